Source: an optimization exercise on an open RTL-to-GDS flow (aim: small area). Production flows keep margins and buffers that such runs may drop. At most, simulation tests tie the RTL to the original design; equivalence was not proved. The runs stand in the order in which they began. Some may have run side by side, so a run need not build on the results above it, and the first need not be the original design. The series may have gaps, and a smaller design here may also do less where the tests do not look. The RTL of runs 4 to 6 was laid out without a check of its function. No activity file was given, so power comes from the tool's default toggle rates.

<file path="flow/design.v">
module apg_datagen (
    input  wire        clk,
    input  wire        rst,         
    input  wire        cfg_we,
    input  wire [4:0]  cfg_addr,
    input  wire [31:0] cfg_wdata,
    input  wire        restart,
    input  wire        ev_valid,
    input  wire [3:0]  ev_func,
    input  wire        ev_inv,
    input  wire [4:0]  ev_wm1,      
    input  wire [15:0] ev_x,
    input  wire [15:0] ev_y,
    output reg         d_valid,
    output reg  [31:0] d,
    output reg         param_zero,
    output reg         bad_write
);
    localparam A_DCONST = 5'd0;
    localparam A_RSTEP  = 5'd1;
    localparam A_SHIFT  = 5'd2;
    localparam A_BARW   = 5'd3;
    localparam A_BAR0   = 5'd4;     
    localparam A_LCFG0  = 5'd12;    
    localparam A_SEED0  = 5'd16;    
    localparam F_SOLID   = 4'h0;
    localparam F_CHECKER = 4'h1;
    localparam F_HSTRIPE = 4'h2;
    localparam F_VSTRIPE = 4'h3;
    localparam F_RAMPX   = 4'h4;
    localparam F_RAMPY   = 4'h5;
    localparam F_RAMPXY  = 4'h6;
    localparam F_ADDRXOR = 4'h7;
    localparam F_BARS    = 4'h8;
    function [4:0] poly_m(input [2:0] p);
        case (p)
            3'd0: poly_m = 5'd7;
            3'd1: poly_m = 5'd9;
            3'd2: poly_m = 5'd11;
            3'd3: poly_m = 5'd15;
            3'd4: poly_m = 5'd23;
            default: poly_m = 5'd31;
        endcase
    endfunction
    function [4:0] poly_t(input [2:0] p);
        case (p)
            3'd0: poly_t = 5'd6;
            3'd1: poly_t = 5'd5;
            3'd2: poly_t = 5'd9;
            3'd3: poly_t = 5'd14;
            3'd4: poly_t = 5'd18;
            default: poly_t = 5'd28;
        endcase
    endfunction
    function [30:0] poly_mask(input [2:0] p);
        poly_mask = (31'h1 << poly_m(p)) - 31'h1;
    endfunction
    reg [31:0] dconst;
    reg [31:0] rstep;
    reg [3:0]  shift_x;
    reg [3:0]  shift_y;
    reg [16:0] barw;
    reg [31:0] bar [0:7];
    reg [2:0]  lfsr_poly [0:3];
    reg        lfsr_inv  [0:3];
    reg [30:0] lfsr_seed [0:3];
    reg [30:0] lfsr_state [0:3];
    wire [1:0]  wr_n      = cfg_addr[1:0];
    wire [2:0]  wr_poly   = cfg_wdata[2:0];
    wire [16:0] wr_barw   = cfg_wdata[16:0];
    integer i;
    always @(posedge clk) begin
        if (rst) begin
            dconst     <= 32'h0;
            rstep      <= 32'h0;
            shift_x    <= 4'h0;
            shift_y    <= 4'h0;
            barw       <= 17'd1;
            param_zero <= 1'b0;
            bad_write  <= 1'b0;
            for (i = 0; i < 8; i = i + 1)
                bar[i] <= 32'h0;
            for (i = 0; i < 4; i = i + 1) begin
                lfsr_poly[i] <= 3'd0;
                lfsr_inv[i]  <= 1'b0;
                lfsr_seed[i] <= 31'h7FFF_FFFF;
            end
        end else begin
            param_zero <= 1'b0;
            bad_write  <= 1'b0;
            if (cfg_we) begin
                if (cfg_addr == A_DCONST) begin
                    dconst <= cfg_wdata;
                end else if (cfg_addr == A_RSTEP) begin
                    rstep <= cfg_wdata;
                end else if (cfg_addr == A_SHIFT) begin
                    shift_x <= cfg_wdata[3:0];
                    shift_y <= cfg_wdata[7:4];
                end else if (cfg_addr == A_BARW) begin
                    if (wr_barw == 17'd0)
                        param_zero <= 1'b1;
                    else if (wr_barw > 17'd65536)
                        bad_write <= 1'b1;
                    else
                        barw <= wr_barw;
                end else if (cfg_addr >= A_BAR0 && cfg_addr < A_LCFG0) begin
                    bar[cfg_addr - A_BAR0] <= cfg_wdata;
                end else if (cfg_addr >= A_LCFG0 && cfg_addr < A_SEED0) begin
                    if (wr_poly > 3'd5) begin
                        bad_write <= 1'b1;
                    end else begin
                        lfsr_inv[wr_n] <= cfg_wdata[3];
                        if ((lfsr_seed[wr_n] & poly_mask(wr_poly)) == 31'h0)
                            param_zero <= 1'b1;
                        else
                            lfsr_poly[wr_n] <= wr_poly;
                    end
                end else if (cfg_addr >= A_SEED0 && cfg_addr < A_SEED0 + 5'd4) begin
                    if ((cfg_wdata[30:0] & poly_mask(lfsr_poly[wr_n])) == 31'h0)
                        param_zero <= 1'b1;
                    else
                        lfsr_seed[wr_n] <= cfg_wdata[30:0];
                end else begin
                    bad_write <= 1'b1;
                end
            end
        end
    end
    wire        is_prbs = (ev_func[3:2] == 2'b11);
    wire [1:0]  sel_n   = ev_func[1:0];
    wire [2:0]  sel_poly = lfsr_poly[sel_n];
    wire [4:0]  sel_m   = poly_m(sel_poly);
    wire [4:0]  sel_t   = poly_t(sel_poly);
    wire [30:0] sel_mask = poly_mask(sel_poly);
    wire [30:0] sel_start = restart ? (lfsr_seed[sel_n] & sel_mask) : lfsr_state[sel_n];
    reg  [30:0] prbs_state;
    reg  [31:0] prbs_bits;
    reg         fb;
    integer     j;
    always @(*) begin
        prbs_state = sel_start;
        prbs_bits  = 32'h0;
        for (j = 0; j < 32; j = j + 1) begin
            if (j <= ev_wm1) begin
                fb = prbs_state[sel_m - 5'd1] ^ prbs_state[sel_t - 5'd1];
                prbs_state = ((prbs_state << 1) | {30'h0, fb}) & sel_mask;
                prbs_bits[j] = fb ^ lfsr_inv[sel_n];
            end
        end
    end
    always @(posedge clk) begin
        if (rst) begin
            for (i = 0; i < 4; i = i + 1)
                lfsr_state[i] <= 31'h7F;        
        end else begin
            if (restart)
                for (i = 0; i < 4; i = i + 1)
                    lfsr_state[i] <= lfsr_seed[i] & poly_mask(lfsr_poly[i]);
            if (ev_valid && is_prbs)
                lfsr_state[sel_n] <= prbs_state;
        end
    end
    wire [15:0] xs = ev_x >> shift_x;
    wire [15:0] ys = ev_y >> shift_y;
    wire [15:0] bar_q = ev_x / barw;
    wire [2:0]  bar_idx = (bar_q > 16'd7) ? 3'd7 : bar_q[2:0];
    reg [31:0] f;
    always @(*) begin
        case (ev_func)
            F_SOLID:   f = dconst;
            F_CHECKER: f = dconst ^ {32{xs[0] ^ ys[0]}};
            F_HSTRIPE: f = dconst ^ {32{ys[0]}};
            F_VSTRIPE: f = dconst ^ {32{xs[0]}};
            F_RAMPX:   f = ev_x * rstep;
            F_RAMPY:   f = ev_y * rstep;
            F_RAMPXY:  f = ({1'b0, ev_x} + {1'b0, ev_y}) * rstep;
            F_ADDRXOR: f = {ev_y, ev_x} ^ dconst;
            F_BARS:    f = bar[bar_idx];
            4'hC, 4'hD, 4'hE, 4'hF:
                       f = prbs_bits;
            default:   f = 32'h0;
        endcase
    end
    wire [31:0] wmask = {32{1'b1}} >> (5'd31 - ev_wm1);
    always @(posedge clk) begin
        if (rst) begin
            d_valid <= 1'b0;
            d       <= 32'h0;
        end else begin
            d_valid <= ev_valid;
            if (ev_valid)
                d <= (f ^ {32{ev_inv}}) & wmask;
        end
    end
endmodule
</file>
<file path="flow/run.sh">
#!/bin/bash
# synth_recipe.tcl (not shown) runs the flow's synth.tcl, then flattens the netlist and writes it again
# the make line also repeats each setting of config.mk as NAME=value (left out here)
make -C /OpenROAD-flow-scripts/flow DESIGN_CONFIG=/design/flow/config.mk WORK_HOME=/design/flow/orfs CLKGATE_MAP_FILE= SYNTH_SCRIPT=/design/flow/synth_recipe.tcl finish
</file>
<file path="flow/config.mk">
export PLATFORM = sky130hd
export DESIGN_NAME = apg_datagen
export DESIGN_NICKNAME = apg_datagen
export VERILOG_FILES = /design/flow/design.v
export SDC_FILE = /design/flow/constraint.sdc
export NUM_CORES = 4
export LEC_CHECK = 0
export CAP_MARGIN = 20
export CORE_MARGIN = 2
export CORE_UTILIZATION = 25
export SLEW_MARGIN = 20
</file>
<file path="flow/constraint.sdc">
create_clock -name core_clock -period 60.0 [get_ports {clk}]
set_input_delay 12.0000 -clock core_clock [delete_from_list [all_inputs] [get_ports {clk}]]
set_output_delay 12.0000 -clock core_clock [all_outputs]
set_load 0.01 [all_outputs]
</file>
==> run notes, run 1 <==
- Final setup vio count: 0
- Pins Over Slew Limit: 0
- CP Launch Type: input pin
- Unrepaired setup endpoints after global routing: false
- Setup TNS: 0 ns
- DRC Markers: 0
- Syn Area/Cell: about 8 sq um
- Status: no timing/DRC/antenna violations
- GR Overflow Total: 0
- Number of DRC markers in iteration 0: 12200
- Area Growth Syn to Fin: 8.61%
- Final ANT Viol Nets: 0
- Die Span Y: 630 um
- Clock slew at reported path FFs: 0.07 ns
- # fillers: 42100
- CTS tree: done
- Initial Utilization: 25.2%
- Ys flop type: edfxtp_1
- Worst slew pin tran: 1.25 ns
- Post-synthesis adder-cell area fraction: 23.7%
- WP data arrival: 56.47 ns
- Final-report hold violation count: 0
- Synth top area share: 19.0%
- Count leader, synth: nand2_1
- Num CTS Buffers: 67
- Post-synth top area cell: fa_1
- Deepest clock path buffer count: 3
- Die width: between 600 and 700 um
- Clock Latency Late Sink: 0.65 ns
- Placed wire-length estimate: 307000 um
- Post-synth EDFFs: between 500 and 600
- Largest net degree at the start of global routing: 130
- Post-synthesis xor/xnor area fraction: 2.80%
- Post-DR vias/cell: 5.56
- Post-CTS Resized: 0
- Fmax: 17.9 MHz
- Count of cell types in the netlist: 139
- CP required: 60.55 ns
- Final core occ: 27.3%
- # hold bufs at CTS: 0
- # rows: ~230
- Routed wire length: about 430000 um
- Mux cell area share after synthesis: 4.87%
- Crit path time final: 55.93 ns
- Post-synthesis compound-gate area fraction: 20.2%
- Core area: a little under 400000 sq um
- MaxCap Viol Count: 0
- Port bufs: 118
- CP endpoint kind: flip-flop
- Number of global-route vias before repair: 91000
- Sequential area share after synthesis: between 10% and 20%
- CTS H-tree lvls: 3
- I/O pin total: 119
- Simple-gate share of the synthesized area: 20.9%
- Main combinational cell family by area after synthesis: adder cells
- Worst stage delay on the critical path: 0.77 ns
- Post-DR wirelength/cell: 25.0 um
- Vias: 94800
- Post-layout net count: between 10000 and 15000
- Yosys reg bits: 644
- Ranking of synthesized cells by area: fa_1 19%, edfxtp_1 16%, nand2_1 8.1%, ha_1 4.8%, inv_1 4.4%
- Most frequent cells after synthesis: 2104 x nand2_1, 1142 x inv_1, 928 x fa_1, 796 x nor2_1, 735 x a21oi_1
- Worst path most repeated cell: o21a_1
- Hold WC Path Type: flip-flop to flip-flop
- Synth Instances: 12200
- Period utilization: 93.2%
- Total GRT Usage: 20.8%
- Slew headroom: between 15 and 20%
- CP max stage cell: o211ai_1
- Share of cells above drive strength 1: 7.11%
- Yosys Warn Count: 1
- Worst clock skew: 0.0363 ns
- First-pass GRT wire length: 625000 um
- Initial antenna violation count: 46
- GPL Wtd Cong: 0.975
- Crit path max fanout: 57
- Crit path kind: input pin to flip-flop
- Die ar.: 397000 sq um
- Drt pass-1 iters: 9
- CTS root buf: clkbuf_16
- CTS sink count: 644
- Setup Fix Bufs, Post-CTS: 0
- Post-Syn Area: 98000 sq um
- Async SR Flop Fraction: 0%
[placed cells by master, fill, tap and decap left out, types with 88 or more instances in the layout]
cell	n
nand2_1	2099
inv_1	1141
fa_1	928
nor2_1	760
a21oi_1	725
and2_1	634
o21ai_0	568
edfxtp_1	520
ha_1	374
buf_4	330
mux2i_1	267
nor3_1	266
nand3_1	247
xnor2_1	199
o21a_1	146
o22ai_1	146
a31oi_1	138
a211oi_1	128
o31ai_1	114
o211ai_1	110
dfxtp_1	103
clkdlybuf4s50_1	101
o21bai_1	96
xor2_1	88
[kinds of logic (layout without fill, tap and decap cells)]
family | count (synthesis) | in the layout
AOI/OAI and AO/OA | 2972 | 2972
xor gates and xnor gates | 307 | 307
adders and majority gates | 1303 | 1303
buffers and inverters | 2103 | 1718
DFF | 644 | 644
muxes | 389 | 389
other | 2 | 30
and+or+nand+nor | 4503 | 4503
[worst paths after layout]
check	startpoint	to	slack, ns	cells past startpoint
max	ev_x[15]	d[31]$_SDFFE_PP0P_	4.07	215
min	barw[6]$_SDFFE_PP0P_	barw[6]$_SDFFE_PP0P_	0.46	2
max reg2reg	barw[16]$_SDFFE_PP0P_	d[31]$_SDFFE_PP0P_	14.57	217
min reg2reg	barw[6]$_SDFFE_PP0P_	barw[6]$_SDFFE_PP0P_	0.46	2
[routing by layer]
metal	track usage [%]	vias to the layer above	wire, um
li1	-	41100	-
met1	25.5	46500	158000
met2	32.8	5798	188000
met3	4.80	1389	46700
met4	13.4	30	33000
met5	0	-	207
[stage by stage]
| step | hold slack [ns] | setup slack (ns) | area [sq um] | cells |
|---|---|---|---|---|
| floorplan | 0.436 | 7.91 | 98100 | 12200 |
| global placement | 0.443 | 4.64 | 104000 | 16900 |
| detailed placement | 0.446 | 3.87 | 104000 | 16900 |
| CTS | 0.456 | 4.44 | 106000 | 17000 |
| global route | 0.481 | 0.560 | 106000 | 17100 |
| finish | 0.457 | 4.07 | 106000 | 17100 |
[critical path: cells and delay by family]
family	cells	cell delay (ns)
buffers and inverters	12	3.67
XOR/XNOR	1	0.18
AND/OR/NAND/NOR	25	2.80
adder cells (fa/ha/maj)	16	5.05
multiplexers	1	0.33
AO/OA/AOI/OAI	160	32.26
[layout make-up]
cell class                 instances  area, sq um  share of cell area, %
timing repair buffer             451         3650                   3.43
sequential                       644        18100                   17.0
tap                             5197         6500                   6.11
clock inverter                    34          368                  0.346
multi-input combinational       9487        71600                   67.3
clock buffer                      87         1810                   1.70
inverter                        1146         4310                   4.04
antenna                           17         42.5                 0.0400
[sequential cells by signal, summed over array words and instances, names as in the netlist]
| signal | count |
|---|---|
| rstep | 32 |
| d | 32 |
| param_zero | 1 |
| lfsr_inv | 4 |
| barw | 17 |
| shift_y | 4 |
| lfsr_state | 124 |
| bar | 256 |
| bad_write | 1 |
| shift_x | 4 |
| lfsr_poly | 12 |
| dconst | 32 |
| d_valid | 1 |
| lfsr_seed | 124 |
Power of run 1 is left out: the tool's default activity adds up to more than one toggle a clock period on the data nets, which glitch-free logic cannot reach.
==> run 2, diff against run 1 <==
==> flow/design.v (replaced) <==
module apg_datagen (
    input  wire        clk,
    input  wire        rst,         
    input  wire        cfg_we,
    input  wire [4:0]  cfg_addr,
    input  wire [31:0] cfg_wdata,
    input  wire        restart,
    input  wire        ev_valid,
    input  wire [3:0]  ev_func,
    input  wire        ev_inv,
    input  wire [4:0]  ev_wm1,      
    input  wire [15:0] ev_x,
    input  wire [15:0] ev_y,
    output reg         d_valid,
    output reg  [31:0] d,
    output reg         param_zero,
    output reg         bad_write
);
    function [30:0] poly_mask(input [2:0] p);
        case (p)
            3'd0: poly_mask = 31'h0000_007F;
            3'd1: poly_mask = 31'h0000_01FF;
            3'd2: poly_mask = 31'h0000_07FF;
            3'd3: poly_mask = 31'h0000_7FFF;
            3'd4: poly_mask = 31'h007F_FFFF;
            default: poly_mask = 31'h7FFF_FFFF;
        endcase
    endfunction
    function [5:0] seg_zero(input [30:0] v);
        seg_zero = {v[30:23] == 8'h0, v[22:15] == 8'h0, v[14:11] == 4'h0,
                    v[10:9] == 2'h0, v[8:7] == 2'h0, v[6:0] == 7'h0};
    endfunction
    function masked_zero(input [5:0] z, input [2:0] p);
        case (p)
            3'd0: masked_zero = z[0];
            3'd1: masked_zero = &z[1:0];
            3'd2: masked_zero = &z[2:0];
            3'd3: masked_zero = &z[3:0];
            3'd4: masked_zero = &z[4:0];
            default: masked_zero = &z[5:0];
        endcase
    endfunction
    reg [31:0] dconst;
    reg [31:0] rstep;
    reg [3:0]  shift_x;
    reg [3:0]  shift_y;
    reg [16:0] barw;
    reg [31:0] bar [0:7];
    reg [2:0]  lfsr_poly [0:3];
    reg        lfsr_inv  [0:3];
    reg [30:0] lfsr_seed [0:3];
    reg [30:0] lfsr_state [0:3];
    wire [1:0]  wr_n    = cfg_addr[1:0];
    wire [2:0]  wr_poly = cfg_wdata[2:0];
    wire [16:0] wr_barw = cfg_wdata[16:0];
    wire [5:0]  wr_z    = seg_zero(cfg_wdata[30:0]);
    wire [5:0]  seed_z0 = seg_zero(lfsr_seed[0]);
    wire [5:0]  seed_z1 = seg_zero(lfsr_seed[1]);
    wire [5:0]  seed_z2 = seg_zero(lfsr_seed[2]);
    wire [5:0]  seed_z3 = seg_zero(lfsr_seed[3]);
    wire [5:0]  seed_zw = (wr_n == 2'd0) ? seed_z0 :
                          (wr_n == 2'd1) ? seed_z1 :
                          (wr_n == 2'd2) ? seed_z2 : seed_z3;
    wire a_lcfg = (cfg_addr[4:2] == 3'b011);
    wire a_seed = (cfg_addr[4:2] == 3'b100);
    integer i;
    always @(posedge clk) begin
        if (rst) begin
            dconst     <= 32'h0;
            rstep      <= 32'h0;
            shift_x    <= 4'h0;
            shift_y    <= 4'h0;
            barw       <= 17'd1;
            param_zero <= 1'b0;
            bad_write  <= 1'b0;
            for (i = 0; i < 8; i = i + 1)
                bar[i] <= 32'h0;
            for (i = 0; i < 4; i = i + 1) begin
                lfsr_poly[i] <= 3'd0;
                lfsr_inv[i]  <= 1'b0;
                lfsr_seed[i] <= 31'h7FFF_FFFF;
            end
        end else begin
            param_zero <= 1'b0;
            bad_write  <= 1'b0;
            if (cfg_we) begin
                if (cfg_addr == 5'd0) begin
                    dconst <= cfg_wdata;
                end else if (cfg_addr == 5'd1) begin
                    rstep <= cfg_wdata;
                end else if (cfg_addr == 5'd2) begin
                    shift_x <= cfg_wdata[3:0];
                    shift_y <= cfg_wdata[7:4];
                end else if (cfg_addr == 5'd3) begin
                    if (wr_barw == 17'd0)
                        param_zero <= 1'b1;
                    else if (wr_barw[16] && wr_barw[15:0] != 16'd0)
                        bad_write <= 1'b1;
                    else
                        barw <= wr_barw;
                end else if (cfg_addr[4:2] == 3'b001 || cfg_addr[4:2] == 3'b010) begin
                    bar[cfg_addr[2:0] ^ 3'b100] <= cfg_wdata;
                end else if (a_lcfg) begin
                    if (wr_poly[2] && wr_poly[1]) begin
                        bad_write <= 1'b1;
                    end else begin
                        lfsr_inv[wr_n] <= cfg_wdata[3];
                        if (masked_zero(seed_zw, wr_poly))
                            param_zero <= 1'b1;
                        else
                            lfsr_poly[wr_n] <= wr_poly;
                    end
                end else if (a_seed) begin
                    if (masked_zero(wr_z, lfsr_poly[wr_n]))
                        param_zero <= 1'b1;
                    else
                        lfsr_seed[wr_n] <= cfg_wdata[30:0];
                end else begin
                    bad_write <= 1'b1;
                end
            end
        end
    end
    wire        is_prbs  = (ev_func[3:2] == 2'b11);
    wire [1:0]  sel_n    = ev_func[1:0];
    wire [2:0]  sel_poly = lfsr_poly[sel_n];
    wire        sel_inv  = lfsr_inv[sel_n];
    wire [30:0] sel_start = restart ? lfsr_seed[sel_n] : lfsr_state[sel_n];
    wire [31:0] pbits [0:5];
    genvar gp, gk;
    generate
        for (gp = 0; gp < 6; gp = gp + 1) begin : G_POLY
            localparam integer M = (gp == 0) ? 7 : (gp == 1) ? 9 : (gp == 2) ? 11 :
                                   (gp == 3) ? 15 : (gp == 4) ? 23 : 31;
            localparam integer T = (gp == 0) ? 6 : (gp == 1) ? 5 : (gp == 2) ? 9 :
                                   (gp == 3) ? 14 : (gp == 4) ? 18 : 28;
            wire [62:0] q;
            for (gk = 1; gk <= 31; gk = gk + 1) begin : G_S
                assign q[31 - gk] = sel_start[gk - 1];
            end
            for (gk = 0; gk < 32; gk = gk + 1) begin : G_B
                assign q[31 + gk] = q[31 + gk - M] ^ q[31 + gk - T];
            end
            assign pbits[gp] = q[62:31];
        end
    endgenerate
    wire [31:0] gen_bits = pbits[(sel_poly > 3'd5) ? 3'd5 : sel_poly];
    wire [62:0] stream;
    generate
        for (gk = 0; gk < 32; gk = gk + 1) begin : G_R
            assign stream[31 - gk] = gen_bits[gk];
        end
    endgenerate
    assign stream[62:32] = sel_start;
    wire [62:0] stream_sh = stream >> (~ev_wm1);
    wire [30:0] next_state = stream_sh[30:0] & poly_mask(sel_poly);
    wire prbs_step = ev_valid & is_prbs;
    always @(posedge clk) begin
        if (rst) begin
            for (i = 0; i < 4; i = i + 1)
                lfsr_state[i] <= 31'h7F;        
        end else begin
            if (restart)
                for (i = 0; i < 4; i = i + 1)
                    lfsr_state[i] <= lfsr_seed[i] & poly_mask(lfsr_poly[i]);
            if (prbs_step)
                lfsr_state[sel_n] <= next_state;
        end
    end
    wire [14:0] sub2 = {1'b0, ev_x[15:2]} - {1'b0, barw[13:0]};
    wire        q2   = ~sub2[14] & (barw[16:14] == 3'b0);
    wire [15:0] r1   = q2 ? {sub2[13:0], ev_x[1:0]} : ev_x;
    wire [15:0] sub1 = {1'b0, r1[15:1]} - {1'b0, barw[14:0]};
    wire        q1   = ~sub1[15] & (barw[16:15] == 2'b0);
    wire [15:0] r2   = q1 ? {sub1[14:0], r1[0]} : r1;
    wire [16:0] sub0 = {1'b0, r2} - {1'b0, barw[15:0]};
    wire        q0   = ~sub0[16] & ~barw[16];
    wire [2:0]  bar_idx = {q2, q1, q0};
    wire [15:0] xs = ev_x >> shift_x;
    wire [15:0] ys = ev_y >> shift_y;
    wire        use_x = (ev_func == 4'h4) | (ev_func == 4'h6);
    wire        use_y = (ev_func == 4'h5) | (ev_func == 4'h6);
    wire [16:0] mop   = {1'b0, ev_x & {16{use_x}}} + {1'b0, ev_y & {16{use_y}}};
    wire [31:0] ramp  = {15'h0, mop} * rstep;
    reg [31:0] f;
    always @(*) begin
        case (ev_func)
            4'h0:    f = dconst;
            4'h1:    f = dconst ^ {32{xs[0] ^ ys[0]}};
            4'h2:    f = dconst ^ {32{ys[0]}};
            4'h3:    f = dconst ^ {32{xs[0]}};
            4'h4, 4'h5, 4'h6:
                     f = ramp;
            4'h7:    f = {ev_y, ev_x} ^ dconst;
            4'h8:    f = bar[bar_idx];
            4'hC, 4'hD, 4'hE, 4'hF:
                     f = gen_bits ^ {32{sel_inv}};
            default: f = 32'h0;
        endcase
    end
    wire [31:0] wmask = {32{1'b1}} >> (5'd31 - ev_wm1);
    always @(posedge clk) begin
        if (rst)
            d_valid <= 1'b0;
        else
            d_valid <= ev_valid;
        d <= (f ^ {32{ev_inv}}) & wmask;
    end
endmodule
==> run notes, run 2 <==
- GPL Wtd Cong: 0.978 (+0.30%)
- Period utilization: 38.2% (-55 points)
- Post-DR vias/cell: 5.14 (-7.5%)
- Total GRT Usage: 18.6% (-2.2 points)
- I/O pin total: 119 (unchanged)
- Post-layout net count: 6118 (-54%)
- Deepest clock path buffer count: 3 (unchanged)
- Num CTS Buffers: 74 (+10%)
- DRC Markers: 0 (unchanged)
- Sequential area share after synthesis: 34.6% (+16 points)
- Clock slew at reported path FFs: 0.06 ns (about the same)
- Crit path time final: 22.92 ns (-33.00 ns)
- Final setup vio count: 0 (unchanged)
- # hold bufs at CTS: 0 (unchanged)
- Number of global-route vias before repair: 42300 (-54%)
- Drt pass-1 iters: 6 (-3)
- WP data arrival: 23.45 ns (-33.02 ns)
- Yosys Warn Count: 1 (unchanged)
- Top Registers: bar: 256 flops, lfsr_seed: 124 flops, lfsr_state: 124 flops
- Die width: 461 um (-27%)
- Crit path max fanout: 17 (-70%)
- Placed cell area: 56600 sq um (-46%)
- Initial Utilization: 25.2% (+0.062 points)
- Die Span Y: 461 um (-27%)
- Die ar.: 213000 sq um (-46%)
- CTS tree: done
- CTS H-tree lvls: 3 (unchanged)
- Core area: 207000 sq um (-47%)
- Slew headroom: 22.7% (+6.5 points)
- Final ANT Viol Nets: 0 (unchanged)
- Yosys reg bits: 644 (unchanged)
- Finished Cell Area: 59000 sq um (-45%)
- GR Overflow Total: 0 (unchanged)
- CP endpoint kind: flip-flop
- Synth Instances: 5634 (-54%)
- Area Growth Syn to Fin: 12.9%
- Worst clock skew: 0.0669 ns (+0.0306 ns)
- Synth top area share: 29.8% (+11 points)
- Crit path kind: input pin to flip-flop
- Worst slew pin tran: 1.16 ns (-0.0889 ns)
- Commonest non-fill, non-tap cell in the layout: nand2_1
- Number of DRC markers in iteration 0: 5239 (-57%)
- Fmax: 43.6 MHz (+140%)
- CP Launch Type: input pin
- Ys flop type: edfxtp_1
- # rows: 167 (-27%)
- Top reg by flops: bar
- Leak pwr: 22.4 nW
- Worst stage delay on the critical path: 0.93 ns (+0.16 ns)
- Ranking of synthesized cells by area: edfxtp_1 30%, fa_1 12%, nand2_1 7.7%, dfxtp_1 4.7%, and2_1 4.7%
- Post-synth top area cell: edfxtp_1
- Final-report hold violation count: 0 (unchanged)
- Final core occ: 28.5% (+1.1 points)
- Post-synth EDFFs: 520 (unchanged)
- Max reg flops: 256 (unchanged)
- Most frequent cells after synthesis: 1072 x nand2_1, 520 x edfxtp_1, 504 x inv_1, 396 x and2_1, 322 x fa_1
- Post-DR wirelength/cell: 24.0 um (-4.1%)
- Post-CTS Resized: 0 (unchanged)
- Commonest non-fill, non-tap cells in the layout: 1071 x nand2_1, 520 x edfxtp_1, 504 x inv_1
- FF-to-FF setup slack: 49.36 ns (+34.79 ns)
- Routed wire length: 202000 um (-53%)
- Hold WC Path Type: flip-flop to flip-flop
- Pins Over Slew Limit: 0 (unchanged)
- Unrepaired setup endpoints after global routing: false
- Cell Pwr Density: ~25 nW/um^2
- Largest net degree at the start of global routing: 100 (-23%)
- MaxCap Viol Count: 0 (unchanged)
- CTS sink count: 644 (unchanged)
- CP max stage cell: nor2_1
- Syn Area/Cell: 9.29 sq um (+16%)
- # fillers: 21700 (-48%)
- Setup TNS: 0 ns (unchanged)
- First-pass GRT wire length: 293000 um (-53%)
- Initial antenna violation count: 20 (-57%)
- Count of cell types in the netlist: 97 (-30%)
- Port bufs: 118 (unchanged)
- Worst path most repeated cell: fa_1
- Count leader, synth: nand2_1
- Post-Syn Area: 52300 sq um (-47%)
- Vias: 43400 (-54%)
- Tot Pwr: ~1.5 mW
- Peak supply drop: ~0.020 mV
- Share of cells above drive strength 1: 8.67% (+1.6 points)
- Setup Fix Bufs, Post-CTS: 0 (unchanged)
- CP required: 60.52 ns (-0.03 ns)
- Clock Latency Late Sink: 0.66 ns (about the same)
- Async SR Flop Fraction: 0% (unchanged)
- Placed wire-length estimate: 145000 um (-53%)
- CTS root buf: clkbuf_16
- Status: no timing/DRC/antenna violations
## run 2: changes by cell type in the layout (fill, tap and decap cells not counted), moves of 106 or more
cell / before / now
a21oi_1: 725 / 302
and2_1: 634 / 395
buf_4: 330 / 140
fa_1: 928 / 322
ha_1: 374 / 129
inv_1: 1141 / 504
mux2i_1: 267 / 96
nand2_1: 2099 / 1071
nor2_1: 760 / 233
nor3_1: 266 / 93
o21a_1: 146 / 15
o21ai_0: 568 / 148
o31ai_1: 114 / 8
## run 2: cell type report
cell class	instances	area [sq um]	share of cell area (%)
Inverter	510	1910	3.24
Clock buffer	94	1980	3.35
Tap cell	2788	3490	5.91
Timing Repair Buffer	254	2160	3.66
Antenna cell	6	15.0	0.0254
Multi-Input combinational cell	4099	30900	52.4
Clock inverter	40	458	0.776
Sequential cell	644	18100	30.6
## run 2: final timing paths
kind,from,cells past startpoint,end
worst max-delay path,ev_func[2],37,d[31]$_DFF_P_
worst min-delay path,rstep[15]$_SDFFE_PP0P_,2,rstep[15]$_SDFFE_PP0P_
worst max register to register,barw[0]$_SDFFE_PP1P_,34,d[1]$_DFF_P_
worst min register to register,rstep[15]$_SDFFE_PP0P_,2,rstep[15]$_SDFFE_PP0P_
## run 2: critical path, delay by kind of cell
family | cells | cell delay [ns]
AOI/OAI and AO/OA | 15 | 4.05
adders and majority gates | 9 | 3.79
and+or+nand+nor | 7 | 2.50
buffers and inverters | 5 | 0.93
xor gates and xnor gates | 1 | 0.17
## run 2: power by group
group	internal [mW]	switching (mW)	leakage, nW	total, mW
Combinational	0.152	0.327	15.0	0.479
Clock	0.263	0.196	1.18	0.459
Sequential	0.508	0.0178	6.15	0.526
## run 2: layer usage
metal / share of wire [%] / GRT usage, % / wire length, um
met5: 0.046 / 0 / 94
met4: 5.7 / 9.72 / 11600
met3: 9.1 / 3.61 / 18400
met2: 46 / 29.6 / 92700
met1: 39 / 23.8 / 79400
## run 2: cell families after synthesis
| group | count (synthesis) | synth area share, % |
|---|---|---|
| adder cells (fa/ha/maj) | 452 | 15.4 |
| AO/OA/AOI/OAI | 924 | 11.3 |
| flip-flops | 644 | 34.6 |
| multiplexers | 253 | 7.36 |
| AND/OR/NAND/NOR | 2127 | 18.6 |
| XOR/XNOR | 343 | 5.94 |
| buffers and inverters | 891 | 6.72 |
## run 2: per-stage QoR
stage          hold slack [ns]  cells  setup slack, ns
6_report                 0.456   8435            37.08
3_5_place_dp             0.448   8295            36.54
5_1_grt                  0.475   8432            36.46
3_3_place_gp             0.443   8295            36.58
2_1_floorplan            0.436   5634            37.68
4_1_cts                  0.456   8429            37.21
==> run 3, diff against run 2 <==
==> flow/design.v (replaced) <==
module apg_datagen (
    input  wire        clk,
    input  wire        rst,         
    input  wire        cfg_we,
    input  wire [4:0]  cfg_addr,
    input  wire [31:0] cfg_wdata,
    input  wire        restart,
    input  wire        ev_valid,
    input  wire [3:0]  ev_func,
    input  wire        ev_inv,
    input  wire [4:0]  ev_wm1,      
    input  wire [15:0] ev_x,
    input  wire [15:0] ev_y,
    output reg         d_valid,
    output reg  [31:0] d,
    output reg         param_zero,
    output reg         bad_write
);
    function [30:0] poly_mask(input [2:0] p);
        case (p)
            3'd0: poly_mask = 31'h0000_007F;
            3'd1: poly_mask = 31'h0000_01FF;
            3'd2: poly_mask = 31'h0000_07FF;
            3'd3: poly_mask = 31'h0000_7FFF;
            3'd4: poly_mask = 31'h007F_FFFF;
            default: poly_mask = 31'h7FFF_FFFF;
        endcase
    endfunction
    function [5:0] seg_zero(input [30:0] v);
        seg_zero = {v[30:23] == 8'h0, v[22:15] == 8'h0, v[14:11] == 4'h0,
                    v[10:9] == 2'h0, v[8:7] == 2'h0, v[6:0] == 7'h0};
    endfunction
    function masked_zero(input [5:0] z, input [2:0] p);
        case (p)
            3'd0: masked_zero = z[0];
            3'd1: masked_zero = &z[1:0];
            3'd2: masked_zero = &z[2:0];
            3'd3: masked_zero = &z[3:0];
            3'd4: masked_zero = &z[4:0];
            default: masked_zero = &z[5:0];
        endcase
    endfunction
    reg [31:0] dconst;
    reg [31:0] rstep;
    reg [3:0]  shift_x;
    reg [3:0]  shift_y;
    reg [16:0] nbarw;       
    reg [31:0] bar [0:7];
    reg [2:0]  lfsr_poly [0:3];
    reg        lfsr_inv  [0:3];
    reg [30:0] lfsr_seed [0:3];
    reg [30:0] lfsr_state [0:3];
    wire [1:0]  wr_n    = cfg_addr[1:0];
    wire [2:0]  wr_poly = cfg_wdata[2:0];
    wire [16:0] wr_barw = cfg_wdata[16:0];
    wire [5:0]  wr_z    = seg_zero(cfg_wdata[30:0]);
    wire [5:0]  seed_z0 = seg_zero(lfsr_seed[0]);
    wire [5:0]  seed_z1 = seg_zero(lfsr_seed[1]);
    wire [5:0]  seed_z2 = seg_zero(lfsr_seed[2]);
    wire [5:0]  seed_z3 = seg_zero(lfsr_seed[3]);
    wire [5:0]  seed_zw = (wr_n == 2'd0) ? seed_z0 :
                          (wr_n == 2'd1) ? seed_z1 :
                          (wr_n == 2'd2) ? seed_z2 : seed_z3;
    wire a_lcfg = (cfg_addr[4:2] == 3'b011);
    wire a_seed = (cfg_addr[4:2] == 3'b100);
    integer i;
    wire        we      = cfg_we & ~rst;
    wire        a_bar   = (cfg_addr[4:2] == 3'b001) | (cfg_addr[4:2] == 3'b010);
    wire [2:0]  bar_wn  = cfg_addr[2:0] ^ 3'b100;
    wire        bw_zero = (wr_barw == 17'd0);
    wire        bw_big  = wr_barw[16] & (wr_barw[15:0] != 16'd0);
    wire        lc_bad  = wr_poly[2] & wr_poly[1];
    wire        lc_zero = masked_zero(seed_zw, wr_poly);
    wire        sd_zero = masked_zero(wr_z, lfsr_poly[wr_n]);
    wire        a_res   = ~(cfg_addr[4:2] == 3'b000 | a_bar | a_lcfg | a_seed);
    wire        en_dconst = rst | (we & (cfg_addr == 5'd0));
    wire        en_rstep  = rst | (we & (cfg_addr == 5'd1));
    wire        en_shift  = rst | (we & (cfg_addr == 5'd2));
    wire        en_barw   = rst | (we & (cfg_addr == 5'd3) & ~bw_zero & ~bw_big);
    wire [31:0] wz = cfg_wdata & {32{~rst}};      
    wire [30:0] wo = cfg_wdata[30:0] | {31{rst}};  
    always @(posedge clk) begin
        if (en_dconst) dconst <= wz;
        if (en_rstep)  rstep  <= wz;
        if (en_shift) begin
            shift_x <= wz[3:0];
            shift_y <= wz[7:4];
        end
        if (en_barw)   nbarw  <= {~(cfg_wdata[16:1] & {16{~rst}}), ~(cfg_wdata[0] | rst)};
        for (i = 0; i < 8; i = i + 1)
            if (rst | (we & a_bar & (bar_wn == i))) bar[i] <= wz;
        for (i = 0; i < 4; i = i + 1) begin
            if (rst | (we & a_lcfg & (wr_n == i) & ~lc_bad))
                lfsr_inv[i] <= wz[3];
            if (rst | (we & a_lcfg & (wr_n == i) & ~lc_bad & ~lc_zero))
                lfsr_poly[i] <= wz[2:0];
            if (rst | (we & a_seed & (wr_n == i) & ~sd_zero))
                lfsr_seed[i] <= wo;
        end
    end
    always @(posedge clk) begin
        param_zero <= we & (((cfg_addr == 5'd3) & bw_zero) |
                            (a_lcfg & ~lc_bad & lc_zero) |
                            (a_seed & sd_zero));
        bad_write  <= we & (((cfg_addr == 5'd3) & ~bw_zero & bw_big) |
                            (a_lcfg & lc_bad) | a_res);
    end
    wire        is_prbs  = (ev_func[3:2] == 2'b11);
    wire [1:0]  sel_n    = ev_func[1:0];
    wire [2:0]  sel_poly = lfsr_poly[sel_n];
    wire        sel_inv  = lfsr_inv[sel_n];
    wire [3:0]  sel_oh    = 4'b1 << sel_n;
    wire [30:0] sel_start;
    apg_aomux #(.N(8), .W(31)) u_startmux (
        .d({lfsr_seed[3], lfsr_seed[2], lfsr_seed[1], lfsr_seed[0],
            lfsr_state[3], lfsr_state[2], lfsr_state[1], lfsr_state[0]}),
        .sel({sel_oh & {4{restart}}, sel_oh & {4{~restart}}}), .o(sel_start));
    wire [31:0] pbits [0:5];
    genvar gp, gk;
    generate
        for (gp = 0; gp < 6; gp = gp + 1) begin : G_POLY
            localparam integer M = (gp == 0) ? 7 : (gp == 1) ? 9 : (gp == 2) ? 11 :
                                   (gp == 3) ? 15 : (gp == 4) ? 23 : 31;
            localparam integer T = (gp == 0) ? 6 : (gp == 1) ? 5 : (gp == 2) ? 9 :
                                   (gp == 3) ? 14 : (gp == 4) ? 18 : 28;
            wire [62:0] q;
            for (gk = 1; gk <= 31; gk = gk + 1) begin : G_S
                assign q[31 - gk] = sel_start[gk - 1];
            end
            for (gk = 0; gk < 32; gk = gk + 1) begin : G_B
                assign q[31 + gk] = q[31 + gk - M] ^ q[31 + gk - T];
            end
            assign pbits[gp] = q[62:31];
        end
    endgenerate
    wire [5:0]  poly_oh = {sel_poly[2] & sel_poly[0], sel_poly[2] & ~sel_poly[0],
                           sel_poly == 3'd3, sel_poly == 3'd2,
                           sel_poly == 3'd1, sel_poly == 3'd0};
    wire [31:0] gen_bits;
    apg_aomux #(.N(6), .W(32)) u_polymux (
        .d({pbits[5], pbits[4], pbits[3], pbits[2], pbits[1], pbits[0]}),
        .sel(poly_oh), .o(gen_bits));
    wire [62:0] stream;
    generate
        for (gk = 0; gk < 32; gk = gk + 1) begin : G_R
            assign stream[31 - gk] = gen_bits[gk];
        end
    endgenerate
    assign stream[62:32] = sel_start;
    wire [62:0] stream_sh = stream >> (~ev_wm1);
    wire [30:0] next_state = stream_sh[30:0] & poly_mask(sel_poly);
    wire prbs_step = ev_valid & is_prbs;
    wire [30:0] next_r = rst ? 31'h7F : next_state;
    always @(posedge clk) begin
        for (i = 0; i < 4; i = i + 1)
            if (rst | restart | (prbs_step & (sel_n == i)))
                lfsr_state[i] <= (rst | (prbs_step & (sel_n == i))) ? next_r :
                                 (lfsr_seed[i] & poly_mask(lfsr_poly[i]));
    end
    wire [14:0] sub2 = {1'b0, ev_x[15:2]} + {1'b0, nbarw[13:0]} + 15'd1;
    wire        q2   = sub2[14] & (&nbarw[16:14]);
    wire [15:0] r1   = q2 ? {sub2[13:0], ev_x[1:0]} : ev_x;
    wire [15:0] sub1 = {1'b0, r1[15:1]} + {1'b0, nbarw[14:0]} + 16'd1;
    wire        q1   = sub1[15] & (&nbarw[16:15]);
    wire [15:0] r2   = q1 ? {sub1[14:0], r1[0]} : r1;
    wire [16:0] sub0 = {1'b0, r2} + {1'b0, nbarw[15:0]} + 17'd1;
    wire        q0   = sub0[16] & nbarw[16];
    wire [2:0]  bar_idx = {q2, q1, q0};
    wire [7:0]  bar_oh  = 8'b1 << bar_idx;
    wire [31:0] bar_rd;
    apg_aomux #(.N(8), .W(32)) u_barmux (
        .d({bar[7], bar[6], bar[5], bar[4], bar[3], bar[2], bar[1], bar[0]}),
        .sel(bar_oh), .o(bar_rd));
    wire [15:0] xs = ev_x >> shift_x;
    wire [15:0] ys = ev_y >> shift_y;
    wire        use_x = (ev_func == 4'h4) | (ev_func == 4'h6);
    wire        use_y = (ev_func == 4'h5) | (ev_func == 4'h6);
    wire [16:0] mop   = {1'b0, ev_x & {16{use_x}}} + {1'b0, ev_y & {16{use_y}}};
    wire [31:0] ramp;
    apg_mul u_mul (.a(mop), .b(rstep), .p(ramp));
    reg [31:0] f;
    always @(*) begin
        case (ev_func)
            4'h0:    f = dconst;
            4'h1:    f = dconst ^ {32{xs[0] ^ ys[0]}};
            4'h2:    f = dconst ^ {32{ys[0]}};
            4'h3:    f = dconst ^ {32{xs[0]}};
            4'h4, 4'h5, 4'h6:
                     f = ramp;
            4'h7:    f = {ev_y, ev_x} ^ dconst;
            4'h8:    f = bar_rd;
            4'hC, 4'hD, 4'hE, 4'hF:
                     f = gen_bits ^ {32{sel_inv}};
            default: f = 32'h0;
        endcase
    end
    wire [31:0] wmask = {32{1'b1}} >> (5'd31 - ev_wm1);
    always @(posedge clk) begin
        d_valid <= ev_valid & ~rst;
        d <= (f ^ {32{ev_inv}}) & wmask;
    end
endmodule
module apg_aomux #(parameter N = 8, parameter W = 32) (
    input  wire [N*W-1:0] d,
    input  wire [N-1:0]   sel,
    output reg  [W-1:0]   o
);
    integer i;
    always @(*) begin
        o = {W{1'b0}};
        for (i = 0; i < N; i = i + 1)
            o = o | (d[W*i +: W] & {W{sel[i]}});
    end
endmodule
module apg_mul (
    input  wire [16:0] a,
    input  wire [31:0] b,
    output wire [31:0] p
);
    wire [19:0] ae = {2'b00, a, 1'b0};
    wire [8:0] one, two, neg;
    genvar k;
    generate
        for (k = 0; k < 9; k = k + 1) begin : G_ENC
            wire [2:0] g = ae[2*k +: 3];
            assign one[k] = g[1] ^ g[0];
            assign two[k] = (g[2] & ~g[1] & ~g[0]) | (~g[2] & g[1] & g[0]);
            assign neg[k] = g[2] & ~(g[1] & g[0]);
        end
    endgenerate
    wire pp0_0 = (one[0] & b[0]) ^ neg[0];
    wire pp0_1 = ((one[0] & b[1]) | (two[0] & b[0])) ^ neg[0];
    wire pp0_2 = ((one[0] & b[2]) | (two[0] & b[1])) ^ neg[0];
    wire pp0_3 = ((one[0] & b[3]) | (two[0] & b[2])) ^ neg[0];
    wire pp0_4 = ((one[0] & b[4]) | (two[0] & b[3])) ^ neg[0];
    wire pp0_5 = ((one[0] & b[5]) | (two[0] & b[4])) ^ neg[0];
    wire pp0_6 = ((one[0] & b[6]) | (two[0] & b[5])) ^ neg[0];
    wire pp0_7 = ((one[0] & b[7]) | (two[0] & b[6])) ^ neg[0];
    wire pp0_8 = ((one[0] & b[8]) | (two[0] & b[7])) ^ neg[0];
    wire pp0_9 = ((one[0] & b[9]) | (two[0] & b[8])) ^ neg[0];
    wire pp0_10 = ((one[0] & b[10]) | (two[0] & b[9])) ^ neg[0];
    wire pp0_11 = ((one[0] & b[11]) | (two[0] & b[10])) ^ neg[0];
    wire pp0_12 = ((one[0] & b[12]) | (two[0] & b[11])) ^ neg[0];
    wire pp0_13 = ((one[0] & b[13]) | (two[0] & b[12])) ^ neg[0];
    wire pp0_14 = ((one[0] & b[14]) | (two[0] & b[13])) ^ neg[0];
    wire pp0_15 = ((one[0] & b[15]) | (two[0] & b[14])) ^ neg[0];
    wire pp0_16 = ((one[0] & b[16]) | (two[0] & b[15])) ^ neg[0];
    wire pp0_17 = ((one[0] & b[17]) | (two[0] & b[16])) ^ neg[0];
    wire pp0_18 = ((one[0] & b[18]) | (two[0] & b[17])) ^ neg[0];
    wire pp0_19 = ((one[0] & b[19]) | (two[0] & b[18])) ^ neg[0];
    wire pp0_20 = ((one[0] & b[20]) | (two[0] & b[19])) ^ neg[0];
    wire pp0_21 = ((one[0] & b[21]) | (two[0] & b[20])) ^ neg[0];
    wire pp0_22 = ((one[0] & b[22]) | (two[0] & b[21])) ^ neg[0];
    wire pp0_23 = ((one[0] & b[23]) | (two[0] & b[22])) ^ neg[0];
    wire pp0_24 = ((one[0] & b[24]) | (two[0] & b[23])) ^ neg[0];
    wire pp0_25 = ((one[0] & b[25]) | (two[0] & b[24])) ^ neg[0];
    wire pp0_26 = ((one[0] & b[26]) | (two[0] & b[25])) ^ neg[0];
    wire pp0_27 = ((one[0] & b[27]) | (two[0] & b[26])) ^ neg[0];
    wire pp0_28 = ((one[0] & b[28]) | (two[0] & b[27])) ^ neg[0];
    wire pp0_29 = ((one[0] & b[29]) | (two[0] & b[28])) ^ neg[0];
    wire pp0_30 = ((one[0] & b[30]) | (two[0] & b[29])) ^ neg[0];
    wire pp0_31 = ((one[0] & b[31]) | (two[0] & b[30])) ^ neg[0];
    wire pp1_2 = (one[1] & b[0]) ^ neg[1];
    wire pp1_3 = ((one[1] & b[1]) | (two[1] & b[0])) ^ neg[1];
    wire pp1_4 = ((one[1] & b[2]) | (two[1] & b[1])) ^ neg[1];
    wire pp1_5 = ((one[1] & b[3]) | (two[1] & b[2])) ^ neg[1];
    wire pp1_6 = ((one[1] & b[4]) | (two[1] & b[3])) ^ neg[1];
    wire pp1_7 = ((one[1] & b[5]) | (two[1] & b[4])) ^ neg[1];
    wire pp1_8 = ((one[1] & b[6]) | (two[1] & b[5])) ^ neg[1];
    wire pp1_9 = ((one[1] & b[7]) | (two[1] & b[6])) ^ neg[1];
    wire pp1_10 = ((one[1] & b[8]) | (two[1] & b[7])) ^ neg[1];
    wire pp1_11 = ((one[1] & b[9]) | (two[1] & b[8])) ^ neg[1];
    wire pp1_12 = ((one[1] & b[10]) | (two[1] & b[9])) ^ neg[1];
    wire pp1_13 = ((one[1] & b[11]) | (two[1] & b[10])) ^ neg[1];
    wire pp1_14 = ((one[1] & b[12]) | (two[1] & b[11])) ^ neg[1];
    wire pp1_15 = ((one[1] & b[13]) | (two[1] & b[12])) ^ neg[1];
    wire pp1_16 = ((one[1] & b[14]) | (two[1] & b[13])) ^ neg[1];
    wire pp1_17 = ((one[1] & b[15]) | (two[1] & b[14])) ^ neg[1];
    wire pp1_18 = ((one[1] & b[16]) | (two[1] & b[15])) ^ neg[1];
    wire pp1_19 = ((one[1] & b[17]) | (two[1] & b[16])) ^ neg[1];
    wire pp1_20 = ((one[1] & b[18]) | (two[1] & b[17])) ^ neg[1];
    wire pp1_21 = ((one[1] & b[19]) | (two[1] & b[18])) ^ neg[1];
    wire pp1_22 = ((one[1] & b[20]) | (two[1] & b[19])) ^ neg[1];
    wire pp1_23 = ((one[1] & b[21]) | (two[1] & b[20])) ^ neg[1];
    wire pp1_24 = ((one[1] & b[22]) | (two[1] & b[21])) ^ neg[1];
    wire pp1_25 = ((one[1] & b[23]) | (two[1] & b[22])) ^ neg[1];
    wire pp1_26 = ((one[1] & b[24]) | (two[1] & b[23])) ^ neg[1];
    wire pp1_27 = ((one[1] & b[25]) | (two[1] & b[24])) ^ neg[1];
    wire pp1_28 = ((one[1] & b[26]) | (two[1] & b[25])) ^ neg[1];
    wire pp1_29 = ((one[1] & b[27]) | (two[1] & b[26])) ^ neg[1];
    wire pp1_30 = ((one[1] & b[28]) | (two[1] & b[27])) ^ neg[1];
    wire pp1_31 = ((one[1] & b[29]) | (two[1] & b[28])) ^ neg[1];
    wire pp2_4 = (one[2] & b[0]) ^ neg[2];
    wire pp2_5 = ((one[2] & b[1]) | (two[2] & b[0])) ^ neg[2];
    wire pp2_6 = ((one[2] & b[2]) | (two[2] & b[1])) ^ neg[2];
    wire pp2_7 = ((one[2] & b[3]) | (two[2] & b[2])) ^ neg[2];
    wire pp2_8 = ((one[2] & b[4]) | (two[2] & b[3])) ^ neg[2];
    wire pp2_9 = ((one[2] & b[5]) | (two[2] & b[4])) ^ neg[2];
    wire pp2_10 = ((one[2] & b[6]) | (two[2] & b[5])) ^ neg[2];
    wire pp2_11 = ((one[2] & b[7]) | (two[2] & b[6])) ^ neg[2];
    wire pp2_12 = ((one[2] & b[8]) | (two[2] & b[7])) ^ neg[2];
    wire pp2_13 = ((one[2] & b[9]) | (two[2] & b[8])) ^ neg[2];
    wire pp2_14 = ((one[2] & b[10]) | (two[2] & b[9])) ^ neg[2];
    wire pp2_15 = ((one[2] & b[11]) | (two[2] & b[10])) ^ neg[2];
    wire pp2_16 = ((one[2] & b[12]) | (two[2] & b[11])) ^ neg[2];
    wire pp2_17 = ((one[2] & b[13]) | (two[2] & b[12])) ^ neg[2];
    wire pp2_18 = ((one[2] & b[14]) | (two[2] & b[13])) ^ neg[2];
    wire pp2_19 = ((one[2] & b[15]) | (two[2] & b[14])) ^ neg[2];
    wire pp2_20 = ((one[2] & b[16]) | (two[2] & b[15])) ^ neg[2];
    wire pp2_21 = ((one[2] & b[17]) | (two[2] & b[16])) ^ neg[2];
    wire pp2_22 = ((one[2] & b[18]) | (two[2] & b[17])) ^ neg[2];
    wire pp2_23 = ((one[2] & b[19]) | (two[2] & b[18])) ^ neg[2];
    wire pp2_24 = ((one[2] & b[20]) | (two[2] & b[19])) ^ neg[2];
    wire pp2_25 = ((one[2] & b[21]) | (two[2] & b[20])) ^ neg[2];
    wire pp2_26 = ((one[2] & b[22]) | (two[2] & b[21])) ^ neg[2];
    wire pp2_27 = ((one[2] & b[23]) | (two[2] & b[22])) ^ neg[2];
    wire pp2_28 = ((one[2] & b[24]) | (two[2] & b[23])) ^ neg[2];
    wire pp2_29 = ((one[2] & b[25]) | (two[2] & b[24])) ^ neg[2];
    wire pp2_30 = ((one[2] & b[26]) | (two[2] & b[25])) ^ neg[2];
    wire pp2_31 = ((one[2] & b[27]) | (two[2] & b[26])) ^ neg[2];
    wire pp3_6 = (one[3] & b[0]) ^ neg[3];
    wire pp3_7 = ((one[3] & b[1]) | (two[3] & b[0])) ^ neg[3];
    wire pp3_8 = ((one[3] & b[2]) | (two[3] & b[1])) ^ neg[3];
    wire pp3_9 = ((one[3] & b[3]) | (two[3] & b[2])) ^ neg[3];
    wire pp3_10 = ((one[3] & b[4]) | (two[3] & b[3])) ^ neg[3];
    wire pp3_11 = ((one[3] & b[5]) | (two[3] & b[4])) ^ neg[3];
    wire pp3_12 = ((one[3] & b[6]) | (two[3] & b[5])) ^ neg[3];
    wire pp3_13 = ((one[3] & b[7]) | (two[3] & b[6])) ^ neg[3];
    wire pp3_14 = ((one[3] & b[8]) | (two[3] & b[7])) ^ neg[3];
    wire pp3_15 = ((one[3] & b[9]) | (two[3] & b[8])) ^ neg[3];
    wire pp3_16 = ((one[3] & b[10]) | (two[3] & b[9])) ^ neg[3];
    wire pp3_17 = ((one[3] & b[11]) | (two[3] & b[10])) ^ neg[3];
    wire pp3_18 = ((one[3] & b[12]) | (two[3] & b[11])) ^ neg[3];
    wire pp3_19 = ((one[3] & b[13]) | (two[3] & b[12])) ^ neg[3];
    wire pp3_20 = ((one[3] & b[14]) | (two[3] & b[13])) ^ neg[3];
    wire pp3_21 = ((one[3] & b[15]) | (two[3] & b[14])) ^ neg[3];
    wire pp3_22 = ((one[3] & b[16]) | (two[3] & b[15])) ^ neg[3];
    wire pp3_23 = ((one[3] & b[17]) | (two[3] & b[16])) ^ neg[3];
    wire pp3_24 = ((one[3] & b[18]) | (two[3] & b[17])) ^ neg[3];
    wire pp3_25 = ((one[3] & b[19]) | (two[3] & b[18])) ^ neg[3];
    wire pp3_26 = ((one[3] & b[20]) | (two[3] & b[19])) ^ neg[3];
    wire pp3_27 = ((one[3] & b[21]) | (two[3] & b[20])) ^ neg[3];
    wire pp3_28 = ((one[3] & b[22]) | (two[3] & b[21])) ^ neg[3];
    wire pp3_29 = ((one[3] & b[23]) | (two[3] & b[22])) ^ neg[3];
    wire pp3_30 = ((one[3] & b[24]) | (two[3] & b[23])) ^ neg[3];
    wire pp3_31 = ((one[3] & b[25]) | (two[3] & b[24])) ^ neg[3];
    wire pp4_8 = (one[4] & b[0]) ^ neg[4];
    wire pp4_9 = ((one[4] & b[1]) | (two[4] & b[0])) ^ neg[4];
    wire pp4_10 = ((one[4] & b[2]) | (two[4] & b[1])) ^ neg[4];
    wire pp4_11 = ((one[4] & b[3]) | (two[4] & b[2])) ^ neg[4];
    wire pp4_12 = ((one[4] & b[4]) | (two[4] & b[3])) ^ neg[4];
    wire pp4_13 = ((one[4] & b[5]) | (two[4] & b[4])) ^ neg[4];
    wire pp4_14 = ((one[4] & b[6]) | (two[4] & b[5])) ^ neg[4];
    wire pp4_15 = ((one[4] & b[7]) | (two[4] & b[6])) ^ neg[4];
    wire pp4_16 = ((one[4] & b[8]) | (two[4] & b[7])) ^ neg[4];
    wire pp4_17 = ((one[4] & b[9]) | (two[4] & b[8])) ^ neg[4];
    wire pp4_18 = ((one[4] & b[10]) | (two[4] & b[9])) ^ neg[4];
    wire pp4_19 = ((one[4] & b[11]) | (two[4] & b[10])) ^ neg[4];
    wire pp4_20 = ((one[4] & b[12]) | (two[4] & b[11])) ^ neg[4];
    wire pp4_21 = ((one[4] & b[13]) | (two[4] & b[12])) ^ neg[4];
    wire pp4_22 = ((one[4] & b[14]) | (two[4] & b[13])) ^ neg[4];
    wire pp4_23 = ((one[4] & b[15]) | (two[4] & b[14])) ^ neg[4];
    wire pp4_24 = ((one[4] & b[16]) | (two[4] & b[15])) ^ neg[4];
    wire pp4_25 = ((one[4] & b[17]) | (two[4] & b[16])) ^ neg[4];
    wire pp4_26 = ((one[4] & b[18]) | (two[4] & b[17])) ^ neg[4];
    wire pp4_27 = ((one[4] & b[19]) | (two[4] & b[18])) ^ neg[4];
    wire pp4_28 = ((one[4] & b[20]) | (two[4] & b[19])) ^ neg[4];
    wire pp4_29 = ((one[4] & b[21]) | (two[4] & b[20])) ^ neg[4];
    wire pp4_30 = ((one[4] & b[22]) | (two[4] & b[21])) ^ neg[4];
    wire pp4_31 = ((one[4] & b[23]) | (two[4] & b[22])) ^ neg[4];
    wire pp5_10 = (one[5] & b[0]) ^ neg[5];
    wire pp5_11 = ((one[5] & b[1]) | (two[5] & b[0])) ^ neg[5];
    wire pp5_12 = ((one[5] & b[2]) | (two[5] & b[1])) ^ neg[5];
    wire pp5_13 = ((one[5] & b[3]) | (two[5] & b[2])) ^ neg[5];
    wire pp5_14 = ((one[5] & b[4]) | (two[5] & b[3])) ^ neg[5];
    wire pp5_15 = ((one[5] & b[5]) | (two[5] & b[4])) ^ neg[5];
    wire pp5_16 = ((one[5] & b[6]) | (two[5] & b[5])) ^ neg[5];
    wire pp5_17 = ((one[5] & b[7]) | (two[5] & b[6])) ^ neg[5];
    wire pp5_18 = ((one[5] & b[8]) | (two[5] & b[7])) ^ neg[5];
    wire pp5_19 = ((one[5] & b[9]) | (two[5] & b[8])) ^ neg[5];
    wire pp5_20 = ((one[5] & b[10]) | (two[5] & b[9])) ^ neg[5];
    wire pp5_21 = ((one[5] & b[11]) | (two[5] & b[10])) ^ neg[5];
    wire pp5_22 = ((one[5] & b[12]) | (two[5] & b[11])) ^ neg[5];
    wire pp5_23 = ((one[5] & b[13]) | (two[5] & b[12])) ^ neg[5];
    wire pp5_24 = ((one[5] & b[14]) | (two[5] & b[13])) ^ neg[5];
    wire pp5_25 = ((one[5] & b[15]) | (two[5] & b[14])) ^ neg[5];
    wire pp5_26 = ((one[5] & b[16]) | (two[5] & b[15])) ^ neg[5];
    wire pp5_27 = ((one[5] & b[17]) | (two[5] & b[16])) ^ neg[5];
    wire pp5_28 = ((one[5] & b[18]) | (two[5] & b[17])) ^ neg[5];
    wire pp5_29 = ((one[5] & b[19]) | (two[5] & b[18])) ^ neg[5];
    wire pp5_30 = ((one[5] & b[20]) | (two[5] & b[19])) ^ neg[5];
    wire pp5_31 = ((one[5] & b[21]) | (two[5] & b[20])) ^ neg[5];
    wire pp6_12 = (one[6] & b[0]) ^ neg[6];
    wire pp6_13 = ((one[6] & b[1]) | (two[6] & b[0])) ^ neg[6];
    wire pp6_14 = ((one[6] & b[2]) | (two[6] & b[1])) ^ neg[6];
    wire pp6_15 = ((one[6] & b[3]) | (two[6] & b[2])) ^ neg[6];
    wire pp6_16 = ((one[6] & b[4]) | (two[6] & b[3])) ^ neg[6];
    wire pp6_17 = ((one[6] & b[5]) | (two[6] & b[4])) ^ neg[6];
    wire pp6_18 = ((one[6] & b[6]) | (two[6] & b[5])) ^ neg[6];
    wire pp6_19 = ((one[6] & b[7]) | (two[6] & b[6])) ^ neg[6];
    wire pp6_20 = ((one[6] & b[8]) | (two[6] & b[7])) ^ neg[6];
    wire pp6_21 = ((one[6] & b[9]) | (two[6] & b[8])) ^ neg[6];
    wire pp6_22 = ((one[6] & b[10]) | (two[6] & b[9])) ^ neg[6];
    wire pp6_23 = ((one[6] & b[11]) | (two[6] & b[10])) ^ neg[6];
    wire pp6_24 = ((one[6] & b[12]) | (two[6] & b[11])) ^ neg[6];
    wire pp6_25 = ((one[6] & b[13]) | (two[6] & b[12])) ^ neg[6];
    wire pp6_26 = ((one[6] & b[14]) | (two[6] & b[13])) ^ neg[6];
    wire pp6_27 = ((one[6] & b[15]) | (two[6] & b[14])) ^ neg[6];
    wire pp6_28 = ((one[6] & b[16]) | (two[6] & b[15])) ^ neg[6];
    wire pp6_29 = ((one[6] & b[17]) | (two[6] & b[16])) ^ neg[6];
    wire pp6_30 = ((one[6] & b[18]) | (two[6] & b[17])) ^ neg[6];
    wire pp6_31 = ((one[6] & b[19]) | (two[6] & b[18])) ^ neg[6];
    wire pp7_14 = (one[7] & b[0]) ^ neg[7];
    wire pp7_15 = ((one[7] & b[1]) | (two[7] & b[0])) ^ neg[7];
    wire pp7_16 = ((one[7] & b[2]) | (two[7] & b[1])) ^ neg[7];
    wire pp7_17 = ((one[7] & b[3]) | (two[7] & b[2])) ^ neg[7];
    wire pp7_18 = ((one[7] & b[4]) | (two[7] & b[3])) ^ neg[7];
    wire pp7_19 = ((one[7] & b[5]) | (two[7] & b[4])) ^ neg[7];
    wire pp7_20 = ((one[7] & b[6]) | (two[7] & b[5])) ^ neg[7];
    wire pp7_21 = ((one[7] & b[7]) | (two[7] & b[6])) ^ neg[7];
    wire pp7_22 = ((one[7] & b[8]) | (two[7] & b[7])) ^ neg[7];
    wire pp7_23 = ((one[7] & b[9]) | (two[7] & b[8])) ^ neg[7];
    wire pp7_24 = ((one[7] & b[10]) | (two[7] & b[9])) ^ neg[7];
    wire pp7_25 = ((one[7] & b[11]) | (two[7] & b[10])) ^ neg[7];
    wire pp7_26 = ((one[7] & b[12]) | (two[7] & b[11])) ^ neg[7];
    wire pp7_27 = ((one[7] & b[13]) | (two[7] & b[12])) ^ neg[7];
    wire pp7_28 = ((one[7] & b[14]) | (two[7] & b[13])) ^ neg[7];
    wire pp7_29 = ((one[7] & b[15]) | (two[7] & b[14])) ^ neg[7];
    wire pp7_30 = ((one[7] & b[16]) | (two[7] & b[15])) ^ neg[7];
    wire pp7_31 = ((one[7] & b[17]) | (two[7] & b[16])) ^ neg[7];
    wire pp8_16 = (one[8] & b[0]) ^ neg[8];
    wire pp8_17 = ((one[8] & b[1]) | (two[8] & b[0])) ^ neg[8];
    wire pp8_18 = ((one[8] & b[2]) | (two[8] & b[1])) ^ neg[8];
    wire pp8_19 = ((one[8] & b[3]) | (two[8] & b[2])) ^ neg[8];
    wire pp8_20 = ((one[8] & b[4]) | (two[8] & b[3])) ^ neg[8];
    wire pp8_21 = ((one[8] & b[5]) | (two[8] & b[4])) ^ neg[8];
    wire pp8_22 = ((one[8] & b[6]) | (two[8] & b[5])) ^ neg[8];
    wire pp8_23 = ((one[8] & b[7]) | (two[8] & b[6])) ^ neg[8];
    wire pp8_24 = ((one[8] & b[8]) | (two[8] & b[7])) ^ neg[8];
    wire pp8_25 = ((one[8] & b[9]) | (two[8] & b[8])) ^ neg[8];
    wire pp8_26 = ((one[8] & b[10]) | (two[8] & b[9])) ^ neg[8];
    wire pp8_27 = ((one[8] & b[11]) | (two[8] & b[10])) ^ neg[8];
    wire pp8_28 = ((one[8] & b[12]) | (two[8] & b[11])) ^ neg[8];
    wire pp8_29 = ((one[8] & b[13]) | (two[8] & b[12])) ^ neg[8];
    wire pp8_30 = ((one[8] & b[14]) | (two[8] & b[13])) ^ neg[8];
    wire pp8_31 = ((one[8] & b[15]) | (two[8] & b[14])) ^ neg[8];
    wire s0, c0;
    apg_ha u_ha1 (.a(pp0_0), .b(neg[0]), .s(s0), .co(c0));
    assign p[0] = s0;
    wire s1, c1;
    apg_ha u_ha2 (.a(pp0_1), .b(c0), .s(s1), .co(c1));
    assign p[1] = s1;
    wire s2, c2;
    apg_fa u_fa3 (.a(pp0_2), .b(pp1_2), .c(neg[1]), .s(s2), .co(c2));
    wire s3, c3;
    apg_ha u_ha4 (.a(c1), .b(s2), .s(s3), .co(c3));
    assign p[2] = s3;
    wire s4, c4;
    apg_fa u_fa5 (.a(pp0_3), .b(pp1_3), .c(c2), .s(s4), .co(c4));
    wire s5, c5;
    apg_ha u_ha6 (.a(c3), .b(s4), .s(s5), .co(c5));
    assign p[3] = s5;
    wire s6, c6;
    apg_fa u_fa7 (.a(pp0_4), .b(pp1_4), .c(pp2_4), .s(s6), .co(c6));
    wire s7, c7;
    apg_fa u_fa8 (.a(neg[2]), .b(c4), .c(c5), .s(s7), .co(c7));
    wire s8, c8;
    apg_ha u_ha9 (.a(s6), .b(s7), .s(s8), .co(c8));
    assign p[4] = s8;
    wire s9, c9;
    apg_fa u_fa10 (.a(pp0_5), .b(pp1_5), .c(pp2_5), .s(s9), .co(c9));
    wire s10, c10;
    apg_fa u_fa11 (.a(c6), .b(c7), .c(c8), .s(s10), .co(c10));
    wire s11, c11;
    apg_ha u_ha12 (.a(s9), .b(s10), .s(s11), .co(c11));
    assign p[5] = s11;
    wire s12, c12;
    apg_fa u_fa13 (.a(pp0_6), .b(pp1_6), .c(pp2_6), .s(s12), .co(c12));
    wire s13, c13;
    apg_fa u_fa14 (.a(pp3_6), .b(neg[3]), .c(c9), .s(s13), .co(c13));
    wire s14, c14;
    apg_fa u_fa15 (.a(c10), .b(c11), .c(s12), .s(s14), .co(c14));
    wire s15, c15;
    apg_ha u_ha16 (.a(s13), .b(s14), .s(s15), .co(c15));
    assign p[6] = s15;
    wire s16, c16;
    apg_fa u_fa17 (.a(pp0_7), .b(pp1_7), .c(pp2_7), .s(s16), .co(c16));
    wire s17, c17;
    apg_fa u_fa18 (.a(pp3_7), .b(c12), .c(c13), .s(s17), .co(c17));
    wire s18, c18;
    apg_fa u_fa19 (.a(c14), .b(c15), .c(s16), .s(s18), .co(c18));
    wire s19, c19;
    apg_ha u_ha20 (.a(s17), .b(s18), .s(s19), .co(c19));
    assign p[7] = s19;
    wire s20, c20;
    apg_fa u_fa21 (.a(pp0_8), .b(pp1_8), .c(pp2_8), .s(s20), .co(c20));
    wire s21, c21;
    apg_fa u_fa22 (.a(pp3_8), .b(pp4_8), .c(neg[4]), .s(s21), .co(c21));
    wire s22, c22;
    apg_fa u_fa23 (.a(c16), .b(c17), .c(c18), .s(s22), .co(c22));
    wire s23, c23;
    apg_fa u_fa24 (.a(c19), .b(s20), .c(s21), .s(s23), .co(c23));
    wire s24, c24;
    apg_ha u_ha25 (.a(s22), .b(s23), .s(s24), .co(c24));
    assign p[8] = s24;
    wire s25, c25;
    apg_fa u_fa26 (.a(pp0_9), .b(pp1_9), .c(pp2_9), .s(s25), .co(c25));
    wire s26, c26;
    apg_fa u_fa27 (.a(pp3_9), .b(pp4_9), .c(c20), .s(s26), .co(c26));
    wire s27, c27;
    apg_fa u_fa28 (.a(c21), .b(c22), .c(c23), .s(s27), .co(c27));
    wire s28, c28;
    apg_fa u_fa29 (.a(c24), .b(s25), .c(s26), .s(s28), .co(c28));
    wire s29, c29;
    apg_ha u_ha30 (.a(s27), .b(s28), .s(s29), .co(c29));
    assign p[9] = s29;
    wire s30, c30;
    apg_fa u_fa31 (.a(pp0_10), .b(pp1_10), .c(pp2_10), .s(s30), .co(c30));
    wire s31, c31;
    apg_fa u_fa32 (.a(pp3_10), .b(pp4_10), .c(pp5_10), .s(s31), .co(c31));
    wire s32, c32;
    apg_fa u_fa33 (.a(neg[5]), .b(c25), .c(c26), .s(s32), .co(c32));
    wire s33, c33;
    apg_fa u_fa34 (.a(c27), .b(c28), .c(c29), .s(s33), .co(c33));
    wire s34, c34;
    apg_fa u_fa35 (.a(s30), .b(s31), .c(s32), .s(s34), .co(c34));
    wire s35, c35;
    apg_ha u_ha36 (.a(s33), .b(s34), .s(s35), .co(c35));
    assign p[10] = s35;
    wire s36, c36;
    apg_fa u_fa37 (.a(pp0_11), .b(pp1_11), .c(pp2_11), .s(s36), .co(c36));
    wire s37, c37;
    apg_fa u_fa38 (.a(pp3_11), .b(pp4_11), .c(pp5_11), .s(s37), .co(c37));
    wire s38, c38;
    apg_fa u_fa39 (.a(c30), .b(c31), .c(c32), .s(s38), .co(c38));
    wire s39, c39;
    apg_fa u_fa40 (.a(c33), .b(c34), .c(c35), .s(s39), .co(c39));
    wire s40, c40;
    apg_fa u_fa41 (.a(s36), .b(s37), .c(s38), .s(s40), .co(c40));
    wire s41, c41;
    apg_ha u_ha42 (.a(s39), .b(s40), .s(s41), .co(c41));
    assign p[11] = s41;
    wire s42, c42;
    apg_fa u_fa43 (.a(pp0_12), .b(pp1_12), .c(pp2_12), .s(s42), .co(c42));
    wire s43, c43;
    apg_fa u_fa44 (.a(pp3_12), .b(pp4_12), .c(pp5_12), .s(s43), .co(c43));
    wire s44, c44;
    apg_fa u_fa45 (.a(pp6_12), .b(neg[6]), .c(c36), .s(s44), .co(c44));
    wire s45, c45;
    apg_fa u_fa46 (.a(c37), .b(c38), .c(c39), .s(s45), .co(c45));
    wire s46, c46;
    apg_fa u_fa47 (.a(c40), .b(c41), .c(s42), .s(s46), .co(c46));
    wire s47, c47;
    apg_fa u_fa48 (.a(s43), .b(s44), .c(s45), .s(s47), .co(c47));
    wire s48, c48;
    apg_ha u_ha49 (.a(s46), .b(s47), .s(s48), .co(c48));
    assign p[12] = s48;
    wire s49, c49;
    apg_fa u_fa50 (.a(pp0_13), .b(pp1_13), .c(pp2_13), .s(s49), .co(c49));
    wire s50, c50;
    apg_fa u_fa51 (.a(pp3_13), .b(pp4_13), .c(pp5_13), .s(s50), .co(c50));
    wire s51, c51;
    apg_fa u_fa52 (.a(pp6_13), .b(c42), .c(c43), .s(s51), .co(c51));
    wire s52, c52;
    apg_fa u_fa53 (.a(c44), .b(c45), .c(c46), .s(s52), .co(c52));
    wire s53, c53;
    apg_fa u_fa54 (.a(c47), .b(c48), .c(s49), .s(s53), .co(c53));
    wire s54, c54;
    apg_fa u_fa55 (.a(s50), .b(s51), .c(s52), .s(s54), .co(c54));
    wire s55, c55;
    apg_ha u_ha56 (.a(s53), .b(s54), .s(s55), .co(c55));
    assign p[13] = s55;
    wire s56, c56;
    apg_fa u_fa57 (.a(pp0_14), .b(pp1_14), .c(pp2_14), .s(s56), .co(c56));
    wire s57, c57;
    apg_fa u_fa58 (.a(pp3_14), .b(pp4_14), .c(pp5_14), .s(s57), .co(c57));
    wire s58, c58;
    apg_fa u_fa59 (.a(pp6_14), .b(pp7_14), .c(neg[7]), .s(s58), .co(c58));
    wire s59, c59;
    apg_fa u_fa60 (.a(c49), .b(c50), .c(c51), .s(s59), .co(c59));
    wire s60, c60;
    apg_fa u_fa61 (.a(c52), .b(c53), .c(c54), .s(s60), .co(c60));
    wire s61, c61;
    apg_fa u_fa62 (.a(c55), .b(s56), .c(s57), .s(s61), .co(c61));
    wire s62, c62;
    apg_fa u_fa63 (.a(s58), .b(s59), .c(s60), .s(s62), .co(c62));
    wire s63, c63;
    apg_ha u_ha64 (.a(s61), .b(s62), .s(s63), .co(c63));
    assign p[14] = s63;
    wire s64, c64;
    apg_fa u_fa65 (.a(pp0_15), .b(pp1_15), .c(pp2_15), .s(s64), .co(c64));
    wire s65, c65;
    apg_fa u_fa66 (.a(pp3_15), .b(pp4_15), .c(pp5_15), .s(s65), .co(c65));
    wire s66, c66;
    apg_fa u_fa67 (.a(pp6_15), .b(pp7_15), .c(c56), .s(s66), .co(c66));
    wire s67, c67;
    apg_fa u_fa68 (.a(c57), .b(c58), .c(c59), .s(s67), .co(c67));
    wire s68, c68;
    apg_fa u_fa69 (.a(c60), .b(c61), .c(c62), .s(s68), .co(c68));
    wire s69, c69;
    apg_fa u_fa70 (.a(c63), .b(s64), .c(s65), .s(s69), .co(c69));
    wire s70, c70;
    apg_fa u_fa71 (.a(s66), .b(s67), .c(s68), .s(s70), .co(c70));
    wire s71, c71;
    apg_ha u_ha72 (.a(s69), .b(s70), .s(s71), .co(c71));
    assign p[15] = s71;
    wire s72, c72;
    apg_fa u_fa73 (.a(pp0_16), .b(pp1_16), .c(pp2_16), .s(s72), .co(c72));
    wire s73, c73;
    apg_fa u_fa74 (.a(pp3_16), .b(pp4_16), .c(pp5_16), .s(s73), .co(c73));
    wire s74, c74;
    apg_fa u_fa75 (.a(pp6_16), .b(pp7_16), .c(pp8_16), .s(s74), .co(c74));
    wire s75, c75;
    apg_fa u_fa76 (.a(c64), .b(c65), .c(c66), .s(s75), .co(c75));
    wire s76, c76;
    apg_fa u_fa77 (.a(c67), .b(c68), .c(c69), .s(s76), .co(c76));
    wire s77, c77;
    apg_fa u_fa78 (.a(c70), .b(c71), .c(s72), .s(s77), .co(c77));
    wire s78, c78;
    apg_fa u_fa79 (.a(s73), .b(s74), .c(s75), .s(s78), .co(c78));
    wire s79, c79;
    apg_fa u_fa80 (.a(s76), .b(s77), .c(s78), .s(s79), .co(c79));
    assign p[16] = s79;
    wire s80, c80;
    apg_fa u_fa81 (.a(pp0_17), .b(pp1_17), .c(pp2_17), .s(s80), .co(c80));
    wire s81, c81;
    apg_fa u_fa82 (.a(pp3_17), .b(pp4_17), .c(pp5_17), .s(s81), .co(c81));
    wire s82, c82;
    apg_fa u_fa83 (.a(pp6_17), .b(pp7_17), .c(pp8_17), .s(s82), .co(c82));
    wire s83, c83;
    apg_fa u_fa84 (.a(c72), .b(c73), .c(c74), .s(s83), .co(c83));
    wire s84, c84;
    apg_fa u_fa85 (.a(c75), .b(c76), .c(c77), .s(s84), .co(c84));
    wire s85, c85;
    apg_fa u_fa86 (.a(c78), .b(c79), .c(s80), .s(s85), .co(c85));
    wire s86, c86;
    apg_fa u_fa87 (.a(s81), .b(s82), .c(s83), .s(s86), .co(c86));
    wire s87, c87;
    apg_fa u_fa88 (.a(s84), .b(s85), .c(s86), .s(s87), .co(c87));
    assign p[17] = s87;
    wire s88, c88;
    apg_fa u_fa89 (.a(pp0_18), .b(pp1_18), .c(pp2_18), .s(s88), .co(c88));
    wire s89, c89;
    apg_fa u_fa90 (.a(pp3_18), .b(pp4_18), .c(pp5_18), .s(s89), .co(c89));
    wire s90, c90;
    apg_fa u_fa91 (.a(pp6_18), .b(pp7_18), .c(pp8_18), .s(s90), .co(c90));
    wire s91, c91;
    apg_fa u_fa92 (.a(c80), .b(c81), .c(c82), .s(s91), .co(c91));
    wire s92, c92;
    apg_fa u_fa93 (.a(c83), .b(c84), .c(c85), .s(s92), .co(c92));
    wire s93, c93;
    apg_fa u_fa94 (.a(c86), .b(c87), .c(s88), .s(s93), .co(c93));
    wire s94, c94;
    apg_fa u_fa95 (.a(s89), .b(s90), .c(s91), .s(s94), .co(c94));
    wire s95, c95;
    apg_fa u_fa96 (.a(s92), .b(s93), .c(s94), .s(s95), .co(c95));
    assign p[18] = s95;
    wire s96, c96;
    apg_fa u_fa97 (.a(pp0_19), .b(pp1_19), .c(pp2_19), .s(s96), .co(c96));
    wire s97, c97;
    apg_fa u_fa98 (.a(pp3_19), .b(pp4_19), .c(pp5_19), .s(s97), .co(c97));
    wire s98, c98;
    apg_fa u_fa99 (.a(pp6_19), .b(pp7_19), .c(pp8_19), .s(s98), .co(c98));
    wire s99, c99;
    apg_fa u_fa100 (.a(c88), .b(c89), .c(c90), .s(s99), .co(c99));
    wire s100, c100;
    apg_fa u_fa101 (.a(c91), .b(c92), .c(c93), .s(s100), .co(c100));
    wire s101, c101;
    apg_fa u_fa102 (.a(c94), .b(c95), .c(s96), .s(s101), .co(c101));
    wire s102, c102;
    apg_fa u_fa103 (.a(s97), .b(s98), .c(s99), .s(s102), .co(c102));
    wire s103, c103;
    apg_fa u_fa104 (.a(s100), .b(s101), .c(s102), .s(s103), .co(c103));
    assign p[19] = s103;
    wire s104, c104;
    apg_fa u_fa105 (.a(pp0_20), .b(pp1_20), .c(pp2_20), .s(s104), .co(c104));
    wire s105, c105;
    apg_fa u_fa106 (.a(pp3_20), .b(pp4_20), .c(pp5_20), .s(s105), .co(c105));
    wire s106, c106;
    apg_fa u_fa107 (.a(pp6_20), .b(pp7_20), .c(pp8_20), .s(s106), .co(c106));
    wire s107, c107;
    apg_fa u_fa108 (.a(c96), .b(c97), .c(c98), .s(s107), .co(c107));
    wire s108, c108;
    apg_fa u_fa109 (.a(c99), .b(c100), .c(c101), .s(s108), .co(c108));
    wire s109, c109;
    apg_fa u_fa110 (.a(c102), .b(c103), .c(s104), .s(s109), .co(c109));
    wire s110, c110;
    apg_fa u_fa111 (.a(s105), .b(s106), .c(s107), .s(s110), .co(c110));
    wire s111, c111;
    apg_fa u_fa112 (.a(s108), .b(s109), .c(s110), .s(s111), .co(c111));
    assign p[20] = s111;
    wire s112, c112;
    apg_fa u_fa113 (.a(pp0_21), .b(pp1_21), .c(pp2_21), .s(s112), .co(c112));
    wire s113, c113;
    apg_fa u_fa114 (.a(pp3_21), .b(pp4_21), .c(pp5_21), .s(s113), .co(c113));
    wire s114, c114;
    apg_fa u_fa115 (.a(pp6_21), .b(pp7_21), .c(pp8_21), .s(s114), .co(c114));
    wire s115, c115;
    apg_fa u_fa116 (.a(c104), .b(c105), .c(c106), .s(s115), .co(c115));
    wire s116, c116;
    apg_fa u_fa117 (.a(c107), .b(c108), .c(c109), .s(s116), .co(c116));
    wire s117, c117;
    apg_fa u_fa118 (.a(c110), .b(c111), .c(s112), .s(s117), .co(c117));
    wire s118, c118;
    apg_fa u_fa119 (.a(s113), .b(s114), .c(s115), .s(s118), .co(c118));
    wire s119, c119;
    apg_fa u_fa120 (.a(s116), .b(s117), .c(s118), .s(s119), .co(c119));
    assign p[21] = s119;
    wire s120, c120;
    apg_fa u_fa121 (.a(pp0_22), .b(pp1_22), .c(pp2_22), .s(s120), .co(c120));
    wire s121, c121;
    apg_fa u_fa122 (.a(pp3_22), .b(pp4_22), .c(pp5_22), .s(s121), .co(c121));
    wire s122, c122;
    apg_fa u_fa123 (.a(pp6_22), .b(pp7_22), .c(pp8_22), .s(s122), .co(c122));
    wire s123, c123;
    apg_fa u_fa124 (.a(c112), .b(c113), .c(c114), .s(s123), .co(c123));
    wire s124, c124;
    apg_fa u_fa125 (.a(c115), .b(c116), .c(c117), .s(s124), .co(c124));
    wire s125, c125;
    apg_fa u_fa126 (.a(c118), .b(c119), .c(s120), .s(s125), .co(c125));
    wire s126, c126;
    apg_fa u_fa127 (.a(s121), .b(s122), .c(s123), .s(s126), .co(c126));
    wire s127, c127;
    apg_fa u_fa128 (.a(s124), .b(s125), .c(s126), .s(s127), .co(c127));
    assign p[22] = s127;
    wire s128, c128;
    apg_fa u_fa129 (.a(pp0_23), .b(pp1_23), .c(pp2_23), .s(s128), .co(c128));
    wire s129, c129;
    apg_fa u_fa130 (.a(pp3_23), .b(pp4_23), .c(pp5_23), .s(s129), .co(c129));
    wire s130, c130;
    apg_fa u_fa131 (.a(pp6_23), .b(pp7_23), .c(pp8_23), .s(s130), .co(c130));
    wire s131, c131;
    apg_fa u_fa132 (.a(c120), .b(c121), .c(c122), .s(s131), .co(c131));
    wire s132, c132;
    apg_fa u_fa133 (.a(c123), .b(c124), .c(c125), .s(s132), .co(c132));
    wire s133, c133;
    apg_fa u_fa134 (.a(c126), .b(c127), .c(s128), .s(s133), .co(c133));
    wire s134, c134;
    apg_fa u_fa135 (.a(s129), .b(s130), .c(s131), .s(s134), .co(c134));
    wire s135, c135;
    apg_fa u_fa136 (.a(s132), .b(s133), .c(s134), .s(s135), .co(c135));
    assign p[23] = s135;
    wire s136, c136;
    apg_fa u_fa137 (.a(pp0_24), .b(pp1_24), .c(pp2_24), .s(s136), .co(c136));
    wire s137, c137;
    apg_fa u_fa138 (.a(pp3_24), .b(pp4_24), .c(pp5_24), .s(s137), .co(c137));
    wire s138, c138;
    apg_fa u_fa139 (.a(pp6_24), .b(pp7_24), .c(pp8_24), .s(s138), .co(c138));
    wire s139, c139;
    apg_fa u_fa140 (.a(c128), .b(c129), .c(c130), .s(s139), .co(c139));
    wire s140, c140;
    apg_fa u_fa141 (.a(c131), .b(c132), .c(c133), .s(s140), .co(c140));
    wire s141, c141;
    apg_fa u_fa142 (.a(c134), .b(c135), .c(s136), .s(s141), .co(c141));
    wire s142, c142;
    apg_fa u_fa143 (.a(s137), .b(s138), .c(s139), .s(s142), .co(c142));
    wire s143, c143;
    apg_fa u_fa144 (.a(s140), .b(s141), .c(s142), .s(s143), .co(c143));
    assign p[24] = s143;
    wire s144, c144;
    apg_fa u_fa145 (.a(pp0_25), .b(pp1_25), .c(pp2_25), .s(s144), .co(c144));
    wire s145, c145;
    apg_fa u_fa146 (.a(pp3_25), .b(pp4_25), .c(pp5_25), .s(s145), .co(c145));
    wire s146, c146;
    apg_fa u_fa147 (.a(pp6_25), .b(pp7_25), .c(pp8_25), .s(s146), .co(c146));
    wire s147, c147;
    apg_fa u_fa148 (.a(c136), .b(c137), .c(c138), .s(s147), .co(c147));
    wire s148, c148;
    apg_fa u_fa149 (.a(c139), .b(c140), .c(c141), .s(s148), .co(c148));
    wire s149, c149;
    apg_fa u_fa150 (.a(c142), .b(c143), .c(s144), .s(s149), .co(c149));
    wire s150, c150;
    apg_fa u_fa151 (.a(s145), .b(s146), .c(s147), .s(s150), .co(c150));
    wire s151, c151;
    apg_fa u_fa152 (.a(s148), .b(s149), .c(s150), .s(s151), .co(c151));
    assign p[25] = s151;
    wire s152, c152;
    apg_fa u_fa153 (.a(pp0_26), .b(pp1_26), .c(pp2_26), .s(s152), .co(c152));
    wire s153, c153;
    apg_fa u_fa154 (.a(pp3_26), .b(pp4_26), .c(pp5_26), .s(s153), .co(c153));
    wire s154, c154;
    apg_fa u_fa155 (.a(pp6_26), .b(pp7_26), .c(pp8_26), .s(s154), .co(c154));
    wire s155, c155;
    apg_fa u_fa156 (.a(c144), .b(c145), .c(c146), .s(s155), .co(c155));
    wire s156, c156;
    apg_fa u_fa157 (.a(c147), .b(c148), .c(c149), .s(s156), .co(c156));
    wire s157, c157;
    apg_fa u_fa158 (.a(c150), .b(c151), .c(s152), .s(s157), .co(c157));
    wire s158, c158;
    apg_fa u_fa159 (.a(s153), .b(s154), .c(s155), .s(s158), .co(c158));
    wire s159, c159;
    apg_fa u_fa160 (.a(s156), .b(s157), .c(s158), .s(s159), .co(c159));
    assign p[26] = s159;
    wire s160, c160;
    apg_fa u_fa161 (.a(pp0_27), .b(pp1_27), .c(pp2_27), .s(s160), .co(c160));
    wire s161, c161;
    apg_fa u_fa162 (.a(pp3_27), .b(pp4_27), .c(pp5_27), .s(s161), .co(c161));
    wire s162, c162;
    apg_fa u_fa163 (.a(pp6_27), .b(pp7_27), .c(pp8_27), .s(s162), .co(c162));
    wire s163, c163;
    apg_fa u_fa164 (.a(c152), .b(c153), .c(c154), .s(s163), .co(c163));
    wire s164, c164;
    apg_fa u_fa165 (.a(c155), .b(c156), .c(c157), .s(s164), .co(c164));
    wire s165, c165;
    apg_fa u_fa166 (.a(c158), .b(c159), .c(s160), .s(s165), .co(c165));
    wire s166, c166;
    apg_fa u_fa167 (.a(s161), .b(s162), .c(s163), .s(s166), .co(c166));
    wire s167, c167;
    apg_fa u_fa168 (.a(s164), .b(s165), .c(s166), .s(s167), .co(c167));
    assign p[27] = s167;
    wire s168, c168;
    apg_fa u_fa169 (.a(pp0_28), .b(pp1_28), .c(pp2_28), .s(s168), .co(c168));
    wire s169, c169;
    apg_fa u_fa170 (.a(pp3_28), .b(pp4_28), .c(pp5_28), .s(s169), .co(c169));
    wire s170, c170;
    apg_fa u_fa171 (.a(pp6_28), .b(pp7_28), .c(pp8_28), .s(s170), .co(c170));
    wire s171, c171;
    apg_fa u_fa172 (.a(c160), .b(c161), .c(c162), .s(s171), .co(c171));
    wire s172, c172;
    apg_fa u_fa173 (.a(c163), .b(c164), .c(c165), .s(s172), .co(c172));
    wire s173, c173;
    apg_fa u_fa174 (.a(c166), .b(c167), .c(s168), .s(s173), .co(c173));
    wire s174, c174;
    apg_fa u_fa175 (.a(s169), .b(s170), .c(s171), .s(s174), .co(c174));
    wire s175, c175;
    apg_fa u_fa176 (.a(s172), .b(s173), .c(s174), .s(s175), .co(c175));
    assign p[28] = s175;
    wire s176, c176;
    apg_fa u_fa177 (.a(pp0_29), .b(pp1_29), .c(pp2_29), .s(s176), .co(c176));
    wire s177, c177;
    apg_fa u_fa178 (.a(pp3_29), .b(pp4_29), .c(pp5_29), .s(s177), .co(c177));
    wire s178, c178;
    apg_fa u_fa179 (.a(pp6_29), .b(pp7_29), .c(pp8_29), .s(s178), .co(c178));
    wire s179, c179;
    apg_fa u_fa180 (.a(c168), .b(c169), .c(c170), .s(s179), .co(c179));
    wire s180, c180;
    apg_fa u_fa181 (.a(c171), .b(c172), .c(c173), .s(s180), .co(c180));
    wire s181, c181;
    apg_fa u_fa182 (.a(c174), .b(c175), .c(s176), .s(s181), .co(c181));
    wire s182, c182;
    apg_fa u_fa183 (.a(s177), .b(s178), .c(s179), .s(s182), .co(c182));
    wire s183, c183;
    apg_fa u_fa184 (.a(s180), .b(s181), .c(s182), .s(s183), .co(c183));
    assign p[29] = s183;
    wire s184, c184;
    apg_fa u_fa185 (.a(pp0_30), .b(pp1_30), .c(pp2_30), .s(s184), .co(c184));
    wire s185, c185;
    apg_fa u_fa186 (.a(pp3_30), .b(pp4_30), .c(pp5_30), .s(s185), .co(c185));
    wire s186, c186;
    apg_fa u_fa187 (.a(pp6_30), .b(pp7_30), .c(pp8_30), .s(s186), .co(c186));
    wire s187, c187;
    apg_fa u_fa188 (.a(c176), .b(c177), .c(c178), .s(s187), .co(c187));
    wire s188, c188;
    apg_fa u_fa189 (.a(c179), .b(c180), .c(c181), .s(s188), .co(c188));
    wire s189, c189;
    apg_fa u_fa190 (.a(c182), .b(c183), .c(s184), .s(s189), .co(c189));
    wire s190, c190;
    apg_fa u_fa191 (.a(s185), .b(s186), .c(s187), .s(s190), .co(c190));
    wire s191, c191;
    apg_fa u_fa192 (.a(s188), .b(s189), .c(s190), .s(s191), .co(c191));
    assign p[30] = s191;
    assign p[31] = pp0_31 ^ pp1_31 ^ pp2_31 ^ pp3_31 ^ pp4_31 ^ pp5_31 ^ pp6_31 ^ pp7_31 ^ pp8_31 ^ c184 ^ c185 ^ c186 ^ c187 ^ c188 ^ c189 ^ c190 ^ c191;
endmodule
module apg_fa (input wire a, input wire b, input wire c, output wire s, output wire co);
    assign s  = a ^ b ^ c;
    assign co = (a & b) | (a & c) | (b & c);
endmodule
module apg_ha (input wire a, input wire b, output wire s, output wire co);
    assign s  = a ^ b;
    assign co = a & b;
endmodule
--- a/flow/config.mk
+++ b/flow/config.mk
@@ -9,3 +9,5 @@
 export CORE_MARGIN = 2
 export CORE_UTILIZATION = 25
 export SLEW_MARGIN = 20
+export SYNTH_HIERARCHICAL = 1
+export SYNTH_MINIMUM_KEEP_SIZE = 0
==> run notes, run 3 <==
- Post-synthesis adder-cell area fraction: 10.4% (-5.1 points)
- Drt pass-1 iters: 7 (+1)
- CTS tree: done
- Reg-to-reg critical path startpoint: rstep[2]$_DFFE_PP_
- Grt met2 use: 29.0% (-0.59 points)
- Post-DR vias/cell: 5.53 (+7.5%)
- Count of cell types in the netlist: 77 (-21%)
- Cell Count, Final, Fillers Out: 6385 (-24%)
- Share of cells above drive strength 1: 11.6% (+3.0 points)
- Met1 Use GR: 22.6% (-1.2 points)
- Top reg by flops: bar
- Number of DRC markers in iteration 0: 4918 (-6.1%)
- Hold path start: lfsr_seed[0][18]$_DFFE_PP_
- Setup TNS: 0 ns (unchanged)
- Sw frac: 45.4% (+8.4 points)
- Yosys reg bits: 644 (unchanged)
- Max reg flops: 256 (unchanged)
- Count leader, synth: edfxtp_1
- Total GRT Usage: 17.8% (-0.81 points)
- Crit path kind: input pin to flip-flop
- Area Growth Syn to Fin: 12.9% (about the same)
- Unrepaired setup endpoints after global routing: false
- Synth top area share: 40.6% (+11 points)
- Largest net degree at the start of global routing: 86 (-14%)
- Switching power: 1.11 mW (+100%)
- Post-CTS Resized: 0 (unchanged)
- Setup Fix Bufs, Post-CTS: 0 (unchanged)
- GR peak layer: met2
- CP Launch Type: input pin
- Hold WC Path Type: flip-flop to flip-flop
- Die ar.: 184000 sq um (-14%)
- Yosys Warn Count: 15 (+14)
- First-pass GRT wire length: 244000 um (-17%)
- Post-synthesis compound-gate area fraction: 17.7% (+6.4 points)
- Sequential share of power: 23.3% (-13 points)
- Commonest non-fill, non-tap cell in the layout: edfxtp_1
- Placed insts: 6253 (-25%)
- Num CTS Buffers: 68 (-8.1%)
- Worst stage delay on the critical path: 0.88 ns (-0.05 ns)
- Initial Utilization: 25.2% (about the same)
- Placed wire-length estimate: 121000 um (-17%)
- Post-layout net count: 4318 (-29%)
- Final-report hold violation count: 0 (unchanged)
- Vias: 35300 (-19%)
- Cell Pwr Density: 48.1 nW/um^2 (+94%)
- Final WS setup: 17.95 ns (-19.12 ns)
- Leak pwr: 17.7 nW (-21%)
- WP data arrival: 42.58 ns (+19.13 ns)
- Most frequent cells after synthesis: 609 x edfxtp_1, 525 x a22oi_1, 276 x xnor2_1, 272 x nand2_1, 202 x clkbuf_1
- Clock Latency Late Sink: 0.65 ns (about the same)
- Setup WS pre-CTS: 17.36 ns (-19.19 ns)
- Async SR Flop Fraction: 0% (unchanged)
- GR Overflow Total: 0 (unchanged)
- CTS H-tree lvls: 3 (unchanged)
- Clock power share: 17.3% (-14 points)
- CP required: 60.53 ns (about the same)
- Final ANT Viol Nets: 0 (unchanged)
- Slew headroom: 13.0% (-9.7 points)
- Main combinational cell family by area after synthesis: compound AO/OA/AOI/OAI gates
- Post-synth EDFFs: 609 (+17%)
- Die width: 429 um (-7.1%)
- GPL Wtd Cong: 0.977 (-0.11%)
- Post-DR wirelength/cell: 26.6 um (+11%)
- CTS root buf: clkbuf_16
- # hold bufs at CTS: 0 (unchanged)
- CP max stage cell: ha_1
- Fmax: 23.8 MHz (-45%)
- Synth Instances: 4026 (-29%)
- Post-synthesis xor/xnor area fraction: 9.07% (+3.1 points)
- CP endpoint kind: flip-flop
- DRC Markers: 0 (unchanged)
- Pins Over Slew Limit: 0 (unchanged)
- Deepest clock path buffer count: 3 (unchanged)
- Crit path max fanout: 55 (+38)
- Crit path time final: 42.05 ns (+19.12 ns)
- Mux cell area share after synthesis: 6.78% (-0.59 points)
- Die Span Y: 429 um (-7.1%)
- Worst path most repeated cell: fa_1
- Worst slew pin tran: 1.30 ns (+0.143 ns)
- Final setup vio count: 0 (unchanged)
- Combinational share of power: 59.4% (+27 points)
- Worst clock skew: 0.0168 ns (-0.0501 ns)
- Ys flop type: edfxtp_1
- Number of global-route vias before repair: 33900 (-20%)
- Routed wire length: 170000 um (-16%)
- Sequential area share after synthesis: 42.1% (+7.5 points)
- Post-synth top area cell: edfxtp_1
- MaxCap Viol Count: 0 (unchanged)
- Internal power: 1.34 mW (+45%)
- I/O pin total: 119 (unchanged)
- Clock slew at reported path FFs: 0.07 ns (about the same)
- Initial antenna violation count: 6 (-70%)
- Ranking of synthesized cells by area: edfxtp_1 41%, a22oi_1 8.7%, fa_1 8.0%, xnor2_1 5.4%, xor2_1 3.4%
- Commonest non-fill, non-tap cells in the layout: 609 x edfxtp_1, 525 x a22oi_1, 276 x xnor2_1
- Top Registers: bar: 256 flops, lfsr_seed: 124 flops, lfsr_state: 124 flops
- Core area: 179000 sq um (-14%)
- GRT met3 Usage: 3.25% (-0.36 points)
- Port bufs: 118 (unchanged)
- Peak supply drop: 0.120 mV (+500%)
- Post-Syn Area: 45100 sq um (-14%)
- # rows: 155 (-7.2%)
- Status: no timing/DRC/antenna violations
- Simple-gate share of the synthesized area: 9.24% (-9.4 points)
- Period utilization: 70.1% (+32 points)
- CP Launch Point: ev_func[3]
- CTS sink count: 644 (unchanged)
- Syn Area/Cell: 11.2 sq um (+21%)
[run 3: path summary, 6_finish.rpt]
kind                                               endpoint  slack (ns)  cells past startpoint
worst min-delay path            lfsr_state[0][18]$_DFFE_PP_        0.62                      2
worst min register to register  lfsr_state[0][18]$_DFFE_PP_        0.62                      2
worst max register to register                d[31]$_DFF_P_       33.08                     69
worst max-delay path                          d[31]$_DFF_P_       17.95                     80
[run 3: logic make-up after synthesis]
| family | count (synthesis) |
|---|---|
| and+or+nand+nor | 862 |
| muxes | 208 |
| AOI/OAI and AO/OA | 1126 |
| xor gates and xnor gates | 458 |
| DFF | 644 |
| adders and majority gates | 266 |
| buffers and inverters | 462 |
[run 3: cell type report]
cell class,count,area [sq um]
diodes,9,22.5
clock buffers,86,1830
clock inverters,37,368
fillers,18400,128000
inverters,90,338
multi-input cells,2920,24300
flip-flops and latches,644,19000
well taps,2355,2950
repair buffers,244,2100
[run 3: critical path: cells and delay by family]
family | cells | cell delay [ns]
fa+ha+maj | 60 | 25.07
xor+xnor | 6 | 1.43
simple gates | 4 | 1.52
compound gates | 4 | 0.73
mux | 1 | 0.13
buf+inv | 5 | 1.62
[run 3: layer usage]
metal,up-vias,part of all wire [%]
li1,15100,-
met1,17800,38
met2,2050,47
met3,323,9.0
met4,0,5.4
met5,-,0
[run 3: power groups by stage]
| stage | Sequential, mW | Combinational [mW] | Clock (mW) |
|---|---|---|---|
| floorplan | 0.567 | 0.977 | 0 |
| global placement | 0.579 | 1.43 | 0 |
| detailed placement | 0.580 | 1.43 | 0 |
| CTS | 0.571 | 1.44 | 0.427 |
| global route | 0.574 | 1.53 | 0.445 |
| finish | 0.570 | 1.45 | 0.423 |
[run 3: through the flow]
stage               power [mW]  hold slack, ns  util (%)  area [sq um]
floorplan                 1.54           0.548         -         45100
global placement          2.01           0.593      27.2         48600
detailed placement        2.01           0.600      27.2         48600
CTS                       2.43           0.610      28.4         50800
global route              2.55           0.633      28.4         50900
finish                    2.44           0.615      28.4         50900
[run 3: per-module statistics from Yosys (local to each module, per instance), excerpt]
module	times used	flip-flops and latches
apg_datagen	1	644
apg_mul	1	0
apg_fa	176	0
apg_ha	16	0
==> run 4, diff against run 3 <==
--- a/flow/design.v
+++ b/flow/design.v
@@ -44,12 +44,13 @@
     reg [31:0] rstep;
     reg [3:0]  shift_x;
     reg [3:0]  shift_y;
-    reg [16:0] nbarw;       
+    reg [16:0] nbarw;           
     reg [31:0] bar [0:7];
     reg [2:0]  lfsr_poly [0:3];
     reg        lfsr_inv  [0:3];
     reg [30:0] lfsr_seed [0:3];
     reg [30:0] lfsr_state [0:3];
+    integer i;
     wire [1:0]  wr_n    = cfg_addr[1:0];
     wire [2:0]  wr_poly = cfg_wdata[2:0];
     wire [16:0] wr_barw = cfg_wdata[16:0];
@@ -61,24 +62,25 @@
     wire [5:0]  seed_zw = (wr_n == 2'd0) ? seed_z0 :
                           (wr_n == 2'd1) ? seed_z1 :
                           (wr_n == 2'd2) ? seed_z2 : seed_z3;
-    wire a_lcfg = (cfg_addr[4:2] == 3'b011);
-    wire a_seed = (cfg_addr[4:2] == 3'b100);
-    integer i;
     wire        we      = cfg_we & ~rst;
+    wire        a_low   = (cfg_addr[4:2] == 3'b000);
     wire        a_bar   = (cfg_addr[4:2] == 3'b001) | (cfg_addr[4:2] == 3'b010);
+    wire        a_lcfg  = (cfg_addr[4:2] == 3'b011);
+    wire        a_seed  = (cfg_addr[4:2] == 3'b100);
+    wire        a_res   = ~(a_low | a_bar | a_lcfg | a_seed);
+    wire        a_barw  = a_low & (cfg_addr[1:0] == 2'd3);
     wire [2:0]  bar_wn  = cfg_addr[2:0] ^ 3'b100;
     wire        bw_zero = (wr_barw == 17'd0);
     wire        bw_big  = wr_barw[16] & (wr_barw[15:0] != 16'd0);
     wire        lc_bad  = wr_poly[2] & wr_poly[1];
     wire        lc_zero = masked_zero(seed_zw, wr_poly);
     wire        sd_zero = masked_zero(wr_z, lfsr_poly[wr_n]);
-    wire        a_res   = ~(cfg_addr[4:2] == 3'b000 | a_bar | a_lcfg | a_seed);
-    wire        en_dconst = rst | (we & (cfg_addr == 5'd0));
-    wire        en_rstep  = rst | (we & (cfg_addr == 5'd1));
-    wire        en_shift  = rst | (we & (cfg_addr == 5'd2));
-    wire        en_barw   = rst | (we & (cfg_addr == 5'd3) & ~bw_zero & ~bw_big);
-    wire [31:0] wz = cfg_wdata & {32{~rst}};      
-    wire [30:0] wo = cfg_wdata[30:0] | {31{rst}};  
+    wire        en_dconst = rst | (we & a_low & (cfg_addr[1:0] == 2'd0));
+    wire        en_rstep  = rst | (we & a_low & (cfg_addr[1:0] == 2'd1));
+    wire        en_shift  = rst | (we & a_low & (cfg_addr[1:0] == 2'd2));
+    wire        en_barw   = rst | (we & a_barw & ~bw_zero & ~bw_big);
+    wire [31:0] wz = cfg_wdata & {32{~rst}};        
+    wire [30:0] wo = cfg_wdata[30:0] | {31{rst}};   
     always @(posedge clk) begin
         if (en_dconst) dconst <= wz;
         if (en_rstep)  rstep  <= wz;
@@ -86,7 +88,7 @@
             shift_x <= wz[3:0];
             shift_y <= wz[7:4];
         end
-        if (en_barw)   nbarw  <= {~(cfg_wdata[16:1] & {16{~rst}}), ~(cfg_wdata[0] | rst)};
+        if (en_barw)   nbarw  <= {~wz[16:1], ~(cfg_wdata[0] | rst)};
         for (i = 0; i < 8; i = i + 1)
             if (rst | (we & a_bar & (bar_wn == i))) bar[i] <= wz;
         for (i = 0; i < 4; i = i + 1) begin
@@ -99,56 +101,28 @@
         end
     end
     always @(posedge clk) begin
-        param_zero <= we & (((cfg_addr == 5'd3) & bw_zero) |
+        param_zero <= we & ((a_barw & bw_zero) |
                             (a_lcfg & ~lc_bad & lc_zero) |
                             (a_seed & sd_zero));
-        bad_write  <= we & (((cfg_addr == 5'd3) & ~bw_zero & bw_big) |
-                            (a_lcfg & lc_bad) | a_res);
+        bad_write  <= we & ((a_barw & bw_big) | (a_lcfg & lc_bad) | a_res);
     end
     wire        is_prbs  = (ev_func[3:2] == 2'b11);
     wire [1:0]  sel_n    = ev_func[1:0];
+    wire [3:0]  sel_oh   = 4'b1 << sel_n;
     wire [2:0]  sel_poly = lfsr_poly[sel_n];
     wire        sel_inv  = lfsr_inv[sel_n];
-    wire [3:0]  sel_oh    = 4'b1 << sel_n;
+    wire [5:0]  poly_oh  = {sel_poly[2] & sel_poly[0], sel_poly[2] & ~sel_poly[0],
+                            sel_poly == 3'd3, sel_poly == 3'd2,
+                            sel_poly == 3'd1, sel_poly == 3'd0};
     wire [30:0] sel_start;
     apg_aomux #(.N(8), .W(31)) u_startmux (
         .d({lfsr_seed[3], lfsr_seed[2], lfsr_seed[1], lfsr_seed[0],
             lfsr_state[3], lfsr_state[2], lfsr_state[1], lfsr_state[0]}),
         .sel({sel_oh & {4{restart}}, sel_oh & {4{~restart}}}), .o(sel_start));
-    wire [31:0] pbits [0:5];
-    genvar gp, gk;
-    generate
-        for (gp = 0; gp < 6; gp = gp + 1) begin : G_POLY
-            localparam integer M = (gp == 0) ? 7 : (gp == 1) ? 9 : (gp == 2) ? 11 :
-                                   (gp == 3) ? 15 : (gp == 4) ? 23 : 31;
-            localparam integer T = (gp == 0) ? 6 : (gp == 1) ? 5 : (gp == 2) ? 9 :
-                                   (gp == 3) ? 14 : (gp == 4) ? 18 : 28;
-            wire [62:0] q;
-            for (gk = 1; gk <= 31; gk = gk + 1) begin : G_S
-                assign q[31 - gk] = sel_start[gk - 1];
-            end
-            for (gk = 0; gk < 32; gk = gk + 1) begin : G_B
-                assign q[31 + gk] = q[31 + gk - M] ^ q[31 + gk - T];
-            end
-            assign pbits[gp] = q[62:31];
-        end
-    endgenerate
-    wire [5:0]  poly_oh = {sel_poly[2] & sel_poly[0], sel_poly[2] & ~sel_poly[0],
-                           sel_poly == 3'd3, sel_poly == 3'd2,
-                           sel_poly == 3'd1, sel_poly == 3'd0};
     wire [31:0] gen_bits;
-    apg_aomux #(.N(6), .W(32)) u_polymux (
-        .d({pbits[5], pbits[4], pbits[3], pbits[2], pbits[1], pbits[0]}),
-        .sel(poly_oh), .o(gen_bits));
-    wire [62:0] stream;
-    generate
-        for (gk = 0; gk < 32; gk = gk + 1) begin : G_R
-            assign stream[31 - gk] = gen_bits[gk];
-        end
-    endgenerate
-    assign stream[62:32] = sel_start;
-    wire [62:0] stream_sh = stream >> (~ev_wm1);
-    wire [30:0] next_state = stream_sh[30:0] & poly_mask(sel_poly);
+    wire [30:0] next_state;
+    apg_prbs u_prbs (.s(sel_start), .poly_oh(poly_oh), .wm1(ev_wm1),
+                     .bits(gen_bits), .next(next_state));
     wire prbs_step = ev_valid & is_prbs;
     wire [30:0] next_r = rst ? 31'h7F : next_state;
     always @(posedge clk) begin
@@ -157,47 +131,49 @@
                 lfsr_state[i] <= (rst | (prbs_step & (sel_n == i))) ? next_r :
                                  (lfsr_seed[i] & poly_mask(lfsr_poly[i]));
     end
-    wire [14:0] sub2 = {1'b0, ev_x[15:2]} + {1'b0, nbarw[13:0]} + 15'd1;
-    wire        q2   = sub2[14] & (&nbarw[16:14]);
-    wire [15:0] r1   = q2 ? {sub2[13:0], ev_x[1:0]} : ev_x;
-    wire [15:0] sub1 = {1'b0, r1[15:1]} + {1'b0, nbarw[14:0]} + 16'd1;
-    wire        q1   = sub1[15] & (&nbarw[16:15]);
-    wire [15:0] r2   = q1 ? {sub1[14:0], r1[0]} : r1;
-    wire [16:0] sub0 = {1'b0, r2} + {1'b0, nbarw[15:0]} + 17'd1;
-    wire        q0   = sub0[16] & nbarw[16];
-    wire [2:0]  bar_idx = {q2, q1, q0};
-    wire [7:0]  bar_oh  = 8'b1 << bar_idx;
+    wire [2:0]  bar_idx;
+    apg_bardiv u_bardiv (.x(ev_x), .nb(nbarw), .q(bar_idx));
+    wire [7:0]  bar_oh = 8'b1 << bar_idx;
     wire [31:0] bar_rd;
     apg_aomux #(.N(8), .W(32)) u_barmux (
         .d({bar[7], bar[6], bar[5], bar[4], bar[3], bar[2], bar[1], bar[0]}),
         .sel(bar_oh), .o(bar_rd));
-    wire [15:0] xs = ev_x >> shift_x;
-    wire [15:0] ys = ev_y >> shift_y;
     wire        use_x = (ev_func == 4'h4) | (ev_func == 4'h6);
     wire        use_y = (ev_func == 4'h5) | (ev_func == 4'h6);
-    wire [16:0] mop   = {1'b0, ev_x & {16{use_x}}} + {1'b0, ev_y & {16{use_y}}};
+    wire [15:0] gx = ev_x & {16{use_x}};
+    wire [15:0] gy = ev_y & {16{use_y}};
+    wire [16:0] mc;
+    wire [16:0] mop;
+    assign mc[0] = 1'b0;
+    genvar gm;
+    generate
+        for (gm = 0; gm < 16; gm = gm + 1) begin : G_MOP
+            assign mop[gm]  = gx[gm] ^ gy[gm] ^ mc[gm];
+            assign mc[gm+1] = (gx[gm] & gy[gm]) | (gx[gm] & mc[gm]) | (gy[gm] & mc[gm]);
+        end
+    endgenerate
+    assign mop[16] = mc[16];
     wire [31:0] ramp;
     apg_mul u_mul (.a(mop), .b(rstep), .p(ramp));
-    reg [31:0] f;
-    always @(*) begin
-        case (ev_func)
-            4'h0:    f = dconst;
-            4'h1:    f = dconst ^ {32{xs[0] ^ ys[0]}};
-            4'h2:    f = dconst ^ {32{ys[0]}};
-            4'h3:    f = dconst ^ {32{xs[0]}};
-            4'h4, 4'h5, 4'h6:
-                     f = ramp;
-            4'h7:    f = {ev_y, ev_x} ^ dconst;
-            4'h8:    f = bar_rd;
-            4'hC, 4'hD, 4'hE, 4'hF:
-                     f = gen_bits ^ {32{sel_inv}};
-            default: f = 32'h0;
-        endcase
-    end
-    wire [31:0] wmask = {32{1'b1}} >> (5'd31 - ev_wm1);
+    wire [15:0] xs = ev_x >> shift_x;
+    wire [15:0] ys = ev_y >> shift_y;
+    wire        flip_c = (ev_func[1:0] == 2'd1) ? (xs[0] ^ ys[0]) :
+                         (ev_func[1:0] == 2'd2) ? ys[0] :
+                         (ev_func[1:0] == 2'd3) ? xs[0] : 1'b0;
+    wire        s_c   = (ev_func[3:2] == 2'b00) | (ev_func == 4'h7);
+    wire        s_r   = (ev_func[3:2] == 2'b01) & (ev_func[1:0] != 2'b11);
+    wire        s_b   = (ev_func == 4'h8);
+    wire        s_xy  = (ev_func == 4'h7);
+    wire        inv_s = ev_inv ^ (s_c & ~s_xy & flip_c) ^ (is_prbs & sel_inv);
+    wire [31:0] f_sel;
+    apg_aomux #(.N(5), .W(32)) u_fmux (
+        .d({dconst ^ {ev_y, ev_x}, gen_bits, bar_rd, ramp, dconst}),
+        .sel({s_xy, is_prbs, s_b, s_r, s_c & ~s_xy}), .o(f_sel));
+    wire [31:0] wmask  = {32{1'b1}} >> (5'd31 - ev_wm1);
+    wire [31:0] d_next = (f_sel ^ {32{inv_s}}) & wmask;
     always @(posedge clk) begin
         d_valid <= ev_valid & ~rst;
-        d <= (f ^ {32{ev_inv}}) & wmask;
+        d       <= d_next;
     end
 endmodule
 module apg_aomux #(parameter N = 8, parameter W = 32) (
@@ -212,6 +188,85 @@
             o = o | (d[W*i +: W] & {W{sel[i]}});
     end
 endmodule
+module apg_bardiv (
+    input  wire [15:0] x,
+    input  wire [16:0] nb,
+    output wire [2:0]  q
+);
+    wire [13:0] d2;
+    wire [14:0] c2;
+    wire [14:0] d1;
+    wire [15:0] c1;
+    wire [16:0] c0;
+    wire [15:0] r1, r2;
+    assign c2[0] = 1'b1;
+    assign c1[0] = 1'b1;
+    assign c0[0] = 1'b1;
+    genvar i;
+    generate
+        for (i = 0; i < 14; i = i + 1) begin : G2
+            assign d2[i]   = x[i+2] ^ nb[i] ^ c2[i];
+            assign c2[i+1] = (x[i+2] & nb[i]) | (x[i+2] & c2[i]) | (nb[i] & c2[i]);
+        end
+    endgenerate
+    wire q2 = c2[14] & (&nb[16:14]);
+    assign r1 = q2 ? {d2, x[1:0]} : x;
+    generate
+        for (i = 0; i < 15; i = i + 1) begin : G1
+            assign d1[i]   = r1[i+1] ^ nb[i] ^ c1[i];
+            assign c1[i+1] = (r1[i+1] & nb[i]) | (r1[i+1] & c1[i]) | (nb[i] & c1[i]);
+        end
+    endgenerate
+    wire q1 = c1[15] & (&nb[16:15]);
+    assign r2 = q1 ? {d1, r1[0]} : r1;
+    generate
+        for (i = 0; i < 16; i = i + 1) begin : G0
+            assign c0[i+1] = (r2[i] & nb[i]) | (r2[i] & c0[i]) | (nb[i] & c0[i]);
+        end
+    endgenerate
+    wire q0 = c0[16] & nb[16];
+    assign q = {q2, q1, q0};
+endmodule
+module apg_prbs (
+    input  wire [30:0] s,
+    input  wire [5:0]  poly_oh,
+    input  wire [4:0]  wm1,
+    output wire [31:0] bits,
+    output wire [30:0] next
+);
+    wire [31:0] pbits [0:5];
+    genvar gp, gk;
+    generate
+        for (gp = 0; gp < 6; gp = gp + 1) begin : G_POLY
+            localparam integer M = (gp == 0) ? 7 : (gp == 1) ? 9 : (gp == 2) ? 11 :
+                                   (gp == 3) ? 15 : (gp == 4) ? 23 : 31;
+            localparam integer T = (gp == 0) ? 6 : (gp == 1) ? 5 : (gp == 2) ? 9 :
+                                   (gp == 3) ? 14 : (gp == 4) ? 18 : 28;
+            wire [62:0] q;
+            for (gk = 1; gk <= 31; gk = gk + 1) begin : G_S
+                assign q[31 - gk] = s[gk - 1];
+            end
+            for (gk = 0; gk < 32; gk = gk + 1) begin : G_B
+                assign q[31 + gk] = q[31 + gk - M] ^ q[31 + gk - T];
+            end
+            assign pbits[gp] = q[62:31];
+        end
+    endgenerate
+    apg_aomux #(.N(6), .W(32)) u_polymux (
+        .d({pbits[5], pbits[4], pbits[3], pbits[2], pbits[1], pbits[0]}),
+        .sel(poly_oh), .o(bits));
+    wire [62:0] stream;
+    generate
+        for (gk = 0; gk < 32; gk = gk + 1) begin : G_R
+            assign stream[31 - gk] = bits[gk];
+        end
+    endgenerate
+    assign stream[62:32] = s;
+    wire [62:0] stream_sh = stream >> (~wm1);
+    wire [30:0] mask = {{8{poly_oh[5]}}, {8{|poly_oh[5:4]}}, {4{|poly_oh[5:3]}},
+                        {2{|poly_oh[5:2]}}, {2{|poly_oh[5:1]}}, 7'h7F};
+    assign next = stream_sh[30:0] & mask;
+endmodule
 module apg_mul (
     input  wire [16:0] a,
     input  wire [31:0] b,
--- a/flow/config.mk
+++ b/flow/config.mk
@@ -8,6 +8,7 @@
 export CAP_MARGIN = 20
 export CORE_MARGIN = 2
 export CORE_UTILIZATION = 25
+export CTS_BUF_LIST = sky130_fd_sc_hd__clkbuf_4
 export SLEW_MARGIN = 20
 export SYNTH_HIERARCHICAL = 1
 export SYNTH_MINIMUM_KEEP_SIZE = 0
==> run notes, run 4 <==
- Status: no timing/DRC/antenna violations
- CTS root buf: clkbuf_4
- Share of cells above drive strength 1: 15.4% (+3.7 points)
- Deepest clock path buffer count: 3 (unchanged)
- Multi-input logic area: 23600 sq um (-3.0%)
- Post-DR vias/cell: 5.46 (-1.2%)
- Placed wire-length estimate: 112000 um (-7.1%)
- CTS H-tree lvls: 4 (+1)
- Count of cell types in the netlist: 86 (+12%)
- CP endpoint kind: flip-flop
- Hold Path Stages: 2 (unchanged)
- Worst path most repeated cell: fa_1
- Routed wire length: 163000 um (-3.9%)
- Setup TNS: 0 ns (unchanged)
- Finished Cell Area: 49900 sq um (-1.9%)
- I/O pin total: 119 (unchanged)
- Number of DRC markers in iteration 0: 4770 (-3.0%)
- Reg2reg path depth: 69 (unchanged)
- Hold WC Path Type: flip-flop to flip-flop
- Synth top area share: 41.0% (+0.41 points)
- Clock Latency Late Sink: 1.09 ns (+0.44 ns)
- Die Span Y: 426 um (-0.50%)
- CP required: 60.90 ns (+0.37 ns)
- Async SR Flop Fraction: 0% (unchanged)
- Fmax: 24.0 MHz (+0.94%)
- Worst slew pin tran: 1.31 ns (+0.00272 ns)
- Reg-to-reg critical path startpoint: rstep[2]$_DFFE_PP_
- Post-Syn Area: 44600 sq um (-1.0%)
- Ranking of synthesized cells by area: edfxtp_1 41%, fa_1 9.8%, a22oi_1 9.2%, mux4_2 4.9%, xnor2_1 4.5%
- Port bufs: 118 (unchanged)
- Initial antenna violation count: 15 (+9)
- Hold path start: lfsr_seed[3][1]$_DFFE_PP_
- CTS sink count: 644 (unchanged)
- # fillers: 18200 (-1.1%)
- Final-report hold violation count: 0 (unchanged)
- Sequential area share after synthesis: 42.6% (+0.43 points)
- Die ar.: 182000 sq um (-1.0%)
- Slew headroom: 12.8% (-0.18 points)
- Pins Over Slew Limit: 0 (unchanged)
- Kind of cell adding the most delay to the critical path: adder cells
- Cell Pwr Density: 44.5 nW/um^2 (-7.5%)
- Peak supply drop: 0.0587 mV (-51%)
- Count leader, synth: edfxtp_1
- Post-layout net count: 4067 (-5.8%)
- Period utilization: 69.4% (-0.65 points)
- Synth Instances: 3722 (-7.6%)
- FF-to-FF End: d[31]$_DFF_P_
- Max reg flops: 256 (unchanged)
- Die width: 426 um (-0.50%)
- Number of global-route vias before repair: 33500 (-1.2%)
- Top Registers: bar: 256 flops, lfsr_seed: 124 flops, lfsr_state: 124 flops
- # hold bufs at CTS: 0 (unchanged)
- Yosys Warn Count: 17 (+2)
- MaxCap Viol Count: 0 (unchanged)
- Worst clock skew: 0.0955 ns (+0.0787 ns)
- Largest net degree at the start of global routing: 83 (-3.5%)
- Crit path time final: 41.66 ns (-0.391 ns)
- CP Launch Type: input pin
- Final setup vio count: 0 (unchanged)
- Worst Hold End: lfsr_state[3][1]$_DFFE_PP_
- Area Growth Syn to Fin: 11.9%
- Num CTS Buffers: 166 (+140%)
- Commonest non-fill, non-tap cell in the layout: edfxtp_1
- Crit path max fanout: 55 (unchanged)
- Total GRT Usage: 17.6% (-0.12 points)
- Final ANT Viol Nets: 0 (unchanged)
- Commonest non-fill, non-tap cells in the layout: 609 x edfxtp_1, 548 x a22oi_1, 256 x nand2_1
- Post-CTS Resized: 0 (unchanged)
- Placed cell area: 47800 sq um (-1.8%)
- CP max stage cell: ha_1
- Core area: 178000 sq um (-0.54%)
- DRC Markers: 0 (unchanged)
- Worst stage delay on the critical path: 0.91 ns (+0.03 ns)
- FF+latch area: 19000 sq um (unchanged)
- Crit path kind: input pin to flip-flop
- GPL Wtd Cong: 0.942 (-3.6%)
- Vias: 33900 (-3.9%)
- Syn Area/Cell: 12.0 sq um (+7.1%)
- WP buf/inv: 5 (unchanged)
- Clock slew at reported path FFs: 0.07 ns (about the same)
- Leak pwr: 17.6 nW (-0.55%)
- Top reg by flops: bar
- Post-synth EDFFs: 609 (unchanged)
- WP data arrival: 42.56 ns (-0.02 ns)
- Setup Fix Bufs, Post-CTS: 0 (unchanged)
- Drt pass-1 iters: 10 (+3)
- Unrepaired setup endpoints after global routing: false
- GR Overflow Total: 0 (unchanged)
- CTS tree: done
- Post-synth top area cell: edfxtp_1
- FF-to-FF setup slack: 32.98 ns (-0.10 ns)
- # rows: 155 (unchanged)
- Yosys reg bits: 644 (unchanged)
- Placed insts: 5924 (-5.3%)
- Initial Utilization: 25.1% (-0.12 points)
- First-pass GRT wire length: 237000 um (-3.1%)
- Ys flop type: edfxtp_1
- Post-DR wirelength/cell: 26.3 um (-1.2%)
- Most frequent cells after synthesis: 609 x edfxtp_1, 548 x a22oi_1, 256 x nand2_1, 227 x xnor2_1, 218 x fa_1
- Cell Count, Final, Fillers Out: 6212 (-2.7%)
-- run 4: changes by cell type in the layout (fill, tap and decap cells not counted), moves of 39 or more --
| cell | before | now |
|---|---|---|
| xnor2_1 | 276 | 227 |
| nor2_1 | 152 | 47 |
| fa_1 | 179 | 218 |
| o21ai_0 | 180 | 50 |
| clkbuf_16 | 69 | 0 |
| ha_1 | 87 | 27 |
| clkbuf_4 | 0 | 222 |
-- run 4: how the worst max path moves through the flow --
stage / depth (start not counted) / slack (ns) / endpoint / startpoint
after floorplan: 81 / 19.76 / d[31]$_DFF_P_ / ev_func[0]
after global placement: 80 / 17.67 / d[31]$_DFF_P_ / ev_func[2]
after detailed placement: 80 / 17.37 / d[31]$_DFF_P_ / ev_func[2]
after CTS: 80 / 18.43 / d[31]$_DFF_P_ / ev_func[2]
after global routing: 80 / 17.29 / d[31]$_DFF_P_ / ev_func[2]
final: 80 / 18.34 / d[31]$_DFF_P_ / ev_func[2]
-- run 4: final cells by class --
cell class | instances | area share, %
inverters | 101 | 0.759
well taps | 2355 | 5.90
clock inverters | 56 | 0.892
multi-input cells | 2607 | 47.2
repair buffers | 218 | 3.85
clock buffers | 222 | 3.34
flip-flops and latches | 644 | 38.0
diodes | 9 | 0.0451
-- run 4: per-stage QoR --
stage          total power [mW]  hold WS [ns]  utilization [%]  setup WS, ns
4_1_cts                    2.20         0.581             28.0         18.43
3_3_place_gp               1.80         0.581             26.9         17.67
2_1_floorplan              1.57         0.561                -         19.76
5_1_grt                    2.34         0.615             28.1         17.29
3_5_place_dp               1.82         0.580             26.9         17.37
6_report                   2.22         0.586             28.1         18.34
-- run 4: cells by family after synthesis --
group	share of synthesized area (%)
AOI/OAI and AO/OA	15.8
xor gates and xnor gates	10.3
adders and majority gates	10.6
buffers and inverters	5.17
DFF	42.6
muxes	6.75
and+or+nand+nor	8.78
-- run 4: routing by layer --
| layer | vias to the layer above | GRT usage, % | wire [um] |
|---|---|---|---|
| met5 | - | 0 | 43 |
| met4 | 8 | 11.7 | 11700 |
| met3 | 421 | 3.23 | 13200 |
| met2 | 2103 | 29.6 | 80100 |
| met1 | 17100 | 20.6 | 58400 |
| li1 | 14200 | - | - |
-- run 4: power breakdown --
group	total (mW)	switching [mW]	leakage, nW	internal (mW)
sequential	0.572	0.0305	6.33	0.541
combinational	1.26	0.701	10.0	0.560
clock	0.387	0.188	1.24	0.199
-- run 4: modules after synthesis, one instance, submodules excluded, a selection --
module | copies in the design | flip-flops and latches
apg_bardiv | 1 | 0
apg_datagen | 1 | 644
apg_fa | 176 | 0
apg_ha | 16 | 0
apg_mul | 1 | 0
apg_prbs | 1 | 0
-- run 4: worst register-to-register path: cells and delay by family (launching register included) --
family	cells	cell delay (ns)
adder cells (fa/ha/maj)	57	23.80
XOR/XNOR	7	1.62
flip-flops	1	0.90
AO/OA/AOI/OAI	2	0.35
AND/OR/NAND/NOR	3	0.23
==> run 5, diff against run 4 <==
==> flow/flow/run.sh (new file) <==
#!/bin/bash
# Standard ORFS layout with three changes that only affect the cells added by
# the layout itself:
#  - port buffers are sky130_fd_sc_hd__buf_1 (every input and output port
#    still gets its own buffer);
#  - the clock tree is built from sky130_fd_sc_hd__clkbuf_4 without dummy
#    loads;
#  - after global routing, cells with timing slack are downsized
#    (repair_timing -recover_power).
# Each tool's full output stays in its ORFS log (orfs/logs/...); make's
# output goes to standard.log.
set -euo pipefail
export BUFFER_PORTS_ARGS="-buffer_cell sky130_fd_sc_hd__buf_1"
export CTS_ARGS="-sink_clustering_enable -repair_clock_nets -buf_list sky130_fd_sc_hd__clkbuf_4 -dont_use_dummy_load"
export RECOVER_POWER=100
bash standard.sh > standard.log 2>&1
==> flow/standard.sh (new file) <==
#!/bin/bash
# synth_recipe.tcl (not shown) runs the flow's synth.tcl, then flattens the netlist and writes it again
# the make line also repeats each setting of config.mk as NAME=value (left out here)
make -C /OpenROAD-flow-scripts/flow DESIGN_CONFIG=/design/flow/config.mk WORK_HOME=/design/flow/orfs CLKGATE_MAP_FILE= SYNTH_SCRIPT=/design/flow/synth_recipe.tcl "${@:-finish}"
--- a/flow/config.mk
+++ b/flow/config.mk
@@ -8,7 +8,6 @@
 export CAP_MARGIN = 20
 export CORE_MARGIN = 2
 export CORE_UTILIZATION = 25
-export CTS_BUF_LIST = sky130_fd_sc_hd__clkbuf_4
 export SLEW_MARGIN = 20
 export SYNTH_HIERARCHICAL = 1
 export SYNTH_MINIMUM_KEEP_SIZE = 0
removed: flow/run.sh
==> run notes, run 5 <==
- Num CTS Buffers: 161 (-3.0%)
- Reg-to-reg critical path startpoint: rstep[2]$_DFFE_PP_
- Clock slew at reported path FFs: 0.06 ns (about the same)
- Post-Syn Area: 44600 sq um (unchanged)
- Synth Instances: 3722 (unchanged)
- Setup Fix Bufs, Post-CTS: 0 (unchanged)
- MaxCap Viol Count: 24 (+24)
- DRC Markers: 0 (unchanged)
- Violated checks: capacitance limit, slew limit
- Status: failed layout checks
- Die width: 426 um (unchanged)
- Commonest non-fill, non-tap cells in the layout: 609 x edfxtp_1, 548 x a22oi_1, 256 x nand2_1
- Critical Path Stages: 77 (-3.8%)
- Worst clock skew: 0.179 ns (+0.0836 ns)
- Share of cells above drive strength 1: 12.0% (-3.3 points)
- WP buf/inv: 4 (-1)
- Grt met2 use: 30.2% (+0.61 points)
- Core area: 178000 sq um (unchanged)
- CTS tree: done
- Unrepaired setup endpoints after global routing: false
- Crit path time final: 45.26 ns (+3.60 ns)
- Final setup vio count: 0 (unchanged)
- Placed insts: 5926 (+0.034%)
- GRT met3 Usage: 2.70% (-0.54 points)
- Hold WC Path Type: flip-flop to flip-flop
- Top Registers: bar: 256 flops, lfsr_seed: 124 flops, lfsr_state: 124 flops
- CP endpoint kind: flip-flop
- FF-to-FF setup slack: 32.86 ns (-0.12 ns)
- Post-CTS Resized: 0 (unchanged)
- Top reg by flops: bar
- Sequential area share after synthesis: 42.6% (unchanged)
- Count of cell types in the netlist: 86 (unchanged)
- Cell Count, Final, Fillers Out: 6098 (-1.8%)
- GPL Wtd Cong: 0.949 (+0.78%)
- Post-DR vias/cell: 5.53 (+1.2%)
- Hold Path Stages: 1 (-1)
- Fmax: 22.1 MHz (-8.0%)
- Period utilization: 75.4% (+6.0 points)
- WP data arrival: 46.12 ns (+3.56 ns)
- # rows: 155 (unchanged)
- Peak supply drop: 0.0702 mV (+20%)
- Die ar.: 182000 sq um (unchanged)
- Post-synth EDFFs: 609 (unchanged)
- Area Growth Syn to Fin: 7.86%
- Drt pass-1 iters: 8 (-2)
- Most frequent cells after synthesis: 609 x edfxtp_1, 548 x a22oi_1, 256 x nand2_1, 227 x xnor2_1, 218 x fa_1
- Worst stage delay on the critical path: 2.56 ns (+1.65 ns)
- Leak pwr: 16.6 nW (-5.2%)
- Placed wire-length estimate: 116000 um (+3.4%)
- Yosys reg bits: 644 (unchanged)
- Total GRT Usage: 17.8% (+0.15 points)
- Async SR Flop Fraction: 0% (unchanged)
- Final ANT Viol Nets: 0 (unchanged)
- Ys flop type: edfxtp_1
- Worst slew pin tran: 3.30 ns (+2.00 ns)
- Worst Hold End: lfsr_state[0][28]$_DFFE_PP_
- Routed wire length: 166000 um (+1.8%)
- FF-to-FF End: d[31]$_DFF_P_
- GR Overflow Total: 0 (unchanged)
- Kind of cell adding the most delay to the critical path: adder cells
- First-pass GRT wire length: 237000 um (+0.14%)
- CTS root buf: clkbuf_4
- # hold bufs at CTS: 0 (unchanged)
- CP required: 60.86 ns (-0.04 ns)
- CTS sink count: 644 (unchanged)
- Largest net degree at the start of global routing: 73 (-12%)
- Max reg flops: 256 (unchanged)
- Die Span Y: 426 um (unchanged)
- Crit path max fanout: 55 (unchanged)
- Slew headroom: -120% (-130 points)
- Number of DRC markers in iteration 0: 4797 (+0.57%)
- Post-layout net count: 4063 (-0.098%)
- Count leader, synth: edfxtp_1
- Clock Latency Late Sink: 1.10 ns (about the same)
- Reg2reg path depth: 69 (unchanged)
- Setup TNS: 0 ns (unchanged)
- Vias: 33700 (-0.61%)
- CP max stage cell: a21oi_1
- Post-DR wirelength/cell: 27.3 um (+3.7%)
- Initial Utilization: 25.1% (unchanged)
- Hold path start: lfsr_seed[0][28]$_DFFE_PP_
- Ranking of synthesized cells by area: edfxtp_1 41%, fa_1 9.8%, a22oi_1 9.2%, mux4_2 4.9%, xnor2_1 4.5%
- Post-synth top area cell: edfxtp_1
- Syn Area/Cell: 12.0 sq um (unchanged)
- Deepest clock path buffer count: 3 (unchanged)
- Crit path kind: input pin to flip-flop
- Synth top area share: 41.0% (unchanged)
- I/O pin total: 119 (unchanged)
- Pins Over Slew Limit: 854 (+854)
- Number of global-route vias before repair: 32700 (-2.4%)
- GR peak layer: met2
- CTS H-tree lvls: 4 (unchanged)
- Final core occ: 27.1% (-1.0 points)
- Commonest non-fill, non-tap cell in the layout: edfxtp_1
- CP Launch Type: input pin
- Initial antenna violation count: 21 (+6)
- Yosys Warn Count: 17 (unchanged)
- Worst path most repeated cell: fa_1
- Port bufs: 118 (unchanged)
- Met1 Use GR: 21.3% (+0.78 points)
- Cell Pwr Density: 45.0 nW/um^2 (+1.1%)
- Final-report hold violation count: 0 (unchanged)
## run 5: area by class of cell
| cell class | count | area, sq um |
|---|---|---|
| Timing Repair Buffer | 219 | 1130 |
| Antenna cell | 11 | 27.5 |
| Fill cell | 18400 | 130000 |
| Tap cell | 2355 | 2950 |
| Multi-Input combinational cell | 2607 | 23400 |
| Clock buffer | 161 | 1210 |
| Inverter | 101 | 379 |
| Sequential cell | 644 | 19000 |
## run 5: layer usage
layer | vias up | share of wire, %
met3 | 386 | 8.7
li1 | 14100 | -
met4 | 8 | 6.3
met2 | 2121 | 49
met1 | 17100 | 36
met5 | - | 0.032
## run 5: metrics by stage
| step | cell area (sq um) | hold WS (ns) | power, mW | worst slack (ns) |
|---|---|---|---|---|
| after global routing | 48100 | 0.612 | 2.27 | 13.39 |
| after CTS | 48300 | 0.585 | 2.16 | 18.83 |
| after detailed placement | 47100 | 0.582 | 1.88 | 17.83 |
| after floorplan | 44600 | 0.561 | 1.57 | 19.76 |
| after global placement | 47100 | 0.584 | 1.86 | 18.20 |
| final | 48100 | 0.595 | 2.16 | 14.74 |
## run 5: Yosys stat by module, one instance, submodules excluded, a selection
module | times used | cells | cell area [sq um]
apg_datagen | 1 | 1517 | 25000
apg_prbs | 1 | 563 | 5530
apg_mul | 1 | 652 | 4600
apg_bardiv | 1 | 178 | 1370
apg_fa | 176 | 1 | 20.0
apg_ha | 16 | 1 | 12.5
## run 5: cell families (layout without fill, tap and decap cells)
group	count (synthesis)	in the layout	share of synthesized area, %
buf+inv	471	481	5.17
compound gates	966	966	15.8
simple gates	761	761	8.78
xor+xnor	459	459	10.3
other cells	0	11	0
fa+ha+maj	249	249	10.6
mux	172	172	6.75
flops	644	644	42.6
## run 5: how the worst max path moves through the flow
| stage | start | end | slack [ns] |
|---|---|---|---|
| 3_3_place_gp | ev_func[0] | d[31]$_DFF_P_ | 18.20 |
| 2_1_floorplan | ev_func[0] | d[31]$_DFF_P_ | 19.76 |
| 4_1_cts | ev_func[0] | d[31]$_DFF_P_ | 18.83 |
| 3_5_place_dp | ev_func[0] | d[31]$_DFF_P_ | 17.83 |
| 5_1_grt | ev_func[0] | d[31]$_DFF_P_ | 13.39 |
| 6_report | ev_func[0] | d[31]$_DFF_P_ | 14.74 |
## run 5: power breakdown
group / switching (mW) / total [mW] / internal (mW)
Clock: 0.158 / 0.280 / 0.121
Combinational: 0.756 / 1.31 / 0.554
Sequential: 0.0306 / 0.573 / 0.542
Total: 0.945 / 2.16 / 1.22
==> run 6, diff against run 5 <==
--- a/flow/design.v
+++ b/flow/design.v
@@ -125,12 +125,22 @@
                      .bits(gen_bits), .next(next_state));
     wire prbs_step = ev_valid & is_prbs;
     wire [30:0] next_r = rst ? 31'h7F : next_state;
-    always @(posedge clk) begin
-        for (i = 0; i < 4; i = i + 1)
-            if (rst | restart | (prbs_step & (sel_n == i)))
-                lfsr_state[i] <= (rst | (prbs_step & (sel_n == i))) ? next_r :
-                                 (lfsr_seed[i] & poly_mask(lfsr_poly[i]));
-    end
+    genvar gn;
+    generate
+        for (gn = 0; gn < 4; gn = gn + 1) begin : G_ST
+            wire [2:0] pl      = lfsr_poly[gn];
+            wire       sel_new = rst | (prbs_step & sel_oh[gn]);
+            wire       sel_sd  = ~sel_new & restart;
+            wire       hold    = ~sel_new & ~restart;
+            wire [5:0] grp = {pl[2] & pl[0], pl[2], pl[2] | (pl[1] & pl[0]),
+                              pl[2] | pl[1], pl[2] | pl[1] | pl[0], 1'b1};
+            wire [30:0] d_st;
+            apg_lfsrd u_d (.nx(next_r), .sd(lfsr_seed[gn]), .q(lfsr_state[gn]),
+                           .sel_new(sel_new), .sel_sd(grp & {6{sel_sd}}),
+                           .hold(hold), .d(d_st));
+            always @(posedge clk) lfsr_state[gn] <= d_st;
+        end
+    endgenerate
     wire [2:0]  bar_idx;
     apg_bardiv u_bardiv (.x(ev_x), .nb(nbarw), .q(bar_idx));
     wire [7:0]  bar_oh = 8'b1 << bar_idx;
@@ -188,6 +198,19 @@
             o = o | (d[W*i +: W] & {W{sel[i]}});
     end
 endmodule
+module apg_lfsrd (
+    input  wire [30:0] nx,
+    input  wire [30:0] sd,
+    input  wire [30:0] q,
+    input  wire        sel_new,
+    input  wire [5:0]  sel_sd,      
+    input  wire        hold,
+    output wire [30:0] d
+);
+    wire [30:0] sg = {{8{sel_sd[5]}}, {8{sel_sd[4]}}, {4{sel_sd[3]}},
+                      {2{sel_sd[2]}}, {2{sel_sd[1]}}, {7{sel_sd[0]}}};
+    assign d = ({31{sel_new}} & nx) | (sg & sd) | ({31{hold}} & q);
+endmodule
 module apg_bardiv (
     input  wire [15:0] x,
     input  wire [16:0] nb,
==> flow/flow/run.sh (replaced) <==
#!/bin/bash
# Standard ORFS layout with two changes that only affect the cells added by
# the layout itself:
#  - port buffers are sky130_fd_sc_hd__buf_1 (every input and output port
#    still gets its own buffer);
#  - the clock tree is built from sky130_fd_sc_hd__clkbuf_4 without dummy
#    loads.
# Each tool's full output stays in its ORFS log (orfs/logs/...); make's
# output goes to standard.log.
set -euo pipefail
export BUFFER_PORTS_ARGS="-buffer_cell sky130_fd_sc_hd__buf_1"
export CTS_ARGS="-sink_clustering_enable -repair_clock_nets -buf_list sky130_fd_sc_hd__clkbuf_4 -dont_use_dummy_load"
bash standard.sh > standard.log 2>&1
--- a/flow/config.mk
+++ b/flow/config.mk
@@ -7,7 +7,7 @@
 export LEC_CHECK = 0
 export CAP_MARGIN = 20
 export CORE_MARGIN = 2
-export CORE_UTILIZATION = 25
+export CORE_UTILIZATION = 50
 export SLEW_MARGIN = 20
 export SYNTH_HIERARCHICAL = 1
 export SYNTH_MINIMUM_KEEP_SIZE = 0
==> run notes, run 6 <==
- Max reg flops: 256 (unchanged)
- Final ANT Viol Nets: 0 (unchanged)
- GR Overflow Total: 0 (unchanged)
- Sequential share of power: 28.0% (+1.5 points)
- Deepest clock path buffer count: 3 (unchanged)
- Ys flop type: edfxtp_1
- WP data arrival: 41.59 ns (-4.53 ns)
- Cell Pwr Density: 44.1 nW/um^2 (-1.9%)
- Kind of cell adding the most delay to the critical path: adder cells
- Count leader, synth: a22oi_1
- Die ar.: 90100 sq um (-50%)
- Area Growth Syn to Fin: 4.50%
- Status: no timing/DRC/antenna violations
- Commonest non-fill, non-tap cells in the layout: 543 x a22oi_1, 485 x edfxtp_1, 233 x inv_1
- Post-DR wirelength/cell: 30.6 um (+12%)
- Clock slew at reported path FFs: 0.05 ns (about the same)
- Post-Syn Area: 43800 sq um (-1.7%)
- Crit path kind: input pin to flip-flop
- Drt pass-1 iters: 10 (+2)
- Sequential area share after synthesis: 40.5% (-2.1 points)
- Fmax: 24.5 MHz (+11%)
- FF-to-FF setup slack: 32.85 ns (about the same)
- Final-report hold violation count: 0 (unchanged)
- # fillers: 7637 (-59%)
- Core area: 86900 sq um (-51%)
- Setup Fix Bufs, Post-CTS: 0 (unchanged)
- Ranking of synthesized cells by area: edfxtp_1 33%, fa_1 10%, a22oi_1 9.3%, dfxtp_1 7.3%, mux4_2 4.9%
- Most frequent cells after synthesis: 543 x a22oi_1, 485 x edfxtp_1, 234 x inv_1, 228 x xnor2_1, 220 x xor2_1
- Internal power: 1.16 mW (-4.9%)
- Die Span Y: 300 um (-30%)
- Final WS setup: 19.25 ns (+4.51 ns)
- Final setup vio count: 0 (unchanged)
- CP max stage cell: nor2b_1
- Hold WC Path Type: flip-flop to flip-flop
- Syn Area/Cell: 11.6 sq um (-3.3%)
- Count of cell types in the netlist: 92 (+7.0%)
- Number of global-route vias before repair: 32100 (-1.9%)
- Die width: 300 um (-30%)
- CP required: 60.84 ns (-0.02 ns)
- Post-CTS Resized: 0 (unchanged)
- Worst clock skew: 0.130 ns (-0.0493 ns)
- CTS sink count: 644 (unchanged)
- Number of DRC markers in iteration 0: 5482 (+14%)
- Top reg by flops: bar
- Worst path most repeated cell: fa_1
- Initial Utilization: 50.5% (+25 points)
- Combinational share of power: 58.0% (-2.6 points)
- GPL Wtd Cong: 0.947 (-0.21%)
- Crit path time final: 40.75 ns (-4.51 ns)
- First-pass GRT wire length: 221000 um (-6.7%)
- Vias: 33700 (-0.015%)
- Peak supply drop: 0.0609 mV (-13%)
- Period utilization: 67.9% (-7.5 points)
- Worst slew pin tran: 1.23 ns (-2.07 ns)
- Unrepaired setup endpoints after global routing: false
- CP endpoint kind: flip-flop
- Switching power: 0.862 mW (-8.8%)
- Post-synth top area cell: edfxtp_1
- CTS root buf: clkbuf_4
- Sw frac: 42.7% (-1.0 points)
- Num CTS Buffers: 166 (+3.1%)
- # hold bufs at CTS: 0 (unchanged)
- CP Launch Type: input pin
- Slew headroom: 17.9% (+140 points)
- Pins Over Slew Limit: 0 (-100%)
- Async SR Flop Fraction: 0% (unchanged)
- Post-DR vias/cell: 6.79 (+23%)
- Total GRT Usage: 33.4% (+16 points)
- WP buf/inv: 8 (+4)
- Clock power share: 14.0% (+1.1 points)
- Commonest non-fill, non-tap cell in the layout: a22oi_1
- Yosys reg bits: 644 (unchanged)
- Clock Latency Late Sink: 1.04 ns (-0.06 ns)
- DRC Markers: 0 (unchanged)
- # rows: 108 (-30%)
- MaxCap Viol Count: 0 (-100%)
- CTS tree: done
- Port bufs: 118 (unchanged)
- Synth top area share: 33.2% (-7.8 points)
- Crit path max fanout: 55 (unchanged)
- Post-layout net count: 4128 (+1.6%)
- I/O pin total: 119 (unchanged)
- Post-synth EDFFs: 485 (-20%)
- Share of cells above drive strength 1: 13.5% (+1.5 points)
- Top Registers: bar: 256 flops, lfsr_seed: 124 flops, lfsr_state: 124 flops
- Setup TNS: 0 ns (unchanged)
- Synth Instances: 3784 (+1.7%)
- Yosys Warn Count: 22 (+5)
- CTS H-tree lvls: 4 (unchanged)
- Leak pwr: 17.4 nW (+4.8%)
- Worst stage delay on the critical path: 0.72 ns (-1.84 ns)
- Largest net degree at the start of global routing: 76 (+4.1%)
- Initial antenna violation count: 12 (-43%)
- Placed wire-length estimate: 103000 um (-11%)
- Routed wire length: 152000 um (-8.7%)
- Setup WS pre-CTS: 18.36 ns (+0.532 ns)
## run 6: metal layers
layer	part of all wire (%)	GRT usage, %	wire length [um]	vias to the layer above
met5	0.017	0	26	-
met4	5.8	17.2	8740	4
met2	47	53.2	70800	2113
met3	9.5	5.82	14400	385
met1	38	44.1	57900	16900
li1	-	-	-	14300
## run 6: worst min-delay path, stage by stage (launching register included)
cell	delay, ns
dfxtp_1	0.32
a222oi_1	0.06
inv_1	0.05
## run 6: modules after synthesis, one instance, submodules excluded, excerpt
module,copies in the design,cells inside,cell area [sq um],flops+latches
apg_prbs,1,556,5520,0
apg_fa,176,1,20.0,0
apg_datagen,1,1306,22300,644
apg_bardiv,1,178,1370,0
apg_ha,16,1,12.5,0
apg_lfsrd,4,70,485,0
apg_mul,1,652,4600,0
## run 6: final timing paths
check / from / end / cells after the start
hold reg to reg: lfsr_state[1][3]$_DFF_P_ / lfsr_state[1][3]$_DFF_P_ / 2
setup / recovery: ev_func[0] / d[31]$_DFF_P_ / 82
setup reg to reg: rstep[2]$_DFFE_PP_ / d[31]$_DFF_P_ / 70
hold / removal: lfsr_state[1][3]$_DFF_P_ / lfsr_state[1][3]$_DFF_P_ / 2
## run 6: logic make-up after synthesis
logic type,share of synthesized area [%]
AO/OA/AOI/OAI,17.5
flip-flops,40.5
AND/OR/NAND/NOR,7.73
buffers and inverters,6.92
XOR/XNOR,9.42
adder cells (fa/ha/maj),10.8
multiplexers,7.15
## run 6: through the flow
stage               total power, mW  instance area [sq um]  util, %  instances  hold WS (ns)
floorplan                      1.56                  43800        -       3784         0.434
global placement               1.72                  44500     51.3       4786         0.445
detailed placement             1.73                  44500     51.3       4786         0.451
CTS                            2.02                  45800     52.7       4952         0.463
global route                   2.14                  45800     52.7       4960         0.478
finish                         2.02                  45800     52.7       4964         0.463
## run 6: power groups by stage
stage / combinational, mW / sequential (mW) / clock [mW]
floorplan: 0.999 / 0.560 / 0
global placement: 1.14 / 0.572 / 0
detailed placement: 1.16 / 0.572 / 0
CTS: 1.17 / 0.564 / 0.288
global route: 1.26 / 0.569 / 0.309
finish: 1.17 / 0.565 / 0.284
## run 6: layout make-up
class                   instances  area (sq um)  share of cell area [%]
inverters                     240           901                    1.97
clock buffers                 166          1250                    2.72
multi-input cells            2528         23200                    50.7
diodes                         12          30.0                  0.0655
flip-flops and latches        644         17700                    38.7
well taps                    1155          1450                    3.15
repair buffers                219          1220                    2.65
==> run 7, diff against run 6 <==
--- a/flow/design.v
+++ b/flow/design.v
@@ -257,27 +257,24 @@
     output wire [31:0] bits,
     output wire [30:0] next
 );
-    wire [31:0] pbits [0:5];
+    wire [62:0] q;
     genvar gp, gk;
     generate
-        for (gp = 0; gp < 6; gp = gp + 1) begin : G_POLY
-            localparam integer M = (gp == 0) ? 7 : (gp == 1) ? 9 : (gp == 2) ? 11 :
-                                   (gp == 3) ? 15 : (gp == 4) ? 23 : 31;
-            localparam integer T = (gp == 0) ? 6 : (gp == 1) ? 5 : (gp == 2) ? 9 :
-                                   (gp == 3) ? 14 : (gp == 4) ? 18 : 28;
-            wire [62:0] q;
-            for (gk = 1; gk <= 31; gk = gk + 1) begin : G_S
-                assign q[31 - gk] = s[gk - 1];
-            end
-            for (gk = 0; gk < 32; gk = gk + 1) begin : G_B
-                assign q[31 + gk] = q[31 + gk - M] ^ q[31 + gk - T];
-            end
-            assign pbits[gp] = q[62:31];
+        for (gk = 1; gk <= 31; gk = gk + 1) begin : G_S
+            assign q[31 - gk] = s[gk - 1];
+        end
+        for (gk = 0; gk < 32; gk = gk + 1) begin : G_B
+            wire ta, tb;
+            apg_aomux #(.N(6), .W(1)) u_ta (
+                .d({q[gk], q[gk + 8], q[gk + 16], q[gk + 20], q[gk + 22], q[gk + 24]}),
+                .sel(poly_oh), .o(ta));
+            apg_aomux #(.N(6), .W(1)) u_tb (
+                .d({q[gk + 3], q[gk + 13], q[gk + 17], q[gk + 22], q[gk + 26], q[gk + 25]}),
+                .sel(poly_oh), .o(tb));
+            assign q[31 + gk] = ta ^ tb;
         end
     endgenerate
-    apg_aomux #(.N(6), .W(32)) u_polymux (
-        .d({pbits[5], pbits[4], pbits[3], pbits[2], pbits[1], pbits[0]}),
-        .sel(poly_oh), .o(bits));
+    assign bits = q[62:31];
     wire [62:0] stream;
     generate
         for (gk = 0; gk < 32; gk = gk + 1) begin : G_R
@@ -285,7 +282,28 @@
         end
     endgenerate
     assign stream[62:32] = s;
-    wire [62:0] stream_sh = stream >> (~wm1);
+    wire [45:0] l1;
+    wire [37:0] l2;
+    wire [33:0] l3;
+    wire [31:0] l4;
+    wire [30:0] stream_sh;
+    generate
+        for (gk = 0; gk < 46; gk = gk + 1) begin : G_L1
+            assign l1[gk] = wm1[4] ? stream[gk] : stream[gk + 16];
+        end
+        for (gk = 0; gk < 38; gk = gk + 1) begin : G_L2
+            assign l2[gk] = wm1[3] ? l1[gk] : l1[gk + 8];
+        end
+        for (gk = 0; gk < 34; gk = gk + 1) begin : G_L3
+            assign l3[gk] = wm1[2] ? l2[gk] : l2[gk + 4];
+        end
+        for (gk = 0; gk < 32; gk = gk + 1) begin : G_L4
+            assign l4[gk] = wm1[1] ? l3[gk] : l3[gk + 2];
+        end
+        for (gk = 0; gk < 31; gk = gk + 1) begin : G_L5
+            assign stream_sh[gk] = wm1[0] ? l4[gk] : l4[gk + 1];
+        end
+    endgenerate
     wire [30:0] mask = {{8{poly_oh[5]}}, {8{|poly_oh[5:4]}}, {4{|poly_oh[5:3]}},
                         {2{|poly_oh[5:2]}}, {2{|poly_oh[5:1]}}, 7'h7F};
     assign next = stream_sh[30:0] & mask;
==> flow/flow/run.sh (replaced) <==
#!/bin/bash
# Standard ORFS layout with two changes that only affect the cells added by
# the layout itself:
#  - port buffers are sky130_fd_sc_hd__buf_1 (every input and output port
#    still gets its own buffer);
#  - the clock tree is built from sky130_fd_sc_hd__clkbuf_8, with clusters
#    of at most 16 flip-flops and 60 um, and without dummy loads.
# Each tool's full output stays in its ORFS log (orfs/logs/...); make's
# output goes to standard.log.
set -euo pipefail
export BUFFER_PORTS_ARGS="-buffer_cell sky130_fd_sc_hd__buf_1"
export CTS_ARGS="-sink_clustering_enable -repair_clock_nets -buf_list sky130_fd_sc_hd__clkbuf_8 -sink_clustering_size 16 -sink_clustering_max_diameter 60 -dont_use_dummy_load"
bash standard.sh > standard.log 2>&1
==> run notes, run 7 <==
- # rows: 106 (-1.9%)
- Largest net degree at the start of global routing: 86 (+13%)
- Routed metal-1 wirelength: 64800 um (+12%)
- Die width: 295 um (-1.6%)
- Top Registers: bar: 256 flops, lfsr_seed: 124 flops, lfsr_state: 124 flops
- Placed wire-length estimate: 109000 um (+5.9%)
- GPL Wtd Cong: 0.983 (+3.8%)
- Routed wire length: 159000 um (+4.6%)
- Max reg flops: 256 (unchanged)
- Clock slew at reported path FFs: 0.09 ns (+0.04 ns)
- FF-to-FF setup slack: 32.85 ns (about the same)
- Yosys Warn Count: 21 (-4.5%)
- Cell Pwr Density: 45.9 nW/um^2 (+4.1%)
- Share of cells above drive strength 1: 9.40% (-4.1 points)
- Count of cell types in the netlist: 92 (unchanged)
- Number of DRC markers in iteration 0: 6675 (+22%)
- Final ANT Viol Nets: 0 (unchanged)
- Kind of cell adding the most delay to the critical path: adder cells
- CP endpoint kind: flip-flop
- Final setup vio count: 0 (unchanged)
- Fmax: 24.2 MHz (-1.5%)
- Max Used Layer: met5
- Initial antenna violation count: 16 (+4)
- MaxCap Viol Count: 0 (unchanged)
- Finished Cell Area: 44300 sq um (-3.3%)
- Slew headroom: 18.8% (+0.90 points)
- Syn Area/Cell: 11.4 sq um (-1.9%)
- CTS sink count: 644 (unchanged)
- Post-Syn Area: 42400 sq um (-3.3%)
- Post-DR vias/cell: 7.12 (+4.8%)
- CP Launch Type: input pin
- FF-to-FF End: d[31]$_DFF_P_
- Port bufs: 118 (unchanged)
- Core area: 83800 sq um (-3.5%)
- Status: no timing/DRC/antenna violations
- WL met2: 63500 um (-10%)
- Post-DR wirelength/cell: 32.9 um (+7.5%)
- Worst slew pin tran: 1.22 ns (-0.0138 ns)
- CP Launch Point: ev_func[2]
- Crit path time final: 41.37 ns (+0.622 ns)
- Reg2reg path depth: 70 (unchanged)
- Die Span Y: 295 um (-1.6%)
- Deepest clock path buffer count: 3 (unchanged)
- Vias: 34400 (+2.0%)
- Drt pass-1 iters: 13 (+3)
- Peak supply drop: 0.0583 mV (-4.2%)
- I/O pin total: 119 (unchanged)
- Count leader, synth: a22oi_1
- CP max stage cell: nor2b_1
- Top reg by flops: bar
- Initial Utilization: 50.6% (+0.13 points)
- Setup Fix Bufs, Post-CTS: 0 (unchanged)
- Critical Path Stages: 82 (unchanged)
- WP buf/inv: 6 (-2)
- Async SR Flop Fraction: 0% (unchanged)
- Worst stage delay on the critical path: 0.70 ns (-0.02 ns)
- Placed cell area: 43500 sq um (-2.2%)
- Num CTS Buffers: 54 (-67%)
- Leak pwr: 16.4 nW (-5.8%)
- Crit path kind: input pin to flip-flop
- CTS tree: done
- Final WS setup: 18.63 ns (-0.622 ns)
- Final-report hold violation count: 0 (unchanged)
- Pins Over Slew Limit: 0 (unchanged)
- Worst clock skew: 0.121 ns (-0.00835 ns)
- Yosys reg bits: 644 (unchanged)
- Commonest non-fill, non-tap cells in the layout: 648 x a22oi_1, 485 x edfxtp_1, 240 x inv_1
- Post-synth top area cell: edfxtp_1
- Area Growth Syn to Fin: 4.53% (about the same)
- CTS H-tree lvls: 2 (-2)
- Number of global-route vias before repair: 32800 (+2.2%)
- Reg-to-reg critical path startpoint: rstep[2]$_DFFE_PP_
- Period utilization: 69.0% (+1.0 points)
- Post-CTS Resized: 0 (unchanged)
- Final core occ: 52.9% (+0.15 points)
- Crit path max fanout: 55 (unchanged)
- Sequential area share after synthesis: 41.9% (+1.4 points)
- CTS root buf: clkbuf_8
- Met3 wire len: 24600 um (+70%)
- Ys flop type: edfxtp_1
- First-pass GRT wire length: 229000 um (+3.5%)
- Setup WS pre-CTS: 17.89 ns (-0.468 ns)
- Crit path to: d[31]$_DFF_P_
- Synth top area share: 34.3% (+1.1 points)
- Most frequent cells after synthesis: 648 x a22oi_1, 485 x edfxtp_1, 241 x inv_1, 218 x fa_1, 204 x xnor2_1
- Unrepaired setup endpoints after global routing: false
- CP required: 60.58 ns (-0.26 ns)
- Total GRT Usage: 35.9% (+2.5 points)
- Hold WC Path Type: flip-flop to flip-flop
- Commonest non-fill, non-tap cell in the layout: a22oi_1
- # hold bufs at CTS: 0 (unchanged)
- Die ar.: 87200 sq um (-3.2%)
- Synth Instances: 3730 (-1.4%)
- Setup TNS: 0 ns (unchanged)
- GR Overflow Total: 0 (unchanged)
- WP data arrival: 41.95 ns (+0.36 ns)
- DRC Markers: 0 (unchanged)
- Ranking of synthesized cells by area: edfxtp_1 34%, a22oi_1 11%, fa_1 10%, dfxtp_1 7.5%, xnor2_1 4.2%
- Post-layout net count: 4021 (-2.6%)
- Worst path most repeated cell: fa_1
- Clock Latency Late Sink: 0.72 ns (-0.32 ns)
- Post-synth EDFFs: 485 (unchanged)
-- run 7: worst min-delay path: stages, from the launching register on --
cell and delay [ns]:
dfxtp_1 0.33, a222oi_1 0.07, inv_1 0.05
-- run 7: worst min-delay path by stage --
stage,from,end,slack [ns],cells past startpoint
2_1_floorplan,lfsr_state[1][0]$_DFF_P_,lfsr_state[1][0]$_DFF_P_,0.43,2
3_3_place_gp,lfsr_state[2][16]$_DFF_P_,lfsr_state[2][16]$_DFF_P_,0.44,2
3_5_place_dp,lfsr_state[2][16]$_DFF_P_,lfsr_state[2][16]$_DFF_P_,0.45,2
4_1_cts,lfsr_state[1][30]$_DFF_P_,lfsr_state[1][30]$_DFF_P_,0.47,2
5_1_grt,lfsr_state[1][28]$_DFF_P_,lfsr_state[1][28]$_DFF_P_,0.50,2
6_report,lfsr_state[1][30]$_DFF_P_,lfsr_state[1][30]$_DFF_P_,0.47,2
-- run 7: kinds of logic after synthesis --
family	share of synthesized area, %
AO/OA/AOI/OAI	20.8
XOR/XNOR	6.59
adder cells (fa/ha/maj)	11.2
buffers and inverters	6.30
flip-flops	41.9
multiplexers	4.70
AND/OR/NAND/NOR	8.61
-- run 7: layer usage --
layer,global-route usage (%),vias to the layer above
li1,-,14200
met3,12.5,358
met5,0,-
met2,48.5,2550
met1,53.4,17200
met4,11.6,12
-- run 7: Yosys stat by module, one instance, submodules excluded, a selection --
module / cells inside / flops+latches / times used
apg_prbs: 388 / 0 / 1
apg_ha: 1 / 0 / 16
apg_fa: 1 / 0 / 176
apg_mul: 652 / 0 / 1
apg_bardiv: 178 / 0 / 1
apg_datagen: 1310 / 644 / 1
apg_lfsrd: 70 / 0 / 4
-- run 7: per-stage QoR --
| step | std cells | hold slack [ns] | total power [mW] |
|---|---|---|---|
| 2_1_floorplan | 3730 | 0.434 | 1.56 |
| 3_3_place_gp | 4770 | 0.443 | 1.76 |
| 3_5_place_dp | 4770 | 0.451 | 1.79 |
| 4_1_cts | 4824 | 0.469 | 2.01 |
| 5_1_grt | 4829 | 0.497 | 2.16 |
| 6_report | 4832 | 0.473 | 2.03 |
-- run 7: cell type report --
type / instances / area [sq um]
Multi-Input combinational cell: 2523 / 22200
Timing Repair Buffer: 220 / 1220
Sequential cell: 644 / 17700
Tap cell: 1134 / 1420
Clock buffer: 54 / 743
Antenna cell: 8 / 20.0
Fill cell: 7452 / 39500
Inverter: 249 / 935
-- run 7: power by group --
| group | switching, mW | total [mW] | internal, mW |
|---|---|---|---|
| clock | 0.138 | 0.218 | 0.0797 |
| combinational | 0.742 | 1.25 | 0.507 |
| sequential | 0.0359 | 0.568 | 0.532 |
==> run 8, diff against run 7 <==
==> flow/design.v (replaced) <==
module apg_datagen (
    input  wire        clk,
    input  wire        rst,         
    input  wire        cfg_we,
    input  wire [4:0]  cfg_addr,
    input  wire [31:0] cfg_wdata,
    input  wire        restart,
    input  wire        ev_valid,
    input  wire [3:0]  ev_func,
    input  wire        ev_inv,
    input  wire [4:0]  ev_wm1,      
    input  wire [15:0] ev_x,
    input  wire [15:0] ev_y,
    output reg         d_valid,
    output reg  [31:0] d,
    output reg         param_zero,
    output reg         bad_write
);
    function [30:0] poly_mask(input [2:0] p);
        case (p)
            3'd0: poly_mask = 31'h0000_007F;
            3'd1: poly_mask = 31'h0000_01FF;
            3'd2: poly_mask = 31'h0000_07FF;
            3'd3: poly_mask = 31'h0000_7FFF;
            3'd4: poly_mask = 31'h007F_FFFF;
            default: poly_mask = 31'h7FFF_FFFF;
        endcase
    endfunction
    function [5:0] seg_zero(input [30:0] v);
        seg_zero = {v[30:23] == 8'h0, v[22:15] == 8'h0, v[14:11] == 4'h0,
                    v[10:9] == 2'h0, v[8:7] == 2'h0, v[6:0] == 7'h0};
    endfunction
    function masked_zero(input [5:0] z, input [2:0] p);
        case (p)
            3'd0: masked_zero = z[0];
            3'd1: masked_zero = &z[1:0];
            3'd2: masked_zero = &z[2:0];
            3'd3: masked_zero = &z[3:0];
            3'd4: masked_zero = &z[4:0];
            default: masked_zero = &z[5:0];
        endcase
    endfunction
    reg [31:0] dconst;
    reg [31:0] rstep;
    reg [3:0]  shift_x;
    reg [3:0]  shift_y;
    reg [16:0] nbarw;           
    reg [31:0] bar [0:7];
    reg [2:0]  lfsr_poly [0:3];
    reg        lfsr_inv  [0:3];
    reg [30:0] lfsr_seed [0:3];
    reg [30:0] lfsr_state [0:3];
    integer i;
    wire [1:0]  wr_n    = cfg_addr[1:0];
    wire [2:0]  wr_poly = cfg_wdata[2:0];
    wire [16:0] wr_barw = cfg_wdata[16:0];
    wire [5:0]  wr_z    = seg_zero(cfg_wdata[30:0]);
    wire [5:0]  seed_z0 = seg_zero(lfsr_seed[0]);
    wire [5:0]  seed_z1 = seg_zero(lfsr_seed[1]);
    wire [5:0]  seed_z2 = seg_zero(lfsr_seed[2]);
    wire [5:0]  seed_z3 = seg_zero(lfsr_seed[3]);
    wire [5:0]  seed_zw = (wr_n == 2'd0) ? seed_z0 :
                          (wr_n == 2'd1) ? seed_z1 :
                          (wr_n == 2'd2) ? seed_z2 : seed_z3;
    wire        we      = cfg_we & ~rst;
    wire        a_low   = (cfg_addr[4:2] == 3'b000);
    wire        a_bar   = (cfg_addr[4:2] == 3'b001) | (cfg_addr[4:2] == 3'b010);
    wire        a_lcfg  = (cfg_addr[4:2] == 3'b011);
    wire        a_seed  = (cfg_addr[4:2] == 3'b100);
    wire        a_res   = ~(a_low | a_bar | a_lcfg | a_seed);
    wire        a_barw  = a_low & (cfg_addr[1:0] == 2'd3);
    wire [2:0]  bar_wn  = cfg_addr[2:0] ^ 3'b100;
    wire        bw_zero = (wr_barw == 17'd0);
    wire        bw_big  = wr_barw[16] & (wr_barw[15:0] != 16'd0);
    wire        lc_bad  = wr_poly[2] & wr_poly[1];
    wire        lc_zero = masked_zero(seed_zw, wr_poly);
    wire        sd_zero = masked_zero(wr_z, lfsr_poly[wr_n]);
    wire        en_dconst = rst | (we & a_low & (cfg_addr[1:0] == 2'd0));
    wire        en_rstep  = rst | (we & a_low & (cfg_addr[1:0] == 2'd1));
    wire        en_shift  = rst | (we & a_low & (cfg_addr[1:0] == 2'd2));
    wire        en_barw   = rst | (we & a_barw & ~bw_zero & ~bw_big);
    wire [31:0] wz = cfg_wdata & {32{~rst}};        
    wire [30:0] wo = cfg_wdata[30:0] | {31{rst}};   
    always @(posedge clk) begin
        if (en_dconst) dconst <= wz;
        if (en_rstep)  rstep  <= wz;
        if (en_shift) begin
            shift_x <= wz[3:0];
            shift_y <= wz[7:4];
        end
        if (en_barw)   nbarw  <= {~wz[16:1], ~(cfg_wdata[0] | rst)};
        for (i = 0; i < 8; i = i + 1)
            if (rst | (we & a_bar & (bar_wn == i))) bar[i] <= wz;
        for (i = 0; i < 4; i = i + 1) begin
            if (rst | (we & a_lcfg & (wr_n == i) & ~lc_bad))
                lfsr_inv[i] <= wz[3];
            if (rst | (we & a_lcfg & (wr_n == i) & ~lc_bad & ~lc_zero))
                lfsr_poly[i] <= wz[2:0];
            if (rst | (we & a_seed & (wr_n == i) & ~sd_zero))
                lfsr_seed[i] <= wo;
        end
    end
    always @(posedge clk) begin
        param_zero <= we & ((a_barw & bw_zero) |
                            (a_lcfg & ~lc_bad & lc_zero) |
                            (a_seed & sd_zero));
        bad_write  <= we & ((a_barw & bw_big) | (a_lcfg & lc_bad) | a_res);
    end
    wire        is_prbs  = (ev_func[3:2] == 2'b11);
    wire [1:0]  sel_n    = ev_func[1:0];
    wire [3:0]  sel_oh   = 4'b1 << sel_n;
    wire [2:0]  sel_poly = lfsr_poly[sel_n];
    wire        sel_inv  = lfsr_inv[sel_n];
    wire [5:0]  poly_oh  = {sel_poly[2] & sel_poly[0], sel_poly[2] & ~sel_poly[0],
                            sel_poly == 3'd3, sel_poly == 3'd2,
                            sel_poly == 3'd1, sel_poly == 3'd0};
    wire [30:0] sel_start;
    apg_aomux #(.N(8), .W(31)) u_startmux (
        .d({lfsr_seed[3], lfsr_seed[2], lfsr_seed[1], lfsr_seed[0],
            lfsr_state[3], lfsr_state[2], lfsr_state[1], lfsr_state[0]}),
        .sel({sel_oh & {4{restart}}, sel_oh & {4{~restart}}}), .o(sel_start));
    wire [31:0] gen_bits;
    wire [30:0] next_state;
    apg_prbs u_prbs (.s(sel_start), .poly_oh(poly_oh), .wm1(ev_wm1), .rst(rst),
                     .bits(gen_bits), .next(next_state));
    wire prbs_step = ev_valid & is_prbs;
    wire [30:0] next_r = next_state;    
    genvar gn;
    generate
        for (gn = 0; gn < 4; gn = gn + 1) begin : G_ST
            wire [2:0] pl      = lfsr_poly[gn];
            wire       sel_new = rst | (prbs_step & sel_oh[gn]);
            wire       sel_sd  = ~sel_new & restart;
            wire       hold    = ~sel_new & ~restart;
            wire [5:0] grp = {pl[2] & pl[0], pl[2], pl[2] | (pl[1] & pl[0]),
                              pl[2] | pl[1], pl[2] | pl[1] | pl[0], 1'b1};
            wire [30:0] d_st;
            apg_lfsrd u_d (.nx(next_r), .sd(lfsr_seed[gn]), .q(lfsr_state[gn]),
                           .sel_new(sel_new), .sel_sd(grp & {6{sel_sd}}),
                           .hold(hold), .d(d_st));
            always @(posedge clk) lfsr_state[gn] <= d_st;
        end
    endgenerate
    wire [2:0]  bar_idx;
    apg_bardiv u_bardiv (.x(ev_x), .nb(nbarw), .q(bar_idx));
    wire [7:0]  bar_oh = 8'b1 << bar_idx;
    wire        use_x = (ev_func == 4'h4) | (ev_func == 4'h6);
    wire        use_y = (ev_func == 4'h5) | (ev_func == 4'h6);
    wire [15:0] gx = ev_x & {16{use_x}};
    wire [15:0] gy = ev_y & {16{use_y}};
    wire [16:0] mc;
    wire [16:0] mop;
    assign mc[0] = 1'b0;
    genvar gm;
    generate
        for (gm = 0; gm < 16; gm = gm + 1) begin : G_MOP
            assign mop[gm]  = gx[gm] ^ gy[gm] ^ mc[gm];
            assign mc[gm+1] = (gx[gm] & gy[gm]) | (gx[gm] & mc[gm]) | (gy[gm] & mc[gm]);
        end
    endgenerate
    assign mop[16] = mc[16];
    wire [31:0] ramp;
    apg_mul u_mul (.a(mop), .b(rstep), .p(ramp));
    wire [15:0] xs = ev_x >> shift_x;
    wire [15:0] ys = ev_y >> shift_y;
    wire        flip_c = (ev_func[1:0] == 2'd1) ? (xs[0] ^ ys[0]) :
                         (ev_func[1:0] == 2'd2) ? ys[0] :
                         (ev_func[1:0] == 2'd3) ? xs[0] : 1'b0;
    wire        s_c   = (ev_func[3:2] == 2'b00) | (ev_func == 4'h7);
    wire        s_r   = (ev_func[3:2] == 2'b01) & (ev_func[1:0] != 2'b11);
    wire        s_b   = (ev_func == 4'h8);
    wire        s_xy  = (ev_func == 4'h7);
    wire        inv_s = ev_inv ^ (s_c & ~s_xy & flip_c) ^ (is_prbs & sel_inv);
    wire [31:0] f_sel;
    apg_aomux #(.N(12), .W(32)) u_fmux (
        .d({dconst ^ {ev_y, ev_x}, gen_bits, ramp, dconst,
            bar[7], bar[6], bar[5], bar[4], bar[3], bar[2], bar[1], bar[0]}),
        .sel({s_xy, is_prbs, s_r, s_c & ~s_xy, bar_oh & {8{s_b}}}), .o(f_sel));
    wire [31:0] wmask  = {32{1'b1}} >> (5'd31 - ev_wm1);
    wire [31:0] d_next = (f_sel ^ {32{inv_s}}) & wmask;
    always @(posedge clk) begin
        d_valid <= ev_valid & ~rst;
        d       <= d_next;
    end
endmodule
module apg_aomux #(parameter N = 8, parameter W = 32) (
    input  wire [N*W-1:0] d,
    input  wire [N-1:0]   sel,
    output wire [W-1:0]   o
);
    localparam G = (N + 2) / 3;
    wire [G*W-1:0] gn;
    genvar g;
    generate
        for (g = 0; g < G; g = g + 1) begin : G_GRP
            if (3*g + 3 <= N) begin : G3
                apg_aoi222 #(.W(W)) u (.a0(d[W*(3*g) +: W]), .a1(d[W*(3*g+1) +: W]),
                                       .a2(d[W*(3*g+2) +: W]), .s0(sel[3*g]),
                                       .s1(sel[3*g+1]), .s2(sel[3*g+2]),
                                       .y(gn[W*g +: W]));
            end else if (3*g + 2 == N) begin : G2
                apg_aoi22 #(.W(W)) u (.a0(d[W*(3*g) +: W]), .a1(d[W*(3*g+1) +: W]),
                                      .s0(sel[3*g]), .s1(sel[3*g+1]),
                                      .y(gn[W*g +: W]));
            end else begin : G1
                apg_nand2v #(.W(W)) u (.a(d[W*(3*g) +: W]), .s(sel[3*g]),
                                       .y(gn[W*g +: W]));
            end
        end
    endgenerate
    apg_nandg #(.G(G), .W(W)) u_nand (.a(gn), .y(o));
endmodule
module apg_aoi222 #(parameter W = 32) (
    input  wire [W-1:0] a0, a1, a2,
    input  wire         s0, s1, s2,
    output wire [W-1:0] y
);
    assign y = ~((a0 & {W{s0}}) | (a1 & {W{s1}}) | (a2 & {W{s2}}));
endmodule
module apg_aoi22 #(parameter W = 32) (
    input  wire [W-1:0] a0, a1,
    input  wire         s0, s1,
    output wire [W-1:0] y
);
    assign y = ~((a0 & {W{s0}}) | (a1 & {W{s1}}));
endmodule
module apg_nand2v #(parameter W = 32) (
    input  wire [W-1:0] a,
    input  wire         s,
    output wire [W-1:0] y
);
    assign y = ~(a & {W{s}});
endmodule
module apg_nandg #(parameter G = 3, parameter W = 32) (
    input  wire [G*W-1:0] a,
    output reg  [W-1:0]   y
);
    integer i;
    always @(*) begin
        y = {W{1'b1}};
        for (i = 0; i < G; i = i + 1)
            y = y & a[W*i +: W];
        y = ~y;
    end
endmodule
module apg_lfsrd (
    input  wire [30:0] nx,
    input  wire [30:0] sd,
    input  wire [30:0] q,
    input  wire        sel_new,
    input  wire [5:0]  sel_sd,      
    input  wire        hold,
    output wire [30:0] d
);
    wire [30:0] sg = {{8{sel_sd[5]}}, {8{sel_sd[4]}}, {4{sel_sd[3]}},
                      {2{sel_sd[2]}}, {2{sel_sd[1]}}, {7{sel_sd[0]}}};
    assign d = ({31{sel_new}} & nx) | (sg & sd) | ({31{hold}} & q);
endmodule
module apg_bardiv (
    input  wire [15:0] x,
    input  wire [16:0] nb,
    output wire [2:0]  q
);
    wire [13:0] d2;
    wire [14:0] c2;
    wire [14:0] d1;
    wire [15:0] c1;
    wire [16:0] c0;
    wire [15:0] r1, r2;
    assign c2[0] = 1'b1;
    assign c1[0] = 1'b1;
    assign c0[0] = 1'b1;
    genvar i;
    generate
        for (i = 0; i < 14; i = i + 1) begin : G2
            assign d2[i]   = x[i+2] ^ nb[i] ^ c2[i];
            assign c2[i+1] = (x[i+2] & nb[i]) | (x[i+2] & c2[i]) | (nb[i] & c2[i]);
        end
    endgenerate
    wire q2 = c2[14] & (&nb[16:14]);
    assign r1 = q2 ? {d2, x[1:0]} : x;
    generate
        for (i = 0; i < 15; i = i + 1) begin : G1
            assign d1[i]   = r1[i+1] ^ nb[i] ^ c1[i];
            assign c1[i+1] = (r1[i+1] & nb[i]) | (r1[i+1] & c1[i]) | (nb[i] & c1[i]);
        end
    endgenerate
    wire q1 = c1[15] & (&nb[16:15]);
    assign r2 = q1 ? {d1, r1[0]} : r1;
    generate
        for (i = 0; i < 16; i = i + 1) begin : G0
            assign c0[i+1] = (r2[i] & nb[i]) | (r2[i] & c0[i]) | (nb[i] & c0[i]);
        end
    endgenerate
    wire q0 = c0[16] & nb[16];
    assign q = {q2, q1, q0};
endmodule
module apg_prbs (
    input  wire [30:0] s,
    input  wire [5:0]  poly_oh,
    input  wire [4:0]  wm1,
    input  wire        rst,         
    output wire [31:0] bits,
    output wire [30:0] next
);
    wire [62:0] q;
    genvar gp, gk;
    generate
        for (gk = 1; gk <= 31; gk = gk + 1) begin : G_S
            assign q[31 - gk] = s[gk - 1];
        end
        for (gk = 0; gk < 32; gk = gk + 1) begin : G_B
            wire ta, tb;
            apg_aomux #(.N(6), .W(1)) u_ta (
                .d({q[gk], q[gk + 8], q[gk + 16], q[gk + 20], q[gk + 22], q[gk + 24]}),
                .sel(poly_oh), .o(ta));
            apg_aomux #(.N(6), .W(1)) u_tb (
                .d({q[gk + 3], q[gk + 13], q[gk + 17], q[gk + 22], q[gk + 26], q[gk + 25]}),
                .sel(poly_oh), .o(tb));
            assign q[31 + gk] = ta ^ tb;
        end
    endgenerate
    assign bits = q[62:31];
    wire [62:0] stream;
    generate
        for (gk = 0; gk < 32; gk = gk + 1) begin : G_R
            assign stream[31 - gk] = bits[gk];
        end
    endgenerate
    assign stream[62:32] = s;
    wire [4:0]  sh    = ~wm1;
    wire [3:0]  sh_hi = 4'b1 << sh[4:3];
    wire [3:0]  sh_md = 4'b1 << sh[2:1];
    wire [37:0] l1;
    wire [31:0] l2;
    wire [30:0] stream_sh;
    generate
        for (gk = 0; gk < 38; gk = gk + 1) begin : G_L1
            apg_aomux #(.N(4), .W(1)) u (
                .d({stream[gk + 24], stream[gk + 16], stream[gk + 8], stream[gk]}),
                .sel(sh_hi), .o(l1[gk]));
        end
        for (gk = 0; gk < 32; gk = gk + 1) begin : G_L2
            apg_aomux #(.N(4), .W(1)) u (
                .d({l1[gk + 6], l1[gk + 4], l1[gk + 2], l1[gk]}),
                .sel(sh_md), .o(l2[gk]));
        end
        for (gk = 0; gk < 31; gk = gk + 1) begin : G_L3
            assign stream_sh[gk] = sh[0] ? l2[gk + 1] : l2[gk];
        end
    endgenerate
    wire [5:1] mgrp = {poly_oh[5], |poly_oh[5:4], |poly_oh[5:3],
                       |poly_oh[5:2], |poly_oh[5:1]} & {5{~rst}};
    wire [30:0] mask = {{8{mgrp[5]}}, {8{mgrp[4]}}, {4{mgrp[3]}},
                        {2{mgrp[2]}}, {2{mgrp[1]}}, 7'h7F};
    assign next = (stream_sh[30:0] & mask) | {24'h0, {7{rst}}};
endmodule
module apg_mul (
    input  wire [16:0] a,
    input  wire [31:0] b,
    output wire [31:0] p
);
    wire [31:0] b3;
    wire [30:0] c3;
    assign b3[0] = b[0];
    apg_ha u_b3_1 (.a(b[1]), .b(b[0]), .s(b3[1]), .co(c3[1]));
    apg_fa u_b3_2 (.a(b[2]), .b(b[1]), .c(c3[1]), .s(b3[2]), .co(c3[2]));
    apg_fa u_b3_3 (.a(b[3]), .b(b[2]), .c(c3[2]), .s(b3[3]), .co(c3[3]));
    apg_fa u_b3_4 (.a(b[4]), .b(b[3]), .c(c3[3]), .s(b3[4]), .co(c3[4]));
    apg_fa u_b3_5 (.a(b[5]), .b(b[4]), .c(c3[4]), .s(b3[5]), .co(c3[5]));
    apg_fa u_b3_6 (.a(b[6]), .b(b[5]), .c(c3[5]), .s(b3[6]), .co(c3[6]));
    apg_fa u_b3_7 (.a(b[7]), .b(b[6]), .c(c3[6]), .s(b3[7]), .co(c3[7]));
    apg_fa u_b3_8 (.a(b[8]), .b(b[7]), .c(c3[7]), .s(b3[8]), .co(c3[8]));
    apg_fa u_b3_9 (.a(b[9]), .b(b[8]), .c(c3[8]), .s(b3[9]), .co(c3[9]));
    apg_fa u_b3_10 (.a(b[10]), .b(b[9]), .c(c3[9]), .s(b3[10]), .co(c3[10]));
    apg_fa u_b3_11 (.a(b[11]), .b(b[10]), .c(c3[10]), .s(b3[11]), .co(c3[11]));
    apg_fa u_b3_12 (.a(b[12]), .b(b[11]), .c(c3[11]), .s(b3[12]), .co(c3[12]));
    apg_fa u_b3_13 (.a(b[13]), .b(b[12]), .c(c3[12]), .s(b3[13]), .co(c3[13]));
    apg_fa u_b3_14 (.a(b[14]), .b(b[13]), .c(c3[13]), .s(b3[14]), .co(c3[14]));
    apg_fa u_b3_15 (.a(b[15]), .b(b[14]), .c(c3[14]), .s(b3[15]), .co(c3[15]));
    apg_fa u_b3_16 (.a(b[16]), .b(b[15]), .c(c3[15]), .s(b3[16]), .co(c3[16]));
    apg_fa u_b3_17 (.a(b[17]), .b(b[16]), .c(c3[16]), .s(b3[17]), .co(c3[17]));
    apg_fa u_b3_18 (.a(b[18]), .b(b[17]), .c(c3[17]), .s(b3[18]), .co(c3[18]));
    apg_fa u_b3_19 (.a(b[19]), .b(b[18]), .c(c3[18]), .s(b3[19]), .co(c3[19]));
    apg_fa u_b3_20 (.a(b[20]), .b(b[19]), .c(c3[19]), .s(b3[20]), .co(c3[20]));
    apg_fa u_b3_21 (.a(b[21]), .b(b[20]), .c(c3[20]), .s(b3[21]), .co(c3[21]));
    apg_fa u_b3_22 (.a(b[22]), .b(b[21]), .c(c3[21]), .s(b3[22]), .co(c3[22]));
    apg_fa u_b3_23 (.a(b[23]), .b(b[22]), .c(c3[22]), .s(b3[23]), .co(c3[23]));
    apg_fa u_b3_24 (.a(b[24]), .b(b[23]), .c(c3[23]), .s(b3[24]), .co(c3[24]));
    apg_fa u_b3_25 (.a(b[25]), .b(b[24]), .c(c3[24]), .s(b3[25]), .co(c3[25]));
    apg_fa u_b3_26 (.a(b[26]), .b(b[25]), .c(c3[25]), .s(b3[26]), .co(c3[26]));
    apg_fa u_b3_27 (.a(b[27]), .b(b[26]), .c(c3[26]), .s(b3[27]), .co(c3[27]));
    apg_fa u_b3_28 (.a(b[28]), .b(b[27]), .c(c3[27]), .s(b3[28]), .co(c3[28]));
    apg_fa u_b3_29 (.a(b[29]), .b(b[28]), .c(c3[28]), .s(b3[29]), .co(c3[29]));
    apg_fa u_b3_30 (.a(b[30]), .b(b[29]), .c(c3[29]), .s(b3[30]), .co(c3[30]));
    assign b3[31] = b[31] ^ b[30] ^ c3[30];
    assign c3[0] = 1'b0;
    wire [20:0] ae = {3'b000, a, 1'b0};
    wire [5:0] s1, s2, s3, s4, neg;
    genvar k;
    generate
        for (k = 0; k < 6; k = k + 1) begin : G_ENC
            wire [3:0] g = ae[3*k +: 4];
            reg [4:0] e;    
            always @(*) begin
                case (g)
                    4'd0: e = 5'b00000;
                    4'd1: e = 5'b00001;
                    4'd2: e = 5'b00001;
                    4'd3: e = 5'b00010;
                    4'd4: e = 5'b00010;
                    4'd5: e = 5'b00100;
                    4'd6: e = 5'b00100;
                    4'd7: e = 5'b01000;
                    4'd8: e = 5'b11000;
                    4'd9: e = 5'b10100;
                    4'd10: e = 5'b10100;
                    4'd11: e = 5'b10010;
                    4'd12: e = 5'b10010;
                    4'd13: e = 5'b10001;
                    4'd14: e = 5'b10001;
                    4'd15: e = 5'b00000;
                endcase
            end
            assign {neg[k], s4[k], s3[k], s2[k], s1[k]} = e;
        end
    endgenerate
    wire pp0_0 = ((s1[0] & b[0]) | (s3[0] & b3[0])) ^ neg[0];
    wire pp0_1 = ((s1[0] & b[1]) | (s2[0] & b[0]) | (s3[0] & b3[1])) ^ neg[0];
    wire pp0_2;
    apg_pp8 u_pp0_2 (.d1(b[2]), .d2(b[1]), .d3(b3[2]), .d4(b[0]),
                   .s1(s1[0]), .s2(s2[0]), .s3(s3[0]), .s4(s4[0]), .neg(neg[0]), .p(pp0_2));
    wire pp0_3;
    apg_pp8 u_pp0_3 (.d1(b[3]), .d2(b[2]), .d3(b3[3]), .d4(b[1]),
                   .s1(s1[0]), .s2(s2[0]), .s3(s3[0]), .s4(s4[0]), .neg(neg[0]), .p(pp0_3));
    wire pp0_4;
    apg_pp8 u_pp0_4 (.d1(b[4]), .d2(b[3]), .d3(b3[4]), .d4(b[2]),
                   .s1(s1[0]), .s2(s2[0]), .s3(s3[0]), .s4(s4[0]), .neg(neg[0]), .p(pp0_4));
    wire pp0_5;
    apg_pp8 u_pp0_5 (.d1(b[5]), .d2(b[4]), .d3(b3[5]), .d4(b[3]),
                   .s1(s1[0]), .s2(s2[0]), .s3(s3[0]), .s4(s4[0]), .neg(neg[0]), .p(pp0_5));
    wire pp0_6;
    apg_pp8 u_pp0_6 (.d1(b[6]), .d2(b[5]), .d3(b3[6]), .d4(b[4]),
                   .s1(s1[0]), .s2(s2[0]), .s3(s3[0]), .s4(s4[0]), .neg(neg[0]), .p(pp0_6));
    wire pp0_7;
    apg_pp8 u_pp0_7 (.d1(b[7]), .d2(b[6]), .d3(b3[7]), .d4(b[5]),
                   .s1(s1[0]), .s2(s2[0]), .s3(s3[0]), .s4(s4[0]), .neg(neg[0]), .p(pp0_7));
    wire pp0_8;
    apg_pp8 u_pp0_8 (.d1(b[8]), .d2(b[7]), .d3(b3[8]), .d4(b[6]),
                   .s1(s1[0]), .s2(s2[0]), .s3(s3[0]), .s4(s4[0]), .neg(neg[0]), .p(pp0_8));
    wire pp0_9;
    apg_pp8 u_pp0_9 (.d1(b[9]), .d2(b[8]), .d3(b3[9]), .d4(b[7]),
                   .s1(s1[0]), .s2(s2[0]), .s3(s3[0]), .s4(s4[0]), .neg(neg[0]), .p(pp0_9));
    wire pp0_10;
    apg_pp8 u_pp0_10 (.d1(b[10]), .d2(b[9]), .d3(b3[10]), .d4(b[8]),
                   .s1(s1[0]), .s2(s2[0]), .s3(s3[0]), .s4(s4[0]), .neg(neg[0]), .p(pp0_10));
    wire pp0_11;
    apg_pp8 u_pp0_11 (.d1(b[11]), .d2(b[10]), .d3(b3[11]), .d4(b[9]),
                   .s1(s1[0]), .s2(s2[0]), .s3(s3[0]), .s4(s4[0]), .neg(neg[0]), .p(pp0_11));
    wire pp0_12;
    apg_pp8 u_pp0_12 (.d1(b[12]), .d2(b[11]), .d3(b3[12]), .d4(b[10]),
                   .s1(s1[0]), .s2(s2[0]), .s3(s3[0]), .s4(s4[0]), .neg(neg[0]), .p(pp0_12));
    wire pp0_13;
    apg_pp8 u_pp0_13 (.d1(b[13]), .d2(b[12]), .d3(b3[13]), .d4(b[11]),
                   .s1(s1[0]), .s2(s2[0]), .s3(s3[0]), .s4(s4[0]), .neg(neg[0]), .p(pp0_13));
    wire pp0_14;
    apg_pp8 u_pp0_14 (.d1(b[14]), .d2(b[13]), .d3(b3[14]), .d4(b[12]),
                   .s1(s1[0]), .s2(s2[0]), .s3(s3[0]), .s4(s4[0]), .neg(neg[0]), .p(pp0_14));
    wire pp0_15;
    apg_pp8 u_pp0_15 (.d1(b[15]), .d2(b[14]), .d3(b3[15]), .d4(b[13]),
                   .s1(s1[0]), .s2(s2[0]), .s3(s3[0]), .s4(s4[0]), .neg(neg[0]), .p(pp0_15));
    wire pp0_16;
    apg_pp8 u_pp0_16 (.d1(b[16]), .d2(b[15]), .d3(b3[16]), .d4(b[14]),
                   .s1(s1[0]), .s2(s2[0]), .s3(s3[0]), .s4(s4[0]), .neg(neg[0]), .p(pp0_16));
    wire pp0_17;
    apg_pp8 u_pp0_17 (.d1(b[17]), .d2(b[16]), .d3(b3[17]), .d4(b[15]),
                   .s1(s1[0]), .s2(s2[0]), .s3(s3[0]), .s4(s4[0]), .neg(neg[0]), .p(pp0_17));
    wire pp0_18;
    apg_pp8 u_pp0_18 (.d1(b[18]), .d2(b[17]), .d3(b3[18]), .d4(b[16]),
                   .s1(s1[0]), .s2(s2[0]), .s3(s3[0]), .s4(s4[0]), .neg(neg[0]), .p(pp0_18));
    wire pp0_19;
    apg_pp8 u_pp0_19 (.d1(b[19]), .d2(b[18]), .d3(b3[19]), .d4(b[17]),
                   .s1(s1[0]), .s2(s2[0]), .s3(s3[0]), .s4(s4[0]), .neg(neg[0]), .p(pp0_19));
    wire pp0_20;
    apg_pp8 u_pp0_20 (.d1(b[20]), .d2(b[19]), .d3(b3[20]), .d4(b[18]),
                   .s1(s1[0]), .s2(s2[0]), .s3(s3[0]), .s4(s4[0]), .neg(neg[0]), .p(pp0_20));
    wire pp0_21;
    apg_pp8 u_pp0_21 (.d1(b[21]), .d2(b[20]), .d3(b3[21]), .d4(b[19]),
                   .s1(s1[0]), .s2(s2[0]), .s3(s3[0]), .s4(s4[0]), .neg(neg[0]), .p(pp0_21));
    wire pp0_22;
    apg_pp8 u_pp0_22 (.d1(b[22]), .d2(b[21]), .d3(b3[22]), .d4(b[20]),
                   .s1(s1[0]), .s2(s2[0]), .s3(s3[0]), .s4(s4[0]), .neg(neg[0]), .p(pp0_22));
    wire pp0_23;
    apg_pp8 u_pp0_23 (.d1(b[23]), .d2(b[22]), .d3(b3[23]), .d4(b[21]),
                   .s1(s1[0]), .s2(s2[0]), .s3(s3[0]), .s4(s4[0]), .neg(neg[0]), .p(pp0_23));
    wire pp0_24;
    apg_pp8 u_pp0_24 (.d1(b[24]), .d2(b[23]), .d3(b3[24]), .d4(b[22]),
                   .s1(s1[0]), .s2(s2[0]), .s3(s3[0]), .s4(s4[0]), .neg(neg[0]), .p(pp0_24));
    wire pp0_25;
    apg_pp8 u_pp0_25 (.d1(b[25]), .d2(b[24]), .d3(b3[25]), .d4(b[23]),
                   .s1(s1[0]), .s2(s2[0]), .s3(s3[0]), .s4(s4[0]), .neg(neg[0]), .p(pp0_25));
    wire pp0_26;
    apg_pp8 u_pp0_26 (.d1(b[26]), .d2(b[25]), .d3(b3[26]), .d4(b[24]),
                   .s1(s1[0]), .s2(s2[0]), .s3(s3[0]), .s4(s4[0]), .neg(neg[0]), .p(pp0_26));
    wire pp0_27;
    apg_pp8 u_pp0_27 (.d1(b[27]), .d2(b[26]), .d3(b3[27]), .d4(b[25]),
                   .s1(s1[0]), .s2(s2[0]), .s3(s3[0]), .s4(s4[0]), .neg(neg[0]), .p(pp0_27));
    wire pp0_28;
    apg_pp8 u_pp0_28 (.d1(b[28]), .d2(b[27]), .d3(b3[28]), .d4(b[26]),
                   .s1(s1[0]), .s2(s2[0]), .s3(s3[0]), .s4(s4[0]), .neg(neg[0]), .p(pp0_28));
    wire pp0_29;
    apg_pp8 u_pp0_29 (.d1(b[29]), .d2(b[28]), .d3(b3[29]), .d4(b[27]),
                   .s1(s1[0]), .s2(s2[0]), .s3(s3[0]), .s4(s4[0]), .neg(neg[0]), .p(pp0_29));
    wire pp0_30;
    apg_pp8 u_pp0_30 (.d1(b[30]), .d2(b[29]), .d3(b3[30]), .d4(b[28]),
                   .s1(s1[0]), .s2(s2[0]), .s3(s3[0]), .s4(s4[0]), .neg(neg[0]), .p(pp0_30));
    wire pp0_31;
    apg_pp8 u_pp0_31 (.d1(b[31]), .d2(b[30]), .d3(b3[31]), .d4(b[29]),
                   .s1(s1[0]), .s2(s2[0]), .s3(s3[0]), .s4(s4[0]), .neg(neg[0]), .p(pp0_31));
    wire pp1_3 = ((s1[1] & b[0]) | (s3[1] & b3[0])) ^ neg[1];
    wire pp1_4 = ((s1[1] & b[1]) | (s2[1] & b[0]) | (s3[1] & b3[1])) ^ neg[1];
    wire pp1_5;
    apg_pp8 u_pp1_5 (.d1(b[2]), .d2(b[1]), .d3(b3[2]), .d4(b[0]),
                   .s1(s1[1]), .s2(s2[1]), .s3(s3[1]), .s4(s4[1]), .neg(neg[1]), .p(pp1_5));
    wire pp1_6;
    apg_pp8 u_pp1_6 (.d1(b[3]), .d2(b[2]), .d3(b3[3]), .d4(b[1]),
                   .s1(s1[1]), .s2(s2[1]), .s3(s3[1]), .s4(s4[1]), .neg(neg[1]), .p(pp1_6));
    wire pp1_7;
    apg_pp8 u_pp1_7 (.d1(b[4]), .d2(b[3]), .d3(b3[4]), .d4(b[2]),
                   .s1(s1[1]), .s2(s2[1]), .s3(s3[1]), .s4(s4[1]), .neg(neg[1]), .p(pp1_7));
    wire pp1_8;
    apg_pp8 u_pp1_8 (.d1(b[5]), .d2(b[4]), .d3(b3[5]), .d4(b[3]),
                   .s1(s1[1]), .s2(s2[1]), .s3(s3[1]), .s4(s4[1]), .neg(neg[1]), .p(pp1_8));
    wire pp1_9;
    apg_pp8 u_pp1_9 (.d1(b[6]), .d2(b[5]), .d3(b3[6]), .d4(b[4]),
                   .s1(s1[1]), .s2(s2[1]), .s3(s3[1]), .s4(s4[1]), .neg(neg[1]), .p(pp1_9));
    wire pp1_10;
    apg_pp8 u_pp1_10 (.d1(b[7]), .d2(b[6]), .d3(b3[7]), .d4(b[5]),
                   .s1(s1[1]), .s2(s2[1]), .s3(s3[1]), .s4(s4[1]), .neg(neg[1]), .p(pp1_10));
    wire pp1_11;
    apg_pp8 u_pp1_11 (.d1(b[8]), .d2(b[7]), .d3(b3[8]), .d4(b[6]),
                   .s1(s1[1]), .s2(s2[1]), .s3(s3[1]), .s4(s4[1]), .neg(neg[1]), .p(pp1_11));
    wire pp1_12;
    apg_pp8 u_pp1_12 (.d1(b[9]), .d2(b[8]), .d3(b3[9]), .d4(b[7]),
                   .s1(s1[1]), .s2(s2[1]), .s3(s3[1]), .s4(s4[1]), .neg(neg[1]), .p(pp1_12));
    wire pp1_13;
    apg_pp8 u_pp1_13 (.d1(b[10]), .d2(b[9]), .d3(b3[10]), .d4(b[8]),
                   .s1(s1[1]), .s2(s2[1]), .s3(s3[1]), .s4(s4[1]), .neg(neg[1]), .p(pp1_13));
    wire pp1_14;
    apg_pp8 u_pp1_14 (.d1(b[11]), .d2(b[10]), .d3(b3[11]), .d4(b[9]),
                   .s1(s1[1]), .s2(s2[1]), .s3(s3[1]), .s4(s4[1]), .neg(neg[1]), .p(pp1_14));
    wire pp1_15;
    apg_pp8 u_pp1_15 (.d1(b[12]), .d2(b[11]), .d3(b3[12]), .d4(b[10]),
                   .s1(s1[1]), .s2(s2[1]), .s3(s3[1]), .s4(s4[1]), .neg(neg[1]), .p(pp1_15));
    wire pp1_16;
    apg_pp8 u_pp1_16 (.d1(b[13]), .d2(b[12]), .d3(b3[13]), .d4(b[11]),
                   .s1(s1[1]), .s2(s2[1]), .s3(s3[1]), .s4(s4[1]), .neg(neg[1]), .p(pp1_16));
    wire pp1_17;
    apg_pp8 u_pp1_17 (.d1(b[14]), .d2(b[13]), .d3(b3[14]), .d4(b[12]),
                   .s1(s1[1]), .s2(s2[1]), .s3(s3[1]), .s4(s4[1]), .neg(neg[1]), .p(pp1_17));
    wire pp1_18;
    apg_pp8 u_pp1_18 (.d1(b[15]), .d2(b[14]), .d3(b3[15]), .d4(b[13]),
                   .s1(s1[1]), .s2(s2[1]), .s3(s3[1]), .s4(s4[1]), .neg(neg[1]), .p(pp1_18));
    wire pp1_19;
    apg_pp8 u_pp1_19 (.d1(b[16]), .d2(b[15]), .d3(b3[16]), .d4(b[14]),
                   .s1(s1[1]), .s2(s2[1]), .s3(s3[1]), .s4(s4[1]), .neg(neg[1]), .p(pp1_19));
    wire pp1_20;
    apg_pp8 u_pp1_20 (.d1(b[17]), .d2(b[16]), .d3(b3[17]), .d4(b[15]),
                   .s1(s1[1]), .s2(s2[1]), .s3(s3[1]), .s4(s4[1]), .neg(neg[1]), .p(pp1_20));
    wire pp1_21;
    apg_pp8 u_pp1_21 (.d1(b[18]), .d2(b[17]), .d3(b3[18]), .d4(b[16]),
                   .s1(s1[1]), .s2(s2[1]), .s3(s3[1]), .s4(s4[1]), .neg(neg[1]), .p(pp1_21));
    wire pp1_22;
    apg_pp8 u_pp1_22 (.d1(b[19]), .d2(b[18]), .d3(b3[19]), .d4(b[17]),
                   .s1(s1[1]), .s2(s2[1]), .s3(s3[1]), .s4(s4[1]), .neg(neg[1]), .p(pp1_22));
    wire pp1_23;
    apg_pp8 u_pp1_23 (.d1(b[20]), .d2(b[19]), .d3(b3[20]), .d4(b[18]),
                   .s1(s1[1]), .s2(s2[1]), .s3(s3[1]), .s4(s4[1]), .neg(neg[1]), .p(pp1_23));
    wire pp1_24;
    apg_pp8 u_pp1_24 (.d1(b[21]), .d2(b[20]), .d3(b3[21]), .d4(b[19]),
                   .s1(s1[1]), .s2(s2[1]), .s3(s3[1]), .s4(s4[1]), .neg(neg[1]), .p(pp1_24));
    wire pp1_25;
    apg_pp8 u_pp1_25 (.d1(b[22]), .d2(b[21]), .d3(b3[22]), .d4(b[20]),
                   .s1(s1[1]), .s2(s2[1]), .s3(s3[1]), .s4(s4[1]), .neg(neg[1]), .p(pp1_25));
    wire pp1_26;
    apg_pp8 u_pp1_26 (.d1(b[23]), .d2(b[22]), .d3(b3[23]), .d4(b[21]),
                   .s1(s1[1]), .s2(s2[1]), .s3(s3[1]), .s4(s4[1]), .neg(neg[1]), .p(pp1_26));
    wire pp1_27;
    apg_pp8 u_pp1_27 (.d1(b[24]), .d2(b[23]), .d3(b3[24]), .d4(b[22]),
                   .s1(s1[1]), .s2(s2[1]), .s3(s3[1]), .s4(s4[1]), .neg(neg[1]), .p(pp1_27));
    wire pp1_28;
    apg_pp8 u_pp1_28 (.d1(b[25]), .d2(b[24]), .d3(b3[25]), .d4(b[23]),
                   .s1(s1[1]), .s2(s2[1]), .s3(s3[1]), .s4(s4[1]), .neg(neg[1]), .p(pp1_28));
    wire pp1_29;
    apg_pp8 u_pp1_29 (.d1(b[26]), .d2(b[25]), .d3(b3[26]), .d4(b[24]),
                   .s1(s1[1]), .s2(s2[1]), .s3(s3[1]), .s4(s4[1]), .neg(neg[1]), .p(pp1_29));
    wire pp1_30;
    apg_pp8 u_pp1_30 (.d1(b[27]), .d2(b[26]), .d3(b3[27]), .d4(b[25]),
                   .s1(s1[1]), .s2(s2[1]), .s3(s3[1]), .s4(s4[1]), .neg(neg[1]), .p(pp1_30));
    wire pp1_31;
    apg_pp8 u_pp1_31 (.d1(b[28]), .d2(b[27]), .d3(b3[28]), .d4(b[26]),
                   .s1(s1[1]), .s2(s2[1]), .s3(s3[1]), .s4(s4[1]), .neg(neg[1]), .p(pp1_31));
    wire pp2_6 = ((s1[2] & b[0]) | (s3[2] & b3[0])) ^ neg[2];
    wire pp2_7 = ((s1[2] & b[1]) | (s2[2] & b[0]) | (s3[2] & b3[1])) ^ neg[2];
    wire pp2_8;
    apg_pp8 u_pp2_8 (.d1(b[2]), .d2(b[1]), .d3(b3[2]), .d4(b[0]),
                   .s1(s1[2]), .s2(s2[2]), .s3(s3[2]), .s4(s4[2]), .neg(neg[2]), .p(pp2_8));
    wire pp2_9;
    apg_pp8 u_pp2_9 (.d1(b[3]), .d2(b[2]), .d3(b3[3]), .d4(b[1]),
                   .s1(s1[2]), .s2(s2[2]), .s3(s3[2]), .s4(s4[2]), .neg(neg[2]), .p(pp2_9));
    wire pp2_10;
    apg_pp8 u_pp2_10 (.d1(b[4]), .d2(b[3]), .d3(b3[4]), .d4(b[2]),
                   .s1(s1[2]), .s2(s2[2]), .s3(s3[2]), .s4(s4[2]), .neg(neg[2]), .p(pp2_10));
    wire pp2_11;
    apg_pp8 u_pp2_11 (.d1(b[5]), .d2(b[4]), .d3(b3[5]), .d4(b[3]),
                   .s1(s1[2]), .s2(s2[2]), .s3(s3[2]), .s4(s4[2]), .neg(neg[2]), .p(pp2_11));
    wire pp2_12;
    apg_pp8 u_pp2_12 (.d1(b[6]), .d2(b[5]), .d3(b3[6]), .d4(b[4]),
                   .s1(s1[2]), .s2(s2[2]), .s3(s3[2]), .s4(s4[2]), .neg(neg[2]), .p(pp2_12));
    wire pp2_13;
    apg_pp8 u_pp2_13 (.d1(b[7]), .d2(b[6]), .d3(b3[7]), .d4(b[5]),
                   .s1(s1[2]), .s2(s2[2]), .s3(s3[2]), .s4(s4[2]), .neg(neg[2]), .p(pp2_13));
    wire pp2_14;
    apg_pp8 u_pp2_14 (.d1(b[8]), .d2(b[7]), .d3(b3[8]), .d4(b[6]),
                   .s1(s1[2]), .s2(s2[2]), .s3(s3[2]), .s4(s4[2]), .neg(neg[2]), .p(pp2_14));
    wire pp2_15;
    apg_pp8 u_pp2_15 (.d1(b[9]), .d2(b[8]), .d3(b3[9]), .d4(b[7]),
                   .s1(s1[2]), .s2(s2[2]), .s3(s3[2]), .s4(s4[2]), .neg(neg[2]), .p(pp2_15));
    wire pp2_16;
    apg_pp8 u_pp2_16 (.d1(b[10]), .d2(b[9]), .d3(b3[10]), .d4(b[8]),
                   .s1(s1[2]), .s2(s2[2]), .s3(s3[2]), .s4(s4[2]), .neg(neg[2]), .p(pp2_16));
    wire pp2_17;
    apg_pp8 u_pp2_17 (.d1(b[11]), .d2(b[10]), .d3(b3[11]), .d4(b[9]),
                   .s1(s1[2]), .s2(s2[2]), .s3(s3[2]), .s4(s4[2]), .neg(neg[2]), .p(pp2_17));
    wire pp2_18;
    apg_pp8 u_pp2_18 (.d1(b[12]), .d2(b[11]), .d3(b3[12]), .d4(b[10]),
                   .s1(s1[2]), .s2(s2[2]), .s3(s3[2]), .s4(s4[2]), .neg(neg[2]), .p(pp2_18));
    wire pp2_19;
    apg_pp8 u_pp2_19 (.d1(b[13]), .d2(b[12]), .d3(b3[13]), .d4(b[11]),
                   .s1(s1[2]), .s2(s2[2]), .s3(s3[2]), .s4(s4[2]), .neg(neg[2]), .p(pp2_19));
    wire pp2_20;
    apg_pp8 u_pp2_20 (.d1(b[14]), .d2(b[13]), .d3(b3[14]), .d4(b[12]),
                   .s1(s1[2]), .s2(s2[2]), .s3(s3[2]), .s4(s4[2]), .neg(neg[2]), .p(pp2_20));
    wire pp2_21;
    apg_pp8 u_pp2_21 (.d1(b[15]), .d2(b[14]), .d3(b3[15]), .d4(b[13]),
                   .s1(s1[2]), .s2(s2[2]), .s3(s3[2]), .s4(s4[2]), .neg(neg[2]), .p(pp2_21));
    wire pp2_22;
    apg_pp8 u_pp2_22 (.d1(b[16]), .d2(b[15]), .d3(b3[16]), .d4(b[14]),
                   .s1(s1[2]), .s2(s2[2]), .s3(s3[2]), .s4(s4[2]), .neg(neg[2]), .p(pp2_22));
    wire pp2_23;
    apg_pp8 u_pp2_23 (.d1(b[17]), .d2(b[16]), .d3(b3[17]), .d4(b[15]),
                   .s1(s1[2]), .s2(s2[2]), .s3(s3[2]), .s4(s4[2]), .neg(neg[2]), .p(pp2_23));
    wire pp2_24;
    apg_pp8 u_pp2_24 (.d1(b[18]), .d2(b[17]), .d3(b3[18]), .d4(b[16]),
                   .s1(s1[2]), .s2(s2[2]), .s3(s3[2]), .s4(s4[2]), .neg(neg[2]), .p(pp2_24));
    wire pp2_25;
    apg_pp8 u_pp2_25 (.d1(b[19]), .d2(b[18]), .d3(b3[19]), .d4(b[17]),
                   .s1(s1[2]), .s2(s2[2]), .s3(s3[2]), .s4(s4[2]), .neg(neg[2]), .p(pp2_25));
    wire pp2_26;
    apg_pp8 u_pp2_26 (.d1(b[20]), .d2(b[19]), .d3(b3[20]), .d4(b[18]),
                   .s1(s1[2]), .s2(s2[2]), .s3(s3[2]), .s4(s4[2]), .neg(neg[2]), .p(pp2_26));
    wire pp2_27;
    apg_pp8 u_pp2_27 (.d1(b[21]), .d2(b[20]), .d3(b3[21]), .d4(b[19]),
                   .s1(s1[2]), .s2(s2[2]), .s3(s3[2]), .s4(s4[2]), .neg(neg[2]), .p(pp2_27));
    wire pp2_28;
    apg_pp8 u_pp2_28 (.d1(b[22]), .d2(b[21]), .d3(b3[22]), .d4(b[20]),
                   .s1(s1[2]), .s2(s2[2]), .s3(s3[2]), .s4(s4[2]), .neg(neg[2]), .p(pp2_28));
    wire pp2_29;
    apg_pp8 u_pp2_29 (.d1(b[23]), .d2(b[22]), .d3(b3[23]), .d4(b[21]),
                   .s1(s1[2]), .s2(s2[2]), .s3(s3[2]), .s4(s4[2]), .neg(neg[2]), .p(pp2_29));
    wire pp2_30;
    apg_pp8 u_pp2_30 (.d1(b[24]), .d2(b[23]), .d3(b3[24]), .d4(b[22]),
                   .s1(s1[2]), .s2(s2[2]), .s3(s3[2]), .s4(s4[2]), .neg(neg[2]), .p(pp2_30));
    wire pp2_31;
    apg_pp8 u_pp2_31 (.d1(b[25]), .d2(b[24]), .d3(b3[25]), .d4(b[23]),
                   .s1(s1[2]), .s2(s2[2]), .s3(s3[2]), .s4(s4[2]), .neg(neg[2]), .p(pp2_31));
    wire pp3_9 = ((s1[3] & b[0]) | (s3[3] & b3[0])) ^ neg[3];
    wire pp3_10 = ((s1[3] & b[1]) | (s2[3] & b[0]) | (s3[3] & b3[1])) ^ neg[3];
    wire pp3_11;
    apg_pp8 u_pp3_11 (.d1(b[2]), .d2(b[1]), .d3(b3[2]), .d4(b[0]),
                   .s1(s1[3]), .s2(s2[3]), .s3(s3[3]), .s4(s4[3]), .neg(neg[3]), .p(pp3_11));
    wire pp3_12;
    apg_pp8 u_pp3_12 (.d1(b[3]), .d2(b[2]), .d3(b3[3]), .d4(b[1]),
                   .s1(s1[3]), .s2(s2[3]), .s3(s3[3]), .s4(s4[3]), .neg(neg[3]), .p(pp3_12));
    wire pp3_13;
    apg_pp8 u_pp3_13 (.d1(b[4]), .d2(b[3]), .d3(b3[4]), .d4(b[2]),
                   .s1(s1[3]), .s2(s2[3]), .s3(s3[3]), .s4(s4[3]), .neg(neg[3]), .p(pp3_13));
    wire pp3_14;
    apg_pp8 u_pp3_14 (.d1(b[5]), .d2(b[4]), .d3(b3[5]), .d4(b[3]),
                   .s1(s1[3]), .s2(s2[3]), .s3(s3[3]), .s4(s4[3]), .neg(neg[3]), .p(pp3_14));
    wire pp3_15;
    apg_pp8 u_pp3_15 (.d1(b[6]), .d2(b[5]), .d3(b3[6]), .d4(b[4]),
                   .s1(s1[3]), .s2(s2[3]), .s3(s3[3]), .s4(s4[3]), .neg(neg[3]), .p(pp3_15));
    wire pp3_16;
    apg_pp8 u_pp3_16 (.d1(b[7]), .d2(b[6]), .d3(b3[7]), .d4(b[5]),
                   .s1(s1[3]), .s2(s2[3]), .s3(s3[3]), .s4(s4[3]), .neg(neg[3]), .p(pp3_16));
    wire pp3_17;
    apg_pp8 u_pp3_17 (.d1(b[8]), .d2(b[7]), .d3(b3[8]), .d4(b[6]),
                   .s1(s1[3]), .s2(s2[3]), .s3(s3[3]), .s4(s4[3]), .neg(neg[3]), .p(pp3_17));
    wire pp3_18;
    apg_pp8 u_pp3_18 (.d1(b[9]), .d2(b[8]), .d3(b3[9]), .d4(b[7]),
                   .s1(s1[3]), .s2(s2[3]), .s3(s3[3]), .s4(s4[3]), .neg(neg[3]), .p(pp3_18));
    wire pp3_19;
    apg_pp8 u_pp3_19 (.d1(b[10]), .d2(b[9]), .d3(b3[10]), .d4(b[8]),
                   .s1(s1[3]), .s2(s2[3]), .s3(s3[3]), .s4(s4[3]), .neg(neg[3]), .p(pp3_19));
    wire pp3_20;
    apg_pp8 u_pp3_20 (.d1(b[11]), .d2(b[10]), .d3(b3[11]), .d4(b[9]),
                   .s1(s1[3]), .s2(s2[3]), .s3(s3[3]), .s4(s4[3]), .neg(neg[3]), .p(pp3_20));
    wire pp3_21;
    apg_pp8 u_pp3_21 (.d1(b[12]), .d2(b[11]), .d3(b3[12]), .d4(b[10]),
                   .s1(s1[3]), .s2(s2[3]), .s3(s3[3]), .s4(s4[3]), .neg(neg[3]), .p(pp3_21));
    wire pp3_22;
    apg_pp8 u_pp3_22 (.d1(b[13]), .d2(b[12]), .d3(b3[13]), .d4(b[11]),
                   .s1(s1[3]), .s2(s2[3]), .s3(s3[3]), .s4(s4[3]), .neg(neg[3]), .p(pp3_22));
    wire pp3_23;
    apg_pp8 u_pp3_23 (.d1(b[14]), .d2(b[13]), .d3(b3[14]), .d4(b[12]),
                   .s1(s1[3]), .s2(s2[3]), .s3(s3[3]), .s4(s4[3]), .neg(neg[3]), .p(pp3_23));
    wire pp3_24;
    apg_pp8 u_pp3_24 (.d1(b[15]), .d2(b[14]), .d3(b3[15]), .d4(b[13]),
                   .s1(s1[3]), .s2(s2[3]), .s3(s3[3]), .s4(s4[3]), .neg(neg[3]), .p(pp3_24));
    wire pp3_25;
    apg_pp8 u_pp3_25 (.d1(b[16]), .d2(b[15]), .d3(b3[16]), .d4(b[14]),
                   .s1(s1[3]), .s2(s2[3]), .s3(s3[3]), .s4(s4[3]), .neg(neg[3]), .p(pp3_25));
    wire pp3_26;
    apg_pp8 u_pp3_26 (.d1(b[17]), .d2(b[16]), .d3(b3[17]), .d4(b[15]),
                   .s1(s1[3]), .s2(s2[3]), .s3(s3[3]), .s4(s4[3]), .neg(neg[3]), .p(pp3_26));
    wire pp3_27;
    apg_pp8 u_pp3_27 (.d1(b[18]), .d2(b[17]), .d3(b3[18]), .d4(b[16]),
                   .s1(s1[3]), .s2(s2[3]), .s3(s3[3]), .s4(s4[3]), .neg(neg[3]), .p(pp3_27));
    wire pp3_28;
    apg_pp8 u_pp3_28 (.d1(b[19]), .d2(b[18]), .d3(b3[19]), .d4(b[17]),
                   .s1(s1[3]), .s2(s2[3]), .s3(s3[3]), .s4(s4[3]), .neg(neg[3]), .p(pp3_28));
    wire pp3_29;
    apg_pp8 u_pp3_29 (.d1(b[20]), .d2(b[19]), .d3(b3[20]), .d4(b[18]),
                   .s1(s1[3]), .s2(s2[3]), .s3(s3[3]), .s4(s4[3]), .neg(neg[3]), .p(pp3_29));
    wire pp3_30;
    apg_pp8 u_pp3_30 (.d1(b[21]), .d2(b[20]), .d3(b3[21]), .d4(b[19]),
                   .s1(s1[3]), .s2(s2[3]), .s3(s3[3]), .s4(s4[3]), .neg(neg[3]), .p(pp3_30));
    wire pp3_31;
    apg_pp8 u_pp3_31 (.d1(b[22]), .d2(b[21]), .d3(b3[22]), .d4(b[20]),
                   .s1(s1[3]), .s2(s2[3]), .s3(s3[3]), .s4(s4[3]), .neg(neg[3]), .p(pp3_31));
    wire pp4_12 = ((s1[4] & b[0]) | (s3[4] & b3[0])) ^ neg[4];
    wire pp4_13 = ((s1[4] & b[1]) | (s2[4] & b[0]) | (s3[4] & b3[1])) ^ neg[4];
    wire pp4_14;
    apg_pp8 u_pp4_14 (.d1(b[2]), .d2(b[1]), .d3(b3[2]), .d4(b[0]),
                   .s1(s1[4]), .s2(s2[4]), .s3(s3[4]), .s4(s4[4]), .neg(neg[4]), .p(pp4_14));
    wire pp4_15;
    apg_pp8 u_pp4_15 (.d1(b[3]), .d2(b[2]), .d3(b3[3]), .d4(b[1]),
                   .s1(s1[4]), .s2(s2[4]), .s3(s3[4]), .s4(s4[4]), .neg(neg[4]), .p(pp4_15));
    wire pp4_16;
    apg_pp8 u_pp4_16 (.d1(b[4]), .d2(b[3]), .d3(b3[4]), .d4(b[2]),
                   .s1(s1[4]), .s2(s2[4]), .s3(s3[4]), .s4(s4[4]), .neg(neg[4]), .p(pp4_16));
    wire pp4_17;
    apg_pp8 u_pp4_17 (.d1(b[5]), .d2(b[4]), .d3(b3[5]), .d4(b[3]),
                   .s1(s1[4]), .s2(s2[4]), .s3(s3[4]), .s4(s4[4]), .neg(neg[4]), .p(pp4_17));
    wire pp4_18;
    apg_pp8 u_pp4_18 (.d1(b[6]), .d2(b[5]), .d3(b3[6]), .d4(b[4]),
                   .s1(s1[4]), .s2(s2[4]), .s3(s3[4]), .s4(s4[4]), .neg(neg[4]), .p(pp4_18));
    wire pp4_19;
    apg_pp8 u_pp4_19 (.d1(b[7]), .d2(b[6]), .d3(b3[7]), .d4(b[5]),
                   .s1(s1[4]), .s2(s2[4]), .s3(s3[4]), .s4(s4[4]), .neg(neg[4]), .p(pp4_19));
    wire pp4_20;
    apg_pp8 u_pp4_20 (.d1(b[8]), .d2(b[7]), .d3(b3[8]), .d4(b[6]),
                   .s1(s1[4]), .s2(s2[4]), .s3(s3[4]), .s4(s4[4]), .neg(neg[4]), .p(pp4_20));
    wire pp4_21;
    apg_pp8 u_pp4_21 (.d1(b[9]), .d2(b[8]), .d3(b3[9]), .d4(b[7]),
                   .s1(s1[4]), .s2(s2[4]), .s3(s3[4]), .s4(s4[4]), .neg(neg[4]), .p(pp4_21));
    wire pp4_22;
    apg_pp8 u_pp4_22 (.d1(b[10]), .d2(b[9]), .d3(b3[10]), .d4(b[8]),
                   .s1(s1[4]), .s2(s2[4]), .s3(s3[4]), .s4(s4[4]), .neg(neg[4]), .p(pp4_22));
    wire pp4_23;
    apg_pp8 u_pp4_23 (.d1(b[11]), .d2(b[10]), .d3(b3[11]), .d4(b[9]),
                   .s1(s1[4]), .s2(s2[4]), .s3(s3[4]), .s4(s4[4]), .neg(neg[4]), .p(pp4_23));
    wire pp4_24;
    apg_pp8 u_pp4_24 (.d1(b[12]), .d2(b[11]), .d3(b3[12]), .d4(b[10]),
                   .s1(s1[4]), .s2(s2[4]), .s3(s3[4]), .s4(s4[4]), .neg(neg[4]), .p(pp4_24));
    wire pp4_25;
    apg_pp8 u_pp4_25 (.d1(b[13]), .d2(b[12]), .d3(b3[13]), .d4(b[11]),
                   .s1(s1[4]), .s2(s2[4]), .s3(s3[4]), .s4(s4[4]), .neg(neg[4]), .p(pp4_25));
    wire pp4_26;
    apg_pp8 u_pp4_26 (.d1(b[14]), .d2(b[13]), .d3(b3[14]), .d4(b[12]),
                   .s1(s1[4]), .s2(s2[4]), .s3(s3[4]), .s4(s4[4]), .neg(neg[4]), .p(pp4_26));
    wire pp4_27;
    apg_pp8 u_pp4_27 (.d1(b[15]), .d2(b[14]), .d3(b3[15]), .d4(b[13]),
                   .s1(s1[4]), .s2(s2[4]), .s3(s3[4]), .s4(s4[4]), .neg(neg[4]), .p(pp4_27));
    wire pp4_28;
    apg_pp8 u_pp4_28 (.d1(b[16]), .d2(b[15]), .d3(b3[16]), .d4(b[14]),
                   .s1(s1[4]), .s2(s2[4]), .s3(s3[4]), .s4(s4[4]), .neg(neg[4]), .p(pp4_28));
    wire pp4_29;
    apg_pp8 u_pp4_29 (.d1(b[17]), .d2(b[16]), .d3(b3[17]), .d4(b[15]),
                   .s1(s1[4]), .s2(s2[4]), .s3(s3[4]), .s4(s4[4]), .neg(neg[4]), .p(pp4_29));
    wire pp4_30;
    apg_pp8 u_pp4_30 (.d1(b[18]), .d2(b[17]), .d3(b3[18]), .d4(b[16]),
                   .s1(s1[4]), .s2(s2[4]), .s3(s3[4]), .s4(s4[4]), .neg(neg[4]), .p(pp4_30));
    wire pp4_31;
    apg_pp8 u_pp4_31 (.d1(b[19]), .d2(b[18]), .d3(b3[19]), .d4(b[17]),
                   .s1(s1[4]), .s2(s2[4]), .s3(s3[4]), .s4(s4[4]), .neg(neg[4]), .p(pp4_31));
    wire pp5_15 = ((s1[5] & b[0]) | (s3[5] & b3[0])) ^ neg[5];
    wire pp5_16 = ((s1[5] & b[1]) | (s2[5] & b[0]) | (s3[5] & b3[1])) ^ neg[5];
    wire pp5_17;
    apg_pp8p u_pp5_17 (.d1(b[2]), .d2(b[1]), .d3(b3[2]), .d4(b[0]),
                    .s1(s1[5]), .s2(s2[5]), .s3(s3[5]), .s4(s4[5]), .p(pp5_17));
    wire pp5_18;
    apg_pp8p u_pp5_18 (.d1(b[3]), .d2(b[2]), .d3(b3[3]), .d4(b[1]),
                    .s1(s1[5]), .s2(s2[5]), .s3(s3[5]), .s4(s4[5]), .p(pp5_18));
    wire pp5_19;
    apg_pp8p u_pp5_19 (.d1(b[4]), .d2(b[3]), .d3(b3[4]), .d4(b[2]),
                    .s1(s1[5]), .s2(s2[5]), .s3(s3[5]), .s4(s4[5]), .p(pp5_19));
    wire pp5_20;
    apg_pp8p u_pp5_20 (.d1(b[5]), .d2(b[4]), .d3(b3[5]), .d4(b[3]),
                    .s1(s1[5]), .s2(s2[5]), .s3(s3[5]), .s4(s4[5]), .p(pp5_20));
    wire pp5_21;
    apg_pp8p u_pp5_21 (.d1(b[6]), .d2(b[5]), .d3(b3[6]), .d4(b[4]),
                    .s1(s1[5]), .s2(s2[5]), .s3(s3[5]), .s4(s4[5]), .p(pp5_21));
    wire pp5_22;
    apg_pp8p u_pp5_22 (.d1(b[7]), .d2(b[6]), .d3(b3[7]), .d4(b[5]),
                    .s1(s1[5]), .s2(s2[5]), .s3(s3[5]), .s4(s4[5]), .p(pp5_22));
    wire pp5_23;
    apg_pp8p u_pp5_23 (.d1(b[8]), .d2(b[7]), .d3(b3[8]), .d4(b[6]),
                    .s1(s1[5]), .s2(s2[5]), .s3(s3[5]), .s4(s4[5]), .p(pp5_23));
    wire pp5_24;
    apg_pp8p u_pp5_24 (.d1(b[9]), .d2(b[8]), .d3(b3[9]), .d4(b[7]),
                    .s1(s1[5]), .s2(s2[5]), .s3(s3[5]), .s4(s4[5]), .p(pp5_24));
    wire pp5_25;
    apg_pp8p u_pp5_25 (.d1(b[10]), .d2(b[9]), .d3(b3[10]), .d4(b[8]),
                    .s1(s1[5]), .s2(s2[5]), .s3(s3[5]), .s4(s4[5]), .p(pp5_25));
    wire pp5_26;
    apg_pp8p u_pp5_26 (.d1(b[11]), .d2(b[10]), .d3(b3[11]), .d4(b[9]),
                    .s1(s1[5]), .s2(s2[5]), .s3(s3[5]), .s4(s4[5]), .p(pp5_26));
    wire pp5_27;
    apg_pp8p u_pp5_27 (.d1(b[12]), .d2(b[11]), .d3(b3[12]), .d4(b[10]),
                    .s1(s1[5]), .s2(s2[5]), .s3(s3[5]), .s4(s4[5]), .p(pp5_27));
    wire pp5_28;
    apg_pp8p u_pp5_28 (.d1(b[13]), .d2(b[12]), .d3(b3[13]), .d4(b[11]),
                    .s1(s1[5]), .s2(s2[5]), .s3(s3[5]), .s4(s4[5]), .p(pp5_28));
    wire pp5_29;
    apg_pp8p u_pp5_29 (.d1(b[14]), .d2(b[13]), .d3(b3[14]), .d4(b[12]),
                    .s1(s1[5]), .s2(s2[5]), .s3(s3[5]), .s4(s4[5]), .p(pp5_29));
    wire pp5_30;
    apg_pp8p u_pp5_30 (.d1(b[15]), .d2(b[14]), .d3(b3[15]), .d4(b[13]),
                    .s1(s1[5]), .s2(s2[5]), .s3(s3[5]), .s4(s4[5]), .p(pp5_30));
    wire pp5_31;
    apg_pp8p u_pp5_31 (.d1(b[16]), .d2(b[15]), .d3(b3[16]), .d4(b[14]),
                    .s1(s1[5]), .s2(s2[5]), .s3(s3[5]), .s4(s4[5]), .p(pp5_31));
    wire t_s0, t_c0;
    apg_ha u_ha1 (.a(pp0_0), .b(neg[0]), .s(t_s0), .co(t_c0));
    assign p[0] = t_s0;
    wire t_s1, t_c1;
    apg_ha u_ha2 (.a(pp0_1), .b(t_c0), .s(t_s1), .co(t_c1));
    assign p[1] = t_s1;
    wire t_s2, t_c2;
    apg_ha u_ha3 (.a(pp0_2), .b(t_c1), .s(t_s2), .co(t_c2));
    assign p[2] = t_s2;
    wire t_s3, t_c3;
    apg_fa u_fa4 (.a(pp0_3), .b(pp1_3), .c(neg[1]), .s(t_s3), .co(t_c3));
    wire t_s4, t_c4;
    apg_ha u_ha5 (.a(t_c2), .b(t_s3), .s(t_s4), .co(t_c4));
    assign p[3] = t_s4;
    wire t_s5, t_c5;
    apg_fa u_fa6 (.a(pp0_4), .b(pp1_4), .c(t_c3), .s(t_s5), .co(t_c5));
    wire t_s6, t_c6;
    apg_ha u_ha7 (.a(t_c4), .b(t_s5), .s(t_s6), .co(t_c6));
    assign p[4] = t_s6;
    wire t_s7, t_c7;
    apg_fa u_fa8 (.a(pp0_5), .b(pp1_5), .c(t_c5), .s(t_s7), .co(t_c7));
    wire t_s8, t_c8;
    apg_ha u_ha9 (.a(t_c6), .b(t_s7), .s(t_s8), .co(t_c8));
    assign p[5] = t_s8;
    wire t_s9, t_c9;
    apg_fa u_fa10 (.a(pp0_6), .b(pp1_6), .c(pp2_6), .s(t_s9), .co(t_c9));
    wire t_s10, t_c10;
    apg_fa u_fa11 (.a(neg[2]), .b(t_c7), .c(t_c8), .s(t_s10), .co(t_c10));
    wire t_s11, t_c11;
    apg_ha u_ha12 (.a(t_s9), .b(t_s10), .s(t_s11), .co(t_c11));
    assign p[6] = t_s11;
    wire t_s12, t_c12;
    apg_fa u_fa13 (.a(pp0_7), .b(pp1_7), .c(pp2_7), .s(t_s12), .co(t_c12));
    wire t_s13, t_c13;
    apg_fa u_fa14 (.a(t_c9), .b(t_c10), .c(t_c11), .s(t_s13), .co(t_c13));
    wire t_s14, t_c14;
    apg_ha u_ha15 (.a(t_s12), .b(t_s13), .s(t_s14), .co(t_c14));
    assign p[7] = t_s14;
    wire t_s15, t_c15;
    apg_fa u_fa16 (.a(pp0_8), .b(pp1_8), .c(pp2_8), .s(t_s15), .co(t_c15));
    wire t_s16, t_c16;
    apg_fa u_fa17 (.a(t_c12), .b(t_c13), .c(t_c14), .s(t_s16), .co(t_c16));
    wire t_s17, t_c17;
    apg_ha u_ha18 (.a(t_s15), .b(t_s16), .s(t_s17), .co(t_c17));
    assign p[8] = t_s17;
    wire t_s18, t_c18;
    apg_fa u_fa19 (.a(pp0_9), .b(pp1_9), .c(pp2_9), .s(t_s18), .co(t_c18));
    wire t_s19, t_c19;
    apg_fa u_fa20 (.a(pp3_9), .b(neg[3]), .c(t_c15), .s(t_s19), .co(t_c19));
    wire t_s20, t_c20;
    apg_fa u_fa21 (.a(t_c16), .b(t_c17), .c(t_s18), .s(t_s20), .co(t_c20));
    wire t_s21, t_c21;
    apg_ha u_ha22 (.a(t_s19), .b(t_s20), .s(t_s21), .co(t_c21));
    assign p[9] = t_s21;
    wire t_s22, t_c22;
    apg_fa u_fa23 (.a(pp0_10), .b(pp1_10), .c(pp2_10), .s(t_s22), .co(t_c22));
    wire t_s23, t_c23;
    apg_fa u_fa24 (.a(pp3_10), .b(t_c18), .c(t_c19), .s(t_s23), .co(t_c23));
    wire t_s24, t_c24;
    apg_fa u_fa25 (.a(t_c20), .b(t_c21), .c(t_s22), .s(t_s24), .co(t_c24));
    wire t_s25, t_c25;
    apg_ha u_ha26 (.a(t_s23), .b(t_s24), .s(t_s25), .co(t_c25));
    assign p[10] = t_s25;
    wire t_s26, t_c26;
    apg_fa u_fa27 (.a(pp0_11), .b(pp1_11), .c(pp2_11), .s(t_s26), .co(t_c26));
    wire t_s27, t_c27;
    apg_fa u_fa28 (.a(pp3_11), .b(t_c22), .c(t_c23), .s(t_s27), .co(t_c27));
    wire t_s28, t_c28;
    apg_fa u_fa29 (.a(t_c24), .b(t_c25), .c(t_s26), .s(t_s28), .co(t_c28));
    wire t_s29, t_c29;
    apg_ha u_ha30 (.a(t_s27), .b(t_s28), .s(t_s29), .co(t_c29));
    assign p[11] = t_s29;
    wire t_s30, t_c30;
    apg_fa u_fa31 (.a(pp0_12), .b(pp1_12), .c(pp2_12), .s(t_s30), .co(t_c30));
    wire t_s31, t_c31;
    apg_fa u_fa32 (.a(pp3_12), .b(pp4_12), .c(neg[4]), .s(t_s31), .co(t_c31));
    wire t_s32, t_c32;
    apg_fa u_fa33 (.a(t_c26), .b(t_c27), .c(t_c28), .s(t_s32), .co(t_c32));
    wire t_s33, t_c33;
    apg_fa u_fa34 (.a(t_c29), .b(t_s30), .c(t_s31), .s(t_s33), .co(t_c33));
    wire t_s34, t_c34;
    apg_ha u_ha35 (.a(t_s32), .b(t_s33), .s(t_s34), .co(t_c34));
    assign p[12] = t_s34;
    wire t_s35, t_c35;
    apg_fa u_fa36 (.a(pp0_13), .b(pp1_13), .c(pp2_13), .s(t_s35), .co(t_c35));
    wire t_s36, t_c36;
    apg_fa u_fa37 (.a(pp3_13), .b(pp4_13), .c(t_c30), .s(t_s36), .co(t_c36));
    wire t_s37, t_c37;
    apg_fa u_fa38 (.a(t_c31), .b(t_c32), .c(t_c33), .s(t_s37), .co(t_c37));
    wire t_s38, t_c38;
    apg_fa u_fa39 (.a(t_c34), .b(t_s35), .c(t_s36), .s(t_s38), .co(t_c38));
    wire t_s39, t_c39;
    apg_ha u_ha40 (.a(t_s37), .b(t_s38), .s(t_s39), .co(t_c39));
    assign p[13] = t_s39;
    wire t_s40, t_c40;
    apg_fa u_fa41 (.a(pp0_14), .b(pp1_14), .c(pp2_14), .s(t_s40), .co(t_c40));
    wire t_s41, t_c41;
    apg_fa u_fa42 (.a(pp3_14), .b(pp4_14), .c(t_c35), .s(t_s41), .co(t_c41));
    wire t_s42, t_c42;
    apg_fa u_fa43 (.a(t_c36), .b(t_c37), .c(t_c38), .s(t_s42), .co(t_c42));
    wire t_s43, t_c43;
    apg_fa u_fa44 (.a(t_c39), .b(t_s40), .c(t_s41), .s(t_s43), .co(t_c43));
    wire t_s44, t_c44;
    apg_ha u_ha45 (.a(t_s42), .b(t_s43), .s(t_s44), .co(t_c44));
    assign p[14] = t_s44;
    wire t_s45, t_c45;
    apg_fa u_fa46 (.a(pp0_15), .b(pp1_15), .c(pp2_15), .s(t_s45), .co(t_c45));
    wire t_s46, t_c46;
    apg_fa u_fa47 (.a(pp3_15), .b(pp4_15), .c(pp5_15), .s(t_s46), .co(t_c46));
    wire t_s47, t_c47;
    apg_fa u_fa48 (.a(t_c40), .b(t_c41), .c(t_c42), .s(t_s47), .co(t_c47));
    wire t_s48, t_c48;
    apg_fa u_fa49 (.a(t_c43), .b(t_c44), .c(t_s45), .s(t_s48), .co(t_c48));
    wire t_s49, t_c49;
    apg_fa u_fa50 (.a(t_s46), .b(t_s47), .c(t_s48), .s(t_s49), .co(t_c49));
    assign p[15] = t_s49;
    wire t_s50, t_c50;
    apg_fa u_fa51 (.a(pp0_16), .b(pp1_16), .c(pp2_16), .s(t_s50), .co(t_c50));
    wire t_s51, t_c51;
    apg_fa u_fa52 (.a(pp3_16), .b(pp4_16), .c(pp5_16), .s(t_s51), .co(t_c51));
    wire t_s52, t_c52;
    apg_fa u_fa53 (.a(t_c45), .b(t_c46), .c(t_c47), .s(t_s52), .co(t_c52));
    wire t_s53, t_c53;
    apg_fa u_fa54 (.a(t_c48), .b(t_c49), .c(t_s50), .s(t_s53), .co(t_c53));
    wire t_s54, t_c54;
    apg_fa u_fa55 (.a(t_s51), .b(t_s52), .c(t_s53), .s(t_s54), .co(t_c54));
    assign p[16] = t_s54;
    wire t_s55, t_c55;
    apg_fa u_fa56 (.a(pp0_17), .b(pp1_17), .c(pp2_17), .s(t_s55), .co(t_c55));
    wire t_s56, t_c56;
    apg_fa u_fa57 (.a(pp3_17), .b(pp4_17), .c(pp5_17), .s(t_s56), .co(t_c56));
    wire t_s57, t_c57;
    apg_fa u_fa58 (.a(t_c50), .b(t_c51), .c(t_c52), .s(t_s57), .co(t_c57));
    wire t_s58, t_c58;
    apg_fa u_fa59 (.a(t_c53), .b(t_c54), .c(t_s55), .s(t_s58), .co(t_c58));
    wire t_s59, t_c59;
    apg_fa u_fa60 (.a(t_s56), .b(t_s57), .c(t_s58), .s(t_s59), .co(t_c59));
    assign p[17] = t_s59;
    wire t_s60, t_c60;
    apg_fa u_fa61 (.a(pp0_18), .b(pp1_18), .c(pp2_18), .s(t_s60), .co(t_c60));
    wire t_s61, t_c61;
    apg_fa u_fa62 (.a(pp3_18), .b(pp4_18), .c(pp5_18), .s(t_s61), .co(t_c61));
    wire t_s62, t_c62;
    apg_fa u_fa63 (.a(t_c55), .b(t_c56), .c(t_c57), .s(t_s62), .co(t_c62));
    wire t_s63, t_c63;
    apg_fa u_fa64 (.a(t_c58), .b(t_c59), .c(t_s60), .s(t_s63), .co(t_c63));
    wire t_s64, t_c64;
    apg_fa u_fa65 (.a(t_s61), .b(t_s62), .c(t_s63), .s(t_s64), .co(t_c64));
    assign p[18] = t_s64;
    wire t_s65, t_c65;
    apg_fa u_fa66 (.a(pp0_19), .b(pp1_19), .c(pp2_19), .s(t_s65), .co(t_c65));
    wire t_s66, t_c66;
    apg_fa u_fa67 (.a(pp3_19), .b(pp4_19), .c(pp5_19), .s(t_s66), .co(t_c66));
    wire t_s67, t_c67;
    apg_fa u_fa68 (.a(t_c60), .b(t_c61), .c(t_c62), .s(t_s67), .co(t_c67));
    wire t_s68, t_c68;
    apg_fa u_fa69 (.a(t_c63), .b(t_c64), .c(t_s65), .s(t_s68), .co(t_c68));
    wire t_s69, t_c69;
    apg_fa u_fa70 (.a(t_s66), .b(t_s67), .c(t_s68), .s(t_s69), .co(t_c69));
    assign p[19] = t_s69;
    wire t_s70, t_c70;
    apg_fa u_fa71 (.a(pp0_20), .b(pp1_20), .c(pp2_20), .s(t_s70), .co(t_c70));
    wire t_s71, t_c71;
    apg_fa u_fa72 (.a(pp3_20), .b(pp4_20), .c(pp5_20), .s(t_s71), .co(t_c71));
    wire t_s72, t_c72;
    apg_fa u_fa73 (.a(t_c65), .b(t_c66), .c(t_c67), .s(t_s72), .co(t_c72));
    wire t_s73, t_c73;
    apg_fa u_fa74 (.a(t_c68), .b(t_c69), .c(t_s70), .s(t_s73), .co(t_c73));
    wire t_s74, t_c74;
    apg_fa u_fa75 (.a(t_s71), .b(t_s72), .c(t_s73), .s(t_s74), .co(t_c74));
    assign p[20] = t_s74;
    wire t_s75, t_c75;
    apg_fa u_fa76 (.a(pp0_21), .b(pp1_21), .c(pp2_21), .s(t_s75), .co(t_c75));
    wire t_s76, t_c76;
    apg_fa u_fa77 (.a(pp3_21), .b(pp4_21), .c(pp5_21), .s(t_s76), .co(t_c76));
    wire t_s77, t_c77;
    apg_fa u_fa78 (.a(t_c70), .b(t_c71), .c(t_c72), .s(t_s77), .co(t_c77));
    wire t_s78, t_c78;
    apg_fa u_fa79 (.a(t_c73), .b(t_c74), .c(t_s75), .s(t_s78), .co(t_c78));
    wire t_s79, t_c79;
    apg_fa u_fa80 (.a(t_s76), .b(t_s77), .c(t_s78), .s(t_s79), .co(t_c79));
    assign p[21] = t_s79;
    wire t_s80, t_c80;
    apg_fa u_fa81 (.a(pp0_22), .b(pp1_22), .c(pp2_22), .s(t_s80), .co(t_c80));
    wire t_s81, t_c81;
    apg_fa u_fa82 (.a(pp3_22), .b(pp4_22), .c(pp5_22), .s(t_s81), .co(t_c81));
    wire t_s82, t_c82;
    apg_fa u_fa83 (.a(t_c75), .b(t_c76), .c(t_c77), .s(t_s82), .co(t_c82));
    wire t_s83, t_c83;
    apg_fa u_fa84 (.a(t_c78), .b(t_c79), .c(t_s80), .s(t_s83), .co(t_c83));
    wire t_s84, t_c84;
    apg_fa u_fa85 (.a(t_s81), .b(t_s82), .c(t_s83), .s(t_s84), .co(t_c84));
    assign p[22] = t_s84;
    wire t_s85, t_c85;
    apg_fa u_fa86 (.a(pp0_23), .b(pp1_23), .c(pp2_23), .s(t_s85), .co(t_c85));
    wire t_s86, t_c86;
    apg_fa u_fa87 (.a(pp3_23), .b(pp4_23), .c(pp5_23), .s(t_s86), .co(t_c86));
    wire t_s87, t_c87;
    apg_fa u_fa88 (.a(t_c80), .b(t_c81), .c(t_c82), .s(t_s87), .co(t_c87));
    wire t_s88, t_c88;
    apg_fa u_fa89 (.a(t_c83), .b(t_c84), .c(t_s85), .s(t_s88), .co(t_c88));
    wire t_s89, t_c89;
    apg_fa u_fa90 (.a(t_s86), .b(t_s87), .c(t_s88), .s(t_s89), .co(t_c89));
    assign p[23] = t_s89;
    wire t_s90, t_c90;
    apg_fa u_fa91 (.a(pp0_24), .b(pp1_24), .c(pp2_24), .s(t_s90), .co(t_c90));
    wire t_s91, t_c91;
    apg_fa u_fa92 (.a(pp3_24), .b(pp4_24), .c(pp5_24), .s(t_s91), .co(t_c91));
    wire t_s92, t_c92;
    apg_fa u_fa93 (.a(t_c85), .b(t_c86), .c(t_c87), .s(t_s92), .co(t_c92));
    wire t_s93, t_c93;
    apg_fa u_fa94 (.a(t_c88), .b(t_c89), .c(t_s90), .s(t_s93), .co(t_c93));
    wire t_s94, t_c94;
    apg_fa u_fa95 (.a(t_s91), .b(t_s92), .c(t_s93), .s(t_s94), .co(t_c94));
    assign p[24] = t_s94;
    wire t_s95, t_c95;
    apg_fa u_fa96 (.a(pp0_25), .b(pp1_25), .c(pp2_25), .s(t_s95), .co(t_c95));
    wire t_s96, t_c96;
    apg_fa u_fa97 (.a(pp3_25), .b(pp4_25), .c(pp5_25), .s(t_s96), .co(t_c96));
    wire t_s97, t_c97;
    apg_fa u_fa98 (.a(t_c90), .b(t_c91), .c(t_c92), .s(t_s97), .co(t_c97));
    wire t_s98, t_c98;
    apg_fa u_fa99 (.a(t_c93), .b(t_c94), .c(t_s95), .s(t_s98), .co(t_c98));
    wire t_s99, t_c99;
    apg_fa u_fa100 (.a(t_s96), .b(t_s97), .c(t_s98), .s(t_s99), .co(t_c99));
    assign p[25] = t_s99;
    wire t_s100, t_c100;
    apg_fa u_fa101 (.a(pp0_26), .b(pp1_26), .c(pp2_26), .s(t_s100), .co(t_c100));
    wire t_s101, t_c101;
    apg_fa u_fa102 (.a(pp3_26), .b(pp4_26), .c(pp5_26), .s(t_s101), .co(t_c101));
    wire t_s102, t_c102;
    apg_fa u_fa103 (.a(t_c95), .b(t_c96), .c(t_c97), .s(t_s102), .co(t_c102));
    wire t_s103, t_c103;
    apg_fa u_fa104 (.a(t_c98), .b(t_c99), .c(t_s100), .s(t_s103), .co(t_c103));
    wire t_s104, t_c104;
    apg_fa u_fa105 (.a(t_s101), .b(t_s102), .c(t_s103), .s(t_s104), .co(t_c104));
    assign p[26] = t_s104;
    wire t_s105, t_c105;
    apg_fa u_fa106 (.a(pp0_27), .b(pp1_27), .c(pp2_27), .s(t_s105), .co(t_c105));
    wire t_s106, t_c106;
    apg_fa u_fa107 (.a(pp3_27), .b(pp4_27), .c(pp5_27), .s(t_s106), .co(t_c106));
    wire t_s107, t_c107;
    apg_fa u_fa108 (.a(t_c100), .b(t_c101), .c(t_c102), .s(t_s107), .co(t_c107));
    wire t_s108, t_c108;
    apg_fa u_fa109 (.a(t_c103), .b(t_c104), .c(t_s105), .s(t_s108), .co(t_c108));
    wire t_s109, t_c109;
    apg_fa u_fa110 (.a(t_s106), .b(t_s107), .c(t_s108), .s(t_s109), .co(t_c109));
    assign p[27] = t_s109;
    wire t_s110, t_c110;
    apg_fa u_fa111 (.a(pp0_28), .b(pp1_28), .c(pp2_28), .s(t_s110), .co(t_c110));
    wire t_s111, t_c111;
    apg_fa u_fa112 (.a(pp3_28), .b(pp4_28), .c(pp5_28), .s(t_s111), .co(t_c111));
    wire t_s112, t_c112;
    apg_fa u_fa113 (.a(t_c105), .b(t_c106), .c(t_c107), .s(t_s112), .co(t_c112));
    wire t_s113, t_c113;
    apg_fa u_fa114 (.a(t_c108), .b(t_c109), .c(t_s110), .s(t_s113), .co(t_c113));
    wire t_s114, t_c114;
    apg_fa u_fa115 (.a(t_s111), .b(t_s112), .c(t_s113), .s(t_s114), .co(t_c114));
    assign p[28] = t_s114;
    wire t_s115, t_c115;
    apg_fa u_fa116 (.a(pp0_29), .b(pp1_29), .c(pp2_29), .s(t_s115), .co(t_c115));
    wire t_s116, t_c116;
    apg_fa u_fa117 (.a(pp3_29), .b(pp4_29), .c(pp5_29), .s(t_s116), .co(t_c116));
    wire t_s117, t_c117;
    apg_fa u_fa118 (.a(t_c110), .b(t_c111), .c(t_c112), .s(t_s117), .co(t_c117));
    wire t_s118, t_c118;
    apg_fa u_fa119 (.a(t_c113), .b(t_c114), .c(t_s115), .s(t_s118), .co(t_c118));
    wire t_s119, t_c119;
    apg_fa u_fa120 (.a(t_s116), .b(t_s117), .c(t_s118), .s(t_s119), .co(t_c119));
    assign p[29] = t_s119;
    wire t_s120, t_c120;
    apg_fa u_fa121 (.a(pp0_30), .b(pp1_30), .c(pp2_30), .s(t_s120), .co(t_c120));
    wire t_s121, t_c121;
    apg_fa u_fa122 (.a(pp3_30), .b(pp4_30), .c(pp5_30), .s(t_s121), .co(t_c121));
    wire t_s122, t_c122;
    apg_fa u_fa123 (.a(t_c115), .b(t_c116), .c(t_c117), .s(t_s122), .co(t_c122));
    wire t_s123, t_c123;
    apg_fa u_fa124 (.a(t_c118), .b(t_c119), .c(t_s120), .s(t_s123), .co(t_c123));
    wire t_s124, t_c124;
    apg_fa u_fa125 (.a(t_s121), .b(t_s122), .c(t_s123), .s(t_s124), .co(t_c124));
    assign p[30] = t_s124;
    assign p[31] = pp0_31 ^ pp1_31 ^ pp2_31 ^ pp3_31 ^ pp4_31 ^ pp5_31 ^ t_c120 ^ t_c121 ^ t_c122 ^ t_c123 ^ t_c124;
endmodule
module apg_fa (input wire a, input wire b, input wire c, output wire s, output wire co);
    assign s  = a ^ b ^ c;
    assign co = (a & b) | (a & c) | (b & c);
endmodule
module apg_pp8 (input wire d1, input wire d2, input wire d3, input wire d4,
                input wire s1, input wire s2, input wire s3, input wire s4,
                input wire neg, output wire p);
    wire g1n, g2n, x;
    apg_aoi222 #(.W(1)) u_g1 (.a0(d1), .a1(d2), .a2(d3), .s0(s1), .s1(s2), .s2(s3), .y(g1n));
    apg_nand2v #(.W(1)) u_g2 (.a(d4), .s(s4), .y(g2n));
    apg_nandg #(.G(2), .W(1)) u_or (.a({g2n, g1n}), .y(x));
    apg_xor2 u_x (.a(x), .b(neg), .y(p));
endmodule
module apg_pp8p (input wire d1, input wire d2, input wire d3, input wire d4,
                 input wire s1, input wire s2, input wire s3, input wire s4,
                 output wire p);
    wire g1n, g2n;
    apg_aoi222 #(.W(1)) u_g1 (.a0(d1), .a1(d2), .a2(d3), .s0(s1), .s1(s2), .s2(s3), .y(g1n));
    apg_nand2v #(.W(1)) u_g2 (.a(d4), .s(s4), .y(g2n));
    apg_nandg #(.G(2), .W(1)) u_or (.a({g2n, g1n}), .y(p));
endmodule
module apg_xor2 (input wire a, input wire b, output wire y);
    assign y = a ^ b;
endmodule
module apg_ha (input wire a, input wire b, output wire s, output wire co);
    assign s  = a ^ b;
    assign co = a & b;
endmodule
--- a/flow/config.mk
+++ b/flow/config.mk
@@ -6,8 +6,11 @@
 export NUM_CORES = 4
 export LEC_CHECK = 0
 export CAP_MARGIN = 20
+export CELL_PAD_IN_SITES_DETAIL_PLACEMENT = 1
+export CELL_PAD_IN_SITES_GLOBAL_PLACEMENT = 1
 export CORE_MARGIN = 2
-export CORE_UTILIZATION = 50
+export CORE_UTILIZATION = 40
+export PLACE_DENSITY = 0.45
 export SLEW_MARGIN = 20
 export SYNTH_HIERARCHICAL = 1
 export SYNTH_MINIMUM_KEEP_SIZE = 0
==> run notes, run 8 <==
- Period utilization: 66.5% (-2.4 points)
- # rows: 115 (+8.5%)
- Setup TNS: 0 ns (unchanged)
- Fmax: 25.1 MHz (+3.6%)
- Ys flop type: edfxtp_1
- FF-to-FF setup slack: 33.86 ns (+1.01 ns)
- Pins Over Slew Limit: 0 (unchanged)
- Post-DR vias/cell: 6.91 (-2.9%)
- Sequential area share after synthesis: 45.1% (+3.2 points)
- Clock power share: 12.2% (+1.5 points)
- Number of global-route vias before repair: 34400 (+4.8%)
- Clock Latency Late Sink: 0.76 ns (+0.04 ns)
- Sw frac: 47.1% (+2.1 points)
- Max reg flops: 256 (unchanged)
- Reg2reg path depth: 70 (unchanged)
- FF-to-FF End: d[31]$_DFF_P_
- Routed wire length: 173000 um (+9.0%)
- Final core occ: 43.5% (-9.4 points)
- Peak supply drop: 0.0693 mV (+19%)
- GR Overflow Total: 0 (unchanged)
- Clock slew at reported path FFs: 0.10 ns (about the same)
- CTS H-tree lvls: 3 (+1)
- Die ar.: 101000 sq um (+16%)
- Combinational share of power: 60.8% (-0.6 points)
- Number of DRC markers in iteration 0: 6191 (-7.3%)
- Commonest non-fill, non-tap cell in the layout: a222oi_1
- CTS root buf: clkbuf_8
- CP endpoint kind: flip-flop
- Final WS setup: 20.08 ns (+1.45 ns)
- Final ANT Viol Nets: 0 (unchanged)
- Total GRT Usage: 33.6% (-2.3 points)
- Worst Hold End: lfsr_state[1][9]$_DFF_P_
- Largest net degree at the start of global routing: 69 (-20%)
- Final setup vio count: 0 (unchanged)
- Crit path time final: 39.92 ns (-1.45 ns)
- Final-report hold violation count: 0 (unchanged)
- Post-Syn Area: 39400 sq um (-7.1%)
- Reg-to-reg critical path startpoint: rstep[1]$_DFFE_PP_
- Switching power: 0.974 mW (+6.3%)
- Die width: 318 um (+7.6%)
- Status: no timing/DRC/antenna violations
- Count of cell types in the netlist: 82 (-11%)
- Count leader, synth: a222oi_1
- DRC Markers: 0 (unchanged)
- CP max stage cell: and2_1
- Worst stage delay on the critical path: 0.85 ns (+0.15 ns)
- Synth top area share: 37.0% (+2.6 points)
- Top Registers: bar: 256 flops, lfsr_seed: 124 flops, lfsr_state: 124 flops
- Leak pwr: 17.0 nW (+3.7%)
- CTS sink count: 644 (unchanged)
- Port bufs: 118 (unchanged)
- CP required: 60.66 ns (+0.08 ns)
- Setup Fix Bufs, Post-CTS: 0 (unchanged)
- Area Growth Syn to Fin: 8.11%
- Core area: 98000 sq um (+17%)
- # hold bufs at CTS: 0 (unchanged)
- Hold slack final: 0.471 ns (-0.00229 ns)
- Post-synth top area cell: edfxtp_1
- Cell Pwr Density: 48.6 nW/um^2 (+5.8%)
- # fillers: 10500 (+41%)
- Num CTS Buffers: 66 (+22%)
- Hold WC Path Type: flip-flop to flip-flop
- Post-CTS Resized: 0 (unchanged)
- Share of cells above drive strength 1: 10.4% (+0.95 points)
- Worst clock skew: 0.131 ns (+0.00925 ns)
- CTS tree: done
- Setup WS pre-CTS: 19.29 ns (+1.40 ns)
- MaxCap Viol Count: 0 (unchanged)
- Die Span Y: 318 um (+7.6%)
- Yosys Warn Count: 21 (unchanged)
- Worst slew pin tran: 1.23 ns (+0.00946 ns)
- Most frequent cells after synthesis: 647 x a222oi_1, 539 x nand2_1, 485 x edfxtp_1, 207 x inv_1, 201 x xor2_1
- Crit path max fanout: 33 (-40%)
- Sequential share of power: 27.0% (-0.9 points)
- Hold Path Stages: 2 (unchanged)
- Post-synth EDFFs: 485 (unchanged)
- Unrepaired setup endpoints after global routing: false
- Initial Utilization: 40.2% (-10 points)
- Ranking of synthesized cells by area: edfxtp_1 37%, a222oi_1 16%, fa_1 9.2%, dfxtp_1 8.1%, nand2_1 5.1%
- Slew headroom: 18.0% (-0.72 points)
- I/O pin total: 119 (unchanged)
- Drt pass-1 iters: 15 (+2)
- GPL Wtd Cong: 0.888 (-9.6%)
- Hold path start: lfsr_state[1][9]$_DFF_P_
- Post-DR wirelength/cell: 35.8 um (+9.0%)
- Initial antenna violation count: 18 (+2)
- Crit path kind: input pin to flip-flop
- Synth Instances: 3383 (-9.3%)
- Top reg by flops: bar
- First-pass GRT wire length: 250000 um (+9.4%)
- Async SR Flop Fraction: 0% (unchanged)
- Deepest clock path buffer count: 3 (unchanged)
- WP data arrival: 40.58 ns (-1.37 ns)
- Vias: 33400 (-2.8%)
- CP Launch Type: input pin
- Yosys reg bits: 644 (unchanged)
- Syn Area/Cell: 11.6 sq um (+2.4%)
- Worst path most repeated cell: fa_1
- Placed wire-length estimate: 120000 um (+10%)
- Commonest non-fill, non-tap cells in the layout: 647 x a222oi_1, 539 x nand2_1, 485 x edfxtp_1
- Post-layout net count: 3841 (-4.5%)
- Internal power: 1.09 mW (-2.2%)
run 8: cell types whose count changed after synthesis, sizes merged, moves of 42 or more:
cell,change
a222oi,+490
clkbuf,-101
nand2,+390
xnor2,-130
xor2,+101
mux4,-42
o21ai,-43
a21oi,-49
a22oi,-614
run 8: modules after synthesis, one instance, submodules excluded, excerpt:
module	cells	area, sq um	flip-flops and latches
apg_xor2	1	8.76	0
apg_lfsrd	70	485	0
apg_bardiv	183	1450	0
apg_ha	1	12.5	0
apg_prbs	114	906	0
apg_datagen	1232	21900	644
apg_fa	1	20.0	0
apg_mul	148	1050	0
run 8: stage by stage:
| stage | instances | area [sq um] | power, mW |
|---|---|---|---|
| floorplan | 3383 | 39400 | 1.40 |
| global placement | 4761 | 41500 | 1.81 |
| detailed placement | 4765 | 41600 | 1.83 |
| CTS | 4831 | 42500 | 2.08 |
| global route | 4834 | 42600 | 2.17 |
| finish | 4835 | 42600 | 2.07 |
run 8: how the worst max path moves through the flow:
| stage | to | start | cells after the start |
|---|---|---|---|
| final | d[31]$_DFF_P_ | ev_func[1] | 79 |
| after global routing | d[31]$_DFF_P_ | ev_func[1] | 79 |
| after CTS | d[31]$_DFF_P_ | ev_func[1] | 80 |
| after detailed placement | d[31]$_DFF_P_ | ev_func[1] | 79 |
| after global placement | d[31]$_DFF_P_ | ev_func[1] | 80 |
| after floorplan | d[31]$_DFF_P_ | ev_func[0] | 79 |
run 8: power by group through the flow:
stage,Sequential (mW),Combinational (mW),Clock [mW]
after floorplan,0.567,0.835,0
after global placement,0.566,1.24,0
after detailed placement,0.569,1.26,0
after CTS,0.559,1.26,0.258
after global routing,0.564,1.33,0.272
final,0.559,1.26,0.252
run 8: cell families (layout without fill, tap and decap cells):
logic type	count (synthesis)	count (layout)	share of synthesized area, %
other	0	3	0
DFF	644	644	45.1
AOI/OAI and AO/OA	835	835	19.8
adders and majority gates	211	211	10.1
and+or+nand+nor	972	972	11.3
xor gates and xnor gates	276	276	6.14
buffers and inverters	384	546	5.39
muxes	61	61	2.16
run 8: final cells by class:
cell class	count	area (sq um)	share of cell area, %
flip-flops and latches	644	17700	41.7
clock buffers	66	908	2.13
repair buffers	270	1630	3.83
inverters	210	788	1.85
well taps	1287	1610	3.78
diodes	3	7.51	0.0176
multi-input cells	2355	19900	46.7
run 8: metal layers:
layer | track usage (%) | share of wire [%]
met5 | 0 | 0.032
met1 | 42.2 | 39
met3 | 6.13 | 8.2
met2 | 56.1 | 48
met4 | 15.5 | 4.8
run 8: critical path, delay by kind of cell:
| kind | cells | cell delay (ns) |
|---|---|---|
| buffers and inverters | 4 | 1.07 |
| AND/OR/NAND/NOR | 6 | 1.77 |
| AO/OA/AOI/OAI | 3 | 0.68 |
| XOR/XNOR | 8 | 1.52 |
| adder cells (fa/ha/maj) | 58 | 23.51 |
==> run 9, diff against run 8 <==
==> flow/config.mk (replaced) <==
export PLATFORM = sky130hd
export DESIGN_NAME = apg_datagen
export DESIGN_NICKNAME = apg_datagen
export VERILOG_FILES = /design/flow/design.v
export SDC_FILE = /design/flow/constraint.sdc
export NUM_CORES = 4
export LEC_CHECK = 0
export CAP_MARGIN = 20
export CELL_PAD_IN_SITES_DETAIL_PLACEMENT = 2
export CELL_PAD_IN_SITES_GLOBAL_PLACEMENT = 2
export CORE_MARGIN = 2
export CORE_UTILIZATION = 30
export PLACE_DENSITY = 0.35
export SLEW_MARGIN = 20
export SYNTH_HIERARCHICAL = 1
export SYNTH_MINIMUM_KEEP_SIZE = 0
==> run notes, run 9 <==
- Async SR Flop Fraction: 0% (unchanged)
- Final-report hold violation count: 0 (unchanged)
- Max reg flops: 256 (unchanged)
- Top reg by flops: bar
- Period utilization: 66.9% (+0.40 points)
- Core area: 130000 sq um (+33%)
- Area Growth Syn to Fin: 10.3%
- Deepest clock path buffer count: 3 (unchanged)
- Ranking of synthesized cells by area: edfxtp_1 37%, a222oi_1 16%, fa_1 9.2%, dfxtp_1 8.1%, nand2_1 5.1%
- # fillers: 13800 (+32%)
- CTS root buf: clkbuf_8
- Placed cell area: 42300 sq um (+1.7%)
- Commonest non-fill, non-tap cell in the layout: a222oi_1
- Post-DR wirelength/cell: 37.8 um (+5.4%)
- Pins Over Slew Limit: 0 (unchanged)
- Finished Cell Area: 43400 sq um (+2.0%)
- Share of cells above drive strength 1: 11.1% (+0.75 points)
- FF+latch area: 17700 sq um (unchanged)
- GPL Wtd Cong: 0.861 (-3.1%)
- Post-layout net count: 3873 (+0.83%)
- Commonest non-fill, non-tap cells in the layout: 647 x a222oi_1, 539 x nand2_1, 485 x edfxtp_1
- Clock Latency Late Sink: 0.78 ns (+0.02 ns)
- Post-CTS Resized: 0 (unchanged)
- First-pass GRT wire length: 283000 um (+13%)
- Cell Pwr Density: 49.8 nW/um^2 (+2.5%)
- Clock slew at reported path FFs: 0.08 ns (-0.02 ns)
- Count leader, synth: a222oi_1
- Syn Area/Cell: 11.6 sq um (unchanged)
- Final setup vio count: 0 (unchanged)
- Leak pwr: 17.2 nW (+0.97%)
- Initial antenna violation count: 16 (-2)
- Ys flop type: edfxtp_1
- Post-synth top area cell: edfxtp_1
- CP Launch Type: input pin
- Setup Fix Bufs, Post-CTS: 0 (unchanged)
- GR Overflow Total: 0 (unchanged)
- Sequential area share after synthesis: 45.1% (unchanged)
- Count of cell types in the netlist: 82 (unchanged)
- Peak supply drop: 0.0525 mV (-24%)
- Slew headroom: 22.0% (+4.0 points)
- Routed wire length: 201000 um (+16%)
- Unrepaired setup endpoints after global routing: false
- Post-synth EDFFs: 485 (unchanged)
- CP max stage cell: and2_1
- Placed wire-length estimate: 141000 um (+17%)
- Most frequent cells after synthesis: 647 x a222oi_1, 539 x nand2_1, 485 x edfxtp_1, 207 x inv_1, 201 x xor2_1
- Yosys reg bits: 644 (unchanged)
- MaxCap Viol Count: 0 (unchanged)
- Worst path most repeated cell: fa_1
- Die ar.: 134000 sq um (+33%)
- Worst slew pin tran: 1.16 ns (-0.0642 ns)
- Yosys Warn Count: 21 (unchanged)
- Top Registers: bar: 256 flops, lfsr_seed: 124 flops, lfsr_state: 124 flops
- Final ANT Viol Nets: 0 (unchanged)
- Initial Utilization: 30.3% (-9.9 points)
- Post-DR vias/cell: 6.38 (-7.6%)
- CP endpoint kind: flip-flop
- Synth Instances: 3383 (unchanged)
- Crit path max fanout: 36 (+9.1%)
- Vias: 34000 (+1.7%)
- Worst stage delay on the critical path: 0.92 ns (+0.07 ns)
- DRC Markers: 0 (unchanged)
- Drt pass-1 iters: 15 (unchanged)
- # rows: 132 (+15%)
- Largest net degree at the start of global routing: 67 (-2.9%)
- WP data arrival: 40.82 ns (+0.24 ns)
- Synth top area share: 37.0% (unchanged)
- Num CTS Buffers: 75 (+14%)
- Crit path time final: 40.16 ns (+0.239 ns)
- CP required: 60.67 ns (about the same)
- Fmax: 24.9 MHz (-0.60%)
- Hold WC Path Type: flip-flop to flip-flop
- I/O pin total: 119 (unchanged)
- Status: no timing/DRC/antenna violations
- Port bufs: 118 (unchanged)
- Multi-input logic area: 19900 sq um (-0.10%)
- CTS H-tree lvls: 3 (unchanged)
- Die Span Y: 366 um (+15%)
- Number of global-route vias before repair: 36100 (+4.9%)
- Worst clock skew: 0.108 ns (-0.0230 ns)
- # hold bufs at CTS: 0 (unchanged)
- Total GRT Usage: 29.1% (-4.5 points)
- Crit path kind: input pin to flip-flop
- Number of DRC markers in iteration 0: 5810 (-6.2%)
- CTS sink count: 644 (unchanged)
- CTS tree: done
- Setup TNS: 0 ns (unchanged)
- Die width: 366 um (+15%)
- Post-Syn Area: 39400 sq um (unchanged)
run 9: path summary, 6_finish.rpt:
check                                                from                   endpoint  slack (ns)  depth (start not counted)
worst max-delay path                           ev_func[2]              d[31]$_DFF_P_       19.84                         80
worst min-delay path            lfsr_state[2][25]$_DFF_P_  lfsr_state[2][25]$_DFF_P_        0.48                          2
worst max register to register         rstep[1]$_DFFE_PP_              d[31]$_DFF_P_       33.76                         70
worst min register to register  lfsr_state[2][25]$_DFF_P_  lfsr_state[2][25]$_DFF_P_        0.48                          2
run 9: where the power goes:
part           switching, mW  total [mW]  internal, mW
Clock                  0.161       0.272         0.111
Combinational          0.858        1.33         0.473
Sequential            0.0290       0.560         0.531
Total                   1.05        2.16          1.11
run 9: per-stage QoR:
step / hold WS [ns] / util [%] / total power, mW / std cells / worst slack [ns]
detailed placement: 0.455 / 32.6 / 1.91 / 5242 / 19.02
floorplan: 0.433 / - / 1.40 / 3383 / 19.54
global placement: 0.444 / 32.5 / 1.89 / 5241 / 19.37
finish: 0.477 / 33.4 / 2.16 / 5323 / 19.84
CTS: 0.477 / 33.4 / 2.19 / 5317 / 19.89
global route: 0.500 / 33.4 / 2.26 / 5320 / 18.64
run 9: cell families (layout without fill, tap and decap cells):
logic type      after synthesis  count (layout)  synth area share, %
compound gates              835             835                 19.8
xor+xnor                    276             276                 6.14
fa+ha+maj                   211             211                 10.1
buf+inv                     384             578                 5.39
flops                       644             644                 45.1
mux                          61              61                 2.16
other cells                   0               4                    0
simple gates                972             972                 11.3
run 9: layer usage:
layer	up-vias	routed length, um	track usage [%]
met1	18200	84200	38.3
met3	253	13100	3.83
met5	-	43	0
li1	13900	-	-
met2	1588	97100	49.1
met4	6	6550	10.0
run 9: modules after synthesis, one instance, submodules excluded, excerpt:
module | cells inside | times used | area (sq um) | flops+latches
apg_lfsrd | 70 | 4 | 485 | 0
apg_fa | 1 | 139 | 20.0 | 0
apg_datagen | 1232 | 1 | 21900 | 644
apg_ha | 1 | 16 | 12.5 | 0
apg_mul | 148 | 1 | 1050 | 0
apg_bardiv | 183 | 1 | 1450 | 0
apg_prbs | 114 | 1 | 906 | 0
apg_xor2 | 1 | 120 | 8.76 | 0
run 9: worst max-delay path: cells and delay by family:
family / cells / cell delay (ns)
adders and majority gates: 57 / 22.87
and+or+nand+nor: 7 / 2.48
xor gates and xnor gates: 8 / 1.40
buffers and inverters: 5 / 1.24
AOI/OAI and AO/OA: 3 / 0.74
run 9: final cells by class:
cell class | count | share of cell area [%]
Antenna cell | 4 | 0.0230
Clock buffer | 75 | 2.38
Inverter | 210 | 1.82
Multi-Input combinational cell | 2355 | 45.8
Sequential cell | 644 | 40.9
Tap cell | 1742 | 5.02
Timing Repair Buffer | 293 | 4.15
==> run 10, diff against run 9 <==
==> flow/flow/run.sh (replaced) <==
#!/bin/bash
# Standard ORFS layout with two changes that only affect the cells added by
# the layout itself:
#  - port buffers are sky130_fd_sc_hd__buf_1 (every input and output port
#    still gets its own buffer);
#  - the clock tree is built from sky130_fd_sc_hd__clkbuf_4, with clusters
#    of at most 8 flip-flops and 50 um, and without dummy loads.
# Each tool's full output stays in its ORFS log (orfs/logs/...); make's
# output goes to standard.log.
set -euo pipefail
export BUFFER_PORTS_ARGS="-buffer_cell sky130_fd_sc_hd__buf_1"
export CTS_ARGS="-sink_clustering_enable -repair_clock_nets -buf_list sky130_fd_sc_hd__clkbuf_4 -sink_clustering_size 8 -sink_clustering_max_diameter 50 -dont_use_dummy_load"
bash standard.sh > standard.log 2>&1
==> run notes, run 10 <==
- Worst slew pin tran: 1.25 ns (+0.0853 ns)
- Count leader, synth: a222oi_1
- Final setup vio count: 0 (unchanged)
- Die ar.: 134000 sq um (unchanged)
- Share of cells above drive strength 1: 11.9% (+0.81 points)
- Yosys reg bits: 644 (unchanged)
- CTS root buf: clkbuf_4
- Post-DR vias/cell: 6.36 (-0.35%)
- CTS sink count: 644 (unchanged)
- # fillers: 13900 (+0.59%)
- Initial antenna violation count: 19 (+3)
- Worst stage delay on the critical path: 0.93 ns (about the same)
- Vias: 34100 (+0.31%)
- Peak supply drop: 0.0779 mV (+48%)
- Sequential area share after synthesis: 45.1% (unchanged)
- CP required: 60.85 ns (+0.18 ns)
- Kind of cell adding the most delay to the critical path: adder cells
- Number of DRC markers in iteration 0: 6028 (+3.8%)
- Final WS setup: 19.98 ns (+0.132 ns)
- Number of global-route vias before repair: 36400 (+0.94%)
- GR Overflow Total: 0 (unchanged)
- # rows: 132 (unchanged)
- Post-CTS Resized: 0 (unchanged)
- Most frequent cells after synthesis: 647 x a222oi_1, 539 x nand2_1, 485 x edfxtp_1, 207 x inv_1, 201 x xor2_1
- Routed wire length: 201000 um (about the same)
- Leak pwr: 17.2 nW (-0.25%)
- Core area: 130000 sq um (unchanged)
- Final-report hold violation count: 0 (unchanged)
- Syn Area/Cell: 11.6 sq um (unchanged)
- Num CTS Buffers: 108 (+44%)
- Hold WC Path Type: flip-flop to flip-flop
- Post-Syn Area: 39400 sq um (unchanged)
- MaxCap Viol Count: 0 (unchanged)
- Period utilization: 66.7% (-0.22 points)
- Commonest non-fill, non-tap cells in the layout: 647 x a222oi_1, 539 x nand2_1, 485 x edfxtp_1
- Drt pass-1 iters: 17 (+2)
- Setup TNS: 0 ns (unchanged)
- Synth top area share: 37.0% (unchanged)
- Async SR Flop Fraction: 0% (unchanged)
- Clock slew at reported path FFs: 0.10 ns (+0.02 ns)
- GPL Wtd Cong: 0.861 (unchanged)
- CTS H-tree lvls: 3 (unchanged)
- Die Span Y: 366 um (unchanged)
- Worst path most repeated cell: fa_1
- WP data arrival: 40.88 ns (+0.06 ns)
- Clock Latency Late Sink: 1.12 ns (+0.34 ns)
- CTS tree: done
- Crit path max fanout: 36 (unchanged)
- Yosys Warn Count: 21 (unchanged)
- Setup Fix Bufs, Post-CTS: 0 (unchanged)
- Crit path time final: 40.02 ns (-0.132 ns)
- Deepest clock path buffer count: 3 (unchanged)
- Status: no timing/DRC/antenna violations
- Initial Utilization: 30.3% (unchanged)
- Ranking of synthesized cells by area: edfxtp_1 37%, a222oi_1 16%, fa_1 9.2%, dfxtp_1 8.1%, nand2_1 5.1%
- Area Growth Syn to Fin: 9.71%
- Total GRT Usage: 29.2% (+0.090 points)
- Worst clock skew: 0.160 ns (+0.0521 ns)
- Post-DR wirelength/cell: 37.5 um (-0.55%)
- Die width: 366 um (unchanged)
- Port bufs: 118 (unchanged)
- Fmax: 25.0 MHz (+0.33%)
- I/O pin total: 119 (unchanged)
- Post-layout net count: 3906 (+0.85%)
- Multi-input logic area: 19900 sq um (unchanged)
- WP buf/inv: 5 (unchanged)
- Count of cell types in the netlist: 82 (unchanged)
- Post-synth top area cell: edfxtp_1
- Pins Over Slew Limit: 0 (unchanged)
- CP Launch Type: input pin
- Crit path kind: input pin to flip-flop
- Synth Instances: 3383 (unchanged)
- FF+latch area: 17700 sq um (unchanged)
- Largest net degree at the start of global routing: 67 (unchanged)
- Top Registers: bar: 256 flops, lfsr_seed: 124 flops, lfsr_state: 124 flops
- Tot Pwr: 2.13 mW (-1.4%)
- # hold bufs at CTS: 0 (unchanged)
- Top reg by flops: bar
- Setup WS pre-CTS: 19.02 ns (unchanged)
- Commonest non-fill, non-tap cell in the layout: a222oi_1
- Unrepaired setup endpoints after global routing: false
- Slew headroom: 16.0% (-6.0 points)
- Placed wire-length estimate: 141000 um (unchanged)
- Final ANT Viol Nets: 0 (unchanged)
- Cell Pwr Density: 49.4 nW/um^2 (-0.90%)
- DRC Markers: 0 (unchanged)
- First-pass GRT wire length: 284000 um (+0.39%)
- Ys flop type: edfxtp_1
- CP endpoint kind: flip-flop
- Max reg flops: 256 (unchanged)
- Post-synth EDFFs: 485 (unchanged)
- CP max stage cell: and2_1
[run 10: worst paths after layout]
| check | start | to | slack (ns) | depth (start not counted) |
|---|---|---|---|---|
| worst min register to register | lfsr_state[3][9]$_DFF_P_ | lfsr_state[3][9]$_DFF_P_ | 0.47 | 2 |
| worst max register to register | rstep[1]$_DFFE_PP_ | d[31]$_DFF_P_ | 33.59 | 70 |
| worst min-delay path | lfsr_state[3][9]$_DFF_P_ | lfsr_state[3][9]$_DFF_P_ | 0.47 | 2 |
| worst max-delay path | ev_func[2] | d[31]$_DFF_P_ | 19.98 | 80 |
[run 10: Yosys stat by module (local to each module, per instance), a selection]
module      times used  cells inside
apg_prbs             1           114
apg_mul              1           148
apg_lfsrd            4            70
apg_ha              16             1
apg_xor2           120             1
apg_bardiv           1           183
[run 10: worst reg2reg max path: cells and delay by family, from the launching register on]
| kind | cells | cell delay, ns |
|---|---|---|
| and+or+nand+nor | 3 | 0.33 |
| buffers and inverters | 1 | 0.24 |
| adders and majority gates | 57 | 23.25 |
| AOI/OAI and AO/OA | 2 | 0.77 |
| DFF | 1 | 0.38 |
| xor gates and xnor gates | 7 | 1.18 |
[run 10: cells by family (layout without fill, tap and decap cells)]
group	after synthesis	count (layout)	synth area share (%)
XOR/XNOR	276	276	6.14
flip-flops	644	644	45.1
other	0	6	0
multiplexers	61	61	2.16
AO/OA/AOI/OAI	835	835	19.8
AND/OR/NAND/NOR	972	972	11.3
adder cells (fa/ha/maj)	211	211	10.1
buffers and inverters	384	611	5.39
[run 10: through the flow]
stage | util [%] | hold WS, ns | std cells | cell area (sq um)
global route | 33.2 | 0.509 | 5357 | 43200
CTS | 33.2 | 0.471 | 5350 | 43100
floorplan | - | 0.433 | 3383 | 39400
finish | 33.2 | 0.470 | 5358 | 43200
global placement | 32.5 | 0.444 | 5241 | 42300
detailed placement | 32.6 | 0.455 | 5242 | 42300
[run 10: cell type report]
class	instances	share of cell area, %
repair buffers	293	4.17
well taps	1742	5.04
inverters	210	1.82
multi-input cells	2355	46.0
diodes	6	0.0347
flip-flops and latches	644	41.1
clock buffers	108	1.88
[run 10: layer usage]
layer | GRT usage (%) | vias up | share of wire, %
met4 | 9.74 | 6 | 3.2
li1 | - | 14100 | -
met3 | 4.07 | 294 | 6.6
met2 | 49.4 | 1587 | 49
met5 | 0 | - | 0.026
met1 | 38.2 | 18100 | 42
[run 10: where the power goes]
group          total, mW  internal (mW)  switching [mW]
Clock              0.243         0.0813           0.161
Combinational       1.33          0.473           0.857
Sequential         0.560          0.531          0.0289
==> run 11, diff against run 10 <==
==> flow/flow/run.sh (replaced) <==
#!/bin/bash
# Standard ORFS layout with two changes that only affect the cells added by
# the layout itself:
#  - port buffers are sky130_fd_sc_hd__buf_1 (every input and output port
#    still gets its own buffer);
#  - the clock tree is built from sky130_fd_sc_hd__clkbuf_8, with clusters
#    of at most 12 flip-flops and 70 um, and without dummy loads.
# Each tool's full output stays in its ORFS log (orfs/logs/...); make's
# output goes to standard.log.
set -euo pipefail
export BUFFER_PORTS_ARGS="-buffer_cell sky130_fd_sc_hd__buf_1"
export CTS_ARGS="-sink_clustering_enable -repair_clock_nets -buf_list sky130_fd_sc_hd__clkbuf_8 -sink_clustering_size 12 -sink_clustering_max_diameter 70 -dont_use_dummy_load"
bash standard.sh > standard.log 2>&1
==> run notes, run 11 <==
- Status: no timing/DRC/antenna violations
- Post-synth top area cell: edfxtp_1
- Synth top area share: 37.0% (unchanged)
- Setup TNS: 0 ns (unchanged)
- Final ANT Viol Nets: 0 (unchanged)
- Number of global-route vias before repair: 36100 (-0.79%)
- Deepest clock path buffer count: 3 (unchanged)
- Most frequent cells after synthesis: 647 x a222oi_1, 539 x nand2_1, 485 x edfxtp_1, 207 x inv_1, 201 x xor2_1
- Ranking of synthesized cells by area: edfxtp_1 37%, a222oi_1 16%, fa_1 9.2%, dfxtp_1 8.1%, nand2_1 5.1%
- Placed insts: 5242 (unchanged)
- Drt pass-1 iters: 17 (unchanged)
- Async SR Flop Fraction: 0% (unchanged)
- Cell Pwr Density: 49.7 nW/um^2 (+0.63%)
- Setup Fix Bufs, Post-CTS: 0 (unchanged)
- Fmax: 24.9 MHz (-0.30%)
- Synth Instances: 3383 (unchanged)
- Hold WC Path Type: flip-flop to flip-flop
- Count of cell types in the netlist: 82 (unchanged)
- WP data arrival: 40.81 ns (-0.07 ns)
- Ys flop type: edfxtp_1
- Slew headroom: 15.7% (-0.36 points)
- Die width: 366 um (unchanged)
- Clock slew at reported path FFs: 0.08 ns (-0.02 ns)
- # rows: 132 (unchanged)
- CTS tree: done
- Sequential area share after synthesis: 45.1% (unchanged)
- Peak supply drop: 0.0519 mV (-33%)
- Post-synthesis xor/xnor area fraction: 6.14% (unchanged)
- Period utilization: 66.9% (+0.20 points)
- Vias: 34000 (-0.39%)
- # hold bufs at CTS: 0 (unchanged)
- Worst stage delay on the critical path: 0.94 ns (about the same)
- Routed wire length: 201000 um (about the same)
- Worst path most repeated cell: fa_1
- Post-synth EDFFs: 485 (unchanged)
- Worst slew pin tran: 1.25 ns (+0.00539 ns)
- CP Launch Type: input pin
- Yosys reg bits: 644 (unchanged)
- Top reg by flops: bar
- Num CTS Buffers: 73 (-32%)
- Total GRT Usage: 29.1% (-0.051 points)
- I/O pin total: 119 (unchanged)
- Post-layout net count: 3871 (-0.90%)
- Post-DR wirelength/cell: 37.8 um (+0.59%)
- Clock Latency Late Sink: 0.78 ns (-0.34 ns)
- Post-synthesis compound-gate area fraction: 19.8% (unchanged)
- Count leader, synth: a222oi_1
- Top Registers: bar: 256 flops, lfsr_seed: 124 flops, lfsr_state: 124 flops
- Pins Over Slew Limit: 0 (unchanged)
- Placed wire-length estimate: 141000 um (unchanged)
- Cell Count, Final, Fillers Out: 5325 (-0.62%)
- Final-report hold violation count: 0 (unchanged)
- Post-DR vias/cell: 6.38 (+0.22%)
- Post-Syn Area: 39400 sq um (unchanged)
- Largest net degree at the start of global routing: 67 (unchanged)
- CTS sink count: 644 (unchanged)
- CTS H-tree lvls: 3 (unchanged)
- Port bufs: 118 (unchanged)
- Simple-gate share of the synthesized area: 11.3% (unchanged)
- Max reg flops: 256 (unchanged)
- Initial antenna violation count: 17 (-2)
- Hold slack final: 0.478 ns (+0.00771 ns)
- Crit path kind: input pin to flip-flop
- Crit path max fanout: 36 (unchanged)
- Commonest non-fill, non-tap cell in the layout: a222oi_1
- Post-synthesis adder-cell area fraction: 10.1% (unchanged)
- Unrepaired setup endpoints after global routing: false
- First-pass GRT wire length: 283000 um (-0.15%)
- CP required: 60.67 ns (-0.18 ns)
- Tot Pwr: 2.16 mW (+1.1%)
- Number of DRC markers in iteration 0: 6125 (+1.6%)
- Crit path time final: 40.14 ns (+0.119 ns)
- Leak pwr: 17.2 nW (+0.16%)
- Core area: 130000 sq um (unchanged)
- GR Overflow Total: 0 (unchanged)
- Area Growth Syn to Fin: 10.2%
- Die Span Y: 366 um (unchanged)
- DRC Markers: 0 (unchanged)
- Share of cells above drive strength 1: 11.0% (-0.86 points)
- GPL Wtd Cong: 0.861 (unchanged)
- MaxCap Viol Count: 0 (unchanged)
- Initial Utilization: 30.3% (unchanged)
- Final setup vio count: 0 (unchanged)
- CP endpoint kind: flip-flop
- Post-CTS Resized: 0 (unchanged)
- Worst clock skew: 0.118 ns (-0.0416 ns)
- CTS root buf: clkbuf_8
- Die ar.: 134000 sq um (unchanged)
- Yosys Warn Count: 21 (unchanged)
- Commonest non-fill, non-tap cells in the layout: 647 x a222oi_1, 539 x nand2_1, 485 x edfxtp_1
- Syn Area/Cell: 11.6 sq um (unchanged)
- Main combinational cell family by area after synthesis: compound AO/OA/AOI/OAI gates
- Mux cell area share after synthesis: 2.16% (unchanged)
- CP max stage cell: and2_1
## run 11: cell counts after synthesis
No cell type changed its count.
## run 11: through the flow
step | setup WS (ns) | util [%] | area (sq um)
after floorplan | 19.54 | - | 39400
after global placement | 19.37 | 32.5 | 42300
after detailed placement | 19.02 | 32.6 | 42300
after CTS | 19.87 | 33.3 | 43300
after global routing | 18.70 | 33.4 | 43400
final | 19.86 | 33.4 | 43400
## run 11: critical path, delay by kind of cell
family | cells | cell delay, ns
AOI/OAI and AO/OA | 3 | 0.74
and+or+nand+nor | 7 | 2.52
xor gates and xnor gates | 8 | 1.41
adders and majority gates | 57 | 22.84
buffers and inverters | 5 | 1.23
## run 11: per-module statistics from Yosys, one instance, submodules excluded, excerpt
module	flops+latches	cell area, sq um
apg_bardiv	0	1450
apg_fa	0	20.0
apg_datagen	644	21900
apg_ha	0	12.5
apg_lfsrd	0	485
apg_prbs	0	906
## run 11: cell families after synthesis
group	after synthesis
AO/OA/AOI/OAI	835
adder cells (fa/ha/maj)	211
flip-flops	644
AND/OR/NAND/NOR	972
XOR/XNOR	276
buffers and inverters	384
multiplexers	61
## run 11: area by class of cell
type / instances / area (sq um)
Fill cell: 13800 / 86600
Clock buffer: 73 / 1000
Sequential cell: 644 / 17700
Multi-Input combinational cell: 2355 / 19900
Inverter: 210 / 788
Antenna cell: 8 / 20.0
Timing Repair Buffer: 293 / 1800
Tap cell: 1742 / 2180
## run 11: path summary, 6_finish.rpt
kind | endpoint | start | cells past startpoint | slack [ns]
setup / recovery | d[31]$_DFF_P_ | ev_func[2] | 80 | 19.86
hold / removal | lfsr_state[0][13]$_DFF_P_ | lfsr_state[0][13]$_DFF_P_ | 2 | 0.48
setup reg to reg | d[31]$_DFF_P_ | rstep[1]$_DFFE_PP_ | 70 | 33.86
hold reg to reg | lfsr_state[0][13]$_DFF_P_ | lfsr_state[0][13]$_DFF_P_ | 2 | 0.48
## run 11: routing by layer
| metal | global-route usage [%] | share of wire [%] | up-vias |
|---|---|---|---|
| met5 | 0 | 0.0099 | - |
| met4 | 9.01 | 2.9 | 2 |
| met1 | 38.3 | 42 | 18200 |
| met3 | 3.86 | 6.8 | 278 |
| li1 | - | - | 13900 |
| met2 | 49.6 | 49 | 1509 |
## run 11: power by group
| part | total (mW) | internal (mW) | switching [mW] |
|---|---|---|---|
| registers | 0.560 | 0.531 | 0.0290 |
| logic | 1.33 | 0.473 | 0.854 |
| clock network | 0.269 | 0.108 | 0.161 |

static timing again, ports no longer ideal:
How much do the figures lean on ideal ports? The routed layouts below were timed once more, with nothing changed but the port constraints. Step 1: set_driving_cell puts a clkbuf_16 on clk and a buf_2 on each other input, an assumption about the parent block. Step 2 moves the port delays by t, midway between the first and last clock arrival at a register: inputs arrive t later, outputs are due t later. That takes back most of the time a late clock gives input paths. a / b / c = no drivers / after step 1 / after step 2; a / b = the first two.
run	t (ns)	setup WS [ns]	hold slack, ns
run 1	0.712	4.075 / 4.125 / 3.413	0.457 / 0.457 / 0.457
run 2	0.708	37.076 / 37.004 / 36.296	0.456 / 0.456 / 0.456
run 3	0.707	17.953 / 17.963 / 17.256	0.615 / 0.615 / 0.615
run 4	1.102	18.344 / 18.306 / 17.204	0.586 / 0.586 / 0.586
run 5	1.083	14.741 / 14.698 / 13.615	0.595 / 0.595 / 0.595
run 6	1.036	19.252 / 19.264 / 18.228	0.463 / 0.463 / 0.463
run 7	0.724	18.630 / 18.669 / 17.945	0.473 / 0.473 / 0.473
run 8	0.766	20.084 / 20.103 / 19.337	0.471 / 0.471 / 0.471
run 9	0.809	19.845 / 19.889 / 19.080	0.477 / 0.477 / 0.477
run 10	1.079	19.977 / 20.020 / 18.941	0.470 / 0.470 / 0.470
run 11	0.794	19.858 / 19.903 / 19.109	0.478 / 0.478 / 0.478
The setup slack of run 4, which loses most, moves by -0.038 ns with the drivers and by -1.140 ns with both steps.
